Context: an optimization exercise on an open-source flow, tuned for small area, a short achievable clock period and few clock cycles. The choices shown serve that exercise and are no tape-out recipe. Where RTL was checked, it was by simulation tests only, not by an equivalence proof against the original. Runs are listed by start time; runs that overlapped did not see each other's results, and the first one shown may already differ from the original design. The series may have gaps, and a smaller design here may also do less where the tests do not look. Only the layout flow was run in run 5; the RTL was not checked for function there.

==> flow/design.v <==
module logic_core (
    input  wire        clk,
    input  wire        rst,
    input  wire        start,
    input  wire        cold,
    input  wire        rate_hi,
    input  wire [13:0] scan_ticks,
    output reg         done,
    output wire [13:0] imem_addr,
    input  wire [31:0] imem_rdata,
    output wire [11:0] bra_addr,
    input  wire        bra_data,
    output wire [11:0] brb_addr,
    input  wire        brb_data,
    output reg         bw_en,
    output wire [11:0] bw_addr,
    output reg         bw_data,
    output wire [11:0] wra_addr,
    input  wire [31:0] wra_data,
    output wire [11:0] wrb_addr,
    input  wire [31:0] wrb_data,
    output reg         ww_en,
    output wire [11:0] ww_addr,
    output reg  [31:0] ww_data,
    output wire [7:0]  st_addr,
    input  wire [33:0] st_rdata,
    output reg         st_we,
    output reg  [33:0] st_wdata
);
    localparam OP_NOP   = 6'h00, OP_MOVB = 6'h01, OP_NOTB = 6'h02, OP_AND  = 6'h03,
               OP_OR    = 6'h04, OP_XOR  = 6'h05, OP_SETB = 6'h06, OP_CLRB = 6'h07,
               OP_SETP  = 6'h08, OP_ANDP = 6'h09, OP_ORP  = 6'h0A, OP_NOTP = 6'h0B,
               OP_STP   = 6'h0C, OP_REDGE= 6'h0D, OP_FEDGE= 6'h0E,
               OP_MOV   = 6'h10, OP_MOVI = 6'h11, OP_ADD  = 6'h12, OP_SUB  = 6'h13,
               OP_MUL   = 6'h14, OP_DIV  = 6'h15, OP_ANDW = 6'h16, OP_ORW  = 6'h17,
               OP_XORW  = 6'h18,
               OP_EQ    = 6'h28, OP_LT   = 6'h29, OP_LE   = 6'h2A,
               OP_TON   = 6'h30, OP_TOF  = 6'h31, OP_TP   = 6'h32, OP_CTU  = 6'h33,
               OP_CTD   = 6'h34, OP_JMP  = 6'h3E, OP_END  = 6'h3F;
    localparam S_IDLE = 3'd0, S_FETCH = 3'd1, S_FETCH2 = 3'd2, S_EXEC = 3'd3,
               S_DIV  = 3'd4, S_WB    = 3'd5;
    reg [2:0]  state;
    reg [13:0] pc;
    reg [31:0] ir;
    reg [31:0] ir2;
    reg        pr;
    reg [11:0] annul;
    reg [7:0]  st_idx;
    reg        cold_r;
    reg        rate_r;
    reg [13:0] scan_r;
    reg [47:0] dv_dd;
    reg [32:0] dv_rem;
    reg [47:0] dv_quo;
    reg [31:0] dv_den;
    reg [5:0]  dv_cnt;
    reg        dv_neg;
    wire [5:0]  op  = ir[31:26];
    wire [1:0]  pf  = ir[25:24];
    wire [11:0] fd  = ir[23:12];
    wire [11:0] fs  = ir[11:0];
    wire [11:0] fx  = ir2[23:12];
    wire [11:0] fy  = ir2[11:0];
    wire is_timer   = (op == OP_TON) || (op == OP_TOF) || (op == OP_TP);
    wire is_counter = (op == OP_CTU) || (op == OP_CTD);
    wire is_tc      = is_timer || is_counter;
    wire is_edge    = (op == OP_REDGE) || (op == OP_FEDGE);
    wire is_owned   = is_tc || is_edge;
    wire two_word   = (imem_rdata[31:26] >= OP_TON) && (imem_rdata[31:26] <= OP_CTD);
    wire cond = (pf == 2'b00) || (pf == 2'b01 && pr) || (pf == 2'b10 && !pr);
    wire exe  = (annul == 12'd0) && cond;
    assign imem_addr = pc;
    assign bra_addr  = fd;
    assign brb_addr  = fs;
    assign bw_addr   = fd;
    assign wra_addr  = is_tc ? fx : fd;
    assign wrb_addr  = is_tc ? fy : fs;
    assign ww_addr   = is_tc ? fx : fd;
    assign st_addr   = st_idx;
    wire        bd = bra_data;
    wire        bs = brb_data;
    wire [31:0] wd = wra_data;
    wire [31:0] ws = wrb_data;
    wire [31:0] st_c  = st_rdata[31:0];
    wire        st_f0 = st_rdata[32];
    wire        st_f1 = st_rdata[33];
    wire [32:0] c_sum  = {1'b0, st_c} + {19'd0, scan_r};
    wire [31:0] c_inc  = c_sum[32] ? 32'hFFFF_FFFF : c_sum[31:0];
    wire [13:0] rate   = rate_r ? 14'd14400 : 14'd4800;
    reg  [31:0] t_c;        
    reg         t_q;
    reg         t_f0;
    reg         t_f1;
    reg         t_upd;      
    wire [63:0] c_us    = {32'd0, t_c} * 64'd1000000;
    wire [63:0] pt_rate = {32'd0, ws} * {50'd0, rate};
    wire        t_done  = $signed(ws) <= 0 || c_us >= pt_rate;
    wire        edge_src = bs;
    wire        tp_start = bs && !st_f0 && !st_f1 && !cold_r;
    wire        tp_run   = st_f1 || tp_start;
    wire [31:0] tp_c0    = tp_start ? 32'd0 : st_c;
    wire [32:0] tp_sum   = {1'b0, tp_c0} + {19'd0, scan_r};
    wire [31:0] tp_inc   = tp_sum[32] ? 32'hFFFF_FFFF : tp_sum[31:0];
    always @(*) begin
        t_c   = st_c;
        t_q   = 1'b0;
        t_f0  = 1'b0;
        t_f1  = 1'b0;
        t_upd = 1'b0;
        case (op)
            OP_TON: begin
                t_c   = bs ? c_inc : 32'd0;
                t_upd = 1'b1;
                t_q   = bs && t_done;
            end
            OP_TOF: begin
                if (bs) begin
                    t_c   = 32'd0;
                    t_f1  = 1'b1;
                    t_q   = 1'b1;
                    t_upd = 1'b1;
                end else if (st_f1) begin
                    t_c   = c_inc;
                    t_q   = !t_done;
                    t_f1  = !t_done;
                    t_upd = 1'b1;
                end
            end
            OP_TP: begin
                t_f0 = bs;
                if (tp_run) begin
                    t_c   = tp_inc;
                    t_upd = 1'b1;
                    t_q   = !t_done;
                    t_f1  = !t_done;
                end
            end
            default: ;
        endcase
    end
    wire        cnt_edge = bs && !st_f0 && !cold_r;
    reg  [31:0] cv_new;
    always @(*) begin
        cv_new = wd;
        if (cnt_edge) begin
            if (op == OP_CTU)
                cv_new = (wd == 32'h7FFF_FFFF) ? wd : wd + 32'd1;
            else
                cv_new = (wd == 32'h8000_0000) ? wd : wd - 32'd1;
        end
    end
    wire cnt_q = (op == OP_CTU) ? ($signed(cv_new) >= $signed(ws))
                                : ($signed(cv_new) <= 0);
    wire [31:0] mul_lo   = wd * ws;
    wire [31:0] div_a    = wd[31] ? -wd : wd;
    wire [31:0] div_b    = ws[31] ? -ws : ws;
    wire [32:0] dv_shift = {dv_rem[31:0], dv_dd[47]};
    wire        dv_ge    = dv_shift >= {1'b0, dv_den};
    wire [31:0] div_res  = dv_neg ? -dv_quo[31:0] : dv_quo[31:0];
    wire [31:0] et_res   = (dv_quo > 48'h7FFF_FFFF) ? 32'h7FFF_FFFF : dv_quo[31:0];
    wire [41:0] c625     = {10'd0, t_c} * 42'd625;
    always @(*) begin
        bw_en    = 1'b0;
        bw_data  = 1'b0;
        ww_en    = 1'b0;
        ww_data  = 32'd0;
        st_we    = 1'b0;
        st_wdata = 34'd0;
        if (state == S_EXEC && exe) begin
            case (op)
                OP_MOVB:  begin bw_en = 1'b1; bw_data = bs;      end
                OP_NOTB:  begin bw_en = 1'b1; bw_data = !bs;     end
                OP_AND:   begin bw_en = 1'b1; bw_data = bd & bs; end
                OP_OR:    begin bw_en = 1'b1; bw_data = bd | bs; end
                OP_XOR:   begin bw_en = 1'b1; bw_data = bd ^ bs; end
                OP_SETB:  begin bw_en = 1'b1; bw_data = 1'b1;    end
                OP_CLRB:  begin bw_en = 1'b1; bw_data = 1'b0;    end
                OP_STP:   begin bw_en = 1'b1; bw_data = pr;      end
                OP_REDGE: begin
                    bw_en    = 1'b1;
                    bw_data  = edge_src && !st_f0 && !cold_r;
                    st_we    = 1'b1;
                    st_wdata = {1'b0, edge_src, 32'd0};
                end
                OP_FEDGE: begin
                    bw_en    = 1'b1;
                    bw_data  = st_f0 && !edge_src && !cold_r;
                    st_we    = 1'b1;
                    st_wdata = {1'b0, edge_src, 32'd0};
                end
                OP_MOV:   begin ww_en = 1'b1; ww_data = ws; end
                OP_MOVI:  begin ww_en = 1'b1; ww_data = {{20{fs[11]}}, fs}; end
                OP_ADD:   begin ww_en = 1'b1; ww_data = wd + ws; end
                OP_SUB:   begin ww_en = 1'b1; ww_data = wd - ws; end
                OP_MUL:   begin ww_en = 1'b1; ww_data = mul_lo; end
                OP_DIV:   begin ww_en = (ws == 32'd0); ww_data = 32'd0; end
                OP_ANDW:  begin ww_en = 1'b1; ww_data = wd & ws; end
                OP_ORW:   begin ww_en = 1'b1; ww_data = wd | ws; end
                OP_XORW:  begin ww_en = 1'b1; ww_data = wd ^ ws; end
                OP_TON, OP_TOF, OP_TP: begin
                    bw_en    = 1'b1;
                    bw_data  = t_q;
                    st_we    = 1'b1;
                    st_wdata = {t_f1, t_f0, t_c};
                end
                OP_CTU, OP_CTD: begin
                    bw_en    = 1'b1;
                    bw_data  = cnt_q;
                    ww_en    = 1'b1;
                    ww_data  = cv_new;
                    st_we    = 1'b1;
                    st_wdata = {1'b0, bs, 32'd0};
                end
                default: ;
            endcase
        end else if (state == S_WB) begin
            ww_en   = 1'b1;
            ww_data = is_tc ? et_res : div_res;
        end
    end
    always @(posedge clk) begin
        if (rst) begin
            state  <= S_IDLE;
            done   <= 1'b0;
            pc     <= 14'd0;
            ir     <= 32'd0;
            ir2    <= 32'd0;
            pr     <= 1'b0;
            annul  <= 12'd0;
            st_idx <= 8'd0;
            cold_r <= 1'b0;
            rate_r <= 1'b0;
            scan_r <= 14'd0;
        end else begin
            done <= 1'b0;
            case (state)
                S_IDLE: begin
                    if (start) begin
                        pc     <= 14'd0;
                        pr     <= 1'b0;
                        annul  <= 12'd0;
                        st_idx <= 8'd0;
                        cold_r <= cold;
                        rate_r <= rate_hi;
                        scan_r <= scan_ticks;
                        state  <= S_FETCH;
                    end
                end
                S_FETCH: begin
                    ir    <= imem_rdata;
                    pc    <= pc + 14'd1;
                    state <= two_word ? S_FETCH2 : S_EXEC;
                end
                S_FETCH2: begin
                    ir2   <= imem_rdata;
                    pc    <= pc + 14'd1;
                    state <= S_EXEC;
                end
                S_EXEC: begin
                    state <= S_FETCH;
                    if (annul != 12'd0)
                        annul <= annul - 12'd1;
                    if (is_owned)
                        st_idx <= st_idx + 8'd1;
                    if (op == OP_END) begin
                        state <= S_IDLE;
                        done  <= 1'b1;
                    end else if (exe) begin
                        case (op)
                            OP_SETP: pr <= bs;
                            OP_ANDP: pr <= pr & bs;
                            OP_ORP:  pr <= pr | bs;
                            OP_NOTP: pr <= !pr;
                            OP_EQ:   pr <= (wd == ws);
                            OP_LT:   pr <= ($signed(wd) <  $signed(ws));
                            OP_LE:   pr <= ($signed(wd) <= $signed(ws));
                            OP_JMP:  annul <= fs;
                            OP_DIV: begin
                                if (ws != 32'd0) begin
                                    dv_dd  <= {div_a, 16'd0};
                                    dv_den <= div_b;
                                    dv_rem <= 33'd0;
                                    dv_quo <= 48'd0;
                                    dv_cnt <= 6'd32;
                                    dv_neg <= wd[31] ^ ws[31];
                                    state  <= S_DIV;
                                end
                            end
                            OP_TON, OP_TOF, OP_TP: begin
                                if (t_upd && fx != 12'hFFF) begin
                                    dv_dd  <= {c625, 6'd0};
                                    dv_den <= rate_r ? 32'd9 : 32'd3;
                                    dv_rem <= 33'd0;
                                    dv_quo <= 48'd0;
                                    dv_cnt <= 6'd42;
                                    dv_neg <= 1'b0;
                                    state  <= S_DIV;
                                end
                            end
                            default: ;
                        endcase
                    end
                end
                S_DIV: begin
                    dv_dd  <= {dv_dd[46:0], 1'b0};
                    dv_rem <= dv_ge ? dv_shift - {1'b0, dv_den} : dv_shift;
                    dv_quo <= {dv_quo[46:0], dv_ge};
                    dv_cnt <= dv_cnt - 6'd1;
                    if (dv_cnt == 6'd1)
                        state <= S_WB;
                end
                S_WB: begin
                    state <= S_FETCH;
                end
                default: state <= S_IDLE;
            endcase
        end
    end
endmodule
==> flow/run.sh <==
#!/bin/bash
# synth_recipe.tcl (not shown) runs the flow's synth.tcl, then flattens the netlist and writes it again
# the make line also repeats each setting of config.mk as NAME=value (left out here)
make -C /OpenROAD-flow-scripts/flow DESIGN_CONFIG=/design/flow/config.mk WORK_HOME=/design/flow/orfs CLKGATE_MAP_FILE= SYNTH_SCRIPT=/design/flow/synth_recipe.tcl finish
==> flow/config.mk <==
export PLATFORM = sky130hd
export DESIGN_NAME = logic_core
export DESIGN_NICKNAME = logic_core
export VERILOG_FILES = /design/flow/design.v
export SDC_FILE = /design/flow/constraint.sdc
export NUM_CORES = 4
export LEC_CHECK = 0
export CAP_MARGIN = 20
export CORE_MARGIN = 2
export CORE_UTILIZATION = 40
export SLEW_MARGIN = 20
==> flow/constraint.sdc <==
create_clock -name core_clock -period 22.0 [get_ports {clk}]
set_input_delay 4.4000 -clock core_clock [delete_from_list [all_inputs] [get_ports {clk}]]
set_output_delay 4.4000 -clock core_clock [all_outputs]
set_load 0.01 [all_outputs]
==> results of run 1 <==
## registers in the layout, summed over array words and instances, names as in the netlist
signal,flops
annul,12
rate_r,1
pc,14
dv_quo,48
scan_r,14
done,1
dv_dd,42
state,3
pr,1
st_idx,8
ir2,24
dv_neg,1
dv_rem,32
dv_den,32
ir,32
cold_r,1
dv_cnt,6
## worst paths after layout
kind,to,from,cells past startpoint
worst max-delay path,bw_data,brb_data,51
worst min-delay path,ir2[0],ir2[0],2
worst max register to register,dv_dd[46],cold_r,36
worst min register to register,ir2[0],ir2[0],2
## stage by stage
| stage | cell area [um2] | setup slack [ns] | setup TNS, ns | util, % |
|---|---|---|---|---|
| 2_1_floorplan | 61700 | 1.54 | 0 | - |
| 3_3_place_gp | 67300 | -0.117 | -0.176 | 43.8 |
| 3_5_place_dp | 67300 | -0.368 | -0.676 | 43.8 |
| 4_1_cts | 68400 | 0.0384 | 0 | 44.5 |
| 5_1_grt | 68500 | -0.00298 | -0.00298 | 44.6 |
| 6_report | 68500 | 0.691 | 0 | 44.6 |
## cell type report
| cell class | instances | area (um2) | share of cell area (%) |
|---|---|---|---|
| multi-input combinational | 5878 | 49000 | 71.6 |
| sequential | 272 | 7060 | 10.3 |
| timing repair buffer | 525 | 4680 | 6.83 |
| inverter | 1070 | 4020 | 5.86 |
| tap | 2044 | 2560 | 3.73 |
| clock buffer | 38 | 907 | 1.32 |
| clock inverter | 20 | 248 | 0.362 |
| antenna | 10 | 25.0 | 0.0365 |
## cells in the final DEF, fill, tap and decap left out, types with 114 or more instances in the layout
cell             count
a21o_1             114
a21oi_1            511
buf_4              208
clkdlybuf4s50_1    299
edfxtp_1           161
fa_1               718
ha_1               816
inv_1             1044
nand2_1            997
nor2_1             589
o21ai_0            314
xnor2_1            229
## synth_stat cells, drive strengths merged (45+ instances only)
| cell | number | area, um2 |
|---|---|---|
| o22ai | 74 | 463 |
| xor2 | 86 | 753 |
| ha | 816 | 10200 |
| o21ai | 319 | 1600 |
| inv | 1047 | 3930 |
| edfxtp | 161 | 4830 |
| xnor2 | 229 | 2010 |
| a211oi | 52 | 390 |
| o211ai | 49 | 368 |
| nor2b | 65 | 407 |
| mux2i | 45 | 450 |
| nand3 | 110 | 556 |
| nor3 | 109 | 546 |
| clkbuf | 298 | 1120 |
| nor4 | 45 | 328 |
| a21o | 114 | 856 |
| nor2 | 600 | 2250 |
| o31ai | 51 | 388 |
| and2 | 64 | 400 |
| nand2 | 1001 | 3760 |
| a21oi | 516 | 2580 |
| dfxtp | 111 | 2220 |
| and3 | 103 | 644 |
| nand2b | 61 | 397 |
| a31oi | 76 | 482 |
| nand4 | 73 | 457 |
| fa | 718 | 14400 |
| buf | 122 | 658 |
## per-layer routing
layer	track usage (%)	wire [um]	vias up
li1	-	-	26000
met1	45.6	111000	29000
met2	51.1	114000	3181
met3	10.1	32300	628
met4	13.2	12900	22
met5	0	145	-
## cells by family (layout without fill, tap and decap cells)
family | after synthesis | count (layout)
simple gates | 2373 | 2373
compound gates | 1604 | 1604
mux | 51 | 51
xor+xnor | 315 | 315
buf+inv | 1490 | 1653
fa+ha+maj | 1534 | 1534
flops | 272 | 272
other cells | 1 | 11
## worst min-delay path: stages (launching register included)
cell and delay (ns):
dfxtp_1 0.31, nand2_1 0.05, a21oi_1 0.05
## repair_timing
item	in CTS	in global routing
pin swaps	0	2
endpoints found under the setup margin	2	2
resized for setup	2	15
==> summary.txt, run 1 <==
The floorplan has 144 rows. Detailed routing inserted a total of 58800 vias. For this run, design rule violations remaining after detail routing come to 0. Measured along the x axis, the die boundary spans 397 um. The clock-pin slew on the worst setup and hold paths came out at 0.06 ns. The part of the cycle the worst path needs is 96.9%.

The max-cap check violation count came out at 0. Buffers inserted during clock tree synthesis total 34. The number of buffer and inverter instances along the worst setup path came out at 7. The number of global-route vias before repair is 57900. Including well taps, the total number of placed cells is 9788. The area share of fa/ha/maj cells after synthesis came out at 39.8%. The via density per instance came out at 5.97.

The synthesized netlist net count came out at 9325. At the pin with the least slew margin, the transition time is 1.29 ns. The critical path in this run is classified as input port to primary output. STA classifies the critical path startpoint as an input port.

The top fanout value on the critical path is 9. Synthesis produced a netlist whose cell count is 7640. The initial antenna violation count is 26.

The signal arrival time at the worst endpoint is 16.91 ns. The die is 397 um tall. The H-tree level count is 2. The buffer count from post-CTS setup fixing is 0.

Among the stages of the critical path, the cell type that occurs most often is fa_1. The number of endpoints failing setup at the final stage came out at 0. The flow ran to the end and the layout has no timing, DRC or antenna violations. The number of pins with negative max-slew slack in the final report came out at 0.

The final instance count without filler cells is 9857. The proportion of synthesized area in mux cells came out at 0.839%. The clock reaches the later pin of the worst-skew pair after 0.62 ns. The cell area after synthesis came out at 61700 um2. The simple-gate share of the synthesized area came out at 17.5%. The tree is rooted in a clkbuf_16.

The half-perimeter wire length of the detailed placement result is 212000 um. Counting the fill cells in the layout gives 15400. The sequential element share of the synthesized area came out at 11.4%. The die footprint came out at 157000 um2. The DRC marker count from the first detailed-route iteration is 6541.

The number of flops mapped to enable cells by yosys came out at 161. The number of buffers on the longest clock path is 3. The fraction of layout instances using a drive strength above 1 came out at 5.01%. The post-synthesis average cell area is 8.08 um2. The sort of element at the end of the critical path is a primary output. The most used flip-flop cell after synthesis is edfxtp_1.

The leftover overflow at the end of global routing came out at 0. The routed length per placed instance is 27.5 um. The upper clock frequency limit is 46.9 MHz.

For the worst setup path, the data required time is 17.60 ns. The fraction of the mapped netlist area in compound gates is 16.5%. The number of optimization iterations in the first detailed-route pass came out at 9. The final weighted congestion of routability-driven global placement is 1.06.

The number of nets in the final layout is 9466. The number of hold violations in the final report is 0. The distinct cell type count of the synthesized netlist came out at 102. The slowest stage of the critical path belongs to the cell fa_1. The placeable core area is 154000 um2. In this run the worst hold path is classified as flip-flop to flip-flop. The quantity of I/O buffers inserted on ports came out at 315. In the synthesized netlist the async set-or-reset flop fraction comes to 0%. The slack of the worst reg-to-reg path came out at 12.28 ns.

In this run, synthesis produced a sequential element count of 272. By area, the combinational part of the netlist is dominated by adder cells. For the final database, setup skew stands at 0.0290 ns. The initial core utilization came out at 40.2%. Hold repair after CTS inserted 0 buffers. The worst pin sits at a relative slew slack of 14.1%. The aggregate routed wire length came out at 271000 um. In this run the remaining antenna-violating nets after routing total 0. Counting every sink on the clock net gives 272.

TritonCTS built the clock tree. From synthesis to final layout, the design area changed by 11.0%. The final period demand of the worst path is 21.31 ns. The wire length of the first global-routing pass is 395000 um.

The I/O pin count is 316. The number of warning messages in the yosys log came out at 1. The synthesized-area fraction occupied by xor and xnor cells came out at 4.47%. The final hold slack came out at 0.461 ns. The global-route usage over all layers came out at 33.9%. Entering global routing, the biggest net connects 129 pins.

The kind of cell with the highest combined delay along the critical path is adder cells. The largest incremental delay on the critical path came out at 0.61 ns.
Testbench counts, summed over its fixed seeds: cycles 810,107.
Power of run 1 is not shown: the default activity estimate is doubtful for this run.
==> run 2, diff against run 1 <==
==> flow/design.v (replaced) <==
module logic_core (
    input  wire        clk,
    input  wire        rst,
    input  wire        start,
    input  wire        cold,
    input  wire        rate_hi,
    input  wire [13:0] scan_ticks,
    output reg         done,
    output wire [13:0] imem_addr,
    input  wire [31:0] imem_rdata,
    output wire [11:0] bra_addr,
    input  wire        bra_data,
    output wire [11:0] brb_addr,
    input  wire        brb_data,
    output reg         bw_en,
    output wire [11:0] bw_addr,
    output reg         bw_data,
    output wire [11:0] wra_addr,
    input  wire [31:0] wra_data,
    output wire [11:0] wrb_addr,
    input  wire [31:0] wrb_data,
    output reg         ww_en,
    output wire [11:0] ww_addr,
    output reg  [31:0] ww_data,
    output wire [7:0]  st_addr,
    input  wire [33:0] st_rdata,
    output reg         st_we,
    output reg  [33:0] st_wdata
);
    localparam OP_NOP   = 6'h00, OP_MOVB = 6'h01, OP_NOTB = 6'h02, OP_AND  = 6'h03,
               OP_OR    = 6'h04, OP_XOR  = 6'h05, OP_SETB = 6'h06, OP_CLRB = 6'h07,
               OP_SETP  = 6'h08, OP_ANDP = 6'h09, OP_ORP  = 6'h0A, OP_NOTP = 6'h0B,
               OP_STP   = 6'h0C, OP_REDGE= 6'h0D, OP_FEDGE= 6'h0E,
               OP_MOV   = 6'h10, OP_MOVI = 6'h11, OP_ADD  = 6'h12, OP_SUB  = 6'h13,
               OP_MUL   = 6'h14, OP_DIV  = 6'h15, OP_ANDW = 6'h16, OP_ORW  = 6'h17,
               OP_XORW  = 6'h18,
               OP_EQ    = 6'h28, OP_LT   = 6'h29, OP_LE   = 6'h2A,
               OP_TON   = 6'h30, OP_TOF  = 6'h31, OP_TP   = 6'h32, OP_CTU  = 6'h33,
               OP_CTD   = 6'h34, OP_JMP  = 6'h3E, OP_END  = 6'h3F;
    localparam S_IDLE = 3'd0, S_RUN = 3'd1, S_MUL = 3'd2, S_DIV = 3'd3,
               S_DIVF = 3'd4, S_TIM = 3'd5, S_TIMF = 3'd6;
    reg [2:0]  state;
    reg [13:0] pc;           
    reg [31:0] ir;           
    reg [23:0] ir2;          
    reg        h2;           
    reg        pr;
    reg [11:0] annul;
    reg [7:0]  st_idx;
    reg        cold_r;
    reg        rate_r;
    reg [13:0] scan_r;
    reg [31:0] acc;          
    reg [31:0] q;            
    reg [4:0]  idx;          
    reg [3:0]  trem;         
    reg        qneg;         
    wire [5:0]  op  = ir[31:26];
    wire [1:0]  pf  = ir[25:24];
    wire [11:0] fd  = ir[23:12];
    wire [11:0] fs  = ir[11:0];
    wire [11:0] fx  = ir2[23:12];
    wire [11:0] fy  = ir2[11:0];
    wire is_timer   = (op == OP_TON) || (op == OP_TOF) || (op == OP_TP);
    wire is_counter = (op == OP_CTU) || (op == OP_CTD);
    wire is_tc      = is_timer || is_counter;
    wire is_edge    = (op == OP_REDGE) || (op == OP_FEDGE);
    wire is_owned   = is_tc || is_edge;
    wire cond = (pf == 2'b00) || (pf == 2'b01 && pr) || (pf == 2'b10 && !pr);
    wire exe  = (annul == 12'd0) && cond;
    assign imem_addr = pc;
    assign bra_addr  = fd;
    assign brb_addr  = fs;
    assign bw_addr   = fd;
    assign wra_addr  = is_tc ? fx : fd;
    assign wrb_addr  = is_tc ? fy : fs;
    assign ww_addr   = is_tc ? fx : fd;
    assign st_addr   = st_idx;
    wire        bd = bra_data;
    wire        bs = brb_data;
    wire [31:0] wd = wra_data;
    wire [31:0] ws = wrb_data;
    wire [31:0] st_c  = st_rdata[31:0];
    wire        st_f0 = st_rdata[32];
    wire        st_f1 = st_rdata[33];
    function [4:0] msb32;
        input [31:0] x;
        integer k;
        begin
            msb32 = 5'd0;
            for (k = 1; k < 32; k = k + 1)
                if (x[k]) msb32 = k[4:0];
        end
    endfunction
    function [5:0] nbits32;
        input [31:0] x;
        integer k;
        begin
            nbits32 = 6'd0;
            for (k = 0; k < 32; k = k + 1)
                if (x[k]) nbits32 = k[5:0] + 6'd1;
        end
    endfunction
    function [14:0] tl;
        input       d9;
        input [3:0] r;
        input [1:0] v;
        begin
            tl = 15'd0;
            case ({d9, r, v})
            {1'b0, 4'd0, 2'd0}: tl = {4'd0, 11'd0};
            {1'b0, 4'd0, 2'd1}: tl = {4'd1, 11'd208};
            {1'b0, 4'd0, 2'd2}: tl = {4'd2, 11'd416};
            {1'b0, 4'd0, 2'd3}: tl = {4'd0, 11'd625};
            {1'b0, 4'd1, 2'd0}: tl = {4'd1, 11'd1};
            {1'b0, 4'd1, 2'd1}: tl = {4'd2, 11'd209};
            {1'b0, 4'd1, 2'd2}: tl = {4'd0, 11'd418};
            {1'b0, 4'd1, 2'd3}: tl = {4'd1, 11'd626};
            {1'b0, 4'd2, 2'd0}: tl = {4'd2, 11'd2};
            {1'b0, 4'd2, 2'd1}: tl = {4'd0, 11'd211};
            {1'b0, 4'd2, 2'd2}: tl = {4'd1, 11'd419};
            {1'b0, 4'd2, 2'd3}: tl = {4'd2, 11'd627};
            {1'b1, 4'd0, 2'd0}: tl = {4'd0, 11'd0};
            {1'b1, 4'd0, 2'd1}: tl = {4'd4, 11'd69};
            {1'b1, 4'd0, 2'd2}: tl = {4'd8, 11'd138};
            {1'b1, 4'd0, 2'd3}: tl = {4'd3, 11'd208};
            {1'b1, 4'd1, 2'd0}: tl = {4'd4, 11'd0};
            {1'b1, 4'd1, 2'd1}: tl = {4'd8, 11'd69};
            {1'b1, 4'd1, 2'd2}: tl = {4'd3, 11'd139};
            {1'b1, 4'd1, 2'd3}: tl = {4'd7, 11'd208};
            {1'b1, 4'd2, 2'd0}: tl = {4'd8, 11'd0};
            {1'b1, 4'd2, 2'd1}: tl = {4'd3, 11'd70};
            {1'b1, 4'd2, 2'd2}: tl = {4'd7, 11'd139};
            {1'b1, 4'd2, 2'd3}: tl = {4'd2, 11'd209};
            {1'b1, 4'd3, 2'd0}: tl = {4'd3, 11'd1};
            {1'b1, 4'd3, 2'd1}: tl = {4'd7, 11'd70};
            {1'b1, 4'd3, 2'd2}: tl = {4'd2, 11'd140};
            {1'b1, 4'd3, 2'd3}: tl = {4'd6, 11'd209};
            {1'b1, 4'd4, 2'd0}: tl = {4'd7, 11'd1};
            {1'b1, 4'd4, 2'd1}: tl = {4'd2, 11'd71};
            {1'b1, 4'd4, 2'd2}: tl = {4'd6, 11'd140};
            {1'b1, 4'd4, 2'd3}: tl = {4'd1, 11'd210};
            {1'b1, 4'd5, 2'd0}: tl = {4'd2, 11'd2};
            {1'b1, 4'd5, 2'd1}: tl = {4'd6, 11'd71};
            {1'b1, 4'd5, 2'd2}: tl = {4'd1, 11'd141};
            {1'b1, 4'd5, 2'd3}: tl = {4'd5, 11'd210};
            {1'b1, 4'd6, 2'd0}: tl = {4'd6, 11'd2};
            {1'b1, 4'd6, 2'd1}: tl = {4'd1, 11'd72};
            {1'b1, 4'd6, 2'd2}: tl = {4'd5, 11'd141};
            {1'b1, 4'd6, 2'd3}: tl = {4'd0, 11'd211};
            {1'b1, 4'd7, 2'd0}: tl = {4'd1, 11'd3};
            {1'b1, 4'd7, 2'd1}: tl = {4'd5, 11'd72};
            {1'b1, 4'd7, 2'd2}: tl = {4'd0, 11'd142};
            {1'b1, 4'd7, 2'd3}: tl = {4'd4, 11'd211};
            {1'b1, 4'd8, 2'd0}: tl = {4'd5, 11'd3};
            {1'b1, 4'd8, 2'd1}: tl = {4'd0, 11'd73};
            {1'b1, 4'd8, 2'd2}: tl = {4'd4, 11'd142};
            {1'b1, 4'd8, 2'd3}: tl = {4'd8, 11'd211};
                default: tl = 15'd0;
            endcase
        end
    endfunction
    wire [31:0] s_ones  = ws ^ {32{ws[31]}};
    wire [4:0]  s_msb   = msb32(s_ones);                  
    wire [3:0]  m_top   = (s_ones == 32'd0) ? 4'd0 : ((s_msb + 5'd1) >> 1);
    wire [3:0]  m_dig   = (state == S_MUL) ? idx[3:0] : 4'd0;      
    wire [32:0] s_ext   = {ws, 1'b0};
    wire [2:0]  bdig    = s_ext[{m_dig, 1'b0} +: 3];
    wire        b_neg   = bdig[2] && !(bdig[1] && bdig[0]);
    wire        b_two   = (bdig == 3'b011) || (bdig == 3'b100);
    wire        b_zero  = (bdig == 3'b000) || (bdig == 3'b111);
    wire [31:0] b_mag   = b_zero ? 32'd0 : (b_two ? {wd[30:0], 1'b0} : wd);
    wire [31:0] b_op    = b_mag ^ {32{b_neg}};
    wire        a_neg   = wd[31];
    wire        d_neg   = ws[31];
    wire [5:0]  a_bits  = nbits32(wd ^ {32{a_neg}});
    wire [5:0]  d_bits  = nbits32(ws ^ {32{d_neg}});
    wire        d_zero  = (ws == 32'd0);
    wire        q_zero  = (a_bits + {5'd0, a_neg}) < d_bits;    
    wire        q_bit   = q[idx];
    wire        tp_start = bs && !st_f0 && !st_f1 && !cold_r;
    wire        tp_run   = st_f1 || tp_start;
    wire [31:0] t_base   = (op == OP_TP && tp_start) ? 32'd0 : st_c;
    wire [32:0] t_sum    = {1'b0, t_base} + {19'd0, scan_r};
    wire [31:0] t_newc   = t_sum[32] ? 32'hFFFF_FFFF : t_sum[31:0];
    wire [31:0] t_thr    = rate_r ? 32'd30923765 : 32'd10307922;
    wire        t_sat    = t_newc >= t_thr;
    wire        t_long   = (op == OP_TON && bs) || (op == OP_TOF && !bs && st_f1) ||
                           (op == OP_TP && tp_run);
    wire [14:0] t_step   = tl(rate_r, trem, q[{idx[3:0], 1'b0} +: 2]);
    wire [31:0] t_et     = qneg ? 32'h7FFF_FFFF : acc;
    wire        cnt_edge = bs && !st_f0 && !cold_r;
    wire [31:0] cv_inc   = wd + 32'd1;
    wire [31:0] cv_dec   = wd - 32'd1;
    wire        cu_move  = cnt_edge && (wd != 32'h7FFF_FFFF);
    wire        cd_move  = cnt_edge && (wd != 32'h8000_0000);
    reg  [31:0] cv_new;
    always @(*) begin
        if (op == OP_CTU) cv_new = cu_move ? cv_inc : wd;
        else              cv_new = cd_move ? cv_dec : wd;
    end
    reg  [32:0] add_a, add_b;
    reg         add_c;
    always @(*) begin
        add_a = {wd[31], wd};
        add_b = {ws[31], ws};
        add_c = 1'b0;
        case (state)
            S_MUL: begin
                add_a = {acc[30:0], 2'b00};
                add_b = {b_op[31], b_op};
                add_c = b_neg;
            end
            S_DIV: begin
                add_a = {acc, q_bit};
                add_b = d_neg ? {1'b1, ws} : ~{1'b0, ws};
                add_c = !d_neg;
            end
            S_DIVF: begin
                add_a = 33'd0;
                add_b = {1'b0, q ^ {32{qneg}}};
                add_c = qneg;
            end
            S_TIM: begin
                add_a = {acc[30:0], 2'b00};
                add_b = {22'd0, t_step[10:0]};
                add_c = 1'b0;
            end
            S_TIMF: begin
                add_a = {1'b0, t_et};
                add_b = ~{ws[31], ws};
                add_c = 1'b1;
            end
            default: begin
                case (op)
                    OP_MUL: begin
                        add_a = 33'd0;
                        add_b = {b_op[31], b_op};
                        add_c = b_neg;
                    end
                    OP_DIV: begin
                        add_a = 33'd0;
                        add_b = {1'b0, wd ^ {32{a_neg}}};
                        add_c = a_neg;
                    end
                    OP_ADD: ;
                    default: begin    
                        add_b = ~{ws[31], ws};
                        add_c = 1'b1;
                    end
                endcase
            end
        endcase
    end
    wire [32:0] sum = add_a + add_b + {32'd0, add_c};
    wire        lt  = sum[32];
    wire        eq  = (wd == ws);
    wire        cnt_q = (op == OP_CTU) ? (!lt || (cu_move && cv_inc == ws))
                                       : (cv_new[31] || cv_new == 32'd0);
    wire in_run  = (state == S_RUN);
    wire need2   = in_run && is_tc && !h2;            
    wire do_ex   = in_run && !need2;                  
    wire xe      = do_ex && exe;
    wire is_end  = (op == OP_END);
    reg fin;
    always @(*) begin
        fin = 1'b0;
        case (state)
            S_RUN: begin
                fin = do_ex && !is_end;
                if (xe) begin
                    if (op == OP_MUL && m_top != 4'd0) fin = 1'b0;
                    if (op == OP_DIV && !d_zero && !q_zero) fin = 1'b0;
                    if (is_timer && t_long) fin = 1'b0;
                end
            end
            S_MUL:  fin = (idx == 5'd0);
            S_DIVF: fin = 1'b1;
            S_TIMF: fin = 1'b1;
            default: fin = 1'b0;
        endcase
    end
    always @(*) begin
        done = do_ex && is_end;
    end
    wire t_done = !lt;       
    always @(*) begin
        bw_en    = 1'b0;
        bw_data  = 1'b0;
        ww_en    = 1'b0;
        ww_data  = sum[31:0];
        st_we    = 1'b0;
        st_wdata = 34'd0;
        case (state)
            S_RUN: if (xe) begin
                case (op)
                    OP_MOVB:  begin bw_en = 1'b1; bw_data = bs;      end
                    OP_NOTB:  begin bw_en = 1'b1; bw_data = !bs;     end
                    OP_AND:   begin bw_en = 1'b1; bw_data = bd & bs; end
                    OP_OR:    begin bw_en = 1'b1; bw_data = bd | bs; end
                    OP_XOR:   begin bw_en = 1'b1; bw_data = bd ^ bs; end
                    OP_SETB:  begin bw_en = 1'b1; bw_data = 1'b1;    end
                    OP_CLRB:  begin bw_en = 1'b1; bw_data = 1'b0;    end
                    OP_STP:   begin bw_en = 1'b1; bw_data = pr;      end
                    OP_REDGE: begin
                        bw_en    = 1'b1;
                        bw_data  = bs && !st_f0 && !cold_r;
                        st_we    = 1'b1;
                        st_wdata = {1'b0, bs, 32'd0};
                    end
                    OP_FEDGE: begin
                        bw_en    = 1'b1;
                        bw_data  = st_f0 && !bs && !cold_r;
                        st_we    = 1'b1;
                        st_wdata = {1'b0, bs, 32'd0};
                    end
                    OP_MOV:   begin ww_en = 1'b1; ww_data = ws; end
                    OP_MOVI:  begin ww_en = 1'b1; ww_data = {{20{fs[11]}}, fs}; end
                    OP_ADD, OP_SUB: ww_en = 1'b1;
                    OP_MUL:   ww_en = (m_top == 4'd0);
                    OP_DIV:   begin ww_en = d_zero || q_zero; ww_data = 32'd0; end
                    OP_ANDW:  begin ww_en = 1'b1; ww_data = wd & ws; end
                    OP_ORW:   begin ww_en = 1'b1; ww_data = wd | ws; end
                    OP_XORW:  begin ww_en = 1'b1; ww_data = wd ^ ws; end
                    OP_TON, OP_TOF, OP_TP: begin
                        ww_data = 32'd0;
                        if (!t_long) begin
                            bw_en = 1'b1;
                            st_we = 1'b1;
                            if (op == OP_TON) begin             
                                ww_en    = (fx != 12'hFFF);
                                bw_data  = 1'b0;
                                st_wdata = 34'd0;
                            end else if (op == OP_TOF && bs) begin
                                ww_en    = (fx != 12'hFFF);
                                bw_data  = 1'b1;
                                st_wdata = {2'b10, 32'd0};
                            end else if (op == OP_TOF) begin    
                                bw_data  = 1'b0;
                                st_wdata = {2'b00, st_c};
                            end else begin                       
                                bw_data  = 1'b0;
                                st_wdata = {1'b0, bs, st_c};
                            end
                        end
                    end
                    OP_CTU, OP_CTD: begin
                        bw_en    = 1'b1;
                        bw_data  = cnt_q;
                        ww_en    = 1'b1;
                        ww_data  = cv_new;
                        st_we    = 1'b1;
                        st_wdata = {1'b0, bs, 32'd0};
                    end
                    default: ;
                endcase
            end
            S_MUL:  ww_en = (idx == 5'd0);
            S_DIVF: ww_en = 1'b1;
            S_TIMF: begin
                bw_en   = 1'b1;
                st_we   = 1'b1;
                ww_en   = (fx != 12'hFFF);
                ww_data = t_et;
                case (op)
                    OP_TON: begin
                        bw_data  = t_done;
                        st_wdata = {2'b00, q};
                    end
                    OP_TOF: begin
                        bw_data  = !t_done;
                        st_wdata = {!t_done, 1'b0, q};
                    end
                    default: begin    
                        bw_data  = !t_done;
                        st_wdata = {!t_done, bs, q};
                    end
                endcase
            end
            default: ;
        endcase
    end
    always @(posedge clk) begin
        if (rst) begin
            state  <= S_IDLE;
            pc     <= 14'd0;
            h2     <= 1'b0;
            pr     <= 1'b0;
            annul  <= 12'd0;
            st_idx <= 8'd0;
        end else begin
            case (state)
                S_RUN: if (xe) begin
                    if (op == OP_MUL) begin
                        acc <= 32'd0;
                        idx <= {1'b0, m_top};
                        state <= (m_top != 4'd0) ? S_MUL : S_RUN;
                    end
                    if (op == OP_DIV) begin
                        acc  <= 32'd0;
                        q    <= sum[31:0];
                        idx  <= msb32(sum[31:0]);
                        qneg <= a_neg ^ d_neg;
                        if (!d_zero && !q_zero) state <= S_DIV;
                    end
                    if (is_timer) begin
                        acc  <= 32'd0;
                        trem <= 4'd0;
                        q    <= t_newc;
                        idx  <= {1'b0, msb32(t_newc) >> 1};
                        qneg <= t_sat;
                        if (t_long) state <= t_sat ? S_TIMF : S_TIM;
                    end
                end
                S_MUL: begin
                    acc <= sum[31:0];
                    idx <= idx - 5'd1;
                    if (idx == 5'd0) state <= S_RUN;
                end
                S_DIV: begin
                    acc    <= lt ? {acc[30:0], q_bit} : sum[31:0];
                    q[idx] <= !lt;
                    idx    <= idx - 5'd1;
                    if (idx == 5'd0) state <= S_DIVF;
                end
                S_DIVF: state <= S_RUN;
                S_TIM: begin
                    acc  <= sum[31:0];
                    trem <= t_step[14:11];
                    idx  <= idx - 5'd1;
                    if (idx == 5'd0) state <= S_TIMF;
                end
                S_TIMF: state <= S_RUN;
                default: ;
            endcase
            if (state == S_IDLE || (do_ex && is_end)) begin
                if (start) begin
                    ir     <= imem_rdata;
                    pc     <= (imem_rdata[31:26] == OP_END) ? 14'd0 : 14'd1;
                    h2     <= 1'b0;
                    pr     <= 1'b0;
                    annul  <= 12'd0;
                    st_idx <= 8'd0;
                    cold_r <= cold;
                    rate_r <= rate_hi;
                    scan_r <= scan_ticks;
                    state  <= S_RUN;
                end else begin
                    state  <= S_IDLE;
                    pc     <= 14'd0;
                end
            end else if (need2) begin
                ir2 <= imem_rdata[23:0];
                pc  <= pc + 14'd1;
                h2  <= 1'b1;
            end else if (fin) begin
                ir  <= imem_rdata;
                pc  <= (imem_rdata[31:26] == OP_END) ? 14'd0 : pc + 14'd1;
                h2  <= 1'b0;
                if (annul != 12'd0)
                    annul <= annul - 12'd1;
                else if (exe && op == OP_JMP)
                    annul <= fs;
                if (is_owned)
                    st_idx <= st_idx + 8'd1;
                if (exe) begin
                    case (op)
                        OP_SETP: pr <= bs;
                        OP_ANDP: pr <= pr & bs;
                        OP_ORP:  pr <= pr | bs;
                        OP_NOTP: pr <= !pr;
                        OP_EQ:   pr <= eq;
                        OP_LT:   pr <= lt;
                        OP_LE:   pr <= lt || eq;
                        default: ;
                    endcase
                end
            end
        end
    end
endmodule
==> summary.txt, run 2 <==
The register bit total from synthesis is 185 (-32%). The number of global-route vias before repair is 29800 (-49%). The most common cell in the synthesized netlist is nand2_1. The via density per instance is 6.77 (+13%). STA classifies the critical path endpoint as a primary output.

The die footprint is 71900 um2 (-54%). The number of flops mapped to enable cells by yosys came out at 146 (-9.3%). The number of endpoints failing setup at the final stage is 0 (unchanged). The DRC marker count from the first detailed-route iteration came out at 4678 (-28%). The max-cap check violation count came to 0 (unchanged). The met3 track utilization from global routing is 8.28% (-1.8 points).

The depth of the worst register-to-register path is 29 (-19%). The number of nets in the final layout is 4179 (-56%). The I/O pin count came out at 316 (unchanged). The distinct cell type count of the synthesized netlist is 100 (-2.0%). The final weighted congestion of routability-driven global placement is 1.04 (-2.3%). The cell area after synthesis came out at 27900 um2 (-55%).

The slack of the worst reg-to-reg path is 12.37 ns (+0.09 ns). The final instance count without filler cells came out at 4828 (-51%). The buffer count from post-CTS setup fixing came out at 0 (unchanged).

The worst hold path begins at h2. The number of optimization iterations in the first detailed-route pass is 7 (-2). The largest net degree at the start of global routing was 83 (-36%). The signed area change from the synthesized netlist to the final layout is 15.0%.

The post-layout utilization of the core is 46.6% (+2.0 points). The signal arrival time at the worst endpoint is 12.37 ns (-4.54 ns). The combined flip-flop and latch cell area is 5170 um2 (-27%). The fraction of registers with async set/reset is 0% (unchanged). The critical path is of the input port to primary output type. Leaving out fill and tap cells, the most frequent cells in the layout are 363 x nand2_1, 325 x o21ai_0, 321 x nor2_1. The initial antenna violation count came out at 10 (-62%). The fraction of layout instances using a drive strength above 1 is 6.82% (+1.8 points). The worst max-slew margin expressed relative to the limit was 19.9% (+5.8 points). The die outline width came out at 268 um (-32%). The number of buffers on the longest clock path is 2 (-1).

The area of the multi-input gates is 20800 um2 (-58%). The measured slew at the worst slew-check pin is 1.19 ns (-0.0991 ns). The startpoint type of the worst setup path is an input port.

The routed length per placed instance was 29.0 um (+5.6%). The top fanout value on the critical path came out at 34 (+25). The share of the synthesized area in the top cell type came out at 15.7% (-7.6 points).

The commonest non-fill, non-tap cell in the layout is nand2_1. In the final layout, the registers with the most flip-flops are acc (32), ir (32), q (32). The most critical setup path has its endpoint at st_wdata[33]. The synthesized netlist net count is 4117 (-56%). Clock tree synthesis selected as its root buffer the cell clkbuf_16. The sequential element share of the synthesized area is 18.5% (+7.1 points). The wire length of the first global-routing pass is 202000 um (-49%). The via count is 32700 (-44%). The initial core utilization came to 40.5% (+0.38 points). The number of hold violations in the final report came out at 0 (unchanged). The number of placement rows is 96 (-33%).

The leftover overflow at the end of global routing came to 0 (unchanged). The gate count of the mapped netlist is 3812 (-50%). The upper clock frequency limit came to 59.6 MHz (+27%). The global-route usage over all layers is 37.7% (+3.7 points).

The placeable core area is 68800 um2 (-55%). The number of placed cells counting well taps came out at 4786 (-51%). The fill cell total of the finished layout is 7018 (-54%). Ranked by instance count, the synthesized netlist is headed by 364 x nand2_1, 332 x nor2_1, 325 x o21ai_0.

Setup repair after global routing left no endpoint under its margin. Sorting the synthesized cells by area gives the leading types as edfxtp_1 16%, ha_1 6.8%, xnor2_1 6.1%. The final antenna-violating net count came out at 0 (unchanged). The met1 global-route usage came out at 49.0% (+3.4 points). The worst-skew pair later-pin latency is 0.51 ns (-0.11 ns). The H-tree level count is 4 (+2). The number of warning messages in the yosys log came out at 1 (unchanged). The tightest min-delay check is of the flip-flop to flip-flop type.

The number of pins with negative max-slew slack in the final report is 0 (unchanged). The flow ran to the end and the layout has no timing, DRC or antenna violations. The final worst clock skew is 0.0237 ns (-0.00537 ns). Of all cell types, the one taking the most synthesized area is edfxtp_1. The number of sinks on the clock net came to 185 (-32%). The setup total negative slack came out at 0 ns (unchanged).

The quantity of I/O buffers inserted on ports is 315 (unchanged). The post-synthesis average cell area is 7.32 um2 (-9.4%). The post-cts repair resize count came to 0 (-2). The aggregate routed wire length came out at 140000 um (-48%). The clock-pin slew on the worst setup and hold paths came to 0.08 ns (+0.02 ns).

The part of the cycle the worst path needs is 76.2% (-21 points). The count of hold-fix buffers inserted at cts came out at 0 (unchanged). The number of CTS-inserted buffers came out at 17 (-50%).

The half-perimeter wire length of the detailed placement result came to 107000 um (-50%). The die extent in y came out at 268 um (-32%). The most critical setup path has its startpoint at wrb_data[5]. The CTS tree is done.

The startpoint identified for the worst register-to-register timing path is idx[1]. The required time of the worst setup path is 17.60 ns (about the same). The global routing usage on met2 came to 56.9% (+5.9 points). The most utilized layer in the global route result is met2. For this run, the leading register cell type out of synthesis is edfxtp_1. The final period demand of the worst path is 16.77 ns (-4.54 ns).

The capturing point of the worst reg2reg path is q[30]. The number of design rule violations left after detail routing is 0 (unchanged).
[run 2: cells by family (layout without fill, tap and decap cells)]
logic type               after synthesis  count (layout)  synth area share [%]
AO/OA/AOI/OAI                       1355            1355                  32.5
AND/OR/NAND/NOR                     1261            1261                  21.7
buffers and inverters                494             569                  7.51
XOR/XNOR                             258             258                  8.10
flip-flops                           185             185                  18.5
adder cells (fa/ha/maj)              154             154                  6.99
multiplexers                         105             105                  4.72
other                                  0              10                     0
[run 2: cell type report]
type | instances | share of cell area [%]
multi-input cells | 3133 | 64.7
flip-flops and latches | 185 | 16.1
repair buffers | 412 | 12.0
well taps | 931 | 3.63
inverters | 125 | 1.46
clock buffers | 17 | 1.33
clock inverters | 15 | 0.601
diodes | 10 | 0.0780
[run 2: how the worst min path moves through the flow]
stage | end | slack [ns] | depth (start not counted)
after floorplan | h2 | 0.44 | 2
after global placement | h2 | 0.44 | 2
after detailed placement | h2 | 0.45 | 2
after CTS | h2 | 0.46 | 2
after global routing | h2 | 0.50 | 2
final | h2 | 0.46 | 2
[run 2: critical path, cell delays in order]
cell	delay, ns
clkdlybuf4s50_1	0.96
inv_1	0.24
a221oi_1	0.34
o32ai_1	0.19
a22oi_4	0.25
buf_4	0.51
inv_1	0.14
a21oi_1	0.14
o21ai_0	0.13
o211ai_1	0.17
o21ai_0	0.14
fa_1	0.47
fa_1	0.53
nand2b_1	0.18
a21boi_1	0.25
o21ai_1	0.19
a311o_1	0.46
a21o_1	0.24
a21oi_1	0.26
a31oi_1	0.16
o41ai_1	0.35
a21oi_1	0.20
xor2_4	0.18
buf_4	0.26
o32ai_1	0.33
clkdlybuf4s50_1	0.63
[run 2: stage by stage]
step           setup slack [ns]  instance area [um2]  hold WS [ns]
5_1_grt                    4.74                32100         0.501
6_report                   5.23                32100         0.459
3_5_place_dp               5.42                31400         0.449
2_1_floorplan              7.16                27900         0.437
3_3_place_gp               5.47                31400         0.445
4_1_cts                    5.40                32100         0.461
[run 2: per-layer routing]
metal  wire length, um  up-vias
met4              9770        2
met5                14        -
met2             60500     2020
met1             55400    15700
li1                  -    14500
met3             14500      409
Testbench counts for the RTL of run 2, summed over its fixed seeds: cycles 315,085.
Power of run 2 is not shown: the default activity estimate is doubtful for this run.
==> run 3, diff against run 2 <==
--- a/flow/design.v
+++ b/flow/design.v
@@ -14,5 +14,5 @@
     input  wire        brb_data,
-    output reg         bw_en,
+    output wire        bw_en,
     output wire [11:0] bw_addr,
-    output reg         bw_data,
+    output wire        bw_data,
     output wire [11:0] wra_addr,
@@ -21,5 +21,5 @@
     input  wire [31:0] wrb_data,
-    output reg         ww_en,
+    output wire        ww_en,
     output wire [11:0] ww_addr,
-    output reg  [31:0] ww_data,
+    output wire [31:0] ww_data,
     output wire [7:0]  st_addr,
@@ -39,5 +39,5 @@
                OP_CTD   = 6'h34, OP_JMP  = 6'h3E, OP_END  = 6'h3F;
-    localparam S_IDLE = 3'd0, S_RUN = 3'd1, S_MUL = 3'd2, S_DIV = 3'd3,
-               S_DIVF = 3'd4, S_TIM = 3'd5, S_TIMF = 3'd6;
-    reg [2:0]  state;
+    localparam S_IDLE = 4'd0, S_RUN = 4'd1, S_MUL = 4'd2, S_DIV = 4'd3,
+               S_DIVF = 4'd4, S_TIM = 4'd5, S_TIMF = 4'd6, S_TIMW = 4'd7;
+    reg [3:0]  state;
     reg [13:0] pc;           
@@ -57,2 +57,8 @@
     reg        qneg;         
+    reg        tdone;        
+    reg        w_ben, w_bdat, w_wen;
+    reg [11:0] w_baddr, w_waddr;
+    reg [31:0] w_wdat;
+    reg        e_bw_en, e_bw_data, e_ww_en;
+    reg [31:0] e_ww_data;
     wire [5:0]  op  = ir[31:26];
@@ -73,11 +79,15 @@
     assign brb_addr  = fs;
-    assign bw_addr   = fd;
     assign wra_addr  = is_tc ? fx : fd;
     assign wrb_addr  = is_tc ? fy : fs;
-    assign ww_addr   = is_tc ? fx : fd;
+    assign bw_en     = w_ben;
+    assign bw_addr   = w_baddr;
+    assign bw_data   = w_bdat;
+    assign ww_en     = w_wen;
+    assign ww_addr   = w_waddr;
+    assign ww_data   = w_wdat;
     assign st_addr   = st_idx;
-    wire        bd = bra_data;
-    wire        bs = brb_data;
-    wire [31:0] wd = wra_data;
-    wire [31:0] ws = wrb_data;
+    wire        bd = (w_ben && w_baddr == fd) ? w_bdat : bra_data;
+    wire        bs = (w_ben && w_baddr == fs) ? w_bdat : brb_data;
+    wire [31:0] wd = (w_wen && w_waddr == wra_addr) ? w_wdat : wra_data;
+    wire [31:0] ws = (w_wen && w_waddr == wrb_addr) ? w_wdat : wrb_data;
     wire [31:0] st_c  = st_rdata[31:0];
@@ -165,4 +175,4 @@
     wire [3:0]  m_top   = (s_ones == 32'd0) ? 4'd0 : ((s_msb + 5'd1) >> 1);
-    wire [3:0]  m_dig   = (state == S_MUL) ? idx[3:0] : 4'd0;      
-    wire [32:0] s_ext   = {ws, 1'b0};
+    wire [32:0] s_ext   = {q, 1'b0};      
+    wire [3:0]  m_dig   = idx[3:0];
     wire [2:0]  bdig    = s_ext[{m_dig, 1'b0} +: 3];
@@ -228,3 +238,3 @@
             end
-            S_TIMF: begin
+            S_TIMF, S_TIMW: begin
                 add_a = {1'b0, t_et};
@@ -235,7 +245,2 @@
                 case (op)
-                    OP_MUL: begin
-                        add_a = 33'd0;
-                        add_b = {b_op[31], b_op};
-                        add_c = b_neg;
-                    end
                     OP_DIV: begin
@@ -271,3 +276,3 @@
                 if (xe) begin
-                    if (op == OP_MUL && m_top != 4'd0) fin = 1'b0;
+                    if (op == OP_MUL) fin = 1'b0;
                     if (op == OP_DIV && !d_zero && !q_zero) fin = 1'b0;
@@ -278,3 +283,3 @@
             S_DIVF: fin = 1'b1;
-            S_TIMF: fin = 1'b1;
+            S_TIMW: fin = 1'b1;
             default: fin = 1'b0;
@@ -283,10 +288,6 @@
     always @(*) begin
-        done = do_ex && is_end;
-    end
-    wire t_done = !lt;       
-    always @(*) begin
-        bw_en    = 1'b0;
-        bw_data  = 1'b0;
-        ww_en    = 1'b0;
-        ww_data  = sum[31:0];
+        e_bw_en    = 1'b0;
+        e_bw_data  = 1'b0;
+        e_ww_en    = 1'b0;
+        e_ww_data  = sum[31:0];
         st_we    = 1'b0;
@@ -296,13 +297,13 @@
                 case (op)
-                    OP_MOVB:  begin bw_en = 1'b1; bw_data = bs;      end
-                    OP_NOTB:  begin bw_en = 1'b1; bw_data = !bs;     end
-                    OP_AND:   begin bw_en = 1'b1; bw_data = bd & bs; end
-                    OP_OR:    begin bw_en = 1'b1; bw_data = bd | bs; end
-                    OP_XOR:   begin bw_en = 1'b1; bw_data = bd ^ bs; end
-                    OP_SETB:  begin bw_en = 1'b1; bw_data = 1'b1;    end
-                    OP_CLRB:  begin bw_en = 1'b1; bw_data = 1'b0;    end
-                    OP_STP:   begin bw_en = 1'b1; bw_data = pr;      end
+                    OP_MOVB:  begin e_bw_en = 1'b1; e_bw_data = bs;      end
+                    OP_NOTB:  begin e_bw_en = 1'b1; e_bw_data = !bs;     end
+                    OP_AND:   begin e_bw_en = 1'b1; e_bw_data = bd & bs; end
+                    OP_OR:    begin e_bw_en = 1'b1; e_bw_data = bd | bs; end
+                    OP_XOR:   begin e_bw_en = 1'b1; e_bw_data = bd ^ bs; end
+                    OP_SETB:  begin e_bw_en = 1'b1; e_bw_data = 1'b1;    end
+                    OP_CLRB:  begin e_bw_en = 1'b1; e_bw_data = 1'b0;    end
+                    OP_STP:   begin e_bw_en = 1'b1; e_bw_data = pr;      end
                     OP_REDGE: begin
-                        bw_en    = 1'b1;
-                        bw_data  = bs && !st_f0 && !cold_r;
+                        e_bw_en    = 1'b1;
+                        e_bw_data  = bs && !st_f0 && !cold_r;
                         st_we    = 1'b1;
@@ -311,4 +312,4 @@
                     OP_FEDGE: begin
-                        bw_en    = 1'b1;
-                        bw_data  = st_f0 && !bs && !cold_r;
+                        e_bw_en    = 1'b1;
+                        e_bw_data  = st_f0 && !bs && !cold_r;
                         st_we    = 1'b1;
@@ -316,28 +317,27 @@
                     end
-                    OP_MOV:   begin ww_en = 1'b1; ww_data = ws; end
-                    OP_MOVI:  begin ww_en = 1'b1; ww_data = {{20{fs[11]}}, fs}; end
-                    OP_ADD, OP_SUB: ww_en = 1'b1;
-                    OP_MUL:   ww_en = (m_top == 4'd0);
-                    OP_DIV:   begin ww_en = d_zero || q_zero; ww_data = 32'd0; end
-                    OP_ANDW:  begin ww_en = 1'b1; ww_data = wd & ws; end
-                    OP_ORW:   begin ww_en = 1'b1; ww_data = wd | ws; end
-                    OP_XORW:  begin ww_en = 1'b1; ww_data = wd ^ ws; end
+                    OP_MOV:   begin e_ww_en = 1'b1; e_ww_data = ws; end
+                    OP_MOVI:  begin e_ww_en = 1'b1; e_ww_data = {{20{fs[11]}}, fs}; end
+                    OP_ADD, OP_SUB: e_ww_en = 1'b1;
+                    OP_DIV:   begin e_ww_en = d_zero || q_zero; e_ww_data = 32'd0; end
+                    OP_ANDW:  begin e_ww_en = 1'b1; e_ww_data = wd & ws; end
+                    OP_ORW:   begin e_ww_en = 1'b1; e_ww_data = wd | ws; end
+                    OP_XORW:  begin e_ww_en = 1'b1; e_ww_data = wd ^ ws; end
                     OP_TON, OP_TOF, OP_TP: begin
-                        ww_data = 32'd0;
+                        e_ww_data = 32'd0;
                         if (!t_long) begin
-                            bw_en = 1'b1;
+                            e_bw_en = 1'b1;
                             st_we = 1'b1;
                             if (op == OP_TON) begin             
-                                ww_en    = (fx != 12'hFFF);
-                                bw_data  = 1'b0;
+                                e_ww_en    = (fx != 12'hFFF);
+                                e_bw_data  = 1'b0;
                                 st_wdata = 34'd0;
                             end else if (op == OP_TOF && bs) begin
-                                ww_en    = (fx != 12'hFFF);
-                                bw_data  = 1'b1;
+                                e_ww_en    = (fx != 12'hFFF);
+                                e_bw_data  = 1'b1;
                                 st_wdata = {2'b10, 32'd0};
                             end else if (op == OP_TOF) begin    
-                                bw_data  = 1'b0;
+                                e_bw_data  = 1'b0;
                                 st_wdata = {2'b00, st_c};
                             end else begin                       
-                                bw_data  = 1'b0;
+                                e_bw_data  = 1'b0;
                                 st_wdata = {1'b0, bs, st_c};
@@ -347,6 +347,6 @@
                     OP_CTU, OP_CTD: begin
-                        bw_en    = 1'b1;
-                        bw_data  = cnt_q;
-                        ww_en    = 1'b1;
-                        ww_data  = cv_new;
+                        e_bw_en    = 1'b1;
+                        e_bw_data  = cnt_q;
+                        e_ww_en    = 1'b1;
+                        e_ww_data  = cv_new;
                         st_we    = 1'b1;
@@ -357,12 +357,12 @@
             end
-            S_MUL:  ww_en = (idx == 5'd0);
-            S_DIVF: ww_en = 1'b1;
-            S_TIMF: begin
-                bw_en   = 1'b1;
+            S_MUL:  e_ww_en = (idx == 5'd0);
+            S_DIVF: e_ww_en = 1'b1;
+            S_TIMW: begin
+                e_bw_en   = 1'b1;
                 st_we   = 1'b1;
-                ww_en   = (fx != 12'hFFF);
-                ww_data = t_et;
+                e_ww_en   = (fx != 12'hFFF);
+                e_ww_data = t_et;
                 case (op)
                     OP_TON: begin
-                        bw_data  = t_done;
+                        e_bw_data  = tdone;
                         st_wdata = {2'b00, q};
@@ -370,8 +370,8 @@
                     OP_TOF: begin
-                        bw_data  = !t_done;
-                        st_wdata = {!t_done, 1'b0, q};
+                        e_bw_data  = !tdone;
+                        st_wdata = {!tdone, 1'b0, q};
                     end
                     default: begin    
-                        bw_data  = !t_done;
-                        st_wdata = {!t_done, bs, q};
+                        e_bw_data  = !tdone;
+                        st_wdata = {!tdone, bs, q};
                     end
@@ -385,2 +385,5 @@
             state  <= S_IDLE;
+            done   <= 1'b0;
+            w_ben  <= 1'b0;
+            w_wen  <= 1'b0;
             pc     <= 14'd0;
@@ -391,2 +394,9 @@
         end else begin
+            done    <= do_ex && is_end;
+            w_ben   <= e_bw_en;
+            w_bdat  <= e_bw_data;
+            w_baddr <= fd;
+            w_wen   <= e_ww_en;
+            w_wdat  <= e_ww_data;
+            w_waddr <= is_tc ? fx : fd;
             case (state)
@@ -394,5 +404,6 @@
                     if (op == OP_MUL) begin
-                        acc <= 32'd0;
-                        idx <= {1'b0, m_top};
-                        state <= (m_top != 4'd0) ? S_MUL : S_RUN;
+                        acc   <= 32'd0;
+                        q     <= ws;
+                        idx   <= {1'b0, m_top};
+                        state <= S_MUL;
                     end
@@ -432,6 +443,12 @@
                 end
-                S_TIMF: state <= S_RUN;
+                S_TIMF: begin
+                    tdone <= !lt;      
+                    state <= S_TIMW;
+                end
+                S_TIMW: state <= S_RUN;
                 default: ;
             endcase
-            if (state == S_IDLE || (do_ex && is_end)) begin
+            if (do_ex && is_end) begin
+                state <= S_IDLE;
+            end else if (state == S_IDLE) begin
                 if (start) begin
@@ -447,5 +464,2 @@
                     state  <= S_RUN;
-                end else begin
-                    state  <= S_IDLE;
-                    pc     <= 14'd0;
                 end
==> summary.txt, run 3 <==
The largest net degree at the start of global routing came out at 90 (+8.4%). The via count came out at 36700 (+12%). The clock-pin slew on the worst setup and hold paths is 0.06 ns (-0.02 ns). The number of endpoints failing setup at the final stage was 0 (unchanged).

In this run the worst setup path begins at brb_data. The tree is rooted in a clkbuf_16. The required time of the worst setup path came out at 17.60 ns (about the same). The H-tree level count is 1 (-3). The initial core utilization came out at 40.3% (-0.29 points). The depth of the worst register-to-register path came out at 28 (-3.4%).

By area the synthesized netlist is led by edfxtp_1 19%, xnor2_1 6.6%, ha_1 6.0%. The leftover overflow at the end of global routing is 0 (unchanged). The biggest area contributor in the post-synthesis netlist is edfxtp_1. The number of pins with negative max-slew slack in the final report came out at 0 (unchanged). The wire length of the first global-routing pass is 232000 um (+15%). The final worst clock skew is 0.0248 ns (+0.00114 ns). The via density per instance came out at 6.77 (about the same). The final instance count without filler cells is 5425 (+12%). The cell depth of the worst setup path is 12 (-54%). The placeable core area is 78600 um2 (+14%). The die extent in y came out at 285 um (+6.4%). The setup total negative slack is 0 ns (unchanged).

The number of buffers on the longest clock path is 3 (+1). The top fanout value on the critical path was 32 (-5.9%). The die outline width came out at 285 um (+6.4%). Walking the worst path, the cells encountered are clkdlybuf4s50_1, mux2i_1, buf_4, nor3_1, a21oi_1, o22ai_1, nand2_1, nand3_1, nor2_2, buf_4, a32o_1, clkdlybuf4s50_1.

The flow ran to the end and the layout has no timing, DRC or antenna violations. In the synthesized netlist the dominant register cell turns out to be edfxtp_1. The post-cts repair resize count is 0 (unchanged).

The fill cell total of the finished layout came out at 8013 (+14%). TritonCTS built the clock tree. The synthesized netlist net count came to 4525 (+9.9%). The signal arrival time at the worst endpoint came to 7.76 ns (-4.61 ns). The number of warning messages in the yosys log is 1 (unchanged).

The measured slew at the worst slew-check pin came to 1.18 ns (-0.00743 ns). The number of sinks on the clock net is 247 (+34%). STA classifies the critical path startpoint as an input port. The number of buffer and inverter instances along the worst setup path is 4 (-2). The fraction of registers with async set/reset came to 0% (unchanged). The number of placed cells counting well taps is 5371 (+12%). The number of global-route vias before repair is 33500 (+13%). The final antenna-violating net count came out at 0 (unchanged). The fraction of layout instances using a drive strength above 1 is 6.54% (-0.28 points). The final weighted congestion of routability-driven global placement came to 1.04 (+0.49%).

The global routing usage on met2 is 55.3% (-1.6 points). The I/O pin count came out at 316 (unchanged). By count the netlist is led by 457 x nand2_1, 396 x nor2_1, 344 x a21oi_1. The sequential element share of the synthesized area is 22.1% (+3.6 points). The number of hold violations in the final report came out at 0 (unchanged). The area growth from synthesis to layout is 16.4%.

The number of placement rows is 103 (+7.3%). The number of optimization iterations in the first detailed-route pass is 6 (-1). The die footprint came out at 81400 um2 (+13%).

The library cell with the highest instance count after synthesis is nand2_1. The post-synthesis average cell area came out at 7.50 um2 (+2.5%). The count of hold-fix buffers inserted at cts is 0 (unchanged). The register bit total from synthesis was 247 (+34%).

The number of design rule violations left after detail routing came out at 0 (unchanged). The area of the multi-input gates came out at 22800 um2 (+9.8%). The initial antenna violation count was 5 (-5). The met3 track utilization from global routing is 9.42% (+1.1 points). The worst hold path belongs to the class flip-flop to flip-flop. The largest incremental delay on the critical path came out at 0.92 ns (-0.04 ns).

The DRC marker count from the first detailed-route iteration came to 5829 (+25%). The start point of the worst hold path is annul[1]. The gate count of the mapped netlist is 4219 (+11%). The number of cells traversed by the worst hold path was 2 (unchanged). The final period demand of the worst path is 12.16 ns (-4.61 ns).

The number of flops mapped to enable cells by yosys is 204 (+40%). The cell area after synthesis is 31600 um2 (+13%). The upper clock frequency limit is 82.2 MHz (+38%). Setup repair after global routing left no endpoint under its margin. The buffer count from post-CTS setup fixing came out at 0 (unchanged). The met1 global-route usage came to 51.7% (+2.7 points).

The half-perimeter wire length of the detailed placement result came out at 122000 um (+14%). The aggregate routed wire length is 160000 um (+14%). The startpoint identified for the worst register-to-register timing path is ir[31]. The routed length per placed instance was 29.5 um (+1.7%). The commonest non-fill, non-tap cell in the layout is nand2_1.

The setup path with the least slack is of type input port to primary output. The antenna cell count is 0 (-10). The final instance area is 36800 um2 (+15%). The instance area at placement came to 35800 um2 (+14%). The kind of cell with the highest combined delay on the critical path is buffers and inverters.

The global-route usage over all layers was 37.6% (-0.12 points). The worst setup path is captured at a primary output. The max-cap check violation count came out at 0 (unchanged).

The combined flip-flop and latch cell area is 6990 um2 (+35%). The number of nets in the final layout came out at 4661 (+12%). The quantity of I/O buffers inserted on ports came out at 315 (unchanged).

The part of the cycle the worst path needs came to 55.3% (-21 points). The share of the synthesized area in the top cell type is 19.4% (+3.6 points). Leaving out fill and tap cells, the most frequent cells in the layout are 455 x nand2_1, 384 x nor2_1, 342 x a21oi_1. The largest individual stage delay along the critical path comes from the cell nor3_1. The most utilized layer in the global route result is met2.

The number of CTS-inserted buffers is 30 (+13). The worst-skew pair later-pin latency is 0.63 ns (+0.12 ns). The distinct cell type count of the synthesized netlist is 101 (+1.0%). The worst max-slew margin expressed relative to the limit came out at 19.0% (-0.92 points).
run 3: cell types whose count changed in the layout (fill, tap and decap cells not counted), sizes merged, moves of 30 or more:
| cell | previous run | this run |
|---|---|---|
| a221o | 38 | 7 |
| mux2i | 54 | 109 |
| a221oi | 52 | 110 |
| nor3 | 111 | 142 |
| xnor2 | 193 | 240 |
| nor2 | 333 | 397 |
| inv | 122 | 154 |
| a21oi | 252 | 347 |
| edfxtp | 146 | 204 |
| o221ai | 54 | 105 |
| nand2 | 364 | 458 |
| o21ai | 330 | 253 |
| a31oi | 108 | 76 |
| buf | 100 | 130 |
run 3: final timing paths:
kind	endpoint	slack (ns)
worst max register to register	ir[15]	11.50
worst max-delay path	st_wdata[29]	9.84
worst min register to register	annul[1]	0.47
worst min-delay path	annul[1]	0.47
run 3: stage by stage:
| stage | utilization, % | setup slack, ns | hold WS (ns) |
|---|---|---|---|
| 2_1_floorplan | - | 11.31 | 0.445 |
| 3_3_place_gp | 45.5 | 10.05 | 0.460 |
| 3_5_place_dp | 45.5 | 9.98 | 0.468 |
| 4_1_cts | 46.8 | 9.97 | 0.477 |
| 5_1_grt | 46.9 | 9.79 | 0.496 |
| 6_report | 46.9 | 9.84 | 0.475 |
run 3: worst reg2reg max path, delay by kind of cell (launching register included):
family | cells | cell delay [ns]
simple gates | 9 | 3.21
compound gates | 11 | 2.96
buf+inv | 4 | 1.67
mux | 2 | 0.96
flops | 1 | 0.69
fa+ha+maj | 2 | 0.60
run 3: per-layer routing:
metal	part of all wire, %	wire length (um)	vias to the layer above
met3	13	20500	490
met1	40	64000	17400
met5	0.043	69	-
met2	42	67200	2726
met4	5.3	8440	8
li1	-	-	16100
run 3: area by class of cell:
type	instances	area share, %
Clock buffer	32	2.06
Inverter	156	1.59
Clock inverter	20	0.696
Sequential cell	247	19.0
Tap cell	1050	3.57
Timing Repair Buffer	444	11.2
Multi-Input combinational cell	3476	61.9
run 3: logic make-up (layout without fill, tap and decap cells):
| group | after synthesis | count (layout) | synth area share [%] |
|---|---|---|---|
| compound gates | 1365 | 1365 | 29.1 |
| xor+xnor | 333 | 333 | 9.22 |
| fa+ha+maj | 155 | 155 | 6.20 |
| buf+inv | 496 | 652 | 6.43 |
| flops | 247 | 247 | 22.1 |
| mux | 130 | 130 | 4.71 |
| simple gates | 1493 | 1493 | 22.3 |
Testbench counts for the RTL of run 3, summed over its fixed seeds: cycles 321,147.
Power of run 3 is not shown: the default activity estimate is doubtful for this run.
==> run 4, diff against run 3 <==
==> flow/design.v (replaced) <==
module logic_core (
    input  wire        clk,
    input  wire        rst,
    input  wire        start,
    input  wire        cold,
    input  wire        rate_hi,
    input  wire [13:0] scan_ticks,
    output reg         done,
    output wire [13:0] imem_addr,
    input  wire [31:0] imem_rdata,
    output wire [11:0] bra_addr,
    input  wire        bra_data,
    output wire [11:0] brb_addr,
    input  wire        brb_data,
    output wire        bw_en,
    output wire [11:0] bw_addr,
    output wire        bw_data,
    output wire [11:0] wra_addr,
    input  wire [31:0] wra_data,
    output wire [11:0] wrb_addr,
    input  wire [31:0] wrb_data,
    output wire        ww_en,
    output wire [11:0] ww_addr,
    output wire [31:0] ww_data,
    output wire [7:0]  st_addr,
    input  wire [33:0] st_rdata,
    output wire        st_we,
    output wire [33:0] st_wdata
);
    localparam OP_NOP   = 6'h00, OP_MOVB = 6'h01, OP_NOTB = 6'h02, OP_AND  = 6'h03,
               OP_OR    = 6'h04, OP_XOR  = 6'h05, OP_SETB = 6'h06, OP_CLRB = 6'h07,
               OP_SETP  = 6'h08, OP_ANDP = 6'h09, OP_ORP  = 6'h0A, OP_NOTP = 6'h0B,
               OP_STP   = 6'h0C, OP_REDGE= 6'h0D, OP_FEDGE= 6'h0E,
               OP_MOV   = 6'h10, OP_MOVI = 6'h11, OP_ADD  = 6'h12, OP_SUB  = 6'h13,
               OP_MUL   = 6'h14, OP_DIV  = 6'h15, OP_ANDW = 6'h16, OP_ORW  = 6'h17,
               OP_XORW  = 6'h18,
               OP_EQ    = 6'h28, OP_LT   = 6'h29, OP_LE   = 6'h2A,
               OP_TON   = 6'h30, OP_TOF  = 6'h31, OP_TP   = 6'h32, OP_CTU  = 6'h33,
               OP_CTD   = 6'h34, OP_JMP  = 6'h3E, OP_END  = 6'h3F;
    localparam X_EX  = 3'd0, X_MUL = 3'd1, X_DIV = 3'd2, X_DIVF = 3'd3,
               X_TIM = 3'd4, X_TIMF = 3'd5;
    reg        run;          
    reg        r_v;          
    reg [13:0] pc;           
    reg [31:0] ir;
    reg [23:0] ir2;          
    reg        h2;           
    reg [7:0]  st_idx;       
    reg        cold_r;
    reg        rate_r;
    reg [13:0] scan_r;
    reg        x_v;
    reg [2:0]  xst;
    reg [5:0]  xop;
    reg [1:0]  xp;
    reg [11:0] xd;           
    reg [11:0] xsx;          
    reg [7:0]  x_idx;
    reg        xbd, xbs, xf0, xf1;
    reg [31:0] xwd;          
    reg [31:0] xws;          
    reg        pr;
    reg [11:0] annul;
    reg [31:0] acc;          
    reg [31:0] q;            
    reg [4:0]  idx;          
    reg [3:0]  trem;         
    reg        qneg;         
    reg        w_ben, w_bdat, w_wen, w_sen;
    reg [11:0] w_baddr, w_waddr;
    reg [31:0] w_wdat;
    reg [7:0]  w_saddr;
    reg [33:0] w_sdat;
    function is_tc_op;
        input [5:0] o;
        is_tc_op = (o == OP_TON) || (o == OP_TOF) || (o == OP_TP) ||
                   (o == OP_CTU) || (o == OP_CTD);
    endfunction
    function is_owned_op;
        input [5:0] o;
        is_owned_op = is_tc_op(o) || (o == OP_REDGE) || (o == OP_FEDGE);
    endfunction
    function writes_bit_op;
        input [5:0] o;
        writes_bit_op = (o >= OP_MOVB && o <= OP_CLRB) || (o >= OP_STP && o <= OP_FEDGE) ||
                        is_tc_op(o);
    endfunction
    function writes_word_op;
        input [5:0] o;
        writes_word_op = (o >= OP_MOV && o <= OP_XORW) || is_tc_op(o);
    endfunction
    function [4:0] msb32;
        input [31:0] x;
        integer k;
        begin
            msb32 = 5'd0;
            for (k = 1; k < 32; k = k + 1)
                if (x[k]) msb32 = k[4:0];
        end
    endfunction
    function [5:0] nbits32;
        input [31:0] x;
        integer k;
        begin
            nbits32 = 6'd0;
            for (k = 0; k < 32; k = k + 1)
                if (x[k]) nbits32 = k[5:0] + 6'd1;
        end
    endfunction
    function [14:0] tl;
        input       d9;
        input [3:0] r;
        input [1:0] v;
        begin
            tl = 15'd0;
            case ({d9, r, v})
            {1'b0, 4'd0, 2'd0}: tl = {4'd0, 11'd0};
            {1'b0, 4'd0, 2'd1}: tl = {4'd1, 11'd208};
            {1'b0, 4'd0, 2'd2}: tl = {4'd2, 11'd416};
            {1'b0, 4'd0, 2'd3}: tl = {4'd0, 11'd625};
            {1'b0, 4'd1, 2'd0}: tl = {4'd1, 11'd1};
            {1'b0, 4'd1, 2'd1}: tl = {4'd2, 11'd209};
            {1'b0, 4'd1, 2'd2}: tl = {4'd0, 11'd418};
            {1'b0, 4'd1, 2'd3}: tl = {4'd1, 11'd626};
            {1'b0, 4'd2, 2'd0}: tl = {4'd2, 11'd2};
            {1'b0, 4'd2, 2'd1}: tl = {4'd0, 11'd211};
            {1'b0, 4'd2, 2'd2}: tl = {4'd1, 11'd419};
            {1'b0, 4'd2, 2'd3}: tl = {4'd2, 11'd627};
            {1'b1, 4'd0, 2'd0}: tl = {4'd0, 11'd0};
            {1'b1, 4'd0, 2'd1}: tl = {4'd4, 11'd69};
            {1'b1, 4'd0, 2'd2}: tl = {4'd8, 11'd138};
            {1'b1, 4'd0, 2'd3}: tl = {4'd3, 11'd208};
            {1'b1, 4'd1, 2'd0}: tl = {4'd4, 11'd0};
            {1'b1, 4'd1, 2'd1}: tl = {4'd8, 11'd69};
            {1'b1, 4'd1, 2'd2}: tl = {4'd3, 11'd139};
            {1'b1, 4'd1, 2'd3}: tl = {4'd7, 11'd208};
            {1'b1, 4'd2, 2'd0}: tl = {4'd8, 11'd0};
            {1'b1, 4'd2, 2'd1}: tl = {4'd3, 11'd70};
            {1'b1, 4'd2, 2'd2}: tl = {4'd7, 11'd139};
            {1'b1, 4'd2, 2'd3}: tl = {4'd2, 11'd209};
            {1'b1, 4'd3, 2'd0}: tl = {4'd3, 11'd1};
            {1'b1, 4'd3, 2'd1}: tl = {4'd7, 11'd70};
            {1'b1, 4'd3, 2'd2}: tl = {4'd2, 11'd140};
            {1'b1, 4'd3, 2'd3}: tl = {4'd6, 11'd209};
            {1'b1, 4'd4, 2'd0}: tl = {4'd7, 11'd1};
            {1'b1, 4'd4, 2'd1}: tl = {4'd2, 11'd71};
            {1'b1, 4'd4, 2'd2}: tl = {4'd6, 11'd140};
            {1'b1, 4'd4, 2'd3}: tl = {4'd1, 11'd210};
            {1'b1, 4'd5, 2'd0}: tl = {4'd2, 11'd2};
            {1'b1, 4'd5, 2'd1}: tl = {4'd6, 11'd71};
            {1'b1, 4'd5, 2'd2}: tl = {4'd1, 11'd141};
            {1'b1, 4'd5, 2'd3}: tl = {4'd5, 11'd210};
            {1'b1, 4'd6, 2'd0}: tl = {4'd6, 11'd2};
            {1'b1, 4'd6, 2'd1}: tl = {4'd1, 11'd72};
            {1'b1, 4'd6, 2'd2}: tl = {4'd5, 11'd141};
            {1'b1, 4'd6, 2'd3}: tl = {4'd0, 11'd211};
            {1'b1, 4'd7, 2'd0}: tl = {4'd1, 11'd3};
            {1'b1, 4'd7, 2'd1}: tl = {4'd5, 11'd72};
            {1'b1, 4'd7, 2'd2}: tl = {4'd0, 11'd142};
            {1'b1, 4'd7, 2'd3}: tl = {4'd4, 11'd211};
            {1'b1, 4'd8, 2'd0}: tl = {4'd5, 11'd3};
            {1'b1, 4'd8, 2'd1}: tl = {4'd0, 11'd73};
            {1'b1, 4'd8, 2'd2}: tl = {4'd4, 11'd142};
            {1'b1, 4'd8, 2'd3}: tl = {4'd8, 11'd211};
                default: tl = 15'd0;
            endcase
        end
    endfunction
    wire [5:0]  r_op    = ir[31:26];
    wire [11:0] r_fd    = ir[23:12];
    wire [11:0] r_fs    = ir[11:0];
    wire        r_tc    = is_tc_op(r_op);
    wire        r_owned = is_owned_op(r_op);
    wire        r_timer = (r_op == OP_TON) || (r_op == OP_TOF) || (r_op == OP_TP);
    assign imem_addr = pc;
    assign bra_addr  = r_fd;
    assign brb_addr  = r_fs;
    assign wra_addr  = r_tc ? ir2[23:12] : r_fd;
    assign wrb_addr  = r_tc ? ir2[11:0]  : r_fs;
    assign st_addr   = w_sen ? w_saddr : st_idx;
    wire x_wb  = x_v && writes_bit_op(xop);
    wire x_ww  = x_v && writes_word_op(xop);
    wire [11:0] x_waddr = is_tc_op(xop) ? xsx : xd;
    wire hazard = (w_ben && (w_baddr == r_fd || w_baddr == r_fs)) ||
                  (x_wb  && (xd      == r_fd || xd      == r_fs)) ||
                  (w_wen && (w_waddr == wra_addr || w_waddr == wrb_addr)) ||
                  (x_ww  && (x_waddr == wra_addr || x_waddr == wrb_addr)) ||
                  (w_sen && r_owned);
    wire need2   = run && r_v && r_tc && !h2;
    wire r_ready = run && r_v && (!r_tc || h2) && !hazard;
    wire is_timer = (xop == OP_TON) || (xop == OP_TOF) || (xop == OP_TP);
    wire is_tc    = is_tc_op(xop);
    wire is_owned = is_owned_op(xop);
    wire cond = (xp == 2'b00) || (xp == 2'b01 && pr) || (xp == 2'b10 && !pr);
    wire exe  = (annul == 12'd0) && cond;
    wire x_ex = x_v && (xst == X_EX);
    wire xe   = x_ex && exe;
    wire [31:0] s_ones  = xws ^ {32{xws[31]}};
    wire [4:0]  s_msb   = msb32(s_ones);
    wire [3:0]  m_top   = (s_ones == 32'd0) ? 4'd0 : ((s_msb + 5'd1) >> 1);
    wire [32:0] s_ext   = {xws, 1'b0};
    wire [2:0]  bdig    = s_ext[{idx[3:0], 1'b0} +: 3];
    wire        b_neg   = bdig[2] && !(bdig[1] && bdig[0]);
    wire        b_two   = (bdig == 3'b011) || (bdig == 3'b100);
    wire        b_zero  = (bdig == 3'b000) || (bdig == 3'b111);
    wire [31:0] b_mag   = b_zero ? 32'd0 : (b_two ? {xwd[30:0], 1'b0} : xwd);
    wire [31:0] b_op    = b_mag ^ {32{b_neg}};
    wire        a_neg   = xwd[31];
    wire        d_neg   = xws[31];
    wire [5:0]  a_bits  = nbits32(xwd ^ {32{a_neg}});
    wire [5:0]  d_bits  = nbits32(xws ^ {32{d_neg}});
    wire        d_zero  = (xws == 32'd0);
    wire        q_zero  = (a_bits + {5'd0, a_neg}) < d_bits;    
    wire        tp_start = xbs && !xf0 && !xf1 && !cold_r;
    wire        tp_run   = xf1 || tp_start;
    wire [31:0] t_base   = (xop == OP_TP && tp_start) ? 32'd0 : xwd;
    wire [31:0] t_thr    = rate_r ? 32'd30923765 : 32'd10307922;
    wire        t_long   = (xop == OP_TON && xbs) || (xop == OP_TOF && !xbs && xf1) ||
                           (xop == OP_TP && tp_run);
    wire [14:0] t_step   = tl(rate_r, trem, q[{idx[3:0], 1'b0} +: 2]);
    wire [31:0] t_et     = qneg ? 32'h7FFF_FFFF : acc;
    wire        cnt_edge = xbs && !xf0 && !cold_r;
    wire        cnt_dn   = (xop == OP_CTD);
    wire [31:0] cv_pm    = xwd + {{31{cnt_dn}}, 1'b1};
    wire        cv_move  = cnt_edge && (xwd != {cnt_dn, {31{!cnt_dn}}});
    wire [31:0] cv_new   = cv_move ? cv_pm : xwd;
    reg  [32:0] add_a, add_b;
    reg         add_c;
    always @(*) begin
        add_a = {xwd[31], xwd};
        add_b = ~{xws[31], xws};
        add_c = 1'b1;
        case (xst)
            X_MUL: begin
                add_a = {acc[30:0], 2'b00};
                add_b = {b_op[31], b_op};
                add_c = b_neg;
            end
            X_DIV: begin
                add_a = {acc, q[31]};
                add_b = d_neg ? {1'b1, xws} : ~{1'b0, xws};
                add_c = !d_neg;
            end
            X_DIVF: begin
                add_a = 33'd0;
                add_b = {1'b0, q ^ {32{qneg}}};
                add_c = qneg;
            end
            X_TIM: begin
                add_a = {acc[30:0], 2'b00};
                add_b = {22'd0, t_step[10:0]};
                add_c = 1'b0;
            end
            X_TIMF: begin
                add_a = {1'b0, t_et};
            end
            default: begin
                case (xop)
                    OP_ADD: begin
                        add_b = {xws[31], xws};
                        add_c = 1'b0;
                    end
                    OP_DIV: begin
                        add_a = 33'd0;
                        add_b = {1'b0, xwd ^ {32{a_neg}}};
                        add_c = a_neg;
                    end
                    OP_TON, OP_TOF, OP_TP: begin
                        add_a = {1'b0, t_base};
                        add_b = {19'd0, scan_r};
                        add_c = 1'b0;
                    end
                    default: ;    
                endcase
            end
        endcase
    end
    wire [32:0] sum    = add_a + add_b + {32'd0, add_c};
    wire        lt     = sum[32];
    wire        eq     = (xwd == xws);
    wire [31:0] t_newc = sum[32] ? 32'hFFFF_FFFF : sum[31:0];
    wire        cnt_q = (xop == OP_CTU) ? (!lt || (cv_move && cv_pm == xws))
                                        : (cv_new[31] || cv_new == 32'd0);
    reg x_fin;
    always @(*) begin
        x_fin = 1'b0;
        if (x_v) begin
            case (xst)
                X_EX: begin
                    x_fin = (xop != OP_END);
                    if (exe) begin
                        if (xop == OP_MUL) x_fin = 1'b0;
                        if (xop == OP_DIV && !d_zero && !q_zero) x_fin = 1'b0;
                        if (is_timer && t_long) x_fin = 1'b0;
                    end
                end
                X_MUL:  x_fin = (idx == 5'd0);
                X_DIVF: x_fin = 1'b1;
                X_TIMF: x_fin = 1'b1;
                default: x_fin = 1'b0;
            endcase
        end
    end
    wire x_end = x_ex && (xop == OP_END);
    wire r_adv = r_ready && (!x_v || x_fin);
    reg        e_ben, e_bdat, e_wen, e_sen;
    reg [31:0] e_wdat;
    reg [33:0] e_sdat;
    wire t_done = !lt;       
    always @(*) begin
        e_ben  = 1'b0;
        e_bdat = 1'b0;
        e_wen  = 1'b0;
        e_wdat = sum[31:0];
        e_sen  = 1'b0;
        e_sdat = 34'd0;
        case (xst)
            X_EX: if (x_v && exe) begin
                case (xop)
                    OP_MOVB:  begin e_ben = 1'b1; e_bdat = xbs;       end
                    OP_NOTB:  begin e_ben = 1'b1; e_bdat = !xbs;      end
                    OP_AND:   begin e_ben = 1'b1; e_bdat = xbd & xbs; end
                    OP_OR:    begin e_ben = 1'b1; e_bdat = xbd | xbs; end
                    OP_XOR:   begin e_ben = 1'b1; e_bdat = xbd ^ xbs; end
                    OP_SETB:  begin e_ben = 1'b1; e_bdat = 1'b1;      end
                    OP_CLRB:  begin e_ben = 1'b1; e_bdat = 1'b0;      end
                    OP_STP:   begin e_ben = 1'b1; e_bdat = pr;        end
                    OP_REDGE: begin
                        e_ben  = 1'b1;
                        e_bdat = xbs && !xf0 && !cold_r;
                        e_sen  = 1'b1;
                        e_sdat = {1'b0, xbs, 32'd0};
                    end
                    OP_FEDGE: begin
                        e_ben  = 1'b1;
                        e_bdat = xf0 && !xbs && !cold_r;
                        e_sen  = 1'b1;
                        e_sdat = {1'b0, xbs, 32'd0};
                    end
                    OP_MOV:   begin e_wen = 1'b1; e_wdat = xws; end
                    OP_MOVI:  begin e_wen = 1'b1; e_wdat = {{20{xsx[11]}}, xsx}; end
                    OP_ADD, OP_SUB: e_wen = 1'b1;
                    OP_DIV:   begin e_wen = d_zero || q_zero; e_wdat = 32'd0; end
                    OP_ANDW:  begin e_wen = 1'b1; e_wdat = xwd & xws; end
                    OP_ORW:   begin e_wen = 1'b1; e_wdat = xwd | xws; end
                    OP_XORW:  begin e_wen = 1'b1; e_wdat = xwd ^ xws; end
                    OP_TON, OP_TOF, OP_TP: begin
                        e_wdat = 32'd0;
                        if (!t_long) begin
                            e_ben = 1'b1;
                            e_sen = 1'b1;
                            if (xop == OP_TON) begin             
                                e_wen  = (xsx != 12'hFFF);
                                e_bdat = 1'b0;
                                e_sdat = 34'd0;
                            end else if (xop == OP_TOF && xbs) begin
                                e_wen  = (xsx != 12'hFFF);
                                e_bdat = 1'b1;
                                e_sdat = {2'b10, 32'd0};
                            end else if (xop == OP_TOF) begin    
                                e_bdat = 1'b0;
                                e_sdat = {2'b00, xwd};
                            end else begin                        
                                e_bdat = 1'b0;
                                e_sdat = {1'b0, xbs, xwd};
                            end
                        end
                    end
                    OP_CTU, OP_CTD: begin
                        e_ben  = 1'b1;
                        e_bdat = cnt_q;
                        e_wen  = 1'b1;
                        e_wdat = cv_new;
                        e_sen  = 1'b1;
                        e_sdat = {1'b0, xbs, 32'd0};
                    end
                    default: ;
                endcase
            end
            X_MUL:  e_wen = (idx == 5'd0);
            X_DIVF: e_wen = 1'b1;
            X_TIMF: begin
                e_ben  = 1'b1;
                e_sen  = 1'b1;
                e_wen  = (xsx != 12'hFFF);
                e_wdat = t_et;
                case (xop)
                    OP_TON: begin
                        e_bdat = t_done;
                        e_sdat = {2'b00, q};
                    end
                    OP_TOF: begin
                        e_bdat = !t_done;
                        e_sdat = {!t_done, 1'b0, q};
                    end
                    default: begin    
                        e_bdat = !t_done;
                        e_sdat = {!t_done, xbs, q};
                    end
                endcase
            end
            default: ;
        endcase
    end
    assign bw_en    = w_ben;
    assign bw_addr  = w_baddr;
    assign bw_data  = w_bdat;
    assign ww_en    = w_wen;
    assign ww_addr  = w_waddr;
    assign ww_data  = w_wdat;
    assign st_we    = w_sen;
    assign st_wdata = w_sdat;
    always @(posedge clk) begin
        if (rst) begin
            run    <= 1'b0;
            r_v    <= 1'b0;
            x_v    <= 1'b0;
            xst    <= X_EX;
            done   <= 1'b0;
            pc     <= 14'd0;
            h2     <= 1'b0;
            w_ben  <= 1'b0;
            w_wen  <= 1'b0;
            w_sen  <= 1'b0;
        end else begin
            done    <= x_end;
            w_ben   <= e_ben;
            w_bdat  <= e_bdat;
            w_baddr <= xd;
            w_wen   <= e_wen;
            w_wdat  <= e_wdat;
            w_waddr <= x_waddr;
            w_sen   <= e_sen;
            w_sdat  <= e_sdat;
            w_saddr <= x_idx;
            case (xst)
                X_EX: if (xe) begin
                    if (xop == OP_MUL) begin
                        acc <= 32'd0;
                        idx <= {1'b0, m_top};
                        xst <= X_MUL;
                    end
                    if (xop == OP_DIV) begin
                        acc  <= 32'd0;
                        q    <= sum[31:0];
                        idx  <= 5'd31;
                        qneg <= a_neg ^ d_neg;
                        if (!d_zero && !q_zero) xst <= X_DIV;
                    end
                    if (is_timer) begin
                        acc  <= 32'd0;
                        trem <= 4'd0;
                        q    <= t_newc;
                        idx  <= {1'b0, msb32(t_newc) >> 1};
                        qneg <= t_newc >= t_thr;
                        if (t_long) xst <= (t_newc >= t_thr) ? X_TIMF : X_TIM;
                    end
                end
                X_MUL: begin
                    acc <= sum[31:0];
                    idx <= idx - 5'd1;
                    if (idx == 5'd0) xst <= X_EX;
                end
                X_DIV: begin
                    acc <= lt ? {acc[30:0], q[31]} : sum[31:0];
                    q   <= {q[30:0], !lt};
                    idx <= idx - 5'd1;
                    if (idx == 5'd0) xst <= X_DIVF;
                end
                X_DIVF: xst <= X_EX;
                X_TIM: begin
                    acc  <= sum[31:0];
                    trem <= t_step[14:11];
                    idx  <= idx - 5'd1;
                    if (idx == 5'd0) xst <= X_TIMF;
                end
                X_TIMF: xst <= X_EX;
                default: xst <= X_EX;
            endcase
            if (x_fin) begin
                if (annul != 12'd0)
                    annul <= annul - 12'd1;
                else if (exe && xop == OP_JMP)
                    annul <= xsx;
                if (exe) begin
                    case (xop)
                        OP_SETP: pr <= xbs;
                        OP_ANDP: pr <= pr & xbs;
                        OP_ORP:  pr <= pr | xbs;
                        OP_NOTP: pr <= !pr;
                        OP_EQ:   pr <= eq;
                        OP_LT:   pr <= lt;
                        OP_LE:   pr <= lt || eq;
                        default: ;
                    endcase
                end
            end
            if (x_end) begin
                x_v <= 1'b0;
                run <= 1'b0;
            end else if (x_fin || !x_v) begin
                x_v <= r_adv;
            end
            if (r_adv) begin
                xop   <= r_op;
                xp    <= ir[25:24];
                xd    <= r_fd;
                xsx   <= r_tc ? ir2[23:12] : r_fs;
                x_idx <= st_idx;
                xbd   <= bra_data;
                xbs   <= brb_data;
                xwd   <= r_timer ? st_rdata[31:0] : wra_data;
                xws   <= wrb_data;
                xf0   <= st_rdata[32];
                xf1   <= st_rdata[33];
                if (r_owned)
                    st_idx <= st_idx + 8'd1;
            end
            if (!run) begin
                if (start) begin
                    run    <= 1'b1;
                    r_v    <= 1'b1;
                    ir     <= imem_rdata;
                    pc     <= (imem_rdata[31:26] == OP_END) ? 14'd0 : 14'd1;
                    h2     <= 1'b0;
                    pr     <= 1'b0;
                    annul  <= 12'd0;
                    st_idx <= 8'd0;
                    cold_r <= cold;
                    rate_r <= rate_hi;
                    scan_r <= scan_ticks;
                end
            end else if (need2) begin
                ir2 <= imem_rdata[23:0];
                pc  <= pc + 14'd1;
                h2  <= 1'b1;
            end else if (r_adv) begin
                if (r_op == OP_END) begin
                    r_v <= 1'b0;
                end else begin
                    ir  <= imem_rdata;
                    pc  <= (imem_rdata[31:26] == OP_END) ? 14'd0 : pc + 14'd1;
                    h2  <= 1'b0;
                end
            end
        end
    end
endmodule
==> summary.txt, run 4 <==
The run finished with no timing, DRC or antenna violations. The number of sinks on the clock net is 399 (+62%). The required time of the worst setup path was 22.36 ns (+4.76 ns). The final instance area is 39800 um2 (+8.0%). The signed area change from the synthesized netlist to the final layout came out at 16.7%. The via density per instance is 6.36 (-6.1%). The post-synthesis average cell area is 8.71 um2 (+16%). The number of global-route vias before repair came to 30700 (-8.3%).

The initial antenna violation count came out at 5 (unchanged). The distinct cell type count of the synthesized netlist is 91 (-9.9%). The measured slew at the worst slew-check pin is 1.18 ns (-0.00480 ns). The buffer count from post-CTS setup fixing came out at 0 (unchanged). The number of endpoints failing setup at the final stage came out at 0 (unchanged). The setup total negative slack is 0 ns (unchanged). The sort of element at the end of the critical path is a flip-flop. The most common cell in the synthesized netlist is edfxtp_1. The worst-skew pair later-pin latency came out at 0.66 ns (+0.03 ns).

The clock-pin slew on the worst setup and hold paths is 0.06 ns (about the same). The I/O pin count is 316 (unchanged). The DRC marker count from the first detailed-route iteration came to 4817 (-17%).

The instance area at placement came out at 38000 um2 (+6.3%). The initial core utilization came out at 40.2% (about the same). The final worst clock skew came out at 0.0658 ns (+0.0410 ns).

The cell that appears most often on the critical path is buf_4. The number of CTS-inserted buffers is 49 (+63%). The number of warning messages in the yosys log was 1 (unchanged). The global-route usage over all layers is 31.0% (-6.6 points). The register name with the most flops is w_sdat. The die footprint is 87600 um2 (+7.6%). The cell area after synthesis came out at 34100 um2 (+7.7%). The share of the synthesized area in the top cell type came out at 32.9% (+14 points).

The die outline width came to 296 um (+3.7%). Of all cell types, the one taking the most synthesized area is edfxtp_1. The category of the critical setup timing path is flip-flop to flip-flop. The upper clock frequency limit came out at 96.6 MHz (+17%).

The number of hold violations in the final report came out at 0 (unchanged). The via count was 33200 (-9.6%). Setup repair after global routing left no endpoint under its margin. The number of placement rows came out at 107 (+3.9%). The quantity of I/O buffers inserted on ports was 315 (unchanged).

The aggregate routed wire length came out at 139000 um (-13%). The signal arrival time at the worst endpoint came out at 10.71 ns (+2.95 ns). The most used flip-flop cell after synthesis is edfxtp_1. The number of optimization iterations in the first detailed-route pass came to 7 (+1). Ranked by total cell area, the synthesized netlist is headed by edfxtp_1 33%, ha_1 5.9%, a21oi_1 5.2%. The sequential element share of the synthesized area came out at 34.4% (+12 points). The min-delay analysis places its worst path in the category flip-flop to flip-flop. TritonCTS built the clock tree. The number of buffers on the longest clock path came out at 3 (unchanged). The routed length per placed instance came to 26.6 um (-9.8%). The gate count of the mapped netlist is 3916 (-7.2%). The worst max-slew margin expressed relative to the limit came out at 21.4% (+2.4 points). In the layout the commonest cells are 374 x edfxtp_1, 349 x a21oi_1, 345 x nand2_1. The number of nets in the final layout came out at 4349 (-6.7%). The half-perimeter wire length of the detailed placement result came out at 102000 um (-16%). The placeable core area is 84700 um2 (+7.8%). The final weighted congestion of routability-driven global placement is 1.00 (-3.9%).

The number of flops mapped to enable cells by yosys is 374 (+83%). By count the netlist is led by 374 x edfxtp_1, 353 x a21oi_1, 346 x nand2_1. The fraction of registers with async set/reset is 0% (unchanged). The largest incremental delay on the critical path is 0.92 ns (about the same). The final period demand of the worst path came out at 10.36 ns (-1.81 ns).

The largest net degree at the start of global routing came out at 71 (-21%). The H-tree level count is 2 (+1). The register bit total from synthesis is 399 (+62%). The max-cap check violation count is 0 (unchanged).

The cell chosen for the clock root is clkbuf_16. On the critical path, the stage with the largest delay is an instance of or3_1. The fraction of layout instances using a drive strength above 1 came to 8.59% (+2.1 points). The part of the cycle the worst path needs is 47.1% (-8.2 points). The leftover overflow at the end of global routing came out at 0 (unchanged). The synthesized netlist net count is 4232 (-6.5%). The worst setup path is launched from a flip-flop. The post-cts repair resize count came out at 0 (unchanged). The wire length of the first global-routing pass came out at 205000 um (-12%).

The library cell used most frequently in the layout, excluding fill and tap cells, is edfxtp_1. The number of flip-flops under the largest register name came out at 34. The number of pins with negative max-slew slack in the final report is 0 (unchanged). The top fanout value on the critical path came out at 57 (+78%).

The count of hold-fix buffers inserted at cts came to 0 (unchanged). The number of design rule violations left after detail routing is 0 (unchanged). The final antenna-violating net count is 0 (unchanged). The die extent in y came out at 296 um (+3.7%).
-- run 4: path summary, 6_finish.rpt --
| path | start | end | slack (ns) | cells after the start |
|---|---|---|---|---|
| min reg2reg | ir[25] | xp[1] | 0.40 | 0 |
| max | idx[0] | qneg | 11.64 | 30 |
| min | ir[25] | xp[1] | 0.40 | 0 |
| max reg2reg | idx[0] | qneg | 11.64 | 30 |
-- run 4: kinds of logic (layout without fill, tap and decap cells) --
| kind of cell | after synthesis | in the layout | share of synthesized area, % |
|---|---|---|---|
| adders and majority gates | 165 | 165 | 6.12 |
| buffers and inverters | 494 | 651 | 5.92 |
| DFF | 399 | 399 | 34.4 |
| muxes | 125 | 125 | 5.02 |
| other | 0 | 2 | 0 |
| xor gates and xnor gates | 301 | 301 | 7.76 |
| and+or+nand+nor | 1146 | 1146 | 16.0 |
| AOI/OAI and AO/OA | 1286 | 1286 | 24.8 |
-- run 4: final cells by class --
class	count	area (um2)
multi-input cells	3023	20500
repair buffers	406	3850
flip-flops and latches	399	11700
fillers	8181	45000
clock buffers	54	1250
well taps	1144	1430
inverters	154	583
clock inverters	37	459
diodes	2	5.00
-- run 4: critical path, delay by kind of cell (launching register included) --
kind	cells	cell delay (ns)
fa+ha+maj	2	0.48
compound gates	15	4.43
simple gates	6	1.59
flops	1	0.74
xor+xnor	1	0.35
buf+inv	3	1.45
mux	3	1.00
-- run 4: per-stage QoR --
step / hold slack [ns] / worst slack, ns / std cells / util, %
5_1_grt: 0.428 / 10.97 / 5218 / 46.9
4_1_cts: 0.401 / 11.82 / 5216 / 46.9
6_report: 0.402 / 11.64 / 5219 / 46.9
3_3_place_gp: 0.404 / 12.01 / 5124 / 44.9
3_5_place_dp: 0.408 / 11.87 / 5125 / 44.9
2_1_floorplan: 0.400 / 12.10 / 3916 / -
-- run 4: layer usage --
metal	wire (um)	track usage, %
met1	54900	40.4
met2	61500	47.9
met3	12900	5.80
met4	9740	18.5
met5	55	0
Testbench counts for the RTL of run 4, summed over its fixed seeds: cycles 335,460.
Power of run 4 is not shown: the default activity estimate is doubtful for this run.
==> run 5, diff against run 4 <==
--- a/flow/design.v
+++ b/flow/design.v
@@ -70,5 +70,4 @@
     reg [11:0] w_baddr, w_waddr;
-    reg [31:0] w_wdat;
     reg [7:0]  w_saddr;
-    reg [33:0] w_sdat;
+    reg [1:0]  w_sflg;
     function is_tc_op;
@@ -168,2 +167,4 @@
     endfunction
+    wire cond = (xp == 2'b00) || (xp == 2'b01 && pr) || (xp == 2'b10 && !pr);
+    wire exe  = (annul == 12'd0) && cond;
     wire [5:0]  r_op    = ir[31:26];
@@ -180,9 +181,16 @@
     assign st_addr   = w_sen ? w_saddr : st_idx;
-    wire x_wb  = x_v && writes_bit_op(xop);
-    wire x_ww  = x_v && writes_word_op(xop);
+    wire r_rba = (r_op == OP_AND) || (r_op == OP_OR) || (r_op == OP_XOR);
+    wire r_rbb = r_rba || (r_op == OP_MOVB) || (r_op == OP_NOTB) ||
+                 (r_op >= OP_SETP && r_op <= OP_ORP) || (r_op == OP_REDGE) ||
+                 (r_op == OP_FEDGE) || r_tc;
+    wire r_rwa = (r_op >= OP_ADD && r_op <= OP_XORW) || (r_op >= OP_EQ && r_op <= OP_LE) ||
+                 (r_op == OP_CTU) || (r_op == OP_CTD);
+    wire r_rwb = (r_op == OP_MOV) || r_rwa || r_tc;
+    wire x_wb  = x_v && writes_bit_op(xop) && exe;
+    wire x_ww  = x_v && writes_word_op(xop) && exe;
     wire [11:0] x_waddr = is_tc_op(xop) ? xsx : xd;
-    wire hazard = (w_ben && (w_baddr == r_fd || w_baddr == r_fs)) ||
-                  (x_wb  && (xd      == r_fd || xd      == r_fs)) ||
-                  (w_wen && (w_waddr == wra_addr || w_waddr == wrb_addr)) ||
-                  (x_ww  && (x_waddr == wra_addr || x_waddr == wrb_addr)) ||
+    wire hazard = (w_ben && ((r_rba && w_baddr == r_fd) || (r_rbb && w_baddr == r_fs))) ||
+                  (x_wb  && ((r_rba && xd      == r_fd) || (r_rbb && xd      == r_fs))) ||
+                  (w_wen && ((r_rwa && w_waddr == wra_addr) || (r_rwb && w_waddr == wrb_addr))) ||
+                  (x_ww  && ((r_rwa && x_waddr == wra_addr) || (r_rwb && x_waddr == wrb_addr))) ||
                   (w_sen && r_owned);
@@ -193,4 +201,2 @@
     wire is_owned = is_owned_op(xop);
-    wire cond = (xp == 2'b00) || (xp == 2'b01 && pr) || (xp == 2'b10 && !pr);
-    wire exe  = (annul == 12'd0) && cond;
     wire x_ex = x_v && (xst == X_EX);
@@ -379,5 +385,5 @@
             end
-            X_MUL:  e_wen = (idx == 5'd0);
-            X_DIVF: e_wen = 1'b1;
-            X_TIMF: begin
+            X_MUL:  e_wen = x_v && (idx == 5'd0);
+            X_DIVF: e_wen = x_v;
+            X_TIMF: if (x_v) begin
                 e_ben  = 1'b1;
@@ -409,5 +415,5 @@
     assign ww_addr  = w_waddr;
-    assign ww_data  = w_wdat;
+    assign ww_data  = acc;
     assign st_we    = w_sen;
-    assign st_wdata = w_sdat;
+    assign st_wdata = {w_sflg, q};
     always @(posedge clk) begin
@@ -427,54 +433,17 @@
             w_ben   <= e_ben;
-            w_bdat  <= e_bdat;
-            w_baddr <= xd;
             w_wen   <= e_wen;
-            w_wdat  <= e_wdat;
-            w_waddr <= x_waddr;
             w_sen   <= e_sen;
-            w_sdat  <= e_sdat;
-            w_saddr <= x_idx;
-            case (xst)
-                X_EX: if (xe) begin
-                    if (xop == OP_MUL) begin
-                        acc <= 32'd0;
-                        idx <= {1'b0, m_top};
-                        xst <= X_MUL;
-                    end
-                    if (xop == OP_DIV) begin
-                        acc  <= 32'd0;
-                        q    <= sum[31:0];
-                        idx  <= 5'd31;
-                        qneg <= a_neg ^ d_neg;
-                        if (!d_zero && !q_zero) xst <= X_DIV;
-                    end
-                    if (is_timer) begin
-                        acc  <= 32'd0;
-                        trem <= 4'd0;
-                        q    <= t_newc;
-                        idx  <= {1'b0, msb32(t_newc) >> 1};
-                        qneg <= t_newc >= t_thr;
-                        if (t_long) xst <= (t_newc >= t_thr) ? X_TIMF : X_TIM;
-                    end
-                end
-                X_MUL: begin
-                    acc <= sum[31:0];
-                    idx <= idx - 5'd1;
-                    if (idx == 5'd0) xst <= X_EX;
-                end
-                X_DIV: begin
-                    acc <= lt ? {acc[30:0], q[31]} : sum[31:0];
-                    q   <= {q[30:0], !lt};
-                    idx <= idx - 5'd1;
-                    if (idx == 5'd0) xst <= X_DIVF;
-                end
-                X_DIVF: xst <= X_EX;
-                X_TIM: begin
-                    acc  <= sum[31:0];
-                    trem <= t_step[14:11];
-                    idx  <= idx - 5'd1;
-                    if (idx == 5'd0) xst <= X_TIMF;
-                end
-                X_TIMF: xst <= X_EX;
-                default: xst <= X_EX;
-            endcase
+            if (x_v) begin
+                case (xst)
+                    X_EX: if (xe) begin
+                        if (xop == OP_MUL) xst <= X_MUL;
+                        if (xop == OP_DIV && !d_zero && !q_zero) xst <= X_DIV;
+                        if (is_timer && t_long) xst <= (t_newc >= t_thr) ? X_TIMF : X_TIM;
+                    end
+                    X_MUL:  if (idx == 5'd0) xst <= X_EX;
+                    X_DIV:  if (idx == 5'd0) xst <= X_DIVF;
+                    X_TIM:  if (idx == 5'd0) xst <= X_TIMF;
+                    default: xst <= X_EX;
+                endcase
+            end
             if (x_fin) begin
@@ -503,17 +472,4 @@
             end
-            if (r_adv) begin
-                xop   <= r_op;
-                xp    <= ir[25:24];
-                xd    <= r_fd;
-                xsx   <= r_tc ? ir2[23:12] : r_fs;
-                x_idx <= st_idx;
-                xbd   <= bra_data;
-                xbs   <= brb_data;
-                xwd   <= r_timer ? st_rdata[31:0] : wra_data;
-                xws   <= wrb_data;
-                xf0   <= st_rdata[32];
-                xf1   <= st_rdata[33];
-                if (r_owned)
-                    st_idx <= st_idx + 8'd1;
-            end
+            if (r_adv && r_owned)
+                st_idx <= st_idx + 8'd1;
             if (!run) begin
@@ -546,2 +502,62 @@
         end
+    end
+    always @(posedge clk) begin
+        w_bdat  <= e_bdat;
+        w_baddr <= xd;
+        w_waddr <= x_waddr;
+        w_saddr <= x_idx;
+        w_sflg  <= e_sdat[33:32];
+        case (xst)
+            X_EX: if (xe) begin
+                if (xop == OP_MUL) begin
+                    acc <= 32'd0;
+                    idx <= {1'b0, m_top};
+                end
+                if (xop == OP_DIV) begin
+                    acc  <= 32'd0;
+                    q    <= sum[31:0];
+                    idx  <= 5'd31;
+                    qneg <= a_neg ^ d_neg;
+                end
+                if (is_timer) begin
+                    acc  <= 32'd0;
+                    trem <= 4'd0;
+                    q    <= t_newc;
+                    idx  <= {1'b0, msb32(t_newc) >> 1};
+                    qneg <= t_newc >= t_thr;
+                end
+            end
+            X_MUL: begin
+                acc <= sum[31:0];
+                idx <= idx - 5'd1;
+            end
+            X_DIV: begin
+                acc <= lt ? {acc[30:0], q[31]} : sum[31:0];
+                q   <= {q[30:0], !lt};
+                idx <= idx - 5'd1;
+            end
+            X_TIM: begin
+                acc  <= sum[31:0];
+                trem <= t_step[14:11];
+                idx  <= idx - 5'd1;
+            end
+            default: ;
+        endcase
+        if (e_wen)
+            acc <= e_wdat;
+        if (e_sen && xst == X_EX)
+            q <= e_sdat[31:0];
+        if (r_adv) begin
+            xop   <= r_op;
+            xp    <= ir[25:24];
+            xd    <= r_fd;
+            xsx   <= r_tc ? ir2[23:12] : r_fs;
+            x_idx <= st_idx;
+            xbd   <= bra_data;
+            xbs   <= brb_data;
+            xwd   <= r_timer ? st_rdata[31:0] : wra_data;
+            xws   <= wrb_data;
+            xf0   <= st_rdata[32];
+            xf1   <= st_rdata[33];
+        end
     end
==> flow/flow/run.sh (new file) <==
#!/bin/bash
# The standard layout (bash standard.sh), with ORFS's repair_timing asked
# to leave extra setup slack (SETUP_SLACK_MARGIN, in ns) so that the layout's
# paths come out shorter than the clock period requires. The SDC, the clock
# period and every other setting stay the standard flow's.
set -euo pipefail
export SETUP_SLACK_MARGIN=14
bash standard.sh > standard.log 2>&1
==> flow/standard.sh (new file) <==
#!/bin/bash
# synth_recipe.tcl (not shown) runs the flow's synth.tcl, then flattens the netlist and writes it again
# the make line also repeats each setting of config.mk as NAME=value (left out here)
make -C /OpenROAD-flow-scripts/flow DESIGN_CONFIG=/design/flow/config.mk WORK_HOME=/design/flow/orfs CLKGATE_MAP_FILE= SYNTH_SCRIPT=/design/flow/synth_recipe.tcl "${@:-finish}"
removed: flow/run.sh
==> summary.txt, run 5 <==
The half-perimeter wire length of the detailed placement result is 109000 um (+6.7%). The area of the multi-input gates came out at 21400 um2 (+4.8%). The setup total negative slack came out at 0 ns (unchanged). edfxtp_1 takes more of the synthesized area than any other cell. The worst max-slew margin expressed relative to the limit is 12.3% (-9.1 points). The number of placement rows came out at 104 (-2.8%). The via count was 34600 (+4.3%).

The number of CTS-inserted buffers was 42 (-14%). The combined flip-flop and latch cell area was 9460 um2 (-19%). The largest net degree at the start of global routing was 71 (unchanged).

Setup repair after global routing could not meet its margin everywhere. The required time of the worst setup path is 22.46 ns (+0.10 ns). The signal arrival time at the worst endpoint is 8.54 ns (-2.17 ns). The clock-pin slew on the worst setup and hold paths is 0.07 ns (about the same).

The number of hold violations in the final report came to 0 (unchanged). The CTS tree is done. The sequential element share of the synthesized area came out at 29.3% (-5.1 points). The signed area change from the synthesized netlist to the final layout came out at 19.5%. The fraction of layout instances using a drive strength above 1 came out at 9.81% (+1.2 points).

The final weighted congestion of routability-driven global placement was 1.02 (+2.5%). The number of pins with negative max-slew slack in the final report is 0 (unchanged). The startpoint type of the worst setup path is a flip-flop. The fill cell total of the finished layout came out at 7869 (-3.8%). The max-cap check violation count came out at 0 (unchanged). The upper clock frequency limit came out at 124 MHz (+28%). The aggregate routed wire length came out at 149000 um (+7.3%). The share of the synthesized area in the top cell type was 25.6% (-7.4 points). The number of endpoints failing setup at the final stage came out at 0 (unchanged). The post-synthesis average cell area is 8.08 um2 (-7.2%). The die footprint is 83000 um2 (-5.3%). The final antenna-violating net count came out at 0 (unchanged). The number of flops mapped to enable cells by yosys came out at 275 (-26%).

The library cell used most frequently in the layout, excluding fill and tap cells, is nand2_1. The die outline width is 288 um (-2.7%). The synthesized netlist net count came out at 4308 (+1.8%). The placeable core area came out at 80200 um2 (-5.4%). The most used flip-flop cell after synthesis is edfxtp_1. The final worst clock skew came out at 0.0445 ns (-0.0214 ns).

The routed length per placed instance is 28.4 um (+6.4%). The min-delay analysis places its worst path in the category flip-flop to flip-flop. By startpoint and endpoint, the worst setup path is classified as flip-flop to flip-flop.

The leftover overflow at the end of global routing is 0 (unchanged). The register bit total from synthesis is 335 (-16%). The fraction of registers with async set/reset came out at 0% (unchanged). The number of global-route vias before repair is 32200 (+4.8%).

The initial antenna violation count came out at 4 (-1). The critical-path cell with the highest stage delay is a2111oi_0. Yosys instantiated no cell more often than nand2_1. The top fanout value on the critical path came out at 7 (-88%).

STA classifies the critical path endpoint as a flip-flop. The DRC marker count from the first detailed-route iteration is 4910 (+1.9%). The number of sinks on the clock net came out at 335 (-16%). The worst-skew pair later-pin latency is 0.63 ns (-0.03 ns). The part of the cycle the worst path needs came out at 36.7% (-10 points). The number of buffers on the longest clock path came out at 3 (unchanged). The number of optimization iterations in the first detailed-route pass was 6 (-1). The global-route usage over all layers was 34.7% (+3.7 points). The die extent in y is 288 um (-2.7%). The gate count of the mapped netlist is 3994 (+2.0%). The measured slew at the worst slew-check pin came out at 1.32 ns (+0.139 ns). The root buffer cell chosen for the clock tree is clkbuf_16. The initial core utilization came out at 40.3% (about the same).

The number of warning messages in the yosys log came out at 1 (unchanged). Yosys attributes the largest share of cell area to edfxtp_1 26%, ha_1 6.2%, nand2_1 5.7%. The via density per instance came to 6.58 (+3.5%). The I/O pin count came out at 316 (unchanged). The cell area after synthesis is 32300 um2 (-5.3%). The wire length of the first global-routing pass is 216000 um (+5.7%). The distinct cell type count of the synthesized netlist is 94 (+3.3%). The largest incremental delay on the critical path came to 0.64 ns (-0.28 ns). The number of design rule violations left after detail routing came out at 0 (unchanged). The H-tree level count is 2 (unchanged). In the layout the commonest cells are 489 x nand2_1, 329 x a21oi_1, 315 x clkdlybuf4s50_1. The final period demand of the worst path is 8.08 ns (-2.27 ns).

Ranked by instance count, the synthesized netlist is headed by 493 x nand2_1, 340 x a21oi_1, 275 x edfxtp_1, 275 x nor2_1, 251 x clkbuf_1. The number of buffer and inverter instances along the worst setup path was 6 (+3). The number of nets in the final layout was 4483 (+3.1%). The quantity of I/O buffers inserted on ports is 315 (unchanged). The kind of cell with the highest combined delay on the critical path is compound AO/OA/AOI/OAI gates. The run finished with no timing, DRC or antenna violations.
[run 5: cell type report]
class                   count  area share, %
clock inverters            21          0.642
repair buffers            462           11.6
clock buffers              53           2.86
well taps                1060           3.44
inverters                 138           1.36
multi-input cells        3190           55.6
diodes                      1        0.00649
flip-flops and latches    335           24.5
[run 5: worst paths after layout]
check | startpoint | endpoint | slack (ns) | depth (start not counted)
worst max register to register | idx[0] | xst[0] | 13.92 | 35
worst min register to register | x_idx[0] | w_saddr[0] | 0.34 | 0
worst max-delay path | idx[0] | xst[0] | 13.92 | 35
worst min-delay path | x_idx[0] | w_saddr[0] | 0.34 | 0
[run 5: kinds of logic (layout without fill, tap and decap cells)]
kind of cell,after synthesis,after routing,synth area share [%]
AND/OR/NAND/NOR,1352,1355,19.8
adder cells (fa/ha/maj),163,163,6.39
XOR/XNOR,291,291,7.97
multiplexers,119,119,4.75
buffers and inverters,472,674,5.87
other,0,1,0
flip-flops,335,335,29.3
AO/OA/AOI/OAI,1262,1262,25.9
[run 5: routing by layer]
layer	up-vias	global-route usage, %	wire length [um]
met5	-	0	9
met4	2	25.6	13200
met3	515	6.23	14400
met2	2239	53.1	65100
met1	16400	43.7	56500
li1	15400	-	-
[run 5: worst reg2reg max path, delay by kind of cell, from the launching register on]
kind | cells | cell delay (ns)
buffers and inverters | 6 | 0.87
and+or+nand+nor | 6 | 0.70
DFF | 1 | 0.44
AOI/OAI and AO/OA | 16 | 3.53
adders and majority gates | 3 | 0.90
xor gates and xnor gates | 2 | 0.38
muxes | 2 | 1.13
[run 5: metrics by stage]
step	hold slack [ns]	worst slack (ns)	utilization (%)	area (um2)	std cells
2_1_floorplan	0.323	14.01	-	32300	3994
3_3_place_gp	0.324	12.85	45.2	36300	5127
3_5_place_dp	0.328	12.57	45.2	36300	5127
4_1_cts	0.342	13.98	47.6	38200	5244
5_1_grt	0.345	13.77	48.1	38600	5259
6_report	0.339	13.92	48.1	38600	5260
[run 5: what timing repair did]
| item | 4_1_cts | 5_1_grt |
|---|---|---|
| gates cloned | 4 | 3 |
| setup buffers | 39 | 12 |
| pin swaps | 19 | 29 |
| endpoints found under the setup margin | 11 | 76 |
| gates resized for setup | 39 | 51 |
| hold buffers | 0 | 0 |
Power of run 5 is not shown: the default activity estimate is doubtful for this run.
==> run 6, diff against run 5 <==
--- a/flow/design.v
+++ b/flow/design.v
@@ -68,2 +68,3 @@
     reg        qneg;         
+    reg        bneg_r, btwo_r, bzero_r;    
     reg        w_ben, w_bdat, w_wen, w_sen;
@@ -207,8 +208,7 @@
     wire [32:0] s_ext   = {xws, 1'b0};
-    wire [2:0]  bdig    = s_ext[{idx[3:0], 1'b0} +: 3];
-    wire        b_neg   = bdig[2] && !(bdig[1] && bdig[0]);
-    wire        b_two   = (bdig == 3'b011) || (bdig == 3'b100);
-    wire        b_zero  = (bdig == 3'b000) || (bdig == 3'b111);
-    wire [31:0] b_mag   = b_zero ? 32'd0 : (b_two ? {xwd[30:0], 1'b0} : xwd);
-    wire [31:0] b_op    = b_mag ^ {32{b_neg}};
+    wire [3:0]  nd_idx  = (xst == X_EX) ? m_top : (idx[3:0] - 4'd1);
+    wire [2:0]  bdig    = s_ext[{nd_idx, 1'b0} +: 3];
+    wire [31:0] b_mag   = bzero_r ? 32'd0 : (btwo_r ? {xwd[30:0], 1'b0} : xwd);
+    wire [31:0] b_op    = b_mag ^ {32{bneg_r}};
+    wire        b_neg   = bneg_r;
     wire        a_neg   = xwd[31];
@@ -223,2 +223,6 @@
     wire [31:0] t_thr    = rate_r ? 32'd30923765 : 32'd10307922;
+    wire [31:0] t_lim    = t_thr - {18'd0, scan_r};
+    wire        t_sat    = t_base >= t_lim;
+    wire [4:0]  t_msb    = msb32(t_base | {18'd0, scan_r});
+    wire [4:0]  t_top    = (t_msb == 5'd31) ? 5'd15 : ((t_msb + 5'd1) >> 1);
     wire        t_long   = (xop == OP_TON && xbs) || (xop == OP_TOF && !xbs && xf1) ||
@@ -440,3 +444,3 @@
                         if (xop == OP_DIV && !d_zero && !q_zero) xst <= X_DIV;
-                        if (is_timer && t_long) xst <= (t_newc >= t_thr) ? X_TIMF : X_TIM;
+                        if (is_timer && t_long) xst <= t_sat ? X_TIMF : X_TIM;
                     end
@@ -525,4 +529,4 @@
                     q    <= t_newc;
-                    idx  <= {1'b0, msb32(t_newc) >> 1};
-                    qneg <= t_newc >= t_thr;
+                    idx  <= t_top;
+                    qneg <= t_sat;
                 end
@@ -545,2 +549,5 @@
         endcase
+        bneg_r  <= bdig[2] && !(bdig[1] && bdig[0]);
+        btwo_r  <= (bdig == 3'b011) || (bdig == 3'b100);
+        bzero_r <= (bdig == 3'b000) || (bdig == 3'b111);
         if (e_wen)
==> flow/run.sh (new file) <==
#!/bin/bash
# synth_recipe.tcl (not shown) runs the flow's synth.tcl, then flattens the netlist and writes it again
# the make line also repeats each setting of config.mk as NAME=value (left out here)
make -C /OpenROAD-flow-scripts/flow DESIGN_CONFIG=/design/flow/config.mk WORK_HOME=/design/flow/orfs CLKGATE_MAP_FILE= SYNTH_SCRIPT=/design/flow/synth_recipe.tcl finish
--- a/flow/config.mk
+++ b/flow/config.mk
@@ -7,2 +7,3 @@
 export LEC_CHECK = 0
+export ABC_AREA = 1
 export CAP_MARGIN = 20
removed: flow/flow/run.sh
removed: flow/standard.sh
==> summary.txt, run 6 <==
The most used flip-flop cell after synthesis is edfxtp_1. The number of pins with negative max-slew slack in the final report was 0 (unchanged). The met2 layer wire length in the routed design is 65900 um (+1.3%).

The number of placed cells counting well taps is 5394 (+5.2%). The die outline width came out at 281 um (-2.5%). The register bit total from synthesis was 338 (+0.90%).

The number of warning messages in the yosys log came out at 1 (unchanged). The met1 wire length came out at 58600 um (+3.6%). The largest individual stage delay along the critical path comes from the cell inv_1. The number of optimization iterations in the first detailed-route pass was 8 (+2). The upper clock frequency limit came out at 113 MHz (-8.5%). The number of nets in the final layout was 4741 (+5.8%).

The measured slew at the worst slew-check pin was 1.41 ns (+0.0913 ns). The signed area change from the synthesized netlist to the final layout came out at 18.6%. The number of sinks on the clock net is 338 (+0.90%). The initial core utilization came to 40.4% (+0.095 points). STA classifies the critical path startpoint as a flip-flop. The number of hold violations in the final report was 0 (unchanged). The combined flip-flop and latch cell area came out at 9520 um2 (+0.65%).

The worst-skew pair later-pin latency came out at 0.61 ns (-0.02 ns). STA classifies the critical path endpoint as a flip-flop. The number of global-route vias before repair came to 31200 (-3.2%). The fraction of registers with async set/reset came to 0% (unchanged). The leftover overflow at the end of global routing is 0 (unchanged).

The area of the multi-input gates is 18400 um2 (-14%). The number of CTS-inserted buffers came out at 40 (-4.8%). The I/O pin count is 316 (unchanged).

The post-cts repair resize count is 0 (-100%). The signal arrival time at the worst endpoint is 9.28 ns (+0.74 ns). The number of design rule violations left after detail routing is 0 (unchanged). The die extent in y is 281 um (-2.5%). The number of placement rows came to 101 (-2.9%). The via count came out at 33500 (-3.2%). The top fanout value on the critical path is 25 (+18).

The aggregate routed wire length is 158000 um (+5.7%). The initial antenna violation count is 14 (+10). The post-synthesis average cell area is 7.36 um2 (-8.9%). The setup total negative slack came out at 0 ns (unchanged). Among all cell types in the netlist, the one instantiated most often is nand2_1. The largest net degree at the start of global routing is 76 (+7.0%). The max-cap check violation count is 0 (unchanged). The distinct cell type count of the synthesized netlist came out at 71 (-24%). The wire length of the first global-routing pass came to 222000 um (+2.7%). The clock-pin slew on the worst setup and hold paths came out at 0.07 ns (about the same). The share of the synthesized area in the top cell type is 26.9% (+1.4 points). The number of flops mapped to enable cells by yosys is 275 (unchanged).

The via density per instance is 6.11 (-7.0%). The half-perimeter wire length of the detailed placement result came to 118000 um (+8.6%). Summed over all instances, the cell type with the most area after synthesis is edfxtp_1. The top cell types in the final layout, fill and taps aside, are 766 x nand2_1, 456 x inv_1, 395 x nor2_1. The start point of the worst hold path is x_idx[3]. Setup repair after global routing left no endpoint under its margin. The global-route usage over all layers is 39.1% (+4.5 points). The post-layout utilization of the core is 47.8% (-0.28 points). The H-tree level count is 2 (unchanged).

The routed length per placed instance came out at 28.8 um (+1.6%). The final weighted congestion of routability-driven global placement came out at 1.08 (+5.7%). The largest incremental delay on the critical path came out at 0.58 ns (-0.06 ns).

The DRC marker count from the first detailed-route iteration is 4426 (-9.9%). The final antenna-violating net count came out at 0 (unchanged). The required time of the worst setup path came out at 22.45 ns (about the same). The wire length on met3 is 18200 um (+26%). By area the synthesized netlist is led by edfxtp_1 27%, nand2_1 9.4%, ha_1 7.2%. The worst setup path is of the flip-flop to flip-flop kind. The fraction of layout instances using a drive strength above 1 came out at 6.51% (-3.3 points).

The final worst clock skew came out at 0.0339 ns (-0.0106 ns). Leaving out fill and tap cells, the most frequent cell in the layout is nand2_1. The number of buffers on the longest clock path came out at 3 (unchanged). The number of endpoints failing setup at the final stage is 0 (unchanged). Routed signal wires occupy layers up through met5. The final period demand of the worst path came out at 8.83 ns (+0.749 ns). The synthesized netlist net count came out at 4497 (+4.4%). In this run the clock root is driven by a clkbuf_16. The critical path starts at xop[0]. TritonCTS built the clock tree.

The gate count of the mapped netlist was 4165 (+4.3%). The cell area after synthesis came out at 30600 um2 (-5.0%). The final instance count without filler cells is 5476 (+4.1%). The startpoint identified for the worst register-to-register timing path is xop[0].

The cell that appears most often on the critical path is nand2_1. The worst max-slew margin expressed relative to the limit came out at 5.22% (-7.1 points). The die footprint is 78800 um2 (-5.0%). The quantity of I/O buffers inserted on ports came to 315 (unchanged).

The sequential element share of the synthesized area came to 31.1% (+1.7 points). By count the netlist is led by 766 x nand2_1, 456 x inv_1, 402 x nor2_1. The buffer count from post-CTS setup fixing is 0 (-100%). The placeable core area came to 75900 um2 (-5.2%).

The flow ran to the end and the layout has no timing, DRC or antenna violations. The part of the cycle the worst path needs came out at 40.1% (+3.4 points). The tightest min-delay check is of the flip-flop to flip-flop type. The count of hold-fix buffers inserted at cts came out at 0 (unchanged). The fill cell total of the finished layout came out at 7691 (-2.3%).
## run 6: path summary, 6_finish.rpt
path	slack (ns)	to	cells past startpoint
setup / recovery	13.17	acc[15]	44
hold / removal	0.34	w_saddr[3]	0
setup reg to reg	13.17	acc[15]	44
hold reg to reg	0.34	w_saddr[3]	0
## run 6: per-stage QoR
stage                     instance area [um2]  hold WS [ns]  setup slack (ns)
after CTS                               36300         0.342             13.33
after floorplan                         30600         0.323             14.46
after detailed placement                34900         0.329             13.42
final                                   36300         0.341             13.17
after global routing                    36300         0.349             12.45
after global placement                  34900         0.325             13.62
## run 6: kinds of logic after synthesis
group           after synthesis  share of synthesized area [%]
simple gates               1499                           20.5
compound gates             1182                           23.7
buf+inv                     689                           9.04
flops                       338                           31.1
xor+xnor                    243                           6.99
fa+ha+maj                   181                           7.49
mux                          33                           1.21
## run 6: worst max-delay path, delay by kind of cell, from the launching register on
family / cells / cell delay, ns
buffers and inverters: 9 / 2.34
flip-flops: 1 / 0.49
adder cells (fa/ha/maj): 2 / 0.98
AND/OR/NAND/NOR: 17 / 2.15
AO/OA/AOI/OAI: 16 / 2.70
## run 6: layout make-up
type	instances	share of cell area (%)
antenna	5	0.0344
timing repair buffer	408	10.7
multi-input combinational	3138	50.7
tap	1030	3.55
clock inverter	22	0.899
inverter	483	5.00
clock buffer	52	2.96
sequential	338	26.2
## run 6: layer usage
layer	vias to the layer above	track usage, %
met5	-	0
met4	22	31.4
met3	610	10.9
met2	2190	57.8
met1	15600	47.7
li1	15100	-
Testbench counts for the RTL of run 6, summed over its fixed seeds: cycles 333,817.
Power of run 6 is not shown: the default activity estimate is doubtful for this run.
==> run 7, diff against run 6 <==
==> flow/flow/run.sh (new file) <==
#!/bin/bash
# The standard layout (bash standard.sh), with ORFS's repair_timing asked
# to leave extra setup slack (SETUP_SLACK_MARGIN, in ns) so that the layout's
# paths come out shorter than the clock period requires. The SDC, the clock
# period and every other setting stay the standard flow's.
set -euo pipefail
export SETUP_SLACK_MARGIN=15
bash standard.sh > standard.log 2>&1
==> flow/standard.sh (new file) <==
#!/bin/bash
# synth_recipe.tcl (not shown) runs the flow's synth.tcl, then flattens the netlist and writes it again
# the make line also repeats each setting of config.mk as NAME=value (left out here)
make -C /OpenROAD-flow-scripts/flow DESIGN_CONFIG=/design/flow/config.mk WORK_HOME=/design/flow/orfs CLKGATE_MAP_FILE= SYNTH_SCRIPT=/design/flow/synth_recipe.tcl "${@:-finish}"
removed: flow/run.sh
==> summary.txt, run 7 <==
The most used flip-flop cell after synthesis is edfxtp_1. The count of hold-fix buffers inserted at cts was 0 (unchanged). The max-cap check violation count came out at 0 (unchanged). The leftover overflow at the end of global routing was 0 (unchanged).

The number of endpoints failing setup at the final stage came to 0 (unchanged). The number of hold violations in the final report is 0 (unchanged). The worst hold path terminates at w_saddr[7]. The I/O pin count was 316 (unchanged). The post-synthesis average cell area was 7.36 um2 (unchanged). The start point of the worst hold path is x_idx[7]. The aggregate routed wire length came out at 165000 um (+4.8%). The half-perimeter wire length of the detailed placement result is 124000 um (+4.6%).

The final antenna-violating net count was 0 (unchanged). Yosys attributes the largest share of cell area to edfxtp_1 27%, nand2_1 9.4%, ha_1 7.2%. The synthesized netlist net count was 4497 (unchanged). The quantity of I/O buffers inserted on ports came to 315 (unchanged). The distinct cell type count of the synthesized netlist was 71 (unchanged). The clock-pin slew on the worst setup and hold paths is 0.06 ns (about the same). The number of placement rows came out at 101 (unchanged). The fraction of registers with async set/reset came out at 0% (unchanged). The setup total negative slack came out at 0 ns (unchanged).

The initial core utilization is 40.4% (unchanged). The final period demand of the worst path is 6.97 ns (-1.86 ns). The die outline width came to 281 um (unchanged). The path class of the tightest hold or removal check is flip-flop to flip-flop. The die extent in y came out at 281 um (unchanged). The CTS tree is done.

The die footprint is 78800 um2 (unchanged). The library cells used most frequently in the layout, excluding fill and tap cells, are 742 x nand2_1, 441 x inv_1, 380 x nor2_1. Yosys instantiated no cell more often than nand2_1. The number of cells traversed by the worst hold path came out at 0 (unchanged). The flow ran to the end and the layout has no timing, DRC or antenna violations.

The number of buffers on the longest clock path is 3 (unchanged). The cell area after synthesis came to 30600 um2 (unchanged). The placeable core area came to 75900 um2 (unchanged). The share of the synthesized area in the top cell type was 26.9% (unchanged).

The final weighted congestion of routability-driven global placement is 1.07 (-0.96%). The H-tree level count is 2 (unchanged). The fraction of layout instances using a drive strength above 1 came out at 11.8% (+5.3 points).

The via density per instance came out at 6.18 (+1.0%). Tracing the worst setup path back leads to its startpoint at ir[30]. The number of flops mapped to enable cells by yosys was 275 (unchanged). Relative to the synthesized area, the layout overhead comes to 24.5%. The largest net degree at the start of global routing is 71 (-6.6%). The final worst clock skew is 0.0318 ns (-0.00210 ns).

The sequential element share of the synthesized area came out at 31.1% (unchanged). The via count came to 34500 (+3.1%). The worst setup path is captured at a primary output. The number of optimization iterations in the first detailed-route pass is 8 (unchanged).

The depth of the worst register-to-register path came to 43 (-2.3%). The startpoint identified for the worst register-to-register timing path is idx[0]. The gate count of the mapped netlist came out at 4165 (unchanged). The number of sinks on the clock net is 338 (unchanged).

The category of the critical setup timing path is flip-flop to primary output. The capturing point of the worst reg2reg path is q[8]. The DRC marker count from the first detailed-route iteration came out at 4351 (-1.7%).

The root buffer cell chosen for the clock tree is clkbuf_16. The number of global-route vias before repair came to 31500 (+0.95%). The top fanout value on the critical path is 13 (-48%). The commonest non-fill, non-tap cell in the layout is nand2_1. The wire length of the first global-routing pass came out at 228000 um (+2.8%). The upper clock frequency limit is 144 MHz (+27%).

The worst max-slew margin expressed relative to the limit came to 19.6% (+14 points). The number of nets in the final layout is 4849 (+2.3%). The required time of the worst setup path is 17.60 ns (-4.85 ns). The number of design rule violations left after detail routing is 0 (unchanged). The global-route usage over all layers came out at 40.4% (+1.3 points). The routed length per placed instance is 29.6 um (+2.7%). The synthesized design spends more area on one cell type than any other, namely edfxtp_1.

The number of pins with negative max-slew slack in the final report is 0 (unchanged). The startpoint type of the worst setup path is a flip-flop. Setup repair after global routing could not meet its margin everywhere. The part of the cycle the worst path needs is 31.7% (-8.5 points).

Sorting the synthesized cells by how often they occur yields 766 x nand2_1, 456 x inv_1, 402 x nor2_1. The signal arrival time at the worst endpoint is 2.57 ns (-6.71 ns). The slack of the worst reg-to-reg path is 15.10 ns (+1.93 ns).

The measured slew at the worst slew-check pin is 1.19 ns (-0.213 ns). The register bit total from synthesis came out at 338 (unchanged). The initial antenna violation count was 17 (+3). The number of CTS-inserted buffers is 40 (unchanged). The number of warning messages in the yosys log came to 1 (unchanged). The worst-skew pair later-pin latency is 0.60 ns (about the same).
[run 7: cell types whose count changed in the layout (fill, tap and decap cells not counted), sizes merged, moves of 7 or more]
cell           previous run  this run
dlygate4sd2               0        10
dlymetal6s2s              0         8
clkbuf                   52        59
diode                     5        12
clkinvlp                  6        14
buf                      93       186
clkdlybuf4s50           315       294
[run 7: stage by stage]
| stage | utilization (%) | std cells | setup slack (ns) | hold slack [ns] | cell area (um2) |
|---|---|---|---|---|---|
| after floorplan | - | 4165 | 15.16 | 0.323 | 30700 |
| after global placement | 46.0 | 5406 | 13.60 | 0.325 | 35000 |
| after detailed placement | 46.0 | 5406 | 13.47 | 0.335 | 35000 |
| after CTS | 48.3 | 5505 | 14.78 | 0.340 | 36700 |
| after global routing | 50.2 | 5577 | 14.82 | 0.351 | 38100 |
| final | 50.2 | 5589 | 15.03 | 0.338 | 38200 |
[run 7: cell families (layout without fill, tap and decap cells)]
logic type                 count (synthesis)  in the layout  synth area share (%)
muxes                                     33             33                  1.21
xor gates and xnor gates                 243            243                  6.99
buffers and inverters                    689           1069                  9.04
adders and majority gates                181            181                  7.49
DFF                                      338            338                  31.1
AOI/OAI and AO/OA                       1182           1183                  23.7
and+or+nand+nor                         1499           1500                  20.5
other                                      0             12                     0
[run 7: area by class of cell]
cell class	count	area (um2)
diodes	12	30.0
clock buffers	51	1070
clock inverters	21	224
fillers	7564	37800
inverters	483	1880
multi-input cells	3140	19200
flip-flops and latches	338	9520
well taps	1030	1290
repair buffers	508	4890
repair inverters	6	38.8
[run 7: what timing repair did]
item / in CTS / in global routing
endpoints found under the setup margin: 193 / 163
gates cloned: 7 / 9
resized for setup: 81 / 225
setup buffers: 20 / 63
pin swaps: 3 / 50
[run 7: worst max-delay path, cell delays in order (launching register included)]
cell	delay, ns
edfxtp_1	0.41
nand2_2	0.13
inv_1	0.08
nand4_1	0.12
nand2_2	0.09
buf_12	0.16
o21ai_2	0.35
clkdlybuf4s50_1	0.63
[run 7: worst max-delay path by stage]
stage,endpoint,slack [ns],depth (start not counted)
after CTS,wrb_addr[1],14.78,10
after global routing,q[29],14.82,46
final,wra_addr[7],15.03,7
after global placement,acc[15],13.60,44
after floorplan,ir[0],15.16,7
after detailed placement,q[18],13.47,42
[run 7: layer usage]
metal / share of wire [%] / up-vias / global-route usage, %
met5: 0.042 / - / 0
met4: 9.0 / 12 / 29.5
met3: 11 / 630 / 11.0
met2: 43 / 2292 / 61.6
met1: 37 / 16300 / 49.0
li1: - / 15300 / -
Power of run 7 is not shown: the default activity estimate is doubtful for this run.
==> run 8, diff against run 7 <==
--- a/flow/flow/run.sh
+++ b/flow/flow/run.sh
@@ -6,3 +6,3 @@
 set -euo pipefail
-export SETUP_SLACK_MARGIN=15
+export SETUP_SLACK_MARGIN=16.5
 bash standard.sh > standard.log 2>&1
==> summary.txt, run 8 <==
The initial antenna violation count came out at 20 (+3). The gate count of the mapped netlist came to 4165 (unchanged). The top fanout value on the critical path came out at 7 (-6). The die footprint was 78800 um2 (unchanged). By instance count, the leading cell after synthesis is nand2_1. The number of placed cells counting well taps is 5394 (-0.22%). The worst-skew pair later-pin latency came out at 0.62 ns (+0.02 ns).

The flow ran to the end and the layout has no timing, DRC or antenna violations. The H-tree level count came to 2 (unchanged). The aggregate routed wire length came out at 179000 um (+8.6%).

The number of pins with negative max-slew slack in the final report was 0 (unchanged). The initial core utilization came out at 40.4% (unchanged). The number of hold violations in the final report came out at 0 (unchanged). The final instance count without filler cells is 5963 (+6.7%). Walking the worst path, the cells encountered are nor2_4, nand4_1, nand2_4, buf_12, buf_16, clkinv_16, buf_8, nand2_4, o21ai_4, buf_6. The commonest non-fill, non-tap cell in the layout is nand2_1.

The signal arrival time at the worst endpoint came out at 2.32 ns (-0.25 ns). The number of endpoints failing setup at the final stage was 0 (unchanged). The post-placement setup slack is 13.46 ns (-0.0114 ns).

The largest net degree at the start of global routing came to 64 (-9.9%). The leftover overflow at the end of global routing is 0 (unchanged). Tracing the worst setup path back leads to its startpoint at ir[27]. The number of buffers on the longest clock path came out at 3 (unchanged). Counting stages on the worst path, the most repeated cell is nand2_4.

The final weighted congestion of routability-driven global placement came to 1.08 (+0.78%). The number of placement rows is 101 (unchanged). The most used flip-flop cell after synthesis is edfxtp_1. The die extent in y came out at 281 um (unchanged). The via count came out at 37000 (+7.2%). The distinct cell type count of the synthesized netlist was 71 (unchanged).

The final period demand of the worst path came out at 6.72 ns (-0.249 ns). The number of buffer and inverter instances along the worst setup path came out at 5 (+2). The cell area after synthesis is 30600 um2 (unchanged). The area of the multi-input gates is 20600 um2 (+7.4%). Sorting the synthesized cells by how often they occur yields 766 x nand2_1, 456 x inv_1, 402 x nor2_1. TritonCTS built the clock tree. The final antenna-violating net count came out at 0 (unchanged). The die outline width came to 281 um (unchanged).

The synthesized netlist net count came out at 4497 (unchanged). The part of the cycle the worst path needs is 30.5% (-1.1 points). The via density per instance is 6.20 (+0.45%). The number of nets in the final layout came to 5223 (+7.7%).

The clock-pin slew on the worst setup and hold paths is 0.06 ns (about the same). The slack of the critical path came to 15.28 ns (+0.249 ns). The largest incremental delay on the critical path came out at 0.43 ns (-0.20 ns).

The measured slew at the worst slew-check pin is 1.28 ns (+0.0890 ns). The combined flip-flop and latch cell area came out at 9630 um2 (+1.2%). In the layout the commonest cells are 672 x nand2_1, 433 x inv_1, 381 x buf_4. The number of warning messages in the yosys log came out at 1 (unchanged).

The share of the synthesized area in the top cell type came to 26.9% (unchanged). The worst max-slew margin expressed relative to the limit is 13.8% (-5.8 points). The final worst clock skew was 0.0234 ns (-0.00837 ns). The global-route usage over all layers was 43.8% (+3.3 points). The number of flops mapped to enable cells by yosys is 275 (unchanged). Ranked by total cell area, the synthesized netlist is headed by edfxtp_1 27%, nand2_1 9.4%, ha_1 7.2%. Grouping stages by cell kind, the critical path spends the most delay in buffers and inverters. STA classifies the critical path endpoint as a primary output. The count of hold-fix buffers inserted at cts came out at 0 (unchanged). The placeable core area is 75900 um2 (unchanged). The fill cell total of the finished layout came to 6881 (-9.0%). The signed area change from the synthesized netlist to the final layout came out at 42.4%. The number of global-route vias before repair came out at 34300 (+9.2%). The setup total negative slack came to 0 ns (unchanged). The worst setup path is launched from a flip-flop. The number of sinks on the clock net came to 338 (unchanged). The max-cap check violation count came out at 0 (unchanged). The upper clock frequency limit came to 149 MHz (+3.7%). In this run the critical register-to-register path is launched from idx[0]. Setup repair after global routing could not meet its margin everywhere. The sequential element share of the synthesized area is 31.1% (unchanged). The fraction of layout instances using a drive strength above 1 came to 26.8% (+15 points). The register bit total from synthesis is 338 (unchanged).

The category of the critical setup timing path is flip-flop to primary output. The required time of the worst setup path came out at 17.60 ns (about the same). The worst hold path begins at x_idx[1]. The half-perimeter wire length of the detailed placement result came out at 124000 um (+0.45%).

The I/O pin count is 316 (unchanged). The DRC marker count from the first detailed-route iteration is 5000 (+15%). Among all stages on the critical path, the largest delay is contributed by edfxtp_1. The root buffer cell chosen for the clock tree is clkbuf_16. The synthesized design spends more area on one cell type than any other, namely edfxtp_1. The wire length of the first global-routing pass is 247000 um (+8.0%). The number of optimization iterations in the first detailed-route pass came to 7 (-1). The post-synthesis average cell area came out at 7.36 um2 (unchanged).

The min-delay analysis places its worst path in the category flip-flop to flip-flop. The quantity of I/O buffers inserted on ports came to 315 (unchanged). The routed length per placed instance came out at 30.1 um (+1.8%). The number of design rule violations left after detail routing came out at 0 (unchanged). The number of CTS-inserted buffers is 42 (+5.0%). The fraction of registers with async set/reset is 0% (unchanged).
run 8: cell families after synthesis:
kind of cell / count (synthesis) / share of synthesized area (%)
compound gates: 1182 / 23.7
xor+xnor: 243 / 6.99
fa+ha+maj: 181 / 7.49
buf+inv: 689 / 9.04
flops: 338 / 31.1
mux: 33 / 1.21
simple gates: 1499 / 20.5
run 8: what timing repair did:
action,CTS,global route
setup buffers,335,95
setup endpoints to repair,487,434
gates resized for setup,1098,332
hold endpoints to repair,0,0
cloned,29,23
pin swaps,100,94
run 8: metrics by stage:
step | area, um2 | hold WS [ns] | utilization (%)
2_1_floorplan | 31700 | 0.323 | -
3_3_place_gp | 35700 | 0.325 | 47.0
3_5_place_dp | 35700 | 0.328 | 47.1
4_1_cts | 41100 | 0.342 | 54.1
5_1_grt | 43600 | 0.349 | 57.4
6_report | 43600 | 0.340 | 57.5
run 8: layer usage:
layer / global-route usage [%] / vias up / wire, um
met4: 35.2 / 30 / 17700
met5: 0 / - / 249
met1: 52.4 / 17500 / 64700
li1: - / 16100 / -
met3: 12.5 / 776 / 20400
met2: 65.5 / 2575 / 76400
run 8: path summary, 6_finish.rpt:
kind	endpoint	slack, ns	depth (start not counted)
max reg2reg	acc[20]	15.52	38
max	wrb_addr[2]	15.28	10
min	w_saddr[1]	0.34	0
min reg2reg	w_saddr[1]	0.34	0
run 8: final cells by class:
cell class,count,share of cell area [%]
Inverter,483,4.52
Multi-Input combinational cell,3147,47.3
Clock inverter,25,0.585
Clock buffer,52,2.73
Tap cell,1030,2.95
Timing Repair inverter,13,0.453
Timing Repair Buffer,866,19.3
Antenna cell,9,0.0516
Sequential cell,338,22.1
Power of run 8 is not shown: the default activity estimate is doubtful for this run.
==> run 9, diff against run 8 <==
--- a/flow/design.v
+++ b/flow/design.v
@@ -45,3 +45,3 @@
     reg [31:0] ir;
-    reg [23:0] ir2;          
+    reg [11:0] wa_r, wb_r;   
     reg        h2;           
@@ -179,4 +179,4 @@
     assign brb_addr  = r_fs;
-    assign wra_addr  = r_tc ? ir2[23:12] : r_fd;
-    assign wrb_addr  = r_tc ? ir2[11:0]  : r_fs;
+    assign wra_addr  = wa_r;
+    assign wrb_addr  = wb_r;
     assign st_addr   = w_sen ? w_saddr : st_idx;
@@ -290,3 +290,4 @@
     wire        eq     = (xwd == xws);
-    wire [31:0] t_newc = sum[32] ? 32'hFFFF_FFFF : sum[31:0];
+    wire        t_ovf  = t_base > ~{18'd0, scan_r};     
+    wire [31:0] t_newc = t_ovf ? 32'hFFFF_FFFF : sum[31:0];
     wire        cnt_q = (xop == OP_CTU) ? (!lt || (cv_move && cv_pm == xws))
@@ -302,3 +303,3 @@
                         if (xop == OP_MUL) x_fin = 1'b0;
-                        if (xop == OP_DIV && !d_zero && !q_zero) x_fin = 1'b0;
+                        if (xop == OP_DIV) x_fin = 1'b0;
                         if (is_timer && t_long) x_fin = 1'b0;
@@ -352,3 +353,2 @@
                     OP_ADD, OP_SUB: e_wen = 1'b1;
-                    OP_DIV:   begin e_wen = d_zero || q_zero; e_wdat = 32'd0; end
                     OP_ANDW:  begin e_wen = 1'b1; e_wdat = xwd & xws; end
@@ -443,3 +443,3 @@
                         if (xop == OP_MUL) xst <= X_MUL;
-                        if (xop == OP_DIV && !d_zero && !q_zero) xst <= X_DIV;
+                        if (xop == OP_DIV) xst <= (d_zero || q_zero) ? X_DIVF : X_DIV;
                         if (is_timer && t_long) xst <= t_sat ? X_TIMF : X_TIM;
@@ -483,2 +483,4 @@
                     ir     <= imem_rdata;
+                    wa_r   <= imem_rdata[23:12];
+                    wb_r   <= imem_rdata[11:0];
                     pc     <= (imem_rdata[31:26] == OP_END) ? 14'd0 : 14'd1;
@@ -493,3 +495,4 @@
             end else if (need2) begin
-                ir2 <= imem_rdata[23:0];
+                wa_r <= imem_rdata[23:12];
+                wb_r <= imem_rdata[11:0];
                 pc  <= pc + 14'd1;
@@ -500,3 +503,5 @@
                 end else begin
-                    ir  <= imem_rdata;
+                    ir   <= imem_rdata;
+                    wa_r <= imem_rdata[23:12];
+                    wb_r <= imem_rdata[11:0];
                     pc  <= (imem_rdata[31:26] == OP_END) ? 14'd0 : pc + 14'd1;
@@ -521,5 +526,5 @@
                     acc  <= 32'd0;
-                    q    <= sum[31:0];
+                    q    <= (d_zero || q_zero) ? 32'd0 : sum[31:0];
                     idx  <= 5'd31;
-                    qneg <= a_neg ^ d_neg;
+                    qneg <= a_neg ^ d_neg && !(d_zero || q_zero);
                 end
@@ -560,3 +565,3 @@
             xd    <= r_fd;
-            xsx   <= r_tc ? ir2[23:12] : r_fs;
+            xsx   <= r_tc ? wa_r : r_fs;
             x_idx <= st_idx;
==> flow/flow/run.sh (replaced) <==
#!/bin/bash
# The standard layout (bash standard.sh) with two changes to how ORFS
# builds it; the SDC, the clock period and every other setting stay the standard flow's.
#  - repair_timing is asked to leave extra setup slack (SETUP_SLACK_MARGIN,
#    in ns), so that the layout's paths come out shorter than the clock
#    period requires;
#  - the port buffers that global placement inserts on every input and
#    output are buf_2 cells instead of ORFS's default delay buffers.
set -euo pipefail
export SETUP_SLACK_MARGIN=15
export BUFFER_PORTS_ARGS="-buffer_cell sky130_fd_sc_hd__buf_2"
bash standard.sh > standard.log 2>&1
==> summary.txt, run 9 <==
The die footprint is 80700 um2 (+2.3%). The number of buffers on the longest clock path came out at 3 (unchanged). The number of CTS-inserted buffers came out at 41 (-2.4%).

The max-cap check violation count was 0 (unchanged). The number of endpoints failing setup at the final stage came out at 0 (unchanged). The post-synthesis average cell area came out at 7.32 um2 (-0.50%).

For this run, the leading register cell type out of synthesis is edfxtp_1. The register bit total from synthesis came out at 338 (unchanged). The half-perimeter wire length of the detailed placement result is 106000 um (-15%). By area the synthesized netlist is led by edfxtp_1 26%, nand2_1 11%, ha_1 8.1%.

The run finished with no timing, DRC or antenna violations. The number of nets in the final layout came out at 4873 (-6.7%). The signal arrival time at the worst endpoint is 6.94 ns (+4.62 ns). The number of cells traversed by the worst hold path is 0 (unchanged).

The initial antenna violation count is 8 (-60%). The final worst clock skew came to 0.0797 ns (+0.0563 ns). The via density per instance was 5.93 (-4.4%). The fill cell total of the finished layout is 8068 (+17%). The H-tree level count is 2 (unchanged).

The I/O pin count came out at 316 (unchanged). Setup repair after global routing left no endpoint under its margin. The sequential element share of the synthesized area came out at 30.4% (-0.71 points). The cell area after synthesis came out at 31400 um2 (+2.3%). The depth of the worst register-to-register path was 34 (-11%). The worst-skew pair later-pin latency came out at 0.65 ns (+0.03 ns). The endpoint identified for the worst register-to-register timing path is acc[29]. The largest incremental delay on the critical path came to 0.50 ns (+0.07 ns). The quantity of I/O buffers inserted on ports came out at 315 (unchanged). The min-delay analysis places its worst path in the category flip-flop to flip-flop. The CTS tree is done.

The largest net degree at the start of global routing is 64 (unchanged). The placeable core area came out at 77600 um2 (+2.2%). The aggregate routed wire length came out at 140000 um (-22%). The leftover overflow at the end of global routing is 0 (unchanged).

The synthesized netlist net count came out at 4643 (+3.2%). The top fanout value on the critical path is 19 (+12). The number of pins with negative max-slew slack in the final report came to 0 (unchanged). The die outline width came to 284 um (+1.1%).

The number of design rule violations left after detail routing is 0 (unchanged). The commonest cells after synthesis are 909 x nand2_1, 440 x inv_1, 353 x o21ai_0. In this run the critical register-to-register path is launched from xop[0]. The fraction of layout instances using a drive strength above 1 came out at 13.9% (-13 points). On the critical path, the stage with the largest delay is an instance of edfxtp_1. The wire length of the first global-routing pass is 203000 um (-18%). The worst-case hold path end point is w_saddr[1].

The setup total negative slack came out at 0 ns (unchanged). The final antenna-violating net count came out at 0 (unchanged). The commonest non-fill, non-tap cell in the layout is nand2_1. The routed length per placed instance is 25.1 um (-17%). The fraction of registers with async set/reset was 0% (unchanged). The cell sitting at the root of the clock tree is a clkbuf_16. The share of the synthesized area in the top cell type came out at 26.3% (-0.62 points). The start point of the worst hold path is x_idx[1]. STA classifies the critical path endpoint as a flip-flop.

The initial core utilization is 40.4% (+0.068 points). The via count is 33100 (-10%). The upper clock frequency limit is 151 MHz (+1.5%). The category of the critical setup timing path is flip-flop to flip-flop.

The number of global-route vias before repair was 31000 (-9.8%). The measured slew at the worst slew-check pin is 1.10 ns (-0.187 ns). The number of optimization iterations in the first detailed-route pass is 8 (+1). The number of flops mapped to enable cells by yosys was 275 (unchanged). The top cell type by total area after synthesis is edfxtp_1. The die extent in y came out at 284 um (+1.1%).

The DRC marker count from the first detailed-route iteration was 4000 (-20%). The worst max-slew margin expressed relative to the limit came to 26.2% (+12 points). The library cells used most frequently in the layout, excluding fill and tap cells, are 908 x nand2_1, 436 x inv_1, 351 x o21ai_0. The number of hold violations in the final report was 0 (unchanged). The number of sinks on the clock net was 338 (unchanged). The required time of the worst setup path was 22.32 ns (+4.72 ns). The startpoint type of the worst setup path is a flip-flop.

The area of the multi-input gates is 19300 um2 (-6.6%). The signed area change from the synthesized netlist to the final layout came out at 14.0%. The final period demand of the worst path is 6.62 ns (-0.0968 ns).

The slack of the worst reg-to-reg path came out at 15.38 ns (-0.14 ns). The clock-pin slew on the worst setup and hold paths is 0.06 ns (about the same). The distinct cell type count of the synthesized netlist came to 76 (+7.0%). The library cell with the highest instance count after synthesis is nand2_1.

The final weighted congestion of routability-driven global placement came out at 1.04 (-3.5%). The gate count of the mapped netlist is 4284 (+2.9%). The number of placement rows is 102 (+0.99%). The combined flip-flop and latch cell area came out at 9520 um2 (-1.2%).

The part of the cycle the worst path needs is 30.1% (-0.44 points). The antenna cell count is 0 (-9). The number of warning messages in the yosys log came out at 1 (unchanged). The global-route usage over all layers came to 33.2% (-11 points).
## run 9: cells by family (layout without fill, tap and decap cells)
logic type                 after synthesis  in the layout  synth area share (%)
AOI/OAI and AO/OA                     1148           1148                  22.2
xor gates and xnor gates               253            253                  7.09
adders and majority gates              208            208                  8.39
buffers and inverters                  676            938                  8.73
DFF                                    338            338                  30.4
muxes                                   34             34                  1.22
and+or+nand+nor                       1627           1628                  22.1
## run 9: cell type report
cell class	count	area share (%)
multi-input cells	3271	54.0
inverters	469	4.99
clock inverters	30	1.62
repair inverters	1	0.0140
well taps	1040	3.64
flip-flops and latches	338	26.6
repair buffers	392	6.13
clock buffers	46	3.01
## run 9: repair_timing
action | 4_1_cts | 5_1_grt
hold buffers | 0 | 0
pin swaps | 1 | 9
cloned | 0 | 3
gates resized for setup | 12 | 29
setup buffers | 4 | 9
endpoints found under the setup margin | 48 | 43
## run 9: through the flow
stage | hold slack (ns) | setup slack [ns] | util, % | cells | instance area [um2]
2_1_floorplan | 0.323 | 15.59 | - | 4284 | 31400
3_3_place_gp | 0.325 | 13.67 | 43.6 | 5494 | 33800
3_5_place_dp | 0.328 | 13.65 | 43.6 | 5494 | 33800
4_1_cts | 0.342 | 15.02 | 45.8 | 5574 | 35500
5_1_grt | 0.350 | 15.01 | 46.1 | 5587 | 35700
6_report | 0.342 | 15.38 | 46.1 | 5587 | 35700
## run 9: how the worst max path moves through the flow
stage	start	end	slack [ns]	cells after the start
floorplan	start	ir[0]	15.59	4
global placement	idx[0]	acc[29]	13.67	36
detailed placement	idx[0]	acc[18]	13.65	36
CTS	idx[0]	acc[18]	15.02	38
global route	xop[4]	acc[17]	15.01	32
finish	xop[0]	acc[29]	15.38	34
## run 9: metal layers
layer / up-vias / share of wire, % / track usage, %
met2: 1874 / 43 / 51.3
met4: 4 / 5.1 / 14.6
met1: 15500 / 41 / 44.2
met3: 336 / 11 / 7.77
met5: - / 0.015 / 0
li1: 15400 / - / -
## run 9: critical path: cells and delay by family, from the launching register on
family                   cells  cell delay, ns
buffers and inverters        9            1.56
flip-flops                   1            0.50
AO/OA/AOI/OAI               12            1.97
adder cells (fa/ha/maj)      1            0.32
AND/OR/NAND/NOR             12            1.88
Testbench counts for the RTL of run 9, summed over its fixed seeds: cycles 335,913.
Power of run 9 is not shown: the default activity estimate is doubtful for this run.
==> run 10, diff against run 9 <==
--- a/flow/design.v
+++ b/flow/design.v
@@ -67,2 +67,3 @@
     reg [3:0]  trem;         
+    reg [10:0] tT;           
     reg        qneg;         
@@ -230,2 +231,4 @@
     wire [14:0] t_step   = tl(rate_r, trem, q[{idx[3:0], 1'b0} +: 2]);
+    wire [3:0]  idx_m1   = idx[3:0] - 4'd1;
+    wire [14:0] t_next   = tl(rate_r, t_step[14:11], q[{idx_m1, 1'b0} +: 2]);
     wire [31:0] t_et     = qneg ? 32'h7FFF_FFFF : acc;
@@ -260,3 +263,3 @@
                 add_a = {acc[30:0], 2'b00};
-                add_b = {22'd0, t_step[10:0]};
+                add_b = {22'd0, tT};
                 add_c = 1'b0;
@@ -287,3 +290,4 @@
     end
-    wire [32:0] sum    = add_a + add_b + {32'd0, add_c};
+    wire [32:0] sum;
+    csel_add33 u_add (.a(add_a), .b(add_b), .ci(add_c), .s(sum));
     wire        lt     = sum[32];
@@ -479,2 +483,5 @@
             if (!run) begin
+                ir     <= imem_rdata;
+                wa_r   <= imem_rdata[23:12];
+                wb_r   <= imem_rdata[11:0];
                 if (start) begin
@@ -482,5 +489,2 @@
                     r_v    <= 1'b1;
-                    ir     <= imem_rdata;
-                    wa_r   <= imem_rdata[23:12];
-                    wb_r   <= imem_rdata[11:0];
                     pc     <= (imem_rdata[31:26] == OP_END) ? 14'd0 : 14'd1;
@@ -533,4 +537,5 @@
                     trem <= 4'd0;
+                    tT   <= 11'd0;
                     q    <= t_newc;
-                    idx  <= t_top;
+                    idx  <= t_top + 5'd1;     
                     qneg <= t_sat;
@@ -550,2 +555,3 @@
                 trem <= t_step[14:11];
+                tT   <= t_next[10:0];
                 idx  <= idx - 5'd1;
@@ -576 +582,22 @@
 endmodule
+module csel_add33 (
+    input  wire [32:0] a,
+    input  wire [32:0] b,
+    input  wire        ci,
+    output wire [32:0] s
+);
+    wire [8:0] s0   = {1'b0, a[7:0]}   + {1'b0, b[7:0]} + {8'd0, ci};
+    wire [8:0] s1_0 = {1'b0, a[15:8]}  + {1'b0, b[15:8]};
+    wire [8:0] s1_1 = {1'b0, a[15:8]}  + {1'b0, b[15:8]} + 9'd1;
+    wire [8:0] s2_0 = {1'b0, a[23:16]} + {1'b0, b[23:16]};
+    wire [8:0] s2_1 = {1'b0, a[23:16]} + {1'b0, b[23:16]} + 9'd1;
+    wire [8:0] s3_0 = a[32:24] + b[32:24];
+    wire [8:0] s3_1 = a[32:24] + b[32:24] + 9'd1;
+    wire c8  = s0[8];
+    wire c16 = c8  ? s1_1[8] : s1_0[8];
+    wire c24 = c16 ? s2_1[8] : s2_0[8];
+    assign s[7:0]   = s0[7:0];
+    assign s[15:8]  = c8  ? s1_1[7:0] : s1_0[7:0];
+    assign s[23:16] = c16 ? s2_1[7:0] : s2_0[7:0];
+    assign s[32:24] = c24 ? s3_1 : s3_0;
+endmodule
==> summary.txt, run 10 <==
The run finished with no timing, DRC or antenna violations. The most numerous cell type found on the critical path is nand2_1. The worst setup path is captured at a flip-flop. The setup total negative slack came to 0 ns (unchanged). The number of sinks on the clock net is 348 (+3.0%).

The library cells used most frequently in the layout, excluding fill and tap cells, are 961 x nand2_1, 465 x inv_1, 385 x o21ai_0. The path category of the worst min-delay check is flip-flop to flip-flop. The initial antenna violation count is 11 (+3).

The number of pins with negative max-slew slack in the final report came to 0 (unchanged). The measured slew at the worst slew-check pin is 1.25 ns (+0.154 ns). The largest individual stage delay along the critical path comes from the cell fa_1.

The critical path in this run is classified as flip-flop to flip-flop. The number of hold violations in the final report came out at 0 (unchanged). The fraction of registers with async set/reset came out at 0% (unchanged). The number of nets in the final layout came out at 4995 (+2.5%). The I/O pin count came out at 316 (unchanged). The number of global-route vias before repair is 31700 (+2.4%).

The slack of the worst reg-to-reg path came out at 15.41 ns (+0.03 ns). The via density per instance is 5.92 (-0.22%). The largest incremental delay on the critical path came out at 0.50 ns (about the same). The leftover overflow at the end of global routing is 0 (unchanged).

Leaving out fill and tap cells, the most frequent cell in the layout is nand2_1. The post-placement setup slack came out at 15.09 ns (+1.44 ns). The fraction of layout instances using a drive strength above 1 was 13.6% (-0.34 points). The number of flops mapped to enable cells by yosys came to 285 (+3.6%). The die extent in y came out at 288 um (+1.4%). The count of hold-fix buffers inserted at cts is 0 (unchanged). The die outline width is 288 um (+1.4%).

The worst register-to-register path begins at xst[0]. The number of placement rows is 104 (+2.0%). The die footprint came out at 82900 um2 (+2.8%). The instance area at placement is 34700 um2 (+2.7%).

The aggregate routed wire length came to 152000 um (+8.6%). The share of the synthesized area in the top cell type was 26.5% (+0.20 points). The worst hold path terminates at w_saddr[6]. The required time of the worst setup path came out at 22.34 ns (+0.02 ns). The global-route usage over all layers is 35.6% (+2.4 points).

The worst max-slew margin expressed relative to the limit came out at 15.8% (-10 points). The depth of the worst register-to-register path came out at 39 (+15%). The signed area change from the synthesized netlist to the final layout is 12.5%.

The sequential element share of the synthesized area came out at 30.4% (+0.084 points). The half-perimeter wire length of the detailed placement result came to 119000 um (+12%). The wire length of the first global-routing pass is 217000 um (+6.9%). The final instance area came out at 36300 um2 (+1.5%). The worst setup path is launched from a flip-flop. The register bit total from synthesis came to 348 (+3.0%). The H-tree level count came to 2 (unchanged). The number of cells traversed by the worst hold path is 0 (unchanged). The number of CTS-inserted buffers is 43 (+4.9%). The number of buffers on the longest clock path came out at 3 (unchanged).

Ranked by instance count, the synthesized netlist is headed by 961 x nand2_1, 468 x inv_1, 385 x o21ai_0. The number of endpoints failing setup at the final stage was 0 (unchanged). The fill cell total of the finished layout came out at 8401 (+4.1%).

The upper clock frequency limit is 152 MHz (+0.44%). The clock-pin slew on the worst setup and hold paths came to 0.07 ns (about the same). The final antenna-violating net count is 0 (unchanged).

In this run the most critical hold path is launched from x_idx[6]. The part of the cycle the worst path needs is 30.0% (-0.13 points). The distinct cell type count of the synthesized netlist is 84 (+11%). The cell area after synthesis came to 32300 um2 (+2.9%). The synthesized netlist net count was 4760 (+2.5%). The post-synthesis average cell area was 7.35 um2 (+0.36%).

The endpoint identified for the worst register-to-register timing path is acc[19]. The final hold slack came out at 0.340 ns (-0.00208 ns). The final worst clock skew came to 0.0358 ns (-0.0439 ns). The routed length per placed instance came out at 26.6 um (+6.0%). The DRC marker count from the first detailed-route iteration came out at 4125 (+3.1%).

The slack of the critical path was 15.41 ns (+0.0292 ns). The max-cap check violation count came to 0 (unchanged). The final weighted congestion of routability-driven global placement came out at 1.04 (about the same). The gate count of the mapped netlist is 4391 (+2.5%). Setup repair after global routing left no endpoint under its margin. The initial core utilization came to 40.3% (-0.17 points). The number of warning messages in the yosys log is 1 (unchanged). In the post-synthesis netlist, the biggest area contributors are edfxtp_1 27%, nand2_1 11%, ha_1 8.2%. The number of design rule violations left after detail routing is 0 (unchanged). The largest total area in the synthesized netlist belongs to edfxtp_1. TritonCTS built the clock tree. By instance count, the leading cell after synthesis is nand2_1. The via count came out at 33900 (+2.2%). The largest net degree at the start of global routing came out at 64 (unchanged). The signal arrival time at the worst endpoint is 6.94 ns (about the same). The tree is rooted in a clkbuf_16. The number of optimization iterations in the first detailed-route pass came out at 6 (-2).

The worst-skew pair later-pin latency was 0.63 ns (-0.02 ns). The top fanout value on the critical path is 29 (+10). The quantity of I/O buffers inserted on ports is 315 (unchanged).

In the synthesized netlist the dominant register cell turns out to be edfxtp_1. The final period demand of the worst path came out at 6.59 ns (-0.0292 ns). The placeable core area is 80200 um2 (+3.3%).
[run 10: cell count changes in the layout (fill, tap and decap cells not counted), moves of 17 or more]
cell / before / now
o21ai_1: 46 / 29
a221oi_1: 14 / 39
inv_1: 436 / 465
o21ai_0: 351 / 385
nand2_1: 908 / 961
nor2_1: 315 / 346
o22ai_1: 38 / 75
o211ai_1: 71 / 46
o221ai_1: 48 / 30
nand3_1: 173 / 119
a22oi_1: 29 / 10
[run 10: through the flow]
step	utilization [%]	std cells
3_3_place_gp	43.3	5626
4_1_cts	45.1	5705
6_report	45.3	5721
3_5_place_dp	43.3	5626
5_1_grt	45.3	5720
2_1_floorplan	-	4391
[run 10: critical path, delay by kind of cell (launching register included)]
kind	cells	cell delay, ns
AO/OA/AOI/OAI	10	1.26
AND/OR/NAND/NOR	16	1.75
buffers and inverters	11	1.82
adder cells (fa/ha/maj)	2	0.99
flip-flops	1	0.42
[run 10: layout make-up]
class	instances	area, um2	area share (%)
repair inverters	1	5.00	0.0138
clock inverters	20	218	0.600
inverters	498	1900	5.22
clock buffers	59	1200	3.30
well taps	1060	1330	3.65
diodes	1	2.50	0.00689
multi-input cells	3340	19600	54.0
flip-flops and latches	348	9820	27.1
repair buffers	394	2210	6.10
[run 10: timing repair]
action / in CTS / in global routing
setup buffers: 0 / 14
resized for setup: 0 / 8
endpoints found under the setup margin: 0 / 38
[run 10: worst max-delay path by stage]
stage	to	startpoint	slack, ns
2_1_floorplan	ir[0]	rst	15.61
3_3_place_gp	acc[22]	xst[0]	15.25
3_5_place_dp	acc[22]	xst[0]	15.09
4_1_cts	acc[22]	xst[0]	15.06
5_1_grt	acc[19]	xop[2]	15.00
6_report	acc[19]	xst[0]	15.41
[run 10: metal layers]
| layer | vias up | global-route usage, % | part of all wire, % |
|---|---|---|---|
| li1 | 15600 | - | - |
| met1 | 15900 | 47.0 | 40 |
| met2 | 1945 | 54.1 | 42 |
| met3 | 427 | 9.01 | 11 |
| met4 | 14 | 17.4 | 5.8 |
| met5 | - | 0 | 0.061 |
[run 10: kinds of logic after synthesis]
| logic type | after synthesis | synth area share [%] |
|---|---|---|
| flops | 348 | 30.4 |
| xor+xnor | 275 | 7.56 |
| compound gates | 1138 | 21.2 |
| buf+inv | 703 | 8.95 |
| mux | 34 | 1.18 |
| simple gates | 1675 | 22.0 |
| fa+ha+maj | 218 | 8.62 |
Testbench counts for the RTL of run 10, summed over its fixed seeds: cycles 339,198.
Power of run 10 is not shown: the default activity estimate is doubtful for this run.
==> run 11, diff against run 10 <==
--- a/flow/flow/run.sh
+++ b/flow/flow/run.sh
@@ -9,3 +9,3 @@
 set -euo pipefail
-export SETUP_SLACK_MARGIN=15
+export SETUP_SLACK_MARGIN=16
 export BUFFER_PORTS_ARGS="-buffer_cell sky130_fd_sc_hd__buf_2"
==> summary.txt, run 11 <==
The count of hold-fix buffers inserted at cts is 0 (unchanged). The I/O pin count is 316 (unchanged). The max-cap check violation count is 0 (unchanged). The wire length of the first global-routing pass came out at 215000 um (-0.99%). The fraction of layout instances using a drive strength above 1 is 15.9% (+2.3 points). The synthesized netlist net count is 4760 (unchanged).

The measured slew at the worst slew-check pin came out at 1.13 ns (-0.114 ns). The worst register-to-register path ends at acc[22]. The final period demand of the worst path came out at 6.13 ns (-0.461 ns). The placeable core area came to 80200 um2 (unchanged). The number of flops mapped to enable cells by yosys is 285 (unchanged).

The global-route usage over all layers is 35.4% (-0.26 points). The largest net degree at the start of global routing came out at 69 (+7.8%). The number of buffers on the longest clock path came out at 3 (unchanged). The sequential element share of the synthesized area came out at 30.4% (unchanged).

The final weighted congestion of routability-driven global placement came out at 1.04 (-0.81%). The H-tree level count came out at 2 (unchanged). Leaving out fill and tap cells, the most frequent cells in the layout are 954 x nand2_1, 451 x inv_1, 375 x o21ai_0. In this run the worst setup path terminates at acc[22]. The die footprint came out at 82900 um2 (unchanged). The share of the synthesized area in the top cell type came out at 26.5% (unchanged). The register bit total from synthesis is 348 (unchanged). The slack of the worst reg-to-reg path is 15.87 ns (+0.46 ns). The die extent in y came out at 288 um (unchanged). The startpoint type of the worst setup path is a flip-flop. The worst-skew pair later-pin latency is 0.63 ns (about the same). The initial antenna violation count came out at 18 (+7). The number of global-route vias before repair is 31400 (-1.0%). The gate count of the mapped netlist is 4391 (unchanged). The upper clock frequency limit is 163 MHz (+7.5%). The run finished with no timing, DRC or antenna violations. The via count came out at 34500 (+1.9%). The critical-path cell with the highest stage delay is edfxtp_1. The most used flip-flop cell after synthesis is edfxtp_1. CTS placed an instance of clkbuf_16 at the clock tree root.

The min-delay analysis places its worst path in the category flip-flop to flip-flop. The number of hold violations in the final report came out at 0 (unchanged). The number of CTS-inserted buffers is 44 (+2.3%). The cell area after synthesis is 32300 um2 (unchanged). The number of placement rows is 104 (unchanged). The via density per instance came to 5.96 (+0.70%). The DRC marker count from the first detailed-route iteration is 4885 (+18%).

The aggregate routed wire length came out at 153000 um (+0.23%). In this design, the critical path's most frequently occurring cell is nand2_1. The number of optimization iterations in the first detailed-route pass is 9 (+3). The cell depth of the worst setup path is 28 (-28%). The final antenna-violating net count came out at 0 (unchanged).

The number of pins with negative max-slew slack in the final report is 0 (unchanged). Broken down by cell family, the worst path's largest delay share belongs to compound AO/OA/AOI/OAI gates. In the post-synthesis netlist, the cell with the most instances is nand2_1. The clock-pin slew on the worst setup and hold paths was 0.06 ns (about the same). The signal arrival time at the worst endpoint is 6.47 ns (-0.47 ns). The number of warning messages in the yosys log is 1 (unchanged). The most critical setup path has its startpoint at xwd[8]. The number of design rule violations left after detail routing is 0 (unchanged).

The largest incremental delay on the critical path is 0.91 ns (+0.41 ns). The leftover overflow at the end of global routing is 0 (unchanged). The number of nets in the final layout came to 5057 (+1.2%). The distinct cell type count of the synthesized netlist is 84 (unchanged). The routed length per placed instance came to 26.4 um (-0.95%). The half-perimeter wire length of the detailed placement result is 118000 um (-0.82%).

The fraction of registers with async set/reset is 0% (unchanged). The die outline width is 288 um (unchanged). The part of the cycle the worst path needs came out at 27.9% (-2.1 points). The quantity of I/O buffers inserted on ports is 315 (unchanged). In this run the critical register-to-register path is launched from xwd[8]. The number of sinks on the clock net is 348 (unchanged). The required time of the worst setup path was 22.34 ns (about the same). The top fanout value on the critical path is 7 (-76%). The setup total negative slack is 0 ns (unchanged).

The critical path is of the flip-flop to flip-flop type. The initial core utilization came out at 40.3% (unchanged). The worst max-slew margin expressed relative to the limit is 23.5% (+7.7 points). In the post-synthesis netlist, the biggest area contributors are edfxtp_1 27%, nand2_1 11%, ha_1 8.2%. The commonest non-fill, non-tap cell in the layout is nand2_1. The sort of element at the end of the critical path is a flip-flop. The final hold slack is 0.341 ns (+0.00135 ns). The post-synthesis average cell area came to 7.35 um2 (unchanged). The signed area change from the synthesized netlist to the final layout is 16.1%. The number of endpoints failing setup at the final stage came out at 0 (unchanged). The number of buffer and inverter instances along the worst setup path is 3 (-8).

The top cell type by total area after synthesis is edfxtp_1. Counting instances in the post-synthesis netlist gives the leading cell types as 961 x nand2_1, 468 x inv_1, 385 x o21ai_0. The CTS tree is done. The depth of the worst register-to-register path was 28 (-28%). The final worst clock skew is 0.0470 ns (+0.0112 ns). Setup repair after global routing could not meet its margin everywhere.
## run 11: stage by stage
step           utilization, %  area (um2)  std cells  setup WS, ns
6_report                 46.7       37500       5789         15.87
4_1_cts                  45.6       36500       5724         16.01
5_1_grt                  46.7       37400       5785         15.71
2_1_floorplan               -       32300       4391         16.06
3_3_place_gp             43.3       34700       5624         15.18
3_5_place_dp             43.3       34700       5624         15.06
## run 11: worst min path at each step
| stage | startpoint | end | slack, ns | cells after the start |
|---|---|---|---|---|
| finish | x_idx[0] | w_saddr[0] | 0.34 | 0 |
| global route | x_idx[2] | w_saddr[2] | 0.35 | 0 |
| CTS | x_idx[0] | w_saddr[0] | 0.34 | 0 |
| detailed placement | x_idx[0] | w_saddr[0] | 0.33 | 0 |
| global placement | x_idx[6] | w_saddr[6] | 0.32 | 0 |
| floorplan | x_idx[0] | w_saddr[0] | 0.32 | 0 |
## run 11: routing by layer
layer	vias to the layer above	share of wire [%]	routed length, um	global-route usage [%]
met5	-	0.064	98	0
li1	15800	-	-	-
met2	2180	43	65600	53.7
met3	402	12	18200	9.34
met4	14	5.6	8600	16.4
met1	16100	39	60200	46.7
## run 11: timing repair
action / 4_1_cts / 5_1_grt
endpoints found under the setup margin: 62 / 56
gates resized for setup: 45 / 100
setup buffers: 16 / 53
pin swaps: 4 / 36
gates cloned: 2 / 7
## run 11: layout make-up
class                           count  area [um2]
Tap cell                         1060        1330
Sequential cell                   348        9830
Fill cell                        8274       42700
Clock buffer                       57        1190
Inverter                          498        1950
Clock inverter                     25         342
Timing Repair Buffer              452        2850
Multi-Input combinational cell   3340       19900
Antenna cell                        5        12.5
Timing Repair inverter              4        27.5
## run 11: kinds of logic after synthesis
logic type                 Yosys count  share of synthesized area [%]
and+or+nand+nor                   1675                           22.0
AOI/OAI and AO/OA                 1138                           21.2
buffers and inverters              703                           8.95
DFF                                348                           30.4
xor gates and xnor gates           275                           7.56
adders and majority gates          218                           8.62
muxes                               34                           1.18
## run 11: worst register-to-register path: cells and delay by family, from the launching register on
kind	cells	cell delay, ns
AOI/OAI and AO/OA	10	1.79
and+or+nand+nor	12	1.71
DFF	1	0.91
buffers and inverters	3	0.67
xor gates and xnor gates	2	0.48
adders and majority gates	1	0.31
Power of run 11 is not shown: the default activity estimate is doubtful for this run.
==> run 12, diff against run 11 <==
==> flow/design.v: back to that of run 9 <==
==> summary.txt, run 12 <==
The fraction of registers with async set/reset came out at 0% (unchanged). The number of warning messages in the yosys log is 1 (unchanged). The placeable core area came to 77600 um2 (-3.2%). The half-perimeter wire length of the detailed placement result is 106000 um (-9.9%).

The post-placement setup slack is 13.28 ns (-1.78 ns). The die extent in y was 284 um (-1.4%). The final weighted congestion of routability-driven global placement was 1.02 (-1.2%). The area share of fa/ha/maj cells after synthesis is 8.39% (-0.22 points).

The startpoint of the worst setup timing path is idx[0]. The largest net degree at the start of global routing is 70 (+1.4%). The distinct cell type count of the synthesized netlist came to 76 (-9.5%).

The number of buffers on the longest clock path came to 3 (unchanged). The gate count of the mapped netlist is 4284 (-2.4%). The signal arrival time at the worst endpoint is 6.46 ns (about the same).

STA classifies the critical path endpoint as a flip-flop. The final antenna-violating net count is 0 (unchanged). The worst setup path is launched from a flip-flop.

The category of the critical setup timing path is flip-flop to flip-flop. The top cell types in the final layout, fill and taps aside, are 904 x nand2_1, 425 x inv_1, 331 x o21ai_0. The path category of the worst min-delay check is flip-flop to flip-flop. TritonCTS built the clock tree. The wire length of the first global-routing pass came out at 206000 um (-4.3%). The number of endpoints failing setup at the final stage came out at 0 (unchanged). The final hold slack is 0.338 ns (-0.00324 ns). The slack of the critical path came out at 15.88 ns (+0.0141 ns). The worst register-to-register path begins at idx[0]. The number of pins with negative max-slew slack in the final report was 0 (unchanged). The fraction of the mapped netlist area in compound gates is 22.2% (+0.94 points). The quantity of I/O buffers inserted on ports came out at 315 (unchanged). The number of placement rows came out at 102 (-1.9%). The post-synthesis average cell area is 7.32 um2 (-0.36%). The synthesized-area fraction occupied by xor and xnor cells is 7.09% (-0.47 points).

The tree is rooted in a clkbuf_16. The fraction of layout instances using a drive strength above 1 is 16.7% (+0.83 points). The wire length on met3 came to 15900 um (-13%). The start point of the worst hold path is x_idx[4]. The simple-gate share of the synthesized area was 22.1% (+0.026 points). The highest layer touched by signal routing is met5. The antenna cell count is 0 (-5). On the critical path, the stage with the largest delay is an instance of fa_2. The cell area after synthesis is 31400 um2 (-2.8%). The setup total negative slack is 0 ns (unchanged). Among all cell types in the netlist, the one instantiated most often is nand2_1. The commonest cells after synthesis are 909 x nand2_1, 440 x inv_1, 353 x o21ai_0. The number of flops mapped to enable cells by yosys came out at 275 (-3.5%). The die footprint is 80700 um2 (-2.8%). The proportion of synthesized area in mux cells is 1.22% (+0.034 points). The I/O pin count is 316 (unchanged). The number of optimization iterations in the first detailed-route pass came out at 6 (-3). The signed area change from the synthesized netlist to the final layout came out at 16.8%. The register bit total from synthesis came out at 338 (-2.9%). By area, the combinational part of the netlist is dominated by compound AO/OA/AOI/OAI gates. The met2 layer wire length in the routed design came to 62100 um (-5.3%). Leaving out fill and tap cells, the most frequent cell in the layout is nand2_1.

The number of CTS-inserted buffers is 42 (-4.5%). The DRC marker count from the first detailed-route iteration was 3734 (-24%). The worst max-slew margin expressed relative to the limit came out at 21.7% (-1.9 points). The number of design rule violations left after detail routing came out at 0 (unchanged). The max-cap check violation count was 0 (unchanged). The aggregate routed wire length is 142000 um (-7.2%).

The sequential element share of the synthesized area came out at 30.4% (-0.084 points). The largest incremental delay on the critical path came out at 0.43 ns (-0.48 ns). The leftover overflow at the end of global routing was 0 (unchanged). The part of the cycle the worst path needs is 27.8% (-0.064 points).

The initial antenna violation count came to 3 (-15). The synthesized netlist net count is 4643 (-2.5%). Among all flip-flop cells after synthesis, the most frequent one is edfxtp_1. The worst-skew pair later-pin latency came to 0.64 ns (about the same). The global-route usage over all layers was 33.7% (-1.6 points).

The run finished with no timing, DRC or antenna violations. The via count came to 33600 (-2.8%). The met1 wire length is 56500 um (-6.1%).

Setup repair after global routing could not meet its margin everywhere. The share of the synthesized area in the top cell type came out at 26.3% (-0.20 points). The number of global-route vias before repair is 31600 (+0.67%). The routed length per placed instance came to 25.1 um (-5.0%). The number of nets in the final layout is 4942 (-2.3%). The measured slew at the worst slew-check pin is 1.16 ns (+0.0279 ns).

The final worst clock skew came out at 0.0440 ns (-0.00299 ns). The required time of the worst setup path is 22.34 ns (about the same). The upper clock frequency limit is 163 MHz (+0.23%). The number of hold violations in the final report came to 0 (unchanged). The largest total area in the synthesized netlist belongs to edfxtp_1. The initial core utilization came out at 40.4% (+0.17 points). The clock-pin slew on the worst setup and hold paths came out at 0.06 ns (about the same).

The via density per instance is 5.93 (-0.45%). The number of sinks on the clock net came out at 338 (-2.9%). The die outline width is 284 um (-1.4%). The H-tree level count is 2 (unchanged). The top fanout value on the critical path was 6 (-1). The fill cell total of the finished layout is 7979 (-3.6%). In the post-synthesis netlist, the biggest area contributors are edfxtp_1 26%, nand2_1 11%, ha_1 8.1%. The final period demand of the worst path is 6.12 ns (-0.0141 ns).
[run 12: cell count changes after synthesis, sizes merged, moves of 15 or more]
cell    before  now
inv        485  459
a32oi        6   24
o22ai       75   38
nand2      983  922
a221oi      39   14
nor2       363  332
nand3      121  177
o21ai      426  411
a22oi       10   29
o211ai      47   71
o221ai      30   48
[run 12: area by class of cell]
type                    instances  area (um2)  area share, %
multi-input cells            3273       19800           54.0
flip-flops and latches        338        9520           26.0
repair buffers                457        2730           7.46
inverters                     469        1810           4.94
well taps                    1040        1300           3.55
clock buffers                  53        1140           3.12
clock inverters                23         314          0.857
repair inverters                2        12.5         0.0342
[run 12: final timing paths]
check / slack (ns) / depth (start not counted) / endpoint
setup reg to reg: 15.88 / 35 / acc[26]
setup / recovery: 15.88 / 35 / acc[26]
hold reg to reg: 0.34 / 0 / w_saddr[4]
hold / removal: 0.34 / 0 / w_saddr[4]
[run 12: per-stage QoR]
step | std cells | area (um2) | util (%)
2_1_floorplan | 4284 | 31400 | -
3_3_place_gp | 5493 | 33800 | 43.6
3_5_place_dp | 5493 | 33800 | 43.6
4_1_cts | 5632 | 36200 | 46.7
5_1_grt | 5655 | 36600 | 47.2
6_report | 5655 | 36600 | 47.2
[run 12: logic make-up after synthesis]
family          count (synthesis)
fa+ha+maj                     208
buf+inv                       676
xor+xnor                      253
flops                         338
compound gates               1148
mux                            34
simple gates                 1627
[run 12: worst max-delay path: cells and delay by family, from the launching register on]
| kind | cells | cell delay (ns) |
|---|---|---|
| AO/OA/AOI/OAI | 17 | 2.45 |
| AND/OR/NAND/NOR | 7 | 0.78 |
| adder cells (fa/ha/maj) | 3 | 1.07 |
| XOR/XNOR | 1 | 0.18 |
| flip-flops | 1 | 0.38 |
| buffers and inverters | 7 | 0.98 |
[run 12: repair_timing]
action | in CTS | in global routing
gates resized for setup | 117 | 59
endpoints found under the setup margin | 90 | 72
setup buffers | 59 | 21
endpoints found under the hold margin | 0 | 0
hold buffers | 0 | 0
pin swaps | 61 | 66
cloned | 4 | 1
[run 12: layer usage]
| metal | up-vias | track usage (%) |
|---|---|---|
| met2 | 1953 | 52.7 |
| met4 | 4 | 15.3 |
| met3 | 359 | 7.85 |
| met1 | 15700 | 44.2 |
| li1 | 15500 | - |
| met5 | - | 0 |
Testbench counts for the RTL of run 12, summed over its fixed seeds: cycles 335,913.
Power of run 12 is not shown: the default activity estimate is doubtful for this run.
==> run 13, diff against run 12 <==
--- a/flow/design.v
+++ b/flow/design.v
@@ -57,3 +57,2 @@
     reg [11:0] xsx;          
-    reg [7:0]  x_idx;
     reg        xbd, xbs, xf0, xf1;
@@ -230,3 +229,3 @@
     wire [14:0] t_step   = tl(rate_r, trem, q[{idx[3:0], 1'b0} +: 2]);
-    wire [31:0] t_et     = qneg ? 32'h7FFF_FFFF : acc;
+    wire [31:0] t_et     = acc;      
     wire        cnt_edge = xbs && !xf0 && !cold_r;
@@ -479,2 +478,8 @@
             if (!run) begin
+                ir     <= imem_rdata;
+                wa_r   <= imem_rdata[23:12];
+                wb_r   <= imem_rdata[11:0];
+                cold_r <= cold;
+                rate_r <= rate_hi;
+                scan_r <= scan_ticks;
                 if (start) begin
@@ -482,5 +487,2 @@
                     r_v    <= 1'b1;
-                    ir     <= imem_rdata;
-                    wa_r   <= imem_rdata[23:12];
-                    wb_r   <= imem_rdata[11:0];
                     pc     <= (imem_rdata[31:26] == OP_END) ? 14'd0 : 14'd1;
@@ -490,5 +492,2 @@
                     st_idx <= 8'd0;
-                    cold_r <= cold;
-                    rate_r <= rate_hi;
-                    scan_r <= scan_ticks;
                 end
@@ -516,3 +515,3 @@
         w_waddr <= x_waddr;
-        w_saddr <= x_idx;
+        w_saddr <= st_idx - 8'd1;    
         w_sflg  <= e_sdat[33:32];
@@ -531,3 +530,3 @@
                 if (is_timer) begin
-                    acc  <= 32'd0;
+                    acc  <= t_sat ? 32'h7FFF_FFFF : 32'd0;
                     trem <= 4'd0;
@@ -535,3 +534,2 @@
                     idx  <= t_top;
-                    qneg <= t_sat;
                 end
@@ -566,3 +564,2 @@
             xsx   <= r_tc ? wa_r : r_fs;
-            x_idx <= st_idx;
             xbd   <= bra_data;
==> summary.txt, run 13 <==
The die outline width is 279 um (-1.7%). The number of warning messages in the yosys log is 1 (unchanged). Setup repair after global routing could not meet its margin everywhere. The synthesized netlist net count is 4439 (-4.4%). The die footprint came out at 77900 um2 (-3.4%).

TritonCTS built the clock tree. The signal arrival time at the worst endpoint was 6.95 ns (+0.49 ns). The commonest non-fill, non-tap cell in the layout is nand2_1. Leaving out fill and tap cells, the most frequent cells in the layout are 724 x nand2_1, 420 x inv_1, 348 x nor2_1, 348 x a21oi_1, 315 x buf_2.

The post-layout utilization of the core was 48.6% (+1.4 points). The final weighted congestion of routability-driven global placement came out at 1.03 (+1.0%). The final hold slack came to 0.437 ns (+0.0990 ns). The measured slew at the worst slew-check pin came to 1.18 ns (+0.0140 ns). The number of placement rows came out at 100 (-2.0%). The top fanout value on the critical path was 6 (unchanged).

The number of hold violations in the final report came out at 0 (unchanged). The count of hold-fix buffers inserted at cts came out at 0 (unchanged). The aggregate routed wire length is 146000 um (+2.7%). The register bit total from synthesis came to 330 (-2.4%).

The slack of the worst reg-to-reg path came out at 15.38 ns (-0.50 ns). The global-route usage over all layers is 35.8% (+2.1 points). The initial core utilization is 40.5% (+0.11 points). The final worst clock skew was 0.0387 ns (-0.00537 ns).

The cell area after synthesis is 30300 um2 (-3.5%). For this run, the leading register cell type out of synthesis is edfxtp_1. The clock-pin slew on the worst setup and hold paths came out at 0.06 ns (about the same). The startpoint identified for the worst hold timing path is xd[3]. The post-synthesis average cell area is 7.42 um2 (+1.4%).

The part of the cycle the worst path needs is 30.1% (+2.3 points). The die extent in y came out at 279 um (-1.7%). The initial antenna violation count came to 3 (unchanged).

The largest total area in the synthesized netlist belongs to edfxtp_1. The distinct cell type count of the synthesized netlist came out at 67 (-12%). The number of optimization iterations in the first detailed-route pass came to 6 (unchanged). The cell that appears most often on the critical path is buf_6. The wire length of the first global-routing pass is 207000 um (+0.85%).

The I/O pin count came out at 316 (unchanged). The number of cells traversed by the worst hold path is 0 (unchanged). The leftover overflow at the end of global routing is 0 (unchanged). The upper clock frequency limit is 151 MHz (-7.5%).

The via count is 33000 (-1.5%). The path category of the worst min-delay check is flip-flop to flip-flop. The signed area change from the synthesized netlist to the final layout came out at 20.0%.

In the synthesized netlist, the cells that appear most often are 743 x nand2_1, 436 x inv_1, 374 x a21oi_1. The worst max-slew margin expressed relative to the limit came out at 19.5% (-2.1 points). The half-perimeter wire length of the detailed placement result is 110000 um (+3.4%). The fraction of registers with async set/reset came out at 0% (unchanged). The number of endpoints failing setup at the final stage was 0 (unchanged). In this run the critical register-to-register path is launched from idx[0].

The number of global-route vias before repair is 30400 (-3.9%). The sequential element share of the synthesized area came out at 30.6% (+0.30 points). The placeable core area is 74700 um2 (-3.7%). The final period demand of the worst path is 6.62 ns (+0.499 ns). The post-placement setup slack is 13.23 ns (-0.0471 ns). The via density per instance came out at 6.09 (+2.7%). After synthesis, the cell types taking the most area are edfxtp_1 26%, nand2_1 9.2%, ha_1 8.5%. The slack of the critical path came out at 15.38 ns (-0.499 ns). The largest net degree at the start of global routing is 64 (-8.6%).

The number of buffers on the longest clock path is 3 (unchanged). The max-cap check violation count is 0 (unchanged). The run finished with no timing, DRC or antenna violations. The number of buffer and inverter instances along the worst setup path came to 27 (+20). The final antenna-violating net count is 0 (unchanged).

The number of sinks on the clock net was 330 (-2.4%). Among cell families on the critical path, the largest total delay comes from buffers and inverters. The DRC marker count from the first detailed-route iteration came out at 4383 (+17%).

The number of flops mapped to enable cells by yosys came to 267 (-2.9%). The sort of element at the end of the critical path is a flip-flop. The slowest stage of the critical path belongs to the cell edfxtp_1.

The routed length per placed instance came to 26.9 um (+7.1%). The worst-skew pair later-pin latency is 0.61 ns (-0.03 ns). The depth of the worst register-to-register path was 49 (+40%). The required time of the worst setup path came to 22.33 ns (about the same). The number of nets in the final layout came out at 4780 (-3.3%).

The gate count of the mapped netlist came to 4079 (-4.8%). The number of CTS-inserted buffers came out at 41 (-2.4%). The library cell with the highest instance count after synthesis is nand2_1. The setup total negative slack was 0 ns (unchanged). The largest incremental delay on the critical path came out at 0.41 ns (-0.02 ns). The category of the critical setup timing path is flip-flop to flip-flop. The number of design rule violations left after detail routing came out at 0 (unchanged). STA classifies the critical path startpoint as a flip-flop. The H-tree level count came to 2 (unchanged). The share of the synthesized area in the top cell type came out at 26.5% (+0.15 points). The cell sitting at the root of the clock tree is a clkbuf_16. The quantity of I/O buffers inserted on ports came out at 315 (unchanged). The number of pins with negative max-slew slack in the final report came to 0 (unchanged). In this run the critical register-to-register path is captured at acc[6]. For hold timing, the worst endpoint is w_baddr[3]. The fraction of layout instances using a drive strength above 1 came out at 18.7% (+2.0 points).
run 13: logic make-up (layout without fill, tap and decap cells):
group | count (synthesis) | after routing | share of synthesized area, %
adders and majority gates | 209 | 209 | 8.74
muxes | 33 | 33 | 1.23
and+or+nand+nor | 1419 | 1419 | 19.8
other | 0 | 1 | 0
xor gates and xnor gates | 261 | 261 | 7.55
DFF | 330 | 330 | 30.6
buffers and inverters | 665 | 1039 | 8.71
AOI/OAI and AO/OA | 1162 | 1162 | 23.4
run 13: cell type report:
type / count / area (um2)
fill: 7458 / 38400
timing repair inverter: 2 / 15.0
antenna: 1 / 2.50
tap: 969 / 1210
clock buffer: 55 / 1130
clock inverter: 21 / 283
timing repair buffer: 501 / 3410
inverter: 460 / 1770
multi-input combinational: 3084 / 19200
sequential: 330 / 9280
run 13: per-stage QoR:
| step | cells | cell area [um2] |
|---|---|---|
| 2_1_floorplan | 4079 | 30300 |
| 3_3_place_gp | 5223 | 32700 |
| 3_5_place_dp | 5223 | 32700 |
| 4_1_cts | 5395 | 35700 |
| 5_1_grt | 5422 | 36300 |
| 6_report | 5423 | 36300 |
run 13: worst max path at each step:
stage | cells after the start | from | slack (ns) | end
after floorplan | 39 | idx[0] | 16.01 | acc[30]
after global placement | 34 | idx[1] | 13.42 | acc[11]
after detailed placement | 34 | idx[1] | 13.23 | acc[11]
after CTS | 38 | idx[0] | 15.39 | acc[12]
after global routing | 41 | idx[0] | 15.18 | acc[21]
final | 49 | idx[0] | 15.38 | acc[6]
run 13: layer usage:
metal | global-route usage [%] | part of all wire [%] | routed length (um)
met2 | 54.5 | 43 | 62700
met1 | 48.7 | 41 | 59500
met5 | 0 | 0.036 | 53
met3 | 7.57 | 11 | 15900
met4 | 15.7 | 5.1 | 7400
run 13: timing repair:
action                                  4_1_cts  5_1_grt
cloned                                        6        2
setup buffers                                90       24
endpoints found under the setup margin       64       85
pin swaps                                    86       62
gates resized for setup                     190       94
Testbench counts for the RTL of run 13, summed over its fixed seeds: cycles 335,913.
Power of run 13 is not shown: the default activity estimate is doubtful for this run.
==> run 14, diff against run 13 <==
--- a/flow/flow/run.sh
+++ b/flow/flow/run.sh
@@ -9,3 +9,3 @@
 set -euo pipefail
-export SETUP_SLACK_MARGIN=16
+export SETUP_SLACK_MARGIN=16.5
 export BUFFER_PORTS_ARGS="-buffer_cell sky130_fd_sc_hd__buf_2"
==> summary.txt, run 14 <==
The kind of cell with the highest combined delay on the critical path is compound AO/OA/AOI/OAI gates. The fraction of registers with async set/reset was 0% (unchanged). STA classifies the critical path startpoint as a flip-flop. The post-synthesis average cell area was 7.42 um2 (unchanged).

The final worst clock skew came to 0.0545 ns (+0.0159 ns). The via count came to 34200 (+3.4%). The die extent in y came to 279 um (unchanged). The via density per instance is 6.11 (+0.29%). The max-cap check violation count is 0 (unchanged). The global-route usage over all layers came out at 36.3% (+0.48 points). The most used flip-flop cell after synthesis is edfxtp_1.

TritonCTS built the clock tree. The share of the synthesized area in the top cell type came out at 26.5% (unchanged). The I/O pin count is 316 (unchanged). The number of buffer and inverter instances along the worst setup path came out at 7 (-74%). The wire length of the first global-routing pass came out at 210000 um (+1.1%).

The number of optimization iterations in the first detailed-route pass was 8 (+2). The worst max-slew margin expressed relative to the limit came out at 16.0% (-3.5 points). The number of flops mapped to enable cells by yosys came to 267 (unchanged).

The worst-skew pair later-pin latency came to 0.63 ns (+0.02 ns). The quantity of I/O buffers inserted on ports is 315 (unchanged). The fraction of layout instances using a drive strength above 1 is 23.9% (+5.2 points).

The leftover overflow at the end of global routing is 0 (unchanged). The DRC marker count from the first detailed-route iteration was 4554 (+3.9%). The flow ran to the end and the layout has no timing, DRC or antenna violations.

The number of buffers on the longest clock path is 3 (unchanged). The final antenna-violating net count is 0 (unchanged). The initial antenna violation count is 8 (+5).

The required time of the worst setup path came out at 22.46 ns (+0.13 ns). The critical-path cell with the highest stage delay is edfxtp_1. The half-perimeter wire length of the detailed placement result came to 108000 um (-1.6%). From synthesis to final layout, the design area changed by 27.2%.

edfxtp_1 takes more of the synthesized area than any other cell. The synthesized netlist net count came to 4439 (unchanged). The cell area after synthesis is 30300 um2 (unchanged). The clock-pin slew on the worst setup and hold paths is 0.06 ns (about the same). The number of CTS-inserted buffers came out at 40 (-2.4%). The H-tree level count is 2 (unchanged). The number of sinks on the clock net is 330 (unchanged). The largest incremental delay on the critical path came out at 0.52 ns (+0.11 ns). The min-delay analysis places its worst path in the category flip-flop to flip-flop. The number of pins with negative max-slew slack in the final report was 0 (unchanged). Setup repair after global routing could not meet its margin everywhere. Yosys instantiated no cell more often than nand2_1.

The setup total negative slack came out at 0 ns (unchanged). The final weighted congestion of routability-driven global placement is 1.04 (+0.94%). The number of design rule violations left after detail routing is 0 (unchanged).

The count of hold-fix buffers inserted at cts came out at 0 (unchanged). The signal arrival time at the worst endpoint is 6.65 ns (-0.30 ns). The largest net degree at the start of global routing came out at 63 (-1.6%).

The number of placement rows is 100 (unchanged). The die outline width is 279 um (unchanged). Counting instances in the post-synthesis netlist gives the leading cell types as 743 x nand2_1, 436 x inv_1, 374 x a21oi_1. The library cells used most frequently in the layout, excluding fill and tap cells, are 709 x nand2_1, 416 x inv_1, 348 x a21oi_1. The number of warning messages in the yosys log came out at 1 (unchanged). The number of endpoints failing setup at the final stage is 0 (unchanged).

The sequential element share of the synthesized area came out at 30.6% (unchanged). The number of nets in the final layout came to 4948 (+3.5%). The gate count of the mapped netlist was 4079 (unchanged).

The number of hold violations in the final report is 0 (unchanged). The number of global-route vias before repair is 31300 (+3.2%). The fill cell total of the finished layout came out at 7219 (-3.2%). The final period demand of the worst path came out at 6.19 ns (-0.422 ns). The commonest non-fill, non-tap cell in the layout is nand2_1. The sort of element at the end of the critical path is a flip-flop. The top fanout value on the critical path came out at 21 (+15). Clock tree synthesis selected as its root buffer the cell clkbuf_16. The post-layout utilization of the core came out at 51.5% (+2.9 points). The placeable core area is 74700 um2 (unchanged). The upper clock frequency limit came to 161 MHz (+6.8%). The aggregate routed wire length came out at 150000 um (+2.7%). In the post-synthesis netlist, the biggest area contributors are edfxtp_1 26%, nand2_1 9.2%, ha_1 8.5%. The measured slew at the worst slew-check pin is 1.23 ns (+0.0518 ns).

The category of the critical setup timing path is flip-flop to flip-flop. The distinct cell type count of the synthesized netlist came out at 67 (unchanged). The routed length per placed instance was 26.7 um (-0.40%). The initial core utilization is 40.5% (unchanged). The die footprint is 77900 um2 (unchanged). The part of the cycle the worst path needs is 28.2% (-1.9 points).

The register bit total from synthesis was 330 (unchanged).
-- run 14: cell counts after synthesis --
No cell type changed its count.
-- run 14: kinds of logic (layout without fill, tap and decap cells) --
kind of cell / Yosys count / count (layout) / synth area share (%)
other: 0 / 3 / 0
buffers and inverters: 665 / 1201 / 8.71
AOI/OAI and AO/OA: 1162 / 1162 / 23.4
and+or+nand+nor: 1419 / 1423 / 19.8
xor gates and xnor gates: 261 / 261 / 7.55
muxes: 33 / 33 / 1.23
adders and majority gates: 209 / 209 / 8.74
DFF: 330 / 330 / 30.6
-- run 14: path summary, 6_finish.rpt --
path | cells after the start | slack (ns) | startpoint | end
hold reg to reg | 0 | 0.43 | ir[24] | xp[0]
setup reg to reg | 33 | 15.81 | xop[0] | acc[7]
setup / recovery | 33 | 15.81 | xop[0] | acc[7]
hold / removal | 0 | 0.43 | ir[24] | xp[0]
-- run 14: layout make-up --
type	instances	area, um2	share of cell area (%)
Multi-Input combinational cell	3088	19700	51.1
Sequential cell	330	9350	24.3
Timing Repair Buffer	665	5030	13.1
Inverter	460	1800	4.68
Tap cell	969	1210	3.15
Clock buffer	48	1090	2.84
Clock inverter	25	294	0.764
Timing Repair inverter	3	37.5	0.0975
Antenna cell	3	7.51	0.0195
-- run 14: what timing repair did --
action | 4_1_cts | 5_1_grt
endpoints found under the setup margin | 285 | 297
setup buffers | 196 | 87
pin swaps | 73 | 61
cloned | 9 | 7
gates resized for setup | 293 | 200
-- run 14: stage by stage --
| stage | std cells | hold slack [ns] | instance area [um2] | setup WS, ns |
|---|---|---|---|---|
| after floorplan | 4079 | 0.389 | 30400 | 16.21 |
| after global placement | 5214 | 0.413 | 32700 | 14.56 |
| after detailed placement | 5214 | 0.415 | 32700 | 14.50 |
| after CTS | 5492 | 0.423 | 36800 | 15.95 |
| after global routing | 5591 | 0.441 | 38500 | 15.57 |
| final | 5591 | 0.428 | 38500 | 15.81 |
-- run 14: routing by layer --
metal  vias to the layer above  wire (um)  part of all wire (%)  global-route usage [%]
met4                         6       9460                   6.3                    18.4
met1                     16100      58900                    39                    48.5
met5                         -         34                 0.023                       0
li1                      15400          -                     -                       -
met2                      2307      62300                    42                    53.9
met3                       416      18800                    13                    9.35
Power of run 14 is not shown: the default activity estimate is doubtful for this run.
==> run 15, diff against run 14 <==
--- a/flow/design.v
+++ b/flow/design.v
@@ -57,2 +57,3 @@
     reg [11:0] xsx;          
+    reg [7:0]  x_idx;
     reg        xbd, xbs, xf0, xf1;
@@ -229,3 +230,3 @@
     wire [14:0] t_step   = tl(rate_r, trem, q[{idx[3:0], 1'b0} +: 2]);
-    wire [31:0] t_et     = acc;      
+    wire [31:0] t_et     = qneg ? 32'h7FFF_FFFF : acc;
     wire        cnt_edge = xbs && !xf0 && !cold_r;
@@ -478,8 +479,2 @@
             if (!run) begin
-                ir     <= imem_rdata;
-                wa_r   <= imem_rdata[23:12];
-                wb_r   <= imem_rdata[11:0];
-                cold_r <= cold;
-                rate_r <= rate_hi;
-                scan_r <= scan_ticks;
                 if (start) begin
@@ -487,2 +482,5 @@
                     r_v    <= 1'b1;
+                    ir     <= imem_rdata;
+                    wa_r   <= imem_rdata[23:12];
+                    wb_r   <= imem_rdata[11:0];
                     pc     <= (imem_rdata[31:26] == OP_END) ? 14'd0 : 14'd1;
@@ -492,2 +490,5 @@
                     st_idx <= 8'd0;
+                    cold_r <= cold;
+                    rate_r <= rate_hi;
+                    scan_r <= scan_ticks;
                 end
@@ -515,3 +516,3 @@
         w_waddr <= x_waddr;
-        w_saddr <= st_idx - 8'd1;    
+        w_saddr <= x_idx;
         w_sflg  <= e_sdat[33:32];
@@ -530,3 +531,3 @@
                 if (is_timer) begin
-                    acc  <= t_sat ? 32'h7FFF_FFFF : 32'd0;
+                    acc  <= 32'd0;
                     trem <= 4'd0;
@@ -534,2 +535,3 @@
                     idx  <= t_top;
+                    qneg <= t_sat;
                 end
@@ -564,2 +566,3 @@
             xsx   <= r_tc ? wa_r : r_fs;
+            x_idx <= st_idx;
             xbd   <= bra_data;
--- a/flow/flow/run.sh
+++ b/flow/flow/run.sh
@@ -9,3 +9,3 @@
 set -euo pipefail
-export SETUP_SLACK_MARGIN=16.5
+export SETUP_SLACK_MARGIN=16
 export BUFFER_PORTS_ARGS="-buffer_cell sky130_fd_sc_hd__buf_2"
--- a/flow/config.mk
+++ b/flow/config.mk
@@ -10,3 +10,3 @@
 export CORE_MARGIN = 2
-export CORE_UTILIZATION = 40
+export CORE_UTILIZATION = 50
 export SLEW_MARGIN = 20
==> summary.txt, run 15 <==
The run finished with no timing, DRC or antenna violations. The wire length of the first global-routing pass is 198000 um (-5.7%). The I/O pin count is 316 (unchanged).

The upper clock frequency limit was 166 MHz (+2.7%). The distinct cell type count of the synthesized netlist came out at 76 (+13%). The library cell with the highest instance count after synthesis is nand2_1.

Among the stages of the critical path, the cell type that occurs most often is a21oi_4. The share of the synthesized area in the top cell type was 26.3% (-0.15 points). The slowest stage of the critical path is the edfxtp_1 cell. The placeable core area is 61800 um2 (-17%). The DRC marker count from the first detailed-route iteration came out at 4182 (-8.2%).

The final worst clock skew is 0.0386 ns (-0.0159 ns). The final instance area came out at 36300 um2 (-5.7%). The combined flip-flop and latch cell area was 9520 um2 (+1.9%). The synthesized netlist net count was 4643 (+4.6%). The worst register-to-register path ends at acc[15].

The startpoint type of the worst setup path is a flip-flop. The gate count of the mapped netlist is 4284 (+5.0%). The initial antenna violation count came to 7 (-1). The final instance count without filler cells is 5437 (-2.8%). The half-perimeter wire length of the detailed placement result is 103000 um (-5.2%). After synthesis, the cell types taking the most area are edfxtp_1 26%, nand2_1 11%, ha_1 8.1%. The number of warning messages in the yosys log is 1 (unchanged). The largest incremental delay on the critical path came out at 0.45 ns (-0.07 ns). The number of design rule violations left after detail routing came out at 0 (unchanged). The number of global-route vias before repair came out at 31000 (-0.88%). The CTS tree is done.

The number of CTS-inserted buffers was 42 (+5.0%). The fraction of registers with async set/reset is 0% (unchanged). The setup total negative slack came to 0 ns (unchanged). The critical path in this run is classified as flip-flop to flip-flop. The post-synthesis average cell area came out at 7.32 um2 (-1.4%). The startpoint of the most critical register-to-register path is idx[0]. For this run, the leading register cell type out of synthesis is edfxtp_1.

The final period demand of the worst path is 6.03 ns (-0.163 ns). The count of hold-fix buffers inserted at cts came out at 0 (unchanged). The max-cap check violation count came to 0 (unchanged).

The die extent in y came out at 254 um (-8.8%). The sequential element share of the synthesized area is 30.4% (-0.30 points). The number of optimization iterations in the first detailed-route pass is 7 (-1).

The slack of the worst reg-to-reg path is 15.97 ns (+0.16 ns). The number of hold violations in the final report is 0 (unchanged). In the layout the commonest cells are 900 x nand2_1, 427 x inv_1, 330 x o21ai_0. The clock-pin slew on the worst setup and hold paths is 0.06 ns (about the same).

The part of the cycle the worst path needs is 27.4% (-0.74 points). The number of sinks on the clock net came out at 338 (+2.4%). The via density per instance is 6.24 (+2.1%).

The instance area at placement was 33500 um2 (+2.4%). The final antenna-violating net count came out at 0 (unchanged). The number of endpoints failing setup at the final stage came out at 0 (unchanged).

The post-placement setup slack is 13.15 ns (-1.34 ns). The largest total area in the synthesized netlist belongs to edfxtp_1. The root buffer cell chosen for the clock tree is clkbuf_16. The number of buffers on the longest clock path is 3 (unchanged). The start point of the worst hold path is x_idx[6]. The area of the multi-input gates came out at 19800 um2 (+0.90%). The number of pins with negative max-slew slack in the final report was 0 (unchanged). The number of placement rows came to 91 (-9.0%). The final weighted congestion of routability-driven global placement came out at 1.06 (+1.8%).

The H-tree level count came out at 2 (unchanged). The signed area change from the synthesized netlist to the final layout is 15.7%. The routed length per placed instance was 25.4 um (-4.9%).

Setup repair after global routing could not meet its margin everywhere. The path category of the worst min-delay check is flip-flop to flip-flop. The aggregate routed wire length is 138000 um (-7.6%). The number of nets in the final layout was 4923 (-0.51%).

The number of placed cells counting well taps came to 5288 (+1.4%). The library cell used most frequently in the layout, excluding fill and tap cells, is nand2_1. The startpoint of the worst setup timing path is idx[0].

The register bit total from synthesis is 338 (+2.4%). The signal arrival time at the worst endpoint was 6.38 ns (-0.27 ns). The measured slew at the worst slew-check pin is 1.09 ns (-0.140 ns). The depth of the worst register-to-register path is 39 (+18%).

The global-route usage over all layers is 41.2% (+4.9 points). The worst max-slew margin expressed relative to the limit came to 26.7% (+11 points). The via count is 33900 (-0.75%). The worst-skew pair later-pin latency came out at 0.63 ns (about the same).

The required time of the worst setup path came out at 22.35 ns (-0.11 ns). The fill cell total of the finished layout is 5952 (-18%). The die footprint came out at 64700 um2 (-17%). The cell area after synthesis is 31400 um2 (+3.6%). The sort of element at the end of the critical path is a flip-flop. The top fanout value on the critical path is 8 (-62%). The most critical setup path has its endpoint at acc[15]. The number of flops mapped to enable cells by yosys is 275 (+3.0%). The quantity of I/O buffers inserted on ports is 315 (unchanged).

The leftover overflow at the end of global routing was 0 (unchanged). The slack of the critical path is 15.97 ns (+0.163 ns). The fraction of layout instances using a drive strength above 1 came out at 16.4% (-7.6 points).

By count the netlist is led by 909 x nand2_1, 440 x inv_1, 353 x o21ai_0. The largest net degree at the start of global routing came out at 69 (+9.5%). The die outline width is 254 um (-8.8%). The initial core utilization is 50.7% (+10 points).
[run 15: cell count changes after synthesis, sizes merged, moves of 13 or more]
| cell | delta |
|---|---|
| buf | +14 |
| nor2 | -32 |
| inv | +16 |
| o21ai | +94 |
| nand3 | +69 |
| a211oi | -35 |
| o221ai | +18 |
| a21oi | -44 |
| o22ai | -59 |
| nand2 | +174 |
| a221oi | -13 |
[run 15: critical path, delay by kind of cell, from the launching register on]
family | cells | cell delay (ns)
buffers and inverters | 7 | 0.78
AOI/OAI and AO/OA | 17 | 2.00
DFF | 1 | 0.45
adders and majority gates | 3 | 1.14
and+or+nand+nor | 12 | 1.38
[run 15: final cells by class]
| cell class | instances | area share, % |
|---|---|---|
| sequential | 338 | 26.2 |
| antenna | 3 | 0.0207 |
| timing repair inverter | 2 | 0.0414 |
| multi-input combinational | 3275 | 54.7 |
| inverter | 469 | 5.00 |
| timing repair buffer | 436 | 7.18 |
| tap | 837 | 2.89 |
| clock inverter | 25 | 0.807 |
| clock buffer | 52 | 3.14 |
[run 15: per-stage QoR]
stage / hold slack, ns / utilization (%)
floorplan: 0.323 / -
global placement: 0.325 / 54.2
detailed placement: 0.327 / 54.2
CTS: 0.341 / 57.7
global route: 0.349 / 58.7
finish: 0.340 / 58.7
[run 15: kinds of logic (layout without fill, tap and decap cells)]
family,after synthesis,count (layout),synth area share [%]
AOI/OAI and AO/OA,1148,1148,22.2
xor gates and xnor gates,253,253,7.09
adders and majority gates,208,208,8.39
buffers and inverters,676,984,8.73
DFF,338,338,30.4
muxes,34,34,1.22
other,0,3,0
and+or+nand+nor,1627,1632,22.1
[run 15: repair_timing]
action / in CTS / in global routing
gates resized for setup: 95 / 99
setup buffers: 39 / 23
setup endpoints to repair: 84 / 87
pin swaps: 43 / 75
hold endpoints to repair: 0 / 0
cloned: 5 / 2
[run 15: worst min-delay path by stage]
| stage | slack [ns] | cells after the start | to |
|---|---|---|---|
| 2_1_floorplan | 0.32 | 0 | w_saddr[0] |
| 3_3_place_gp | 0.32 | 0 | w_saddr[3] |
| 3_5_place_dp | 0.33 | 0 | w_saddr[3] |
| 4_1_cts | 0.34 | 0 | w_saddr[3] |
| 5_1_grt | 0.35 | 0 | w_saddr[3] |
| 6_report | 0.34 | 0 | w_saddr[6] |
[run 15: per-layer routing]
metal | global-route usage, % | up-vias | routed length (um)
met3 | 11.6 | 525 | 17700
met2 | 62.8 | 2192 | 59100
li1 | - | 15500 | -
met5 | 0 | - | 41
met1 | 52.4 | 15700 | 52100
met4 | 23.2 | 8 | 9310
Testbench counts for the RTL of run 15, summed over its fixed seeds: cycles 335,913.
Power of run 15 is not shown: the default activity estimate is doubtful for this run.
==> run 16, diff against run 15 <==
--- a/flow/config.mk
+++ b/flow/config.mk
@@ -7,6 +7,5 @@
 export LEC_CHECK = 0
-export ABC_AREA = 1
 export CAP_MARGIN = 20
 export CORE_MARGIN = 2
-export CORE_UTILIZATION = 50
+export CORE_UTILIZATION = 40
 export SLEW_MARGIN = 20
==> summary.txt, run 16 <==
The count of hold-fix buffers inserted at cts was 0 (unchanged). The final worst clock skew came out at 0.0380 ns (-0.000580 ns). The met1 global-route usage was 43.8% (-8.6 points). The number of pins with negative max-slew slack in the final report came out at 0 (unchanged). The top cell type by total area after synthesis is edfxtp_1.

The path with the worst hold slack has its endpoint at w_saddr[5]. The setup total negative slack is 0 ns (unchanged). The worst-skew pair later-pin latency is 0.62 ns (about the same). The number of sinks on the clock net is 338 (unchanged). The top fanout value on the critical path came out at 29 (+21). The run finished with no timing, DRC or antenna violations. The depth of the worst register-to-register path came to 24 (-38%). The post-synthesis average cell area came out at 8.28 um2 (+13%).

The leftover overflow at the end of global routing came out at 0 (unchanged). The slack of the worst reg-to-reg path is 15.88 ns (-0.09 ns). The cell area after synthesis was 32200 um2 (+2.6%). The half-perimeter wire length of the detailed placement result came out at 103000 um (+0.42%). The H-tree level count is 2 (unchanged). The via density per instance came out at 6.49 (+4.0%). The die footprint is 82700 um2 (+28%). The worst setup path is launched from a flip-flop. The number of placement rows came out at 104 (+14%). The startpoint identified for the worst hold timing path is x_idx[5]. In the post-synthesis netlist, the biggest area contributors are edfxtp_1 26%, ha_1 7.9%, xnor2_1 6.3%. Sorting the synthesized cells by how often they occur yields 356 x nor2_1, 334 x a21oi_1, 290 x o21ai_0. The die outline width is 288 um (+13%). The CTS tree is done. The signal arrival time at the worst endpoint came out at 6.42 ns (+0.04 ns).

The largest net degree at the start of global routing is 65 (-5.8%). The upper clock frequency limit came to 164 MHz (-1.4%). The final antenna-violating net count came out at 0 (unchanged). The measured slew at the worst slew-check pin was 1.27 ns (+0.182 ns).

The register bit total from synthesis came out at 338 (unchanged). The number of cells traversed by the worst hold path came out at 0 (unchanged). The library cell with the highest instance count after synthesis is nor2_1. The aggregate routed wire length came out at 144000 um (+4.1%). The path category of the worst min-delay check is flip-flop to flip-flop.

The number of global-route vias before repair is 31400 (+1.0%). The final weighted congestion of routability-driven global placement was 1.00 (-5.8%). The initial antenna violation count came out at 12 (+5). The global routing usage on met2 was 49.8% (-13 points). The most utilized layer in the global route result is met2. The most used flip-flop cell after synthesis is edfxtp_1. The part of the cycle the worst path needs is 27.8% (+0.39 points). The number of design rule violations left after detail routing is 0 (unchanged). The routed length per placed instance came to 27.6 um (+8.6%).

The number of hold violations in the final report is 0 (unchanged). The quantity of I/O buffers inserted on ports came out at 315 (unchanged). The max-cap check violation count came out at 0 (unchanged). The die extent in y is 288 um (+13%). The number of warning messages in the yosys log is 1 (unchanged). The placeable core area came out at 80000 um2 (+29%). The capturing point of the worst reg2reg path is acc[20].

The tree is rooted in a clkbuf_16. The required time of the worst setup path is 22.31 ns (-0.04 ns). The via count came to 33800 (-0.35%). The slack of the critical path came out at 15.88 ns (-0.0852 ns). The sequential element share of the synthesized area came out at 29.6% (-0.77 points). In the layout the commonest cells are 344 x nor2_1, 323 x a21oi_1, 315 x buf_2. The number of buffers on the longest clock path is 3 (unchanged).

The post-placement setup slack came out at 14.40 ns (+1.25 ns). Setup repair after global routing could not meet its margin everywhere. The worst setup path is of the flip-flop to flip-flop kind. The clock-pin slew on the worst setup and hold paths came out at 0.07 ns (about the same). The fraction of layout instances using a drive strength above 1 came out at 18.8% (+2.4 points). The final period demand of the worst path came out at 6.12 ns (+0.0852 ns).

The distinct cell type count of the synthesized netlist came to 98 (+29%). The fraction of registers with async set/reset was 0% (unchanged). The number of nets in the final layout came to 4470 (-9.2%).

The DRC marker count from the first detailed-route iteration is 4541 (+8.6%). The signed area change from the synthesized netlist to the final layout came out at 17.2%. STA classifies the critical path endpoint as a flip-flop. The number of endpoints failing setup at the final stage came to 0 (unchanged). The number of CTS-inserted buffers was 43 (+2.4%). The number of flops mapped to enable cells by yosys came out at 275 (unchanged). The worst max-slew margin expressed relative to the limit is 15.2% (-11 points). The global-route usage over all layers came out at 33.2% (-8.0 points). The I/O pin count is 316 (unchanged). The gate count of the mapped netlist came to 3889 (-9.2%). The number of optimization iterations in the first detailed-route pass is 10 (+3). The fill cell total of the finished layout was 7846 (+32%).

Leaving out fill and tap cells, the most frequent cell in the layout is nor2_1. The share of the synthesized area in the top cell type came out at 25.7% (-0.67 points). The initial core utilization was 40.2% (-11 points).

The met3 track utilization from global routing came to 9.91% (-1.7 points). The wire length of the first global-routing pass came out at 208000 um (+5.0%). The synthesized netlist net count was 4248 (-8.5%). In this run the critical register-to-register path is launched from xst[1].
run 16: cell types whose count changed after synthesis, sizes merged, moves of 71 or more:
cell,before,now
inv,459,151
nand3,177,89
nand2,922,287
mux2i,1,101
o21ai,411,319
clkbuf,144,233
a22oi,29,100
xnor2,114,232
run 16: worst max path at each step:
stage	slack [ns]	endpoint	from	cells past startpoint
2_1_floorplan	16.00	acc[31]	idx[0]	31
3_3_place_gp	14.51	acc[31]	idx[0]	29
3_5_place_dp	14.40	acc[18]	idx[0]	28
4_1_cts	16.00	st_addr[0]	st_idx[0]	2
5_1_grt	15.65	acc[31]	idx[0]	29
6_report	15.88	acc[20]	xst[1]	24
run 16: per-stage QoR:
stage / area [um2] / utilization, % / hold WS, ns / std cells
CTS: 37000 / 46.2 / 0.341 / 5173
floorplan: 32400 / - / 0.323 / 3889
global route: 37700 / 47.1 / 0.343 / 5207
detailed placement: 34800 / 43.5 / 0.328 / 5047
global placement: 34800 / 43.5 / 0.324 / 5047
finish: 37700 / 47.1 / 0.340 / 5210
run 16: area by class of cell:
cell class	count	area [um2]	share of cell area (%)
clock buffer	49	1120	2.97
timing repair inverter	1	5.00	0.0133
multi-input combinational	3081	21600	57.2
timing repair buffer	486	3070	8.13
sequential	338	9530	25.3
inverter	160	607	1.61
antenna	4	10.0	0.0265
tap	1060	1330	3.52
clock inverter	31	467	1.24
run 16: kinds of logic after synthesis:
kind of cell	synth area share (%)
buf+inv	5.88
flops	29.6
simple gates	16.7
compound gates	25.0
xor+xnor	9.19
fa+ha+maj	8.18
mux	5.49
run 16: worst max-delay path, stage by stage (launching register included):
cell	delay, ns
dfxtp_1	0.31
buf_4	0.35
clkinvlp_4	0.22
ha_4	0.44
inv_1	0.24
nand2_2	0.27
buf_6	0.30
a21oi_1	0.07
o221ai_1	0.09
a21oi_1	0.08
a21oi_1	0.37
ha_1	0.35
and3_1	0.22
a221oi_1	0.62
o31ai_4	0.17
buf_6	0.18
nor2_4	0.13
o21ai_4	0.08
a221oi_4	0.29
xnor2_2	0.19
buf_12	0.17
o21ai_4	0.12
buf_12	0.22
a221oi_1	0.26
a31oi_1	0.07
run 16: per-layer routing:
| metal | up-vias | wire (um) |
|---|---|---|
| li1 | 14900 | - |
| met1 | 16100 | 56700 |
| met2 | 2293 | 61000 |
| met3 | 490 | 18700 |
| met4 | 12 | 7320 |
| met5 | - | 78 |
run 16: repair_timing:
action                     in CTS  in global routing
gates cloned                    3                  2
resized for setup              51                 88
setup endpoints to repair      66                 72
pin swaps                      25                 55
setup buffers                  43                 31
Power of run 16 is not shown: the default activity estimate is doubtful for this run.
==> run 17, diff against run 16 <==
--- a/flow/config.mk
+++ b/flow/config.mk
@@ -7,5 +7,6 @@
 export LEC_CHECK = 0
+export ABC_AREA = 1
 export CAP_MARGIN = 20
 export CORE_MARGIN = 2
-export CORE_UTILIZATION = 40
+export CORE_UTILIZATION = 55
 export SLEW_MARGIN = 20
==> summary.txt, run 17 <==
The biggest area contributor in the post-synthesis netlist is edfxtp_1. The number of global-route vias before repair came out at 31700 (+1.1%). After synthesis, the cell types taking the most area are edfxtp_1 26%, nand2_1 11%, ha_1 8.1%.

The measured slew at the worst slew-check pin came to 1.20 ns (-0.0734 ns). The fraction of registers with async set/reset came out at 0% (unchanged). The count of hold-fix buffers inserted at cts came out at 0 (unchanged). The die extent in y is 243 um (-16%). The gate count of the mapped netlist is 4284 (+10%).

The post-synthesis average cell area was 7.32 um2 (-12%). The number of buffers on the longest clock path came to 3 (unchanged). The routed length per placed instance came out at 25.5 um (-7.7%). The number of flops mapped to enable cells by yosys is 275 (unchanged). The die outline width was 243 um (-16%). The largest incremental delay on the critical path is 0.52 ns (-0.10 ns). The max-cap check violation count came out at 0 (unchanged). The final weighted congestion of routability-driven global placement is 1.08 (+8.3%). STA classifies the critical path startpoint as a flip-flop. Setup repair after global routing could not meet its margin everywhere. The number of placement rows came out at 87 (-16%). The leftover overflow at the end of global routing was 0 (unchanged).

Leaving out fill and tap cells, the most frequent cell in the layout is nand2_1. Relative to the synthesized area, the layout overhead comes to 14.6%. The register bit total from synthesis came to 338 (unchanged). Grouping stages by cell kind, the critical path spends the most delay in compound AO/OA/AOI/OAI gates. The library cell with the highest instance count after synthesis is nand2_1. The share of the synthesized area in the top cell type came out at 26.3% (+0.67 points). The clock-pin slew on the worst setup and hold paths came to 0.07 ns (about the same). The number of buffer and inverter instances along the worst setup path was 7 (unchanged). The via count is 34500 (+2.2%). The synthesized netlist net count is 4643 (+9.3%). The worst-skew pair later-pin latency is 0.62 ns (about the same).

The combined flip-flop and latch cell area came out at 9520 um2 (about the same). The upper clock frequency limit came out at 165 MHz (+1.1%). The quantity of I/O buffers inserted on ports is 315 (unchanged).

The path category of the worst min-delay check is flip-flop to flip-flop. The top fanout value on the critical path came out at 5 (-83%). Among the stages of the critical path, the cell type that occurs most often is o21ai_1.

The number of design rule violations left after detail routing is 0 (unchanged). The number of optimization iterations in the first detailed-route pass came out at 7 (-3). The final antenna-violating net count came to 0 (unchanged).

The fraction of layout instances using a drive strength above 1 is 15.9% (-2.9 points). The final period demand of the worst path came to 6.05 ns (-0.0662 ns). The post-layout utilization of the core came out at 63.7% (+17 points). The largest net degree at the start of global routing is 74 (+14%). After synthesis, the most frequently instantiated cells are 909 x nand2_1, 440 x inv_1, 353 x o21ai_0.

The H-tree level count is 2 (unchanged). The number of sinks on the clock net is 338 (unchanged). The worst max-slew margin expressed relative to the limit came to 19.4% (+4.1 points). The wire length of the first global-routing pass came out at 199000 um (-4.1%). The sequential element share of the synthesized area is 30.4% (+0.77 points). The signal arrival time at the worst endpoint is 6.39 ns (-0.03 ns).

The post-placement setup slack was 14.16 ns (-0.240 ns). The required time of the worst setup path came out at 22.34 ns (+0.03 ns). The aggregate routed wire length is 136000 um (-5.3%). The slowest stage of the critical path is the a32oi_1 cell. TritonCTS built the clock tree. STA classifies the critical path endpoint as a flip-flop. The slack of the critical path is 15.95 ns (+0.0662 ns).

The number of CTS-inserted buffers came out at 40 (-7.0%). The initial core utilization came to 55.6% (+15 points). The number of pins with negative max-slew slack in the final report is 0 (unchanged).

The area of the multi-input gates is 19600 um2 (-9.0%). The initial antenna violation count came out at 4 (-8). The flow ran to the end and the layout has no timing, DRC or antenna violations. The global-route usage over all layers was 44.4% (+11 points). The distinct cell type count of the synthesized netlist is 76 (-22%). The via density per instance came to 6.46 (-0.37%).

The setup total negative slack came out at 0 ns (unchanged). CTS placed an instance of clkbuf_16 at the clock tree root. The number of nets in the final layout came out at 4913 (+9.9%). The I/O pin count is 316 (unchanged). The number of endpoints failing setup at the final stage came to 0 (unchanged). In the layout the commonest cells are 901 x nand2_1, 431 x inv_1, 335 x o21ai_0. The final worst clock skew came out at 0.0484 ns (+0.0104 ns).

The die footprint is 59000 um2 (-29%). The critical path in this run is classified as flip-flop to flip-flop. The number of warning messages in the yosys log came to 1 (unchanged). The placeable core area came out at 56400 um2 (-30%). The fill cell total of the finished layout came out at 5275 (-33%). The part of the cycle the worst path needs is 27.5% (-0.30 points). The number of hold violations in the final report came out at 0 (unchanged). The half-perimeter wire length of the detailed placement result is 101000 um (-2.0%). For this run, the leading register cell type out of synthesis is edfxtp_1.

The DRC marker count from the first detailed-route iteration came out at 4842 (+6.6%). The cell area after synthesis is 31400 um2 (-2.5%).
-- run 17: logic make-up (layout without fill, tap and decap cells) --
kind of cell | count (synthesis) | in the layout | share of synthesized area, %
multiplexers | 34 | 34 | 1.22
other | 0 | 2 | 0
XOR/XNOR | 253 | 253 | 7.09
buffers and inverters | 676 | 976 | 8.73
flip-flops | 338 | 338 | 30.4
AO/OA/AOI/OAI | 1148 | 1148 | 22.2
adder cells (fa/ha/maj) | 208 | 208 | 8.39
AND/OR/NAND/NOR | 1627 | 1628 | 22.1
-- run 17: layer usage --
layer	track usage, %	share of wire, %
met3	15.4	16
met5	0	0.024
met2	64.2	41
met1	60.0	38
met4	19.3	5.1
-- run 17: area by class of cell --
| class | count | area share (%) |
|---|---|---|
| multi-input cells | 3271 | 54.7 |
| clock buffers | 47 | 2.94 |
| flip-flops and latches | 338 | 26.5 |
| well taps | 756 | 2.63 |
| repair buffers | 434 | 7.20 |
| inverters | 469 | 5.02 |
| clock inverters | 26 | 0.996 |
| diodes | 2 | 0.0139 |
-- run 17: final timing paths --
check,startpoint,endpoint,slack [ns],cells past startpoint
setup reg to reg,idx[0],acc[30],15.95,32
hold reg to reg,x_idx[0],w_saddr[0],0.34,0
setup / recovery,idx[0],acc[30],15.95,32
hold / removal,x_idx[0],w_saddr[0],0.34,0
-- run 17: stage by stage --
step / hold WS [ns] / std cells / instance area [um2]
5_1_grt: 0.351 / 5341 / 35900
3_5_place_dp: 0.330 / 5201 / 33400
6_report: 0.343 / 5343 / 35900
4_1_cts: 0.343 / 5316 / 35400
2_1_floorplan: 0.323 / 4284 / 31400
3_3_place_gp: 0.325 / 5201 / 33400
-- run 17: what timing repair did --
action	in CTS	in global routing
gates cloned	1	2
setup buffers	41	23
pin swaps	42	42
setup endpoints to repair	69	87
resized for setup	82	67
Power of run 17 is not shown: the default activity estimate is doubtful for this run.
==> run 18, diff against run 17 <==
--- a/flow/flow/run.sh
+++ b/flow/flow/run.sh
@@ -9,3 +9,3 @@
 set -euo pipefail
-export SETUP_SLACK_MARGIN=16
+export SETUP_SLACK_MARGIN=16.5
 export BUFFER_PORTS_ARGS="-buffer_cell sky130_fd_sc_hd__buf_2"
--- a/flow/config.mk
+++ b/flow/config.mk
@@ -10,3 +10,3 @@
 export CORE_MARGIN = 2
-export CORE_UTILIZATION = 55
+export CORE_UTILIZATION = 50
 export SLEW_MARGIN = 20
==> summary.txt, run 18 <==
The path category of the worst min-delay check is flip-flop to flip-flop. The number of warning messages in the yosys log is 1 (unchanged). The share of the synthesized area in the top cell type is 26.3% (unchanged).

The max-cap check violation count came out at 0 (unchanged). The signal arrival time at the worst endpoint is 6.40 ns (about the same). The initial antenna violation count is 4 (unchanged). The startpoint of the worst setup timing path is xst[0]. The proportion of synthesized area in mux cells is 1.22% (unchanged). The area share of fa/ha/maj cells after synthesis came out at 8.39% (unchanged).

The final period demand of the worst path came out at 6.05 ns (+0.00140 ns). The sequential element share of the synthesized area is 30.4% (unchanged). The synthesized netlist net count came to 4643 (unchanged). The final weighted congestion of routability-driven global placement came out at 1.06 (-2.0%). In the synthesized netlist the dominant register cell turns out to be edfxtp_1.

The measured slew at the worst slew-check pin was 1.17 ns (-0.0287 ns). The number of global-route vias before repair came out at 32300 (+1.7%). The combined flip-flop and latch cell area came out at 9610 um2 (+0.93%). The via count is 35100 (+1.5%).

The flow ran to the end and the layout has no timing, DRC or antenna violations. The final instance count without filler cells is 5644 (+5.6%). Of all cell types, the one taking the most synthesized area is edfxtp_1. The slack of the critical path came out at 15.95 ns (-0.00140 ns). The number of optimization iterations in the first detailed-route pass came out at 9 (+2). The largest incremental delay on the critical path came out at 0.67 ns (+0.15 ns). The fraction of the mapped netlist area in compound gates was 22.2% (unchanged). The number of flops mapped to enable cells by yosys is 275 (unchanged). After synthesis, the largest family of logic cells by area is compound AO/OA/AOI/OAI gates. The sort of element at the end of the critical path is a flip-flop. The final antenna-violating net count is 0 (unchanged). The library cell used most frequently in the layout, excluding fill and tap cells, is nand2_1. The initial core utilization came out at 50.7% (-4.9 points). The fraction of registers with async set/reset is 0% (unchanged).

The number of buffers on the longest clock path is 3 (unchanged). The number of nets in the final layout is 5129 (+4.4%). The half-perimeter wire length of the detailed placement result is 103000 um (+2.2%).

The wire length of the first global-routing pass came out at 203000 um (+2.2%). TritonCTS built the clock tree. The via density per instance was 6.21 (-3.9%).

The post-placement setup slack came out at 14.75 ns (+0.587 ns). The category of the critical setup timing path is flip-flop to flip-flop. The gate count of the mapped netlist was 4284 (unchanged).

The routed length per placed instance was 25.3 um (-0.64%). The synthesized-area fraction occupied by xor and xnor cells is 7.09% (unchanged). The aggregate routed wire length is 143000 um (+5.0%). The fraction of layout instances using a drive strength above 1 is 22.1% (+6.1 points). The final worst clock skew was 0.0456 ns (-0.00283 ns). The commonest cells after synthesis are 909 x nand2_1, 440 x inv_1, 353 x o21ai_0. The global-route usage over all layers is 42.2% (-2.2 points). The setup total negative slack is 0 ns (unchanged).

The signed area change from the synthesized netlist to the final layout came out at 23.3%. The upper clock frequency limit came out at 165 MHz (about the same). nand2_1 is the most common cell in the netlist.

The leftover overflow at the end of global routing came out at 0 (unchanged). The depth of the worst register-to-register path was 33 (+3.1%). The part of the cycle the worst path needs is 27.5% (about the same).

The number of endpoints failing setup at the final stage came out at 0 (unchanged). The worst-skew pair later-pin latency is 0.64 ns (+0.02 ns). The number of CTS-inserted buffers came out at 41 (+2.5%). The start point of the worst hold path is x_idx[0]. The number of pins with negative max-slew slack in the final report is 0 (unchanged). The final hold slack came out at 0.339 ns (-0.00404 ns).

The number of cells traversed by the worst hold path came out at 0 (unchanged). The DRC marker count from the first detailed-route iteration is 4622 (-4.5%). The area of the multi-input gates is 20200 um2 (+2.8%). The I/O pin count came out at 316 (unchanged).

The register bit total from synthesis is 338 (unchanged). The startpoint type of the worst setup path is a flip-flop. The critical-path cell with the highest stage delay is a2111oi_0. The number of placed cells counting well taps is 5285 (+1.6%). The clock-pin slew on the worst setup and hold paths was 0.07 ns (about the same). The fill cell total of the finished layout came out at 5741 (+8.8%).

The die extent in y came out at 254 um (+4.8%). The number of sinks on the clock net is 338 (unchanged). The startpoint of the most critical register-to-register path is xst[0]. The die outline width came to 254 um (+4.8%).

The die footprint came out at 64700 um2 (+9.8%). The number of design rule violations left after detail routing is 0 (unchanged). The top fanout value on the critical path came out at 61 (+56). The distinct cell type count of the synthesized netlist is 76 (unchanged). The worst max-slew margin expressed relative to the limit came out at 21.3% (+1.9 points).

The number of placement rows came out at 91 (+4.6%). The largest net degree at the start of global routing was 70 (-5.4%). The quantity of I/O buffers inserted on ports is 315 (unchanged). The required time of the worst setup path came out at 22.35 ns (about the same). The number of hold violations in the final report came out at 0 (unchanged).

In the layout the commonest cells are 888 x nand2_1, 420 x inv_1, 309 x o21ai_0. The tree is rooted in a clkbuf_16. By area the synthesized netlist is led by edfxtp_1 26%, nand2_1 11%, ha_1 8.1%. The placeable core area is 61800 um2 (+9.6%). Setup repair after global routing could not meet its margin everywhere. The H-tree level count is 2 (unchanged). The cell area after synthesis came to 31400 um2 (unchanged).

The post-synthesis average cell area came out at 7.32 um2 (unchanged). The simple-gate share of the synthesized area is 22.1% (unchanged).
run 18: cell counts after synthesis:
Identical to the previous run, type by type.
run 18: repair_timing:
item / in CTS / in global routing
gates resized for setup: 224 / 167
gates cloned: 7 / 7
hold buffers: 0 / 0
endpoints found under the setup margin: 253 / 292
pin swaps: 81 / 105
setup buffers: 184 / 81
run 18: worst max-delay path, delay by kind of cell (launching register included):
| kind | cells | cell delay [ns] |
|---|---|---|
| buf+inv | 11 | 1.84 |
| flops | 1 | 0.35 |
| simple gates | 7 | 0.70 |
| fa+ha+maj | 1 | 0.38 |
| compound gates | 14 | 2.41 |
run 18: final timing paths:
kind,endpoint,slack [ns]
max,acc[14],15.95
min,w_saddr[0],0.34
max reg2reg,acc[14],15.95
min reg2reg,w_saddr[0],0.34
run 18: logic make-up (layout without fill, tap and decap cells):
group                    after synthesis  count (layout)
other                                  0               4
flip-flops                           338             338
AND/OR/NAND/NOR                     1627            1632
XOR/XNOR                             253             253
buffers and inverters                676            1190
adder cells (fa/ha/maj)              208             208
AO/OA/AOI/OAI                       1148            1148
multiplexers                          34              34
run 18: layout make-up:
class	count	area share, %
multi-input combinational	3275	52.2
sequential	338	24.9
timing repair buffer	643	11.8
inverter	469	4.75
clock buffer	44	2.76
tap	837	2.71
clock inverter	32	0.893
timing repair inverter	2	0.0388
antenna	4	0.0259
run 18: per-stage QoR:
step                      area [um2]  utilization (%)
after CTS                      37300             60.3
after global routing           38700             62.6
after detailed placement       33600             54.3
after global placement         33600             54.3
after floorplan                31500                -
final                          38700             62.6
run 18: metal layers:
| layer | share of wire, % | wire (um) | GRT usage, % |
|---|---|---|---|
| met4 | 7.4 | 10500 | 25.4 |
| met2 | 43 | 61000 | 63.6 |
| met1 | 38 | 54200 | 54.3 |
| met5 | 0.016 | 23 | 0 |
| met3 | 12 | 17200 | 10.9 |
Power of run 18 is not shown: the default activity estimate is doubtful for this run.

==> separate check: timing with driven ports <==
The results above use ideal ports. As a check the final layouts listed here were re-extracted and re-timed, cells and wires unchanged. Step 1 sets driving cells, clkbuf_16 on the clock port and buf_2 on the other inputs (assumed; they add their load-dependent delay and slew). Step 2 moves the port delays by t, midway between the first and last clock arrival at a register: inputs arrive t later, outputs are due t later. That takes back most of the time a late clock gives input paths. Three values: ideal, step 1, step 2; two values: the first two.
run | shift t [ns] | setup slack, ns | hold slack, ns | worst data-port slew with drivers (ns) | pins driven straight from the clock port
run 1 | 0.667 | 0.691 / 0.664 / 0.664 | 0.461 / 0.461 / 0.461 | 0.15 | 1
run 2 | 0.569 | 5.226 / 5.205 / 5.205 | 0.459 / 0.459 / 0.459 | 0.11 | 1
run 3 | 0.688 | 9.836 / 9.805 / 9.805 | 0.475 / 0.475 / 0.475 | 0.07 | 1
run 4 | 0.695 | 11.645 / 11.645 / 11.645 | 0.402 / 0.402 / 0.402 | 0.09 | 1
run 5 | 0.677 | 13.918 / 13.918 / 13.918 | 0.339 / 0.339 / 0.339 | 0.06 | 1
run 6 | 0.653 | 13.169 / 13.169 / 13.169 | 0.341 / 0.341 / 0.341 | 0.09 | 1
run 7 | 0.653 | 15.034 / 14.964 / 14.564 | 0.338 / 0.338 / 0.338 | 0.08 | 1
run 8 | 0.683 | 15.282 / 15.210 / 15.519 | 0.340 / 0.340 / 0.340 | 0.08 | 1
run 9 | 0.678 | 15.379 / 15.379 / 15.280 | 0.342 / 0.342 / 0.342 | 0.05 | 1
run 10 | 0.682 | 15.408 / 15.408 / 15.408 | 0.340 / 0.340 / 0.340 | 0.08 | 1
run 11 | 0.674 | 15.869 / 15.869 / 15.610 | 0.341 / 0.341 / 0.341 | 0.07 | 1
run 12 | 0.683 | 15.883 / 15.883 / 15.541 | 0.338 / 0.338 / 0.338 | 0.05 | 1
run 13 | 0.660 | 15.385 / 15.385 / 15.385 | 0.437 / 0.437 / 0.437 | 0.07 | 1
run 14 | 0.667 | 15.807 / 15.807 / 15.807 | 0.428 / 0.428 / 0.428 | 0.09 | 1
run 15 | 0.676 | 15.969 / 15.969 / 15.763 | 0.340 / 0.340 / 0.340 | 0.07 | 1
run 16 | 0.664 | 15.884 / 15.884 / 15.609 | 0.340 / 0.340 / 0.340 | 0.07 | 1
run 17 | 0.664 | 15.950 / 15.950 / 15.692 | 0.343 / 0.343 / 0.343 | 0.04 | 1
run 18 | 0.683 | 15.949 / 15.949 / 15.936 | 0.339 / 0.339 / 0.339 | 0.05 | 1
After both steps setup and hold are still met in every run listed. The setup slack of run 7, which loses most, moves by -0.070 ns with the drivers and by -0.470 ns with both steps.
